This design comes from an exercise in tuning for small area and a short achievable clock period on the open sky130 flow, not from production work. The RTL was checked by simulation tests, not by an equivalence proof against the original design. Runs are listed by start time; runs that overlapped did not see each other's results, and the first one shown may already differ from the original design. Some runs may be left out. An edit can pass the tests and still lose a function that they never use.

===== flow/config.mk =====
export PLATFORM = sky130hd
export DESIGN_NAME = hl_imuldiv
export DESIGN_NICKNAME = hl_imuldiv
export VERILOG_FILES = /design/flow/design.v
export SDC_FILE = /design/flow/constraint.sdc
export NUM_CORES = 4
export LEC_CHECK = 0
export CAP_MARGIN = 20
export CORE_MARGIN = 2
export CORE_UTILIZATION = 40
export SLEW_MARGIN = 20

===== flow/constraint.sdc =====
create_clock -name core_clock -period 14.0 [get_ports {clk}]
set_input_delay 2.8000 -clock core_clock [delete_from_list [all_inputs] [get_ports {clk}]]
set_output_delay 2.8000 -clock core_clock [all_outputs]
set_load 0.01 [all_outputs]

===== flow/design.v =====
module hl_imul (
    input  wire        clk,
    input  wire        rst,
    input  wire        start,
    input  wire [7:0]  op,
    input  wire        ct,
    input  wire [5:0]  s,
    input  wire [63:0] l,
    input  wire [63:0] r,
    output wire        busy,
    output reg         done,
    output wire [63:0] result,
    output reg         ov
);
    reg        busy_q;
    reg        post_q;
    reg [1:0]  idx;
    reg [1:0]  nlast;      
    reg        hu_q, sh_q, hi_q, im_q;
    reg [5:0]  s_q;
    reg [63:0] lq;
    reg [63:0] rq;         
    reg [65:0] acc;        
    reg [6:0]  shamt;
    assign busy   = busy_q;
    assign result = acc[63:0];
    wire hu_in = (op == 8'h0C);
    wire sh_in = (op == 8'h0A);
    wire hi_in = (op == 8'h0B) || (op == 8'h0C);
    wire im_in = (op == 8'h09);
    wire e1 = hu_in ? ~|r[63:16] : (&r[63:15] | ~|r[63:15]);
    wire e2 = hu_in ? ~|r[63:32] : (&r[63:31] | ~|r[63:31]);
    wire e3 = hu_in ? ~|r[63:48] : (&r[63:47] | ~|r[63:47]);
    wire [1:0] nlast_in = ct ? 2'd3 : e1 ? 2'd0 : e2 ? 2'd1 : e3 ? 2'd2 : 2'd3;
    reg  [65:0] rnd_in;
    integer i;
    always @* begin
        rnd_in = 66'd0;
        for (i = 0; i < 63; i = i + 1)
            rnd_in[i] = sh_in && (s == i + 1);
    end
    function [23:0] booth (input [16:0] y);
        integer j;
        begin
            for (j = 0; j < 8; j = j + 1) begin
                booth[j]    = y[2*j+1] ^ y[2*j];
                booth[8+j]  = (y[2*j+2] & ~y[2*j+1] & ~y[2*j]) | (~y[2*j+2] & y[2*j+1] & y[2*j]);
                booth[16+j] = y[2*j+2];
            end
        end
    endfunction
    reg  [7:0]  bo, bt, bn;    
    wire [65:0] lx   = hu_q ? {2'b00, lq} : {{2{lq[63]}}, lq};
    wire        last = (idx == nlast);
    wire        d8   = hu_q & last & rq[15];
    wire accn65 = ~acc[65];
    wire [65:0] pp0 = (({66{bo[0]}} & lx) | ({66{bt[0]}} & {lx[64:0], 1'b0})) ^ {66{bn[0]}};
    wire ppn0 = ~pp0[65];
    wire [65:0] pp1 = (({66{bo[1]}} & lx) | ({66{bt[1]}} & {lx[64:0], 1'b0})) ^ {66{bn[1]}};
    wire ppn1 = ~pp1[65];
    wire [65:0] pp2 = (({66{bo[2]}} & lx) | ({66{bt[2]}} & {lx[64:0], 1'b0})) ^ {66{bn[2]}};
    wire ppn2 = ~pp2[65];
    wire [65:0] pp3 = (({66{bo[3]}} & lx) | ({66{bt[3]}} & {lx[64:0], 1'b0})) ^ {66{bn[3]}};
    wire ppn3 = ~pp3[65];
    wire [65:0] pp4 = (({66{bo[4]}} & lx) | ({66{bt[4]}} & {lx[64:0], 1'b0})) ^ {66{bn[4]}};
    wire ppn4 = ~pp4[65];
    wire [65:0] pp5 = (({66{bo[5]}} & lx) | ({66{bt[5]}} & {lx[64:0], 1'b0})) ^ {66{bn[5]}};
    wire ppn5 = ~pp5[65];
    wire [65:0] pp6 = (({66{bo[6]}} & lx) | ({66{bt[6]}} & {lx[64:0], 1'b0})) ^ {66{bn[6]}};
    wire ppn6 = ~pp6[65];
    wire [65:0] pp7 = (({66{bo[7]}} & lx) | ({66{bt[7]}} & {lx[64:0], 1'b0})) ^ {66{bn[7]}};
    wire ppn7 = ~pp7[65];
    wire [63:0] r8 = {64{d8}} & lq;
    wire h1s = acc[0] ^ bn[0];
    wire h1c = acc[0] & bn[0];
    wire h2s = acc[1] ^ h1c;
    wire h2c = acc[1] & h1c;
    wire f3s = acc[2] ^ bn[1] ^ h2c;
    wire f3c = (acc[2] & bn[1]) | (acc[2] & h2c) | (bn[1] & h2c);
    wire h4s = pp0[2] ^ pp1[0];
    wire h4c = pp0[2] & pp1[0];
    wire f5s = acc[3] ^ pp0[3] ^ pp1[1];
    wire f5c = (acc[3] & pp0[3]) | (acc[3] & pp1[1]) | (pp0[3] & pp1[1]);
    wire h6s = f3c ^ h4c;
    wire h6c = f3c & h4c;
    wire f7s = acc[4] ^ bn[2] ^ pp0[4];
    wire f7c = (acc[4] & bn[2]) | (acc[4] & pp0[4]) | (bn[2] & pp0[4]);
    wire f8s = pp1[2] ^ pp2[0] ^ f5c;
    wire f8c = (pp1[2] & pp2[0]) | (pp1[2] & f5c) | (pp2[0] & f5c);
    wire h9s = h6c ^ f7s;
    wire h9c = h6c & f7s;
    wire f10s = acc[5] ^ pp0[5] ^ pp1[3];
    wire f10c = (acc[5] & pp0[5]) | (acc[5] & pp1[3]) | (pp0[5] & pp1[3]);
    wire f11s = pp2[1] ^ f7c ^ f10s;
    wire f11c = (pp2[1] & f7c) | (pp2[1] & f10s) | (f7c & f10s);
    wire h12s = h9c ^ f8c;
    wire h12c = h9c & f8c;
    wire f13s = acc[6] ^ bn[3] ^ pp0[6];
    wire f13c = (acc[6] & bn[3]) | (acc[6] & pp0[6]) | (bn[3] & pp0[6]);
    wire f14s = pp1[4] ^ pp2[2] ^ pp3[0];
    wire f14c = (pp1[4] & pp2[2]) | (pp1[4] & pp3[0]) | (pp2[2] & pp3[0]);
    wire f15s = f10c ^ f13s ^ f14s;
    wire f15c = (f10c & f13s) | (f10c & f14s) | (f13s & f14s);
    wire h16s = f11c ^ f15s;
    wire h16c = f11c & f15s;
    wire f17s = acc[7] ^ pp0[7] ^ pp1[5];
    wire f17c = (acc[7] & pp0[7]) | (acc[7] & pp1[5]) | (pp0[7] & pp1[5]);
    wire f18s = pp2[3] ^ pp3[1] ^ f13c;
    wire f18c = (pp2[3] & pp3[1]) | (pp2[3] & f13c) | (pp3[1] & f13c);
    wire f19s = f14c ^ f17s ^ f18s;
    wire f19c = (f14c & f17s) | (f14c & f18s) | (f17s & f18s);
    wire h20s = f15c ^ h16c;
    wire h20c = f15c & h16c;
    wire f21s = acc[8] ^ bn[4] ^ pp0[8];
    wire f21c = (acc[8] & bn[4]) | (acc[8] & pp0[8]) | (bn[4] & pp0[8]);
    wire f22s = pp1[6] ^ pp2[4] ^ pp3[2];
    wire f22c = (pp1[6] & pp2[4]) | (pp1[6] & pp3[2]) | (pp2[4] & pp3[2]);
    wire f23s = pp4[0] ^ f17c ^ f21s;
    wire f23c = (pp4[0] & f17c) | (pp4[0] & f21s) | (f17c & f21s);
    wire f24s = f22s ^ f18c ^ f23s;
    wire f24c = (f22s & f18c) | (f22s & f23s) | (f18c & f23s);
    wire h25s = f19c ^ h20c;
    wire h25c = f19c & h20c;
    wire f26s = acc[9] ^ pp0[9] ^ pp1[7];
    wire f26c = (acc[9] & pp0[9]) | (acc[9] & pp1[7]) | (pp0[9] & pp1[7]);
    wire f27s = pp2[5] ^ pp3[3] ^ pp4[1];
    wire f27c = (pp2[5] & pp3[3]) | (pp2[5] & pp4[1]) | (pp3[3] & pp4[1]);
    wire f28s = f21c ^ f22c ^ f26s;
    wire f28c = (f21c & f22c) | (f21c & f26s) | (f22c & f26s);
    wire f29s = f27s ^ f23c ^ f28s;
    wire f29c = (f27s & f23c) | (f27s & f28s) | (f23c & f28s);
    wire h30s = f24c ^ f29s;
    wire h30c = f24c & f29s;
    wire f31s = acc[10] ^ bn[5] ^ pp0[10];
    wire f31c = (acc[10] & bn[5]) | (acc[10] & pp0[10]) | (bn[5] & pp0[10]);
    wire f32s = pp1[8] ^ pp2[6] ^ pp3[4];
    wire f32c = (pp1[8] & pp2[6]) | (pp1[8] & pp3[4]) | (pp2[6] & pp3[4]);
    wire f33s = pp4[2] ^ pp5[0] ^ f26c;
    wire f33c = (pp4[2] & pp5[0]) | (pp4[2] & f26c) | (pp5[0] & f26c);
    wire f34s = f27c ^ f31s ^ f32s;
    wire f34c = (f27c & f31s) | (f27c & f32s) | (f31s & f32s);
    wire f35s = f33s ^ f28c ^ f34s;
    wire f35c = (f33s & f28c) | (f33s & f34s) | (f28c & f34s);
    wire h36s = f29c ^ f35s;
    wire h36c = f29c & f35s;
    wire f37s = acc[11] ^ pp0[11] ^ pp1[9];
    wire f37c = (acc[11] & pp0[11]) | (acc[11] & pp1[9]) | (pp0[11] & pp1[9]);
    wire f38s = pp2[7] ^ pp3[5] ^ pp4[3];
    wire f38c = (pp2[7] & pp3[5]) | (pp2[7] & pp4[3]) | (pp3[5] & pp4[3]);
    wire f39s = pp5[1] ^ f31c ^ f32c;
    wire f39c = (pp5[1] & f31c) | (pp5[1] & f32c) | (f31c & f32c);
    wire f40s = f37s ^ f38s ^ f33c;
    wire f40c = (f37s & f38s) | (f37s & f33c) | (f38s & f33c);
    wire f41s = f39s ^ f34c ^ f40s;
    wire f41c = (f39s & f34c) | (f39s & f40s) | (f34c & f40s);
    wire h42s = f35c ^ h36c;
    wire h42c = f35c & h36c;
    wire f43s = acc[12] ^ bn[6] ^ pp0[12];
    wire f43c = (acc[12] & bn[6]) | (acc[12] & pp0[12]) | (bn[6] & pp0[12]);
    wire f44s = pp1[10] ^ pp2[8] ^ pp3[6];
    wire f44c = (pp1[10] & pp2[8]) | (pp1[10] & pp3[6]) | (pp2[8] & pp3[6]);
    wire f45s = pp4[4] ^ pp5[2] ^ pp6[0];
    wire f45c = (pp4[4] & pp5[2]) | (pp4[4] & pp6[0]) | (pp5[2] & pp6[0]);
    wire f46s = f37c ^ f38c ^ f43s;
    wire f46c = (f37c & f38c) | (f37c & f43s) | (f38c & f43s);
    wire f47s = f44s ^ f45s ^ f39c;
    wire f47c = (f44s & f45s) | (f44s & f39c) | (f45s & f39c);
    wire f48s = f46s ^ f40c ^ f47s;
    wire f48c = (f46s & f40c) | (f46s & f47s) | (f40c & f47s);
    wire h49s = f41c ^ f48s;
    wire h49c = f41c & f48s;
    wire f50s = acc[13] ^ pp0[13] ^ pp1[11];
    wire f50c = (acc[13] & pp0[13]) | (acc[13] & pp1[11]) | (pp0[13] & pp1[11]);
    wire f51s = pp2[9] ^ pp3[7] ^ pp4[5];
    wire f51c = (pp2[9] & pp3[7]) | (pp2[9] & pp4[5]) | (pp3[7] & pp4[5]);
    wire f52s = pp5[3] ^ pp6[1] ^ f43c;
    wire f52c = (pp5[3] & pp6[1]) | (pp5[3] & f43c) | (pp6[1] & f43c);
    wire f53s = f44c ^ f45c ^ f50s;
    wire f53c = (f44c & f45c) | (f44c & f50s) | (f45c & f50s);
    wire f54s = f51s ^ f52s ^ f46c;
    wire f54c = (f51s & f52s) | (f51s & f46c) | (f52s & f46c);
    wire f55s = f53s ^ f47c ^ f54s;
    wire f55c = (f53s & f47c) | (f53s & f54s) | (f47c & f54s);
    wire h56s = f48c ^ f55s;
    wire h56c = f48c & f55s;
    wire f57s = acc[14] ^ bn[7] ^ pp0[14];
    wire f57c = (acc[14] & bn[7]) | (acc[14] & pp0[14]) | (bn[7] & pp0[14]);
    wire f58s = pp1[12] ^ pp2[10] ^ pp3[8];
    wire f58c = (pp1[12] & pp2[10]) | (pp1[12] & pp3[8]) | (pp2[10] & pp3[8]);
    wire f59s = pp4[6] ^ pp5[4] ^ pp6[2];
    wire f59c = (pp4[6] & pp5[4]) | (pp4[6] & pp6[2]) | (pp5[4] & pp6[2]);
    wire f60s = pp7[0] ^ f50c ^ f51c;
    wire f60c = (pp7[0] & f50c) | (pp7[0] & f51c) | (f50c & f51c);
    wire f61s = f57s ^ f58s ^ f59s;
    wire f61c = (f57s & f58s) | (f57s & f59s) | (f58s & f59s);
    wire f62s = f52c ^ f60s ^ f53c;
    wire f62c = (f52c & f60s) | (f52c & f53c) | (f60s & f53c);
    wire f63s = f61s ^ f54c ^ f62s;
    wire f63c = (f61s & f54c) | (f61s & f62s) | (f54c & f62s);
    wire h64s = f55c ^ f63s;
    wire h64c = f55c & f63s;
    wire f65s = acc[15] ^ pp0[15] ^ pp1[13];
    wire f65c = (acc[15] & pp0[15]) | (acc[15] & pp1[13]) | (pp0[15] & pp1[13]);
    wire f66s = pp2[11] ^ pp3[9] ^ pp4[7];
    wire f66c = (pp2[11] & pp3[9]) | (pp2[11] & pp4[7]) | (pp3[9] & pp4[7]);
    wire f67s = pp5[5] ^ pp6[3] ^ pp7[1];
    wire f67c = (pp5[5] & pp6[3]) | (pp5[5] & pp7[1]) | (pp6[3] & pp7[1]);
    wire f68s = f57c ^ f58c ^ f59c;
    wire f68c = (f57c & f58c) | (f57c & f59c) | (f58c & f59c);
    wire f69s = f65s ^ f66s ^ f67s;
    wire f69c = (f65s & f66s) | (f65s & f67s) | (f66s & f67s);
    wire f70s = f60c ^ f68s ^ f61c;
    wire f70c = (f60c & f68s) | (f60c & f61c) | (f68s & f61c);
    wire f71s = f69s ^ f62c ^ f70s;
    wire f71c = (f69s & f62c) | (f69s & f70s) | (f62c & f70s);
    wire h72s = f63c ^ f71s;
    wire h72c = f63c & f71s;
    wire f73s = acc[16] ^ r8[0] ^ pp0[16];
    wire f73c = (acc[16] & r8[0]) | (acc[16] & pp0[16]) | (r8[0] & pp0[16]);
    wire f74s = pp1[14] ^ pp2[12] ^ pp3[10];
    wire f74c = (pp1[14] & pp2[12]) | (pp1[14] & pp3[10]) | (pp2[12] & pp3[10]);
    wire f75s = pp4[8] ^ pp5[6] ^ pp6[4];
    wire f75c = (pp4[8] & pp5[6]) | (pp4[8] & pp6[4]) | (pp5[6] & pp6[4]);
    wire f76s = pp7[2] ^ f65c ^ f66c;
    wire f76c = (pp7[2] & f65c) | (pp7[2] & f66c) | (f65c & f66c);
    wire f77s = f67c ^ f73s ^ f74s;
    wire f77c = (f67c & f73s) | (f67c & f74s) | (f73s & f74s);
    wire f78s = f75s ^ f68c ^ f76s;
    wire f78c = (f75s & f68c) | (f75s & f76s) | (f68c & f76s);
    wire f79s = f69c ^ f77s ^ f70c;
    wire f79c = (f69c & f77s) | (f69c & f70c) | (f77s & f70c);
    wire f80s = f78s ^ f71c ^ f79s;
    wire f80c = (f78s & f71c) | (f78s & f79s) | (f71c & f79s);
    wire f81s = acc[17] ^ r8[1] ^ pp0[17];
    wire f81c = (acc[17] & r8[1]) | (acc[17] & pp0[17]) | (r8[1] & pp0[17]);
    wire f82s = pp1[15] ^ pp2[13] ^ pp3[11];
    wire f82c = (pp1[15] & pp2[13]) | (pp1[15] & pp3[11]) | (pp2[13] & pp3[11]);
    wire f83s = pp4[9] ^ pp5[7] ^ pp6[5];
    wire f83c = (pp4[9] & pp5[7]) | (pp4[9] & pp6[5]) | (pp5[7] & pp6[5]);
    wire f84s = pp7[3] ^ f73c ^ f74c;
    wire f84c = (pp7[3] & f73c) | (pp7[3] & f74c) | (f73c & f74c);
    wire f85s = f75c ^ f81s ^ f82s;
    wire f85c = (f75c & f81s) | (f75c & f82s) | (f81s & f82s);
    wire f86s = f83s ^ f76c ^ f84s;
    wire f86c = (f83s & f76c) | (f83s & f84s) | (f76c & f84s);
    wire f87s = f77c ^ f85s ^ f78c;
    wire f87c = (f77c & f85s) | (f77c & f78c) | (f85s & f78c);
    wire f88s = f86s ^ f79c ^ f87s;
    wire f88c = (f86s & f79c) | (f86s & f87s) | (f79c & f87s);
    wire f89s = acc[18] ^ r8[2] ^ pp0[18];
    wire f89c = (acc[18] & r8[2]) | (acc[18] & pp0[18]) | (r8[2] & pp0[18]);
    wire f90s = pp1[16] ^ pp2[14] ^ pp3[12];
    wire f90c = (pp1[16] & pp2[14]) | (pp1[16] & pp3[12]) | (pp2[14] & pp3[12]);
    wire f91s = pp4[10] ^ pp5[8] ^ pp6[6];
    wire f91c = (pp4[10] & pp5[8]) | (pp4[10] & pp6[6]) | (pp5[8] & pp6[6]);
    wire f92s = pp7[4] ^ f81c ^ f82c;
    wire f92c = (pp7[4] & f81c) | (pp7[4] & f82c) | (f81c & f82c);
    wire f93s = f83c ^ f89s ^ f90s;
    wire f93c = (f83c & f89s) | (f83c & f90s) | (f89s & f90s);
    wire f94s = f91s ^ f84c ^ f92s;
    wire f94c = (f91s & f84c) | (f91s & f92s) | (f84c & f92s);
    wire f95s = f85c ^ f93s ^ f86c;
    wire f95c = (f85c & f93s) | (f85c & f86c) | (f93s & f86c);
    wire f96s = f94s ^ f87c ^ f95s;
    wire f96c = (f94s & f87c) | (f94s & f95s) | (f87c & f95s);
    wire f97s = acc[19] ^ r8[3] ^ pp0[19];
    wire f97c = (acc[19] & r8[3]) | (acc[19] & pp0[19]) | (r8[3] & pp0[19]);
    wire f98s = pp1[17] ^ pp2[15] ^ pp3[13];
    wire f98c = (pp1[17] & pp2[15]) | (pp1[17] & pp3[13]) | (pp2[15] & pp3[13]);
    wire f99s = pp4[11] ^ pp5[9] ^ pp6[7];
    wire f99c = (pp4[11] & pp5[9]) | (pp4[11] & pp6[7]) | (pp5[9] & pp6[7]);
    wire f100s = pp7[5] ^ f89c ^ f90c;
    wire f100c = (pp7[5] & f89c) | (pp7[5] & f90c) | (f89c & f90c);
    wire f101s = f91c ^ f97s ^ f98s;
    wire f101c = (f91c & f97s) | (f91c & f98s) | (f97s & f98s);
    wire f102s = f99s ^ f92c ^ f100s;
    wire f102c = (f99s & f92c) | (f99s & f100s) | (f92c & f100s);
    wire f103s = f93c ^ f101s ^ f94c;
    wire f103c = (f93c & f101s) | (f93c & f94c) | (f101s & f94c);
    wire f104s = f102s ^ f95c ^ f103s;
    wire f104c = (f102s & f95c) | (f102s & f103s) | (f95c & f103s);
    wire f105s = acc[20] ^ r8[4] ^ pp0[20];
    wire f105c = (acc[20] & r8[4]) | (acc[20] & pp0[20]) | (r8[4] & pp0[20]);
    wire f106s = pp1[18] ^ pp2[16] ^ pp3[14];
    wire f106c = (pp1[18] & pp2[16]) | (pp1[18] & pp3[14]) | (pp2[16] & pp3[14]);
    wire f107s = pp4[12] ^ pp5[10] ^ pp6[8];
    wire f107c = (pp4[12] & pp5[10]) | (pp4[12] & pp6[8]) | (pp5[10] & pp6[8]);
    wire f108s = pp7[6] ^ f97c ^ f98c;
    wire f108c = (pp7[6] & f97c) | (pp7[6] & f98c) | (f97c & f98c);
    wire f109s = f99c ^ f105s ^ f106s;
    wire f109c = (f99c & f105s) | (f99c & f106s) | (f105s & f106s);
    wire f110s = f107s ^ f100c ^ f108s;
    wire f110c = (f107s & f100c) | (f107s & f108s) | (f100c & f108s);
    wire f111s = f101c ^ f109s ^ f102c;
    wire f111c = (f101c & f109s) | (f101c & f102c) | (f109s & f102c);
    wire f112s = f110s ^ f103c ^ f111s;
    wire f112c = (f110s & f103c) | (f110s & f111s) | (f103c & f111s);
    wire f113s = acc[21] ^ r8[5] ^ pp0[21];
    wire f113c = (acc[21] & r8[5]) | (acc[21] & pp0[21]) | (r8[5] & pp0[21]);
    wire f114s = pp1[19] ^ pp2[17] ^ pp3[15];
    wire f114c = (pp1[19] & pp2[17]) | (pp1[19] & pp3[15]) | (pp2[17] & pp3[15]);
    wire f115s = pp4[13] ^ pp5[11] ^ pp6[9];
    wire f115c = (pp4[13] & pp5[11]) | (pp4[13] & pp6[9]) | (pp5[11] & pp6[9]);
    wire f116s = pp7[7] ^ f105c ^ f106c;
    wire f116c = (pp7[7] & f105c) | (pp7[7] & f106c) | (f105c & f106c);
    wire f117s = f107c ^ f113s ^ f114s;
    wire f117c = (f107c & f113s) | (f107c & f114s) | (f113s & f114s);
    wire f118s = f115s ^ f108c ^ f116s;
    wire f118c = (f115s & f108c) | (f115s & f116s) | (f108c & f116s);
    wire f119s = f109c ^ f117s ^ f110c;
    wire f119c = (f109c & f117s) | (f109c & f110c) | (f117s & f110c);
    wire f120s = f118s ^ f111c ^ f119s;
    wire f120c = (f118s & f111c) | (f118s & f119s) | (f111c & f119s);
    wire f121s = acc[22] ^ r8[6] ^ pp0[22];
    wire f121c = (acc[22] & r8[6]) | (acc[22] & pp0[22]) | (r8[6] & pp0[22]);
    wire f122s = pp1[20] ^ pp2[18] ^ pp3[16];
    wire f122c = (pp1[20] & pp2[18]) | (pp1[20] & pp3[16]) | (pp2[18] & pp3[16]);
    wire f123s = pp4[14] ^ pp5[12] ^ pp6[10];
    wire f123c = (pp4[14] & pp5[12]) | (pp4[14] & pp6[10]) | (pp5[12] & pp6[10]);
    wire f124s = pp7[8] ^ f113c ^ f114c;
    wire f124c = (pp7[8] & f113c) | (pp7[8] & f114c) | (f113c & f114c);
    wire f125s = f115c ^ f121s ^ f122s;
    wire f125c = (f115c & f121s) | (f115c & f122s) | (f121s & f122s);
    wire f126s = f123s ^ f116c ^ f124s;
    wire f126c = (f123s & f116c) | (f123s & f124s) | (f116c & f124s);
    wire f127s = f117c ^ f125s ^ f118c;
    wire f127c = (f117c & f125s) | (f117c & f118c) | (f125s & f118c);
    wire f128s = f126s ^ f119c ^ f127s;
    wire f128c = (f126s & f119c) | (f126s & f127s) | (f119c & f127s);
    wire f129s = acc[23] ^ r8[7] ^ pp0[23];
    wire f129c = (acc[23] & r8[7]) | (acc[23] & pp0[23]) | (r8[7] & pp0[23]);
    wire f130s = pp1[21] ^ pp2[19] ^ pp3[17];
    wire f130c = (pp1[21] & pp2[19]) | (pp1[21] & pp3[17]) | (pp2[19] & pp3[17]);
    wire f131s = pp4[15] ^ pp5[13] ^ pp6[11];
    wire f131c = (pp4[15] & pp5[13]) | (pp4[15] & pp6[11]) | (pp5[13] & pp6[11]);
    wire f132s = pp7[9] ^ f121c ^ f122c;
    wire f132c = (pp7[9] & f121c) | (pp7[9] & f122c) | (f121c & f122c);
    wire f133s = f123c ^ f129s ^ f130s;
    wire f133c = (f123c & f129s) | (f123c & f130s) | (f129s & f130s);
    wire f134s = f131s ^ f124c ^ f132s;
    wire f134c = (f131s & f124c) | (f131s & f132s) | (f124c & f132s);
    wire f135s = f125c ^ f133s ^ f126c;
    wire f135c = (f125c & f133s) | (f125c & f126c) | (f133s & f126c);
    wire f136s = f134s ^ f127c ^ f135s;
    wire f136c = (f134s & f127c) | (f134s & f135s) | (f127c & f135s);
    wire f137s = acc[24] ^ r8[8] ^ pp0[24];
    wire f137c = (acc[24] & r8[8]) | (acc[24] & pp0[24]) | (r8[8] & pp0[24]);
    wire f138s = pp1[22] ^ pp2[20] ^ pp3[18];
    wire f138c = (pp1[22] & pp2[20]) | (pp1[22] & pp3[18]) | (pp2[20] & pp3[18]);
    wire f139s = pp4[16] ^ pp5[14] ^ pp6[12];
    wire f139c = (pp4[16] & pp5[14]) | (pp4[16] & pp6[12]) | (pp5[14] & pp6[12]);
    wire f140s = pp7[10] ^ f129c ^ f130c;
    wire f140c = (pp7[10] & f129c) | (pp7[10] & f130c) | (f129c & f130c);
    wire f141s = f131c ^ f137s ^ f138s;
    wire f141c = (f131c & f137s) | (f131c & f138s) | (f137s & f138s);
    wire f142s = f139s ^ f132c ^ f140s;
    wire f142c = (f139s & f132c) | (f139s & f140s) | (f132c & f140s);
    wire f143s = f133c ^ f141s ^ f134c;
    wire f143c = (f133c & f141s) | (f133c & f134c) | (f141s & f134c);
    wire f144s = f142s ^ f135c ^ f143s;
    wire f144c = (f142s & f135c) | (f142s & f143s) | (f135c & f143s);
    wire f145s = acc[25] ^ r8[9] ^ pp0[25];
    wire f145c = (acc[25] & r8[9]) | (acc[25] & pp0[25]) | (r8[9] & pp0[25]);
    wire f146s = pp1[23] ^ pp2[21] ^ pp3[19];
    wire f146c = (pp1[23] & pp2[21]) | (pp1[23] & pp3[19]) | (pp2[21] & pp3[19]);
    wire f147s = pp4[17] ^ pp5[15] ^ pp6[13];
    wire f147c = (pp4[17] & pp5[15]) | (pp4[17] & pp6[13]) | (pp5[15] & pp6[13]);
    wire f148s = pp7[11] ^ f137c ^ f138c;
    wire f148c = (pp7[11] & f137c) | (pp7[11] & f138c) | (f137c & f138c);
    wire f149s = f139c ^ f145s ^ f146s;
    wire f149c = (f139c & f145s) | (f139c & f146s) | (f145s & f146s);
    wire f150s = f147s ^ f140c ^ f148s;
    wire f150c = (f147s & f140c) | (f147s & f148s) | (f140c & f148s);
    wire f151s = f141c ^ f149s ^ f142c;
    wire f151c = (f141c & f149s) | (f141c & f142c) | (f149s & f142c);
    wire f152s = f150s ^ f143c ^ f151s;
    wire f152c = (f150s & f143c) | (f150s & f151s) | (f143c & f151s);
    wire f153s = acc[26] ^ r8[10] ^ pp0[26];
    wire f153c = (acc[26] & r8[10]) | (acc[26] & pp0[26]) | (r8[10] & pp0[26]);
    wire f154s = pp1[24] ^ pp2[22] ^ pp3[20];
    wire f154c = (pp1[24] & pp2[22]) | (pp1[24] & pp3[20]) | (pp2[22] & pp3[20]);
    wire f155s = pp4[18] ^ pp5[16] ^ pp6[14];
    wire f155c = (pp4[18] & pp5[16]) | (pp4[18] & pp6[14]) | (pp5[16] & pp6[14]);
    wire f156s = pp7[12] ^ f145c ^ f146c;
    wire f156c = (pp7[12] & f145c) | (pp7[12] & f146c) | (f145c & f146c);
    wire f157s = f147c ^ f153s ^ f154s;
    wire f157c = (f147c & f153s) | (f147c & f154s) | (f153s & f154s);
    wire f158s = f155s ^ f148c ^ f156s;
    wire f158c = (f155s & f148c) | (f155s & f156s) | (f148c & f156s);
    wire f159s = f149c ^ f157s ^ f150c;
    wire f159c = (f149c & f157s) | (f149c & f150c) | (f157s & f150c);
    wire f160s = f158s ^ f151c ^ f159s;
    wire f160c = (f158s & f151c) | (f158s & f159s) | (f151c & f159s);
    wire f161s = acc[27] ^ r8[11] ^ pp0[27];
    wire f161c = (acc[27] & r8[11]) | (acc[27] & pp0[27]) | (r8[11] & pp0[27]);
    wire f162s = pp1[25] ^ pp2[23] ^ pp3[21];
    wire f162c = (pp1[25] & pp2[23]) | (pp1[25] & pp3[21]) | (pp2[23] & pp3[21]);
    wire f163s = pp4[19] ^ pp5[17] ^ pp6[15];
    wire f163c = (pp4[19] & pp5[17]) | (pp4[19] & pp6[15]) | (pp5[17] & pp6[15]);
    wire f164s = pp7[13] ^ f153c ^ f154c;
    wire f164c = (pp7[13] & f153c) | (pp7[13] & f154c) | (f153c & f154c);
    wire f165s = f155c ^ f161s ^ f162s;
    wire f165c = (f155c & f161s) | (f155c & f162s) | (f161s & f162s);
    wire f166s = f163s ^ f156c ^ f164s;
    wire f166c = (f163s & f156c) | (f163s & f164s) | (f156c & f164s);
    wire f167s = f157c ^ f165s ^ f158c;
    wire f167c = (f157c & f165s) | (f157c & f158c) | (f165s & f158c);
    wire f168s = f166s ^ f159c ^ f167s;
    wire f168c = (f166s & f159c) | (f166s & f167s) | (f159c & f167s);
    wire f169s = acc[28] ^ r8[12] ^ pp0[28];
    wire f169c = (acc[28] & r8[12]) | (acc[28] & pp0[28]) | (r8[12] & pp0[28]);
    wire f170s = pp1[26] ^ pp2[24] ^ pp3[22];
    wire f170c = (pp1[26] & pp2[24]) | (pp1[26] & pp3[22]) | (pp2[24] & pp3[22]);
    wire f171s = pp4[20] ^ pp5[18] ^ pp6[16];
    wire f171c = (pp4[20] & pp5[18]) | (pp4[20] & pp6[16]) | (pp5[18] & pp6[16]);
    wire f172s = pp7[14] ^ f161c ^ f162c;
    wire f172c = (pp7[14] & f161c) | (pp7[14] & f162c) | (f161c & f162c);
    wire f173s = f163c ^ f169s ^ f170s;
    wire f173c = (f163c & f169s) | (f163c & f170s) | (f169s & f170s);
    wire f174s = f171s ^ f164c ^ f172s;
    wire f174c = (f171s & f164c) | (f171s & f172s) | (f164c & f172s);
    wire f175s = f165c ^ f173s ^ f166c;
    wire f175c = (f165c & f173s) | (f165c & f166c) | (f173s & f166c);
    wire f176s = f174s ^ f167c ^ f175s;
    wire f176c = (f174s & f167c) | (f174s & f175s) | (f167c & f175s);
    wire f177s = acc[29] ^ r8[13] ^ pp0[29];
    wire f177c = (acc[29] & r8[13]) | (acc[29] & pp0[29]) | (r8[13] & pp0[29]);
    wire f178s = pp1[27] ^ pp2[25] ^ pp3[23];
    wire f178c = (pp1[27] & pp2[25]) | (pp1[27] & pp3[23]) | (pp2[25] & pp3[23]);
    wire f179s = pp4[21] ^ pp5[19] ^ pp6[17];
    wire f179c = (pp4[21] & pp5[19]) | (pp4[21] & pp6[17]) | (pp5[19] & pp6[17]);
    wire f180s = pp7[15] ^ f169c ^ f170c;
    wire f180c = (pp7[15] & f169c) | (pp7[15] & f170c) | (f169c & f170c);
    wire f181s = f171c ^ f177s ^ f178s;
    wire f181c = (f171c & f177s) | (f171c & f178s) | (f177s & f178s);
    wire f182s = f179s ^ f172c ^ f180s;
    wire f182c = (f179s & f172c) | (f179s & f180s) | (f172c & f180s);
    wire f183s = f173c ^ f181s ^ f174c;
    wire f183c = (f173c & f181s) | (f173c & f174c) | (f181s & f174c);
    wire f184s = f182s ^ f175c ^ f183s;
    wire f184c = (f182s & f175c) | (f182s & f183s) | (f175c & f183s);
    wire f185s = acc[30] ^ r8[14] ^ pp0[30];
    wire f185c = (acc[30] & r8[14]) | (acc[30] & pp0[30]) | (r8[14] & pp0[30]);
    wire f186s = pp1[28] ^ pp2[26] ^ pp3[24];
    wire f186c = (pp1[28] & pp2[26]) | (pp1[28] & pp3[24]) | (pp2[26] & pp3[24]);
    wire f187s = pp4[22] ^ pp5[20] ^ pp6[18];
    wire f187c = (pp4[22] & pp5[20]) | (pp4[22] & pp6[18]) | (pp5[20] & pp6[18]);
    wire f188s = pp7[16] ^ f177c ^ f178c;
    wire f188c = (pp7[16] & f177c) | (pp7[16] & f178c) | (f177c & f178c);
    wire f189s = f179c ^ f185s ^ f186s;
    wire f189c = (f179c & f185s) | (f179c & f186s) | (f185s & f186s);
    wire f190s = f187s ^ f180c ^ f188s;
    wire f190c = (f187s & f180c) | (f187s & f188s) | (f180c & f188s);
    wire f191s = f181c ^ f189s ^ f182c;
    wire f191c = (f181c & f189s) | (f181c & f182c) | (f189s & f182c);
    wire f192s = f190s ^ f183c ^ f191s;
    wire f192c = (f190s & f183c) | (f190s & f191s) | (f183c & f191s);
    wire f193s = acc[31] ^ r8[15] ^ pp0[31];
    wire f193c = (acc[31] & r8[15]) | (acc[31] & pp0[31]) | (r8[15] & pp0[31]);
    wire f194s = pp1[29] ^ pp2[27] ^ pp3[25];
    wire f194c = (pp1[29] & pp2[27]) | (pp1[29] & pp3[25]) | (pp2[27] & pp3[25]);
    wire f195s = pp4[23] ^ pp5[21] ^ pp6[19];
    wire f195c = (pp4[23] & pp5[21]) | (pp4[23] & pp6[19]) | (pp5[21] & pp6[19]);
    wire f196s = pp7[17] ^ f185c ^ f186c;
    wire f196c = (pp7[17] & f185c) | (pp7[17] & f186c) | (f185c & f186c);
    wire f197s = f187c ^ f193s ^ f194s;
    wire f197c = (f187c & f193s) | (f187c & f194s) | (f193s & f194s);
    wire f198s = f195s ^ f188c ^ f196s;
    wire f198c = (f195s & f188c) | (f195s & f196s) | (f188c & f196s);
    wire f199s = f189c ^ f197s ^ f190c;
    wire f199c = (f189c & f197s) | (f189c & f190c) | (f197s & f190c);
    wire f200s = f198s ^ f191c ^ f199s;
    wire f200c = (f198s & f191c) | (f198s & f199s) | (f191c & f199s);
    wire f201s = acc[32] ^ r8[16] ^ pp0[32];
    wire f201c = (acc[32] & r8[16]) | (acc[32] & pp0[32]) | (r8[16] & pp0[32]);
    wire f202s = pp1[30] ^ pp2[28] ^ pp3[26];
    wire f202c = (pp1[30] & pp2[28]) | (pp1[30] & pp3[26]) | (pp2[28] & pp3[26]);
    wire f203s = pp4[24] ^ pp5[22] ^ pp6[20];
    wire f203c = (pp4[24] & pp5[22]) | (pp4[24] & pp6[20]) | (pp5[22] & pp6[20]);
    wire f204s = pp7[18] ^ f193c ^ f194c;
    wire f204c = (pp7[18] & f193c) | (pp7[18] & f194c) | (f193c & f194c);
    wire f205s = f195c ^ f201s ^ f202s;
    wire f205c = (f195c & f201s) | (f195c & f202s) | (f201s & f202s);
    wire f206s = f203s ^ f196c ^ f204s;
    wire f206c = (f203s & f196c) | (f203s & f204s) | (f196c & f204s);
    wire f207s = f197c ^ f205s ^ f198c;
    wire f207c = (f197c & f205s) | (f197c & f198c) | (f205s & f198c);
    wire f208s = f206s ^ f199c ^ f207s;
    wire f208c = (f206s & f199c) | (f206s & f207s) | (f199c & f207s);
    wire f209s = acc[33] ^ r8[17] ^ pp0[33];
    wire f209c = (acc[33] & r8[17]) | (acc[33] & pp0[33]) | (r8[17] & pp0[33]);
    wire f210s = pp1[31] ^ pp2[29] ^ pp3[27];
    wire f210c = (pp1[31] & pp2[29]) | (pp1[31] & pp3[27]) | (pp2[29] & pp3[27]);
    wire f211s = pp4[25] ^ pp5[23] ^ pp6[21];
    wire f211c = (pp4[25] & pp5[23]) | (pp4[25] & pp6[21]) | (pp5[23] & pp6[21]);
    wire f212s = pp7[19] ^ f201c ^ f202c;
    wire f212c = (pp7[19] & f201c) | (pp7[19] & f202c) | (f201c & f202c);
    wire f213s = f203c ^ f209s ^ f210s;
    wire f213c = (f203c & f209s) | (f203c & f210s) | (f209s & f210s);
    wire f214s = f211s ^ f204c ^ f212s;
    wire f214c = (f211s & f204c) | (f211s & f212s) | (f204c & f212s);
    wire f215s = f205c ^ f213s ^ f206c;
    wire f215c = (f205c & f213s) | (f205c & f206c) | (f213s & f206c);
    wire f216s = f214s ^ f207c ^ f215s;
    wire f216c = (f214s & f207c) | (f214s & f215s) | (f207c & f215s);
    wire f217s = acc[34] ^ r8[18] ^ pp0[34];
    wire f217c = (acc[34] & r8[18]) | (acc[34] & pp0[34]) | (r8[18] & pp0[34]);
    wire f218s = pp1[32] ^ pp2[30] ^ pp3[28];
    wire f218c = (pp1[32] & pp2[30]) | (pp1[32] & pp3[28]) | (pp2[30] & pp3[28]);
    wire f219s = pp4[26] ^ pp5[24] ^ pp6[22];
    wire f219c = (pp4[26] & pp5[24]) | (pp4[26] & pp6[22]) | (pp5[24] & pp6[22]);
    wire f220s = pp7[20] ^ f209c ^ f210c;
    wire f220c = (pp7[20] & f209c) | (pp7[20] & f210c) | (f209c & f210c);
    wire f221s = f211c ^ f217s ^ f218s;
    wire f221c = (f211c & f217s) | (f211c & f218s) | (f217s & f218s);
    wire f222s = f219s ^ f212c ^ f220s;
    wire f222c = (f219s & f212c) | (f219s & f220s) | (f212c & f220s);
    wire f223s = f213c ^ f221s ^ f214c;
    wire f223c = (f213c & f221s) | (f213c & f214c) | (f221s & f214c);
    wire f224s = f222s ^ f215c ^ f223s;
    wire f224c = (f222s & f215c) | (f222s & f223s) | (f215c & f223s);
    wire f225s = acc[35] ^ r8[19] ^ pp0[35];
    wire f225c = (acc[35] & r8[19]) | (acc[35] & pp0[35]) | (r8[19] & pp0[35]);
    wire f226s = pp1[33] ^ pp2[31] ^ pp3[29];
    wire f226c = (pp1[33] & pp2[31]) | (pp1[33] & pp3[29]) | (pp2[31] & pp3[29]);
    wire f227s = pp4[27] ^ pp5[25] ^ pp6[23];
    wire f227c = (pp4[27] & pp5[25]) | (pp4[27] & pp6[23]) | (pp5[25] & pp6[23]);
    wire f228s = pp7[21] ^ f217c ^ f218c;
    wire f228c = (pp7[21] & f217c) | (pp7[21] & f218c) | (f217c & f218c);
    wire f229s = f219c ^ f225s ^ f226s;
    wire f229c = (f219c & f225s) | (f219c & f226s) | (f225s & f226s);
    wire f230s = f227s ^ f220c ^ f228s;
    wire f230c = (f227s & f220c) | (f227s & f228s) | (f220c & f228s);
    wire f231s = f221c ^ f229s ^ f222c;
    wire f231c = (f221c & f229s) | (f221c & f222c) | (f229s & f222c);
    wire f232s = f230s ^ f223c ^ f231s;
    wire f232c = (f230s & f223c) | (f230s & f231s) | (f223c & f231s);
    wire f233s = acc[36] ^ r8[20] ^ pp0[36];
    wire f233c = (acc[36] & r8[20]) | (acc[36] & pp0[36]) | (r8[20] & pp0[36]);
    wire f234s = pp1[34] ^ pp2[32] ^ pp3[30];
    wire f234c = (pp1[34] & pp2[32]) | (pp1[34] & pp3[30]) | (pp2[32] & pp3[30]);
    wire f235s = pp4[28] ^ pp5[26] ^ pp6[24];
    wire f235c = (pp4[28] & pp5[26]) | (pp4[28] & pp6[24]) | (pp5[26] & pp6[24]);
    wire f236s = pp7[22] ^ f225c ^ f226c;
    wire f236c = (pp7[22] & f225c) | (pp7[22] & f226c) | (f225c & f226c);
    wire f237s = f227c ^ f233s ^ f234s;
    wire f237c = (f227c & f233s) | (f227c & f234s) | (f233s & f234s);
    wire f238s = f235s ^ f228c ^ f236s;
    wire f238c = (f235s & f228c) | (f235s & f236s) | (f228c & f236s);
    wire f239s = f229c ^ f237s ^ f230c;
    wire f239c = (f229c & f237s) | (f229c & f230c) | (f237s & f230c);
    wire f240s = f238s ^ f231c ^ f239s;
    wire f240c = (f238s & f231c) | (f238s & f239s) | (f231c & f239s);
    wire f241s = acc[37] ^ r8[21] ^ pp0[37];
    wire f241c = (acc[37] & r8[21]) | (acc[37] & pp0[37]) | (r8[21] & pp0[37]);
    wire f242s = pp1[35] ^ pp2[33] ^ pp3[31];
    wire f242c = (pp1[35] & pp2[33]) | (pp1[35] & pp3[31]) | (pp2[33] & pp3[31]);
    wire f243s = pp4[29] ^ pp5[27] ^ pp6[25];
    wire f243c = (pp4[29] & pp5[27]) | (pp4[29] & pp6[25]) | (pp5[27] & pp6[25]);
    wire f244s = pp7[23] ^ f233c ^ f234c;
    wire f244c = (pp7[23] & f233c) | (pp7[23] & f234c) | (f233c & f234c);
    wire f245s = f235c ^ f241s ^ f242s;
    wire f245c = (f235c & f241s) | (f235c & f242s) | (f241s & f242s);
    wire f246s = f243s ^ f236c ^ f244s;
    wire f246c = (f243s & f236c) | (f243s & f244s) | (f236c & f244s);
    wire f247s = f237c ^ f245s ^ f238c;
    wire f247c = (f237c & f245s) | (f237c & f238c) | (f245s & f238c);
    wire f248s = f246s ^ f239c ^ f247s;
    wire f248c = (f246s & f239c) | (f246s & f247s) | (f239c & f247s);
    wire f249s = acc[38] ^ r8[22] ^ pp0[38];
    wire f249c = (acc[38] & r8[22]) | (acc[38] & pp0[38]) | (r8[22] & pp0[38]);
    wire f250s = pp1[36] ^ pp2[34] ^ pp3[32];
    wire f250c = (pp1[36] & pp2[34]) | (pp1[36] & pp3[32]) | (pp2[34] & pp3[32]);
    wire f251s = pp4[30] ^ pp5[28] ^ pp6[26];
    wire f251c = (pp4[30] & pp5[28]) | (pp4[30] & pp6[26]) | (pp5[28] & pp6[26]);
    wire f252s = pp7[24] ^ f241c ^ f242c;
    wire f252c = (pp7[24] & f241c) | (pp7[24] & f242c) | (f241c & f242c);
    wire f253s = f243c ^ f249s ^ f250s;
    wire f253c = (f243c & f249s) | (f243c & f250s) | (f249s & f250s);
    wire f254s = f251s ^ f244c ^ f252s;
    wire f254c = (f251s & f244c) | (f251s & f252s) | (f244c & f252s);
    wire f255s = f245c ^ f253s ^ f246c;
    wire f255c = (f245c & f253s) | (f245c & f246c) | (f253s & f246c);
    wire f256s = f254s ^ f247c ^ f255s;
    wire f256c = (f254s & f247c) | (f254s & f255s) | (f247c & f255s);
    wire f257s = acc[39] ^ r8[23] ^ pp0[39];
    wire f257c = (acc[39] & r8[23]) | (acc[39] & pp0[39]) | (r8[23] & pp0[39]);
    wire f258s = pp1[37] ^ pp2[35] ^ pp3[33];
    wire f258c = (pp1[37] & pp2[35]) | (pp1[37] & pp3[33]) | (pp2[35] & pp3[33]);
    wire f259s = pp4[31] ^ pp5[29] ^ pp6[27];
    wire f259c = (pp4[31] & pp5[29]) | (pp4[31] & pp6[27]) | (pp5[29] & pp6[27]);
    wire f260s = pp7[25] ^ f249c ^ f250c;
    wire f260c = (pp7[25] & f249c) | (pp7[25] & f250c) | (f249c & f250c);
    wire f261s = f251c ^ f257s ^ f258s;
    wire f261c = (f251c & f257s) | (f251c & f258s) | (f257s & f258s);
    wire f262s = f259s ^ f252c ^ f260s;
    wire f262c = (f259s & f252c) | (f259s & f260s) | (f252c & f260s);
    wire f263s = f253c ^ f261s ^ f254c;
    wire f263c = (f253c & f261s) | (f253c & f254c) | (f261s & f254c);
    wire f264s = f262s ^ f255c ^ f263s;
    wire f264c = (f262s & f255c) | (f262s & f263s) | (f255c & f263s);
    wire f265s = acc[40] ^ r8[24] ^ pp0[40];
    wire f265c = (acc[40] & r8[24]) | (acc[40] & pp0[40]) | (r8[24] & pp0[40]);
    wire f266s = pp1[38] ^ pp2[36] ^ pp3[34];
    wire f266c = (pp1[38] & pp2[36]) | (pp1[38] & pp3[34]) | (pp2[36] & pp3[34]);
    wire f267s = pp4[32] ^ pp5[30] ^ pp6[28];
    wire f267c = (pp4[32] & pp5[30]) | (pp4[32] & pp6[28]) | (pp5[30] & pp6[28]);
    wire f268s = pp7[26] ^ f257c ^ f258c;
    wire f268c = (pp7[26] & f257c) | (pp7[26] & f258c) | (f257c & f258c);
    wire f269s = f259c ^ f265s ^ f266s;
    wire f269c = (f259c & f265s) | (f259c & f266s) | (f265s & f266s);
    wire f270s = f267s ^ f260c ^ f268s;
    wire f270c = (f267s & f260c) | (f267s & f268s) | (f260c & f268s);
    wire f271s = f261c ^ f269s ^ f262c;
    wire f271c = (f261c & f269s) | (f261c & f262c) | (f269s & f262c);
    wire f272s = f270s ^ f263c ^ f271s;
    wire f272c = (f270s & f263c) | (f270s & f271s) | (f263c & f271s);
    wire f273s = acc[41] ^ r8[25] ^ pp0[41];
    wire f273c = (acc[41] & r8[25]) | (acc[41] & pp0[41]) | (r8[25] & pp0[41]);
    wire f274s = pp1[39] ^ pp2[37] ^ pp3[35];
    wire f274c = (pp1[39] & pp2[37]) | (pp1[39] & pp3[35]) | (pp2[37] & pp3[35]);
    wire f275s = pp4[33] ^ pp5[31] ^ pp6[29];
    wire f275c = (pp4[33] & pp5[31]) | (pp4[33] & pp6[29]) | (pp5[31] & pp6[29]);
    wire f276s = pp7[27] ^ f265c ^ f266c;
    wire f276c = (pp7[27] & f265c) | (pp7[27] & f266c) | (f265c & f266c);
    wire f277s = f267c ^ f273s ^ f274s;
    wire f277c = (f267c & f273s) | (f267c & f274s) | (f273s & f274s);
    wire f278s = f275s ^ f268c ^ f276s;
    wire f278c = (f275s & f268c) | (f275s & f276s) | (f268c & f276s);
    wire f279s = f269c ^ f277s ^ f270c;
    wire f279c = (f269c & f277s) | (f269c & f270c) | (f277s & f270c);
    wire f280s = f278s ^ f271c ^ f279s;
    wire f280c = (f278s & f271c) | (f278s & f279s) | (f271c & f279s);
    wire f281s = acc[42] ^ r8[26] ^ pp0[42];
    wire f281c = (acc[42] & r8[26]) | (acc[42] & pp0[42]) | (r8[26] & pp0[42]);
    wire f282s = pp1[40] ^ pp2[38] ^ pp3[36];
    wire f282c = (pp1[40] & pp2[38]) | (pp1[40] & pp3[36]) | (pp2[38] & pp3[36]);
    wire f283s = pp4[34] ^ pp5[32] ^ pp6[30];
    wire f283c = (pp4[34] & pp5[32]) | (pp4[34] & pp6[30]) | (pp5[32] & pp6[30]);
    wire f284s = pp7[28] ^ f273c ^ f274c;
    wire f284c = (pp7[28] & f273c) | (pp7[28] & f274c) | (f273c & f274c);
    wire f285s = f275c ^ f281s ^ f282s;
    wire f285c = (f275c & f281s) | (f275c & f282s) | (f281s & f282s);
    wire f286s = f283s ^ f276c ^ f284s;
    wire f286c = (f283s & f276c) | (f283s & f284s) | (f276c & f284s);
    wire f287s = f277c ^ f285s ^ f278c;
    wire f287c = (f277c & f285s) | (f277c & f278c) | (f285s & f278c);
    wire f288s = f286s ^ f279c ^ f287s;
    wire f288c = (f286s & f279c) | (f286s & f287s) | (f279c & f287s);
    wire f289s = acc[43] ^ r8[27] ^ pp0[43];
    wire f289c = (acc[43] & r8[27]) | (acc[43] & pp0[43]) | (r8[27] & pp0[43]);
    wire f290s = pp1[41] ^ pp2[39] ^ pp3[37];
    wire f290c = (pp1[41] & pp2[39]) | (pp1[41] & pp3[37]) | (pp2[39] & pp3[37]);
    wire f291s = pp4[35] ^ pp5[33] ^ pp6[31];
    wire f291c = (pp4[35] & pp5[33]) | (pp4[35] & pp6[31]) | (pp5[33] & pp6[31]);
    wire f292s = pp7[29] ^ f281c ^ f282c;
    wire f292c = (pp7[29] & f281c) | (pp7[29] & f282c) | (f281c & f282c);
    wire f293s = f283c ^ f289s ^ f290s;
    wire f293c = (f283c & f289s) | (f283c & f290s) | (f289s & f290s);
    wire f294s = f291s ^ f284c ^ f292s;
    wire f294c = (f291s & f284c) | (f291s & f292s) | (f284c & f292s);
    wire f295s = f285c ^ f293s ^ f286c;
    wire f295c = (f285c & f293s) | (f285c & f286c) | (f293s & f286c);
    wire f296s = f294s ^ f287c ^ f295s;
    wire f296c = (f294s & f287c) | (f294s & f295s) | (f287c & f295s);
    wire f297s = acc[44] ^ r8[28] ^ pp0[44];
    wire f297c = (acc[44] & r8[28]) | (acc[44] & pp0[44]) | (r8[28] & pp0[44]);
    wire f298s = pp1[42] ^ pp2[40] ^ pp3[38];
    wire f298c = (pp1[42] & pp2[40]) | (pp1[42] & pp3[38]) | (pp2[40] & pp3[38]);
    wire f299s = pp4[36] ^ pp5[34] ^ pp6[32];
    wire f299c = (pp4[36] & pp5[34]) | (pp4[36] & pp6[32]) | (pp5[34] & pp6[32]);
    wire f300s = pp7[30] ^ f289c ^ f290c;
    wire f300c = (pp7[30] & f289c) | (pp7[30] & f290c) | (f289c & f290c);
    wire f301s = f291c ^ f297s ^ f298s;
    wire f301c = (f291c & f297s) | (f291c & f298s) | (f297s & f298s);
    wire f302s = f299s ^ f292c ^ f300s;
    wire f302c = (f299s & f292c) | (f299s & f300s) | (f292c & f300s);
    wire f303s = f293c ^ f301s ^ f294c;
    wire f303c = (f293c & f301s) | (f293c & f294c) | (f301s & f294c);
    wire f304s = f302s ^ f295c ^ f303s;
    wire f304c = (f302s & f295c) | (f302s & f303s) | (f295c & f303s);
    wire f305s = acc[45] ^ r8[29] ^ pp0[45];
    wire f305c = (acc[45] & r8[29]) | (acc[45] & pp0[45]) | (r8[29] & pp0[45]);
    wire f306s = pp1[43] ^ pp2[41] ^ pp3[39];
    wire f306c = (pp1[43] & pp2[41]) | (pp1[43] & pp3[39]) | (pp2[41] & pp3[39]);
    wire f307s = pp4[37] ^ pp5[35] ^ pp6[33];
    wire f307c = (pp4[37] & pp5[35]) | (pp4[37] & pp6[33]) | (pp5[35] & pp6[33]);
    wire f308s = pp7[31] ^ f297c ^ f298c;
    wire f308c = (pp7[31] & f297c) | (pp7[31] & f298c) | (f297c & f298c);
    wire f309s = f299c ^ f305s ^ f306s;
    wire f309c = (f299c & f305s) | (f299c & f306s) | (f305s & f306s);
    wire f310s = f307s ^ f300c ^ f308s;
    wire f310c = (f307s & f300c) | (f307s & f308s) | (f300c & f308s);
    wire f311s = f301c ^ f309s ^ f302c;
    wire f311c = (f301c & f309s) | (f301c & f302c) | (f309s & f302c);
    wire f312s = f310s ^ f303c ^ f311s;
    wire f312c = (f310s & f303c) | (f310s & f311s) | (f303c & f311s);
    wire f313s = acc[46] ^ r8[30] ^ pp0[46];
    wire f313c = (acc[46] & r8[30]) | (acc[46] & pp0[46]) | (r8[30] & pp0[46]);
    wire f314s = pp1[44] ^ pp2[42] ^ pp3[40];
    wire f314c = (pp1[44] & pp2[42]) | (pp1[44] & pp3[40]) | (pp2[42] & pp3[40]);
    wire f315s = pp4[38] ^ pp5[36] ^ pp6[34];
    wire f315c = (pp4[38] & pp5[36]) | (pp4[38] & pp6[34]) | (pp5[36] & pp6[34]);
    wire f316s = pp7[32] ^ f305c ^ f306c;
    wire f316c = (pp7[32] & f305c) | (pp7[32] & f306c) | (f305c & f306c);
    wire f317s = f307c ^ f313s ^ f314s;
    wire f317c = (f307c & f313s) | (f307c & f314s) | (f313s & f314s);
    wire f318s = f315s ^ f308c ^ f316s;
    wire f318c = (f315s & f308c) | (f315s & f316s) | (f308c & f316s);
    wire f319s = f309c ^ f317s ^ f310c;
    wire f319c = (f309c & f317s) | (f309c & f310c) | (f317s & f310c);
    wire f320s = f318s ^ f311c ^ f319s;
    wire f320c = (f318s & f311c) | (f318s & f319s) | (f311c & f319s);
    wire f321s = acc[47] ^ r8[31] ^ pp0[47];
    wire f321c = (acc[47] & r8[31]) | (acc[47] & pp0[47]) | (r8[31] & pp0[47]);
    wire f322s = pp1[45] ^ pp2[43] ^ pp3[41];
    wire f322c = (pp1[45] & pp2[43]) | (pp1[45] & pp3[41]) | (pp2[43] & pp3[41]);
    wire f323s = pp4[39] ^ pp5[37] ^ pp6[35];
    wire f323c = (pp4[39] & pp5[37]) | (pp4[39] & pp6[35]) | (pp5[37] & pp6[35]);
    wire f324s = pp7[33] ^ f313c ^ f314c;
    wire f324c = (pp7[33] & f313c) | (pp7[33] & f314c) | (f313c & f314c);
    wire f325s = f315c ^ f321s ^ f322s;
    wire f325c = (f315c & f321s) | (f315c & f322s) | (f321s & f322s);
    wire f326s = f323s ^ f316c ^ f324s;
    wire f326c = (f323s & f316c) | (f323s & f324s) | (f316c & f324s);
    wire f327s = f317c ^ f325s ^ f318c;
    wire f327c = (f317c & f325s) | (f317c & f318c) | (f325s & f318c);
    wire f328s = f326s ^ f319c ^ f327s;
    wire f328c = (f326s & f319c) | (f326s & f327s) | (f319c & f327s);
    wire f329s = acc[48] ^ r8[32] ^ pp0[48];
    wire f329c = (acc[48] & r8[32]) | (acc[48] & pp0[48]) | (r8[32] & pp0[48]);
    wire f330s = pp1[46] ^ pp2[44] ^ pp3[42];
    wire f330c = (pp1[46] & pp2[44]) | (pp1[46] & pp3[42]) | (pp2[44] & pp3[42]);
    wire f331s = pp4[40] ^ pp5[38] ^ pp6[36];
    wire f331c = (pp4[40] & pp5[38]) | (pp4[40] & pp6[36]) | (pp5[38] & pp6[36]);
    wire f332s = pp7[34] ^ f321c ^ f322c;
    wire f332c = (pp7[34] & f321c) | (pp7[34] & f322c) | (f321c & f322c);
    wire f333s = f323c ^ f329s ^ f330s;
    wire f333c = (f323c & f329s) | (f323c & f330s) | (f329s & f330s);
    wire f334s = f331s ^ f324c ^ f332s;
    wire f334c = (f331s & f324c) | (f331s & f332s) | (f324c & f332s);
    wire f335s = f325c ^ f333s ^ f326c;
    wire f335c = (f325c & f333s) | (f325c & f326c) | (f333s & f326c);
    wire f336s = f334s ^ f327c ^ f335s;
    wire f336c = (f334s & f327c) | (f334s & f335s) | (f327c & f335s);
    wire f337s = acc[49] ^ r8[33] ^ pp0[49];
    wire f337c = (acc[49] & r8[33]) | (acc[49] & pp0[49]) | (r8[33] & pp0[49]);
    wire f338s = pp1[47] ^ pp2[45] ^ pp3[43];
    wire f338c = (pp1[47] & pp2[45]) | (pp1[47] & pp3[43]) | (pp2[45] & pp3[43]);
    wire f339s = pp4[41] ^ pp5[39] ^ pp6[37];
    wire f339c = (pp4[41] & pp5[39]) | (pp4[41] & pp6[37]) | (pp5[39] & pp6[37]);
    wire f340s = pp7[35] ^ f329c ^ f330c;
    wire f340c = (pp7[35] & f329c) | (pp7[35] & f330c) | (f329c & f330c);
    wire f341s = f331c ^ f337s ^ f338s;
    wire f341c = (f331c & f337s) | (f331c & f338s) | (f337s & f338s);
    wire f342s = f339s ^ f332c ^ f340s;
    wire f342c = (f339s & f332c) | (f339s & f340s) | (f332c & f340s);
    wire f343s = f333c ^ f341s ^ f334c;
    wire f343c = (f333c & f341s) | (f333c & f334c) | (f341s & f334c);
    wire f344s = f342s ^ f335c ^ f343s;
    wire f344c = (f342s & f335c) | (f342s & f343s) | (f335c & f343s);
    wire f345s = acc[50] ^ r8[34] ^ pp0[50];
    wire f345c = (acc[50] & r8[34]) | (acc[50] & pp0[50]) | (r8[34] & pp0[50]);
    wire f346s = pp1[48] ^ pp2[46] ^ pp3[44];
    wire f346c = (pp1[48] & pp2[46]) | (pp1[48] & pp3[44]) | (pp2[46] & pp3[44]);
    wire f347s = pp4[42] ^ pp5[40] ^ pp6[38];
    wire f347c = (pp4[42] & pp5[40]) | (pp4[42] & pp6[38]) | (pp5[40] & pp6[38]);
    wire f348s = pp7[36] ^ f337c ^ f338c;
    wire f348c = (pp7[36] & f337c) | (pp7[36] & f338c) | (f337c & f338c);
    wire f349s = f339c ^ f345s ^ f346s;
    wire f349c = (f339c & f345s) | (f339c & f346s) | (f345s & f346s);
    wire f350s = f347s ^ f340c ^ f348s;
    wire f350c = (f347s & f340c) | (f347s & f348s) | (f340c & f348s);
    wire f351s = f341c ^ f349s ^ f342c;
    wire f351c = (f341c & f349s) | (f341c & f342c) | (f349s & f342c);
    wire f352s = f350s ^ f343c ^ f351s;
    wire f352c = (f350s & f343c) | (f350s & f351s) | (f343c & f351s);
    wire f353s = acc[51] ^ r8[35] ^ pp0[51];
    wire f353c = (acc[51] & r8[35]) | (acc[51] & pp0[51]) | (r8[35] & pp0[51]);
    wire f354s = pp1[49] ^ pp2[47] ^ pp3[45];
    wire f354c = (pp1[49] & pp2[47]) | (pp1[49] & pp3[45]) | (pp2[47] & pp3[45]);
    wire f355s = pp4[43] ^ pp5[41] ^ pp6[39];
    wire f355c = (pp4[43] & pp5[41]) | (pp4[43] & pp6[39]) | (pp5[41] & pp6[39]);
    wire f356s = pp7[37] ^ f345c ^ f346c;
    wire f356c = (pp7[37] & f345c) | (pp7[37] & f346c) | (f345c & f346c);
    wire f357s = f347c ^ f353s ^ f354s;
    wire f357c = (f347c & f353s) | (f347c & f354s) | (f353s & f354s);
    wire f358s = f355s ^ f348c ^ f356s;
    wire f358c = (f355s & f348c) | (f355s & f356s) | (f348c & f356s);
    wire f359s = f349c ^ f357s ^ f350c;
    wire f359c = (f349c & f357s) | (f349c & f350c) | (f357s & f350c);
    wire f360s = f358s ^ f351c ^ f359s;
    wire f360c = (f358s & f351c) | (f358s & f359s) | (f351c & f359s);
    wire f361s = acc[52] ^ r8[36] ^ pp0[52];
    wire f361c = (acc[52] & r8[36]) | (acc[52] & pp0[52]) | (r8[36] & pp0[52]);
    wire f362s = pp1[50] ^ pp2[48] ^ pp3[46];
    wire f362c = (pp1[50] & pp2[48]) | (pp1[50] & pp3[46]) | (pp2[48] & pp3[46]);
    wire f363s = pp4[44] ^ pp5[42] ^ pp6[40];
    wire f363c = (pp4[44] & pp5[42]) | (pp4[44] & pp6[40]) | (pp5[42] & pp6[40]);
    wire f364s = pp7[38] ^ f353c ^ f354c;
    wire f364c = (pp7[38] & f353c) | (pp7[38] & f354c) | (f353c & f354c);
    wire f365s = f355c ^ f361s ^ f362s;
    wire f365c = (f355c & f361s) | (f355c & f362s) | (f361s & f362s);
    wire f366s = f363s ^ f356c ^ f364s;
    wire f366c = (f363s & f356c) | (f363s & f364s) | (f356c & f364s);
    wire f367s = f357c ^ f365s ^ f358c;
    wire f367c = (f357c & f365s) | (f357c & f358c) | (f365s & f358c);
    wire f368s = f366s ^ f359c ^ f367s;
    wire f368c = (f366s & f359c) | (f366s & f367s) | (f359c & f367s);
    wire f369s = acc[53] ^ r8[37] ^ pp0[53];
    wire f369c = (acc[53] & r8[37]) | (acc[53] & pp0[53]) | (r8[37] & pp0[53]);
    wire f370s = pp1[51] ^ pp2[49] ^ pp3[47];
    wire f370c = (pp1[51] & pp2[49]) | (pp1[51] & pp3[47]) | (pp2[49] & pp3[47]);
    wire f371s = pp4[45] ^ pp5[43] ^ pp6[41];
    wire f371c = (pp4[45] & pp5[43]) | (pp4[45] & pp6[41]) | (pp5[43] & pp6[41]);
    wire f372s = pp7[39] ^ f361c ^ f362c;
    wire f372c = (pp7[39] & f361c) | (pp7[39] & f362c) | (f361c & f362c);
    wire f373s = f363c ^ f369s ^ f370s;
    wire f373c = (f363c & f369s) | (f363c & f370s) | (f369s & f370s);
    wire f374s = f371s ^ f364c ^ f372s;
    wire f374c = (f371s & f364c) | (f371s & f372s) | (f364c & f372s);
    wire f375s = f365c ^ f373s ^ f366c;
    wire f375c = (f365c & f373s) | (f365c & f366c) | (f373s & f366c);
    wire f376s = f374s ^ f367c ^ f375s;
    wire f376c = (f374s & f367c) | (f374s & f375s) | (f367c & f375s);
    wire f377s = acc[54] ^ r8[38] ^ pp0[54];
    wire f377c = (acc[54] & r8[38]) | (acc[54] & pp0[54]) | (r8[38] & pp0[54]);
    wire f378s = pp1[52] ^ pp2[50] ^ pp3[48];
    wire f378c = (pp1[52] & pp2[50]) | (pp1[52] & pp3[48]) | (pp2[50] & pp3[48]);
    wire f379s = pp4[46] ^ pp5[44] ^ pp6[42];
    wire f379c = (pp4[46] & pp5[44]) | (pp4[46] & pp6[42]) | (pp5[44] & pp6[42]);
    wire f380s = pp7[40] ^ f369c ^ f370c;
    wire f380c = (pp7[40] & f369c) | (pp7[40] & f370c) | (f369c & f370c);
    wire f381s = f371c ^ f377s ^ f378s;
    wire f381c = (f371c & f377s) | (f371c & f378s) | (f377s & f378s);
    wire f382s = f379s ^ f372c ^ f380s;
    wire f382c = (f379s & f372c) | (f379s & f380s) | (f372c & f380s);
    wire f383s = f373c ^ f381s ^ f374c;
    wire f383c = (f373c & f381s) | (f373c & f374c) | (f381s & f374c);
    wire f384s = f382s ^ f375c ^ f383s;
    wire f384c = (f382s & f375c) | (f382s & f383s) | (f375c & f383s);
    wire f385s = acc[55] ^ r8[39] ^ pp0[55];
    wire f385c = (acc[55] & r8[39]) | (acc[55] & pp0[55]) | (r8[39] & pp0[55]);
    wire f386s = pp1[53] ^ pp2[51] ^ pp3[49];
    wire f386c = (pp1[53] & pp2[51]) | (pp1[53] & pp3[49]) | (pp2[51] & pp3[49]);
    wire f387s = pp4[47] ^ pp5[45] ^ pp6[43];
    wire f387c = (pp4[47] & pp5[45]) | (pp4[47] & pp6[43]) | (pp5[45] & pp6[43]);
    wire f388s = pp7[41] ^ f377c ^ f378c;
    wire f388c = (pp7[41] & f377c) | (pp7[41] & f378c) | (f377c & f378c);
    wire f389s = f379c ^ f385s ^ f386s;
    wire f389c = (f379c & f385s) | (f379c & f386s) | (f385s & f386s);
    wire f390s = f387s ^ f380c ^ f388s;
    wire f390c = (f387s & f380c) | (f387s & f388s) | (f380c & f388s);
    wire f391s = f381c ^ f389s ^ f382c;
    wire f391c = (f381c & f389s) | (f381c & f382c) | (f389s & f382c);
    wire f392s = f390s ^ f383c ^ f391s;
    wire f392c = (f390s & f383c) | (f390s & f391s) | (f383c & f391s);
    wire f393s = acc[56] ^ r8[40] ^ pp0[56];
    wire f393c = (acc[56] & r8[40]) | (acc[56] & pp0[56]) | (r8[40] & pp0[56]);
    wire f394s = pp1[54] ^ pp2[52] ^ pp3[50];
    wire f394c = (pp1[54] & pp2[52]) | (pp1[54] & pp3[50]) | (pp2[52] & pp3[50]);
    wire f395s = pp4[48] ^ pp5[46] ^ pp6[44];
    wire f395c = (pp4[48] & pp5[46]) | (pp4[48] & pp6[44]) | (pp5[46] & pp6[44]);
    wire f396s = pp7[42] ^ f385c ^ f386c;
    wire f396c = (pp7[42] & f385c) | (pp7[42] & f386c) | (f385c & f386c);
    wire f397s = f387c ^ f393s ^ f394s;
    wire f397c = (f387c & f393s) | (f387c & f394s) | (f393s & f394s);
    wire f398s = f395s ^ f388c ^ f396s;
    wire f398c = (f395s & f388c) | (f395s & f396s) | (f388c & f396s);
    wire f399s = f389c ^ f397s ^ f390c;
    wire f399c = (f389c & f397s) | (f389c & f390c) | (f397s & f390c);
    wire f400s = f398s ^ f391c ^ f399s;
    wire f400c = (f398s & f391c) | (f398s & f399s) | (f391c & f399s);
    wire f401s = acc[57] ^ r8[41] ^ pp0[57];
    wire f401c = (acc[57] & r8[41]) | (acc[57] & pp0[57]) | (r8[41] & pp0[57]);
    wire f402s = pp1[55] ^ pp2[53] ^ pp3[51];
    wire f402c = (pp1[55] & pp2[53]) | (pp1[55] & pp3[51]) | (pp2[53] & pp3[51]);
    wire f403s = pp4[49] ^ pp5[47] ^ pp6[45];
    wire f403c = (pp4[49] & pp5[47]) | (pp4[49] & pp6[45]) | (pp5[47] & pp6[45]);
    wire f404s = pp7[43] ^ f393c ^ f394c;
    wire f404c = (pp7[43] & f393c) | (pp7[43] & f394c) | (f393c & f394c);
    wire f405s = f395c ^ f401s ^ f402s;
    wire f405c = (f395c & f401s) | (f395c & f402s) | (f401s & f402s);
    wire f406s = f403s ^ f396c ^ f404s;
    wire f406c = (f403s & f396c) | (f403s & f404s) | (f396c & f404s);
    wire f407s = f397c ^ f405s ^ f398c;
    wire f407c = (f397c & f405s) | (f397c & f398c) | (f405s & f398c);
    wire f408s = f406s ^ f399c ^ f407s;
    wire f408c = (f406s & f399c) | (f406s & f407s) | (f399c & f407s);
    wire f409s = acc[58] ^ r8[42] ^ pp0[58];
    wire f409c = (acc[58] & r8[42]) | (acc[58] & pp0[58]) | (r8[42] & pp0[58]);
    wire f410s = pp1[56] ^ pp2[54] ^ pp3[52];
    wire f410c = (pp1[56] & pp2[54]) | (pp1[56] & pp3[52]) | (pp2[54] & pp3[52]);
    wire f411s = pp4[50] ^ pp5[48] ^ pp6[46];
    wire f411c = (pp4[50] & pp5[48]) | (pp4[50] & pp6[46]) | (pp5[48] & pp6[46]);
    wire f412s = pp7[44] ^ f401c ^ f402c;
    wire f412c = (pp7[44] & f401c) | (pp7[44] & f402c) | (f401c & f402c);
    wire f413s = f403c ^ f409s ^ f410s;
    wire f413c = (f403c & f409s) | (f403c & f410s) | (f409s & f410s);
    wire f414s = f411s ^ f404c ^ f412s;
    wire f414c = (f411s & f404c) | (f411s & f412s) | (f404c & f412s);
    wire f415s = f405c ^ f413s ^ f406c;
    wire f415c = (f405c & f413s) | (f405c & f406c) | (f413s & f406c);
    wire f416s = f414s ^ f407c ^ f415s;
    wire f416c = (f414s & f407c) | (f414s & f415s) | (f407c & f415s);
    wire f417s = acc[59] ^ r8[43] ^ pp0[59];
    wire f417c = (acc[59] & r8[43]) | (acc[59] & pp0[59]) | (r8[43] & pp0[59]);
    wire f418s = pp1[57] ^ pp2[55] ^ pp3[53];
    wire f418c = (pp1[57] & pp2[55]) | (pp1[57] & pp3[53]) | (pp2[55] & pp3[53]);
    wire f419s = pp4[51] ^ pp5[49] ^ pp6[47];
    wire f419c = (pp4[51] & pp5[49]) | (pp4[51] & pp6[47]) | (pp5[49] & pp6[47]);
    wire f420s = pp7[45] ^ f409c ^ f410c;
    wire f420c = (pp7[45] & f409c) | (pp7[45] & f410c) | (f409c & f410c);
    wire f421s = f411c ^ f417s ^ f418s;
    wire f421c = (f411c & f417s) | (f411c & f418s) | (f417s & f418s);
    wire f422s = f419s ^ f412c ^ f420s;
    wire f422c = (f419s & f412c) | (f419s & f420s) | (f412c & f420s);
    wire f423s = f413c ^ f421s ^ f414c;
    wire f423c = (f413c & f421s) | (f413c & f414c) | (f421s & f414c);
    wire f424s = f422s ^ f415c ^ f423s;
    wire f424c = (f422s & f415c) | (f422s & f423s) | (f415c & f423s);
    wire f425s = acc[60] ^ r8[44] ^ pp0[60];
    wire f425c = (acc[60] & r8[44]) | (acc[60] & pp0[60]) | (r8[44] & pp0[60]);
    wire f426s = pp1[58] ^ pp2[56] ^ pp3[54];
    wire f426c = (pp1[58] & pp2[56]) | (pp1[58] & pp3[54]) | (pp2[56] & pp3[54]);
    wire f427s = pp4[52] ^ pp5[50] ^ pp6[48];
    wire f427c = (pp4[52] & pp5[50]) | (pp4[52] & pp6[48]) | (pp5[50] & pp6[48]);
    wire f428s = pp7[46] ^ f417c ^ f418c;
    wire f428c = (pp7[46] & f417c) | (pp7[46] & f418c) | (f417c & f418c);
    wire f429s = f419c ^ f425s ^ f426s;
    wire f429c = (f419c & f425s) | (f419c & f426s) | (f425s & f426s);
    wire f430s = f427s ^ f420c ^ f428s;
    wire f430c = (f427s & f420c) | (f427s & f428s) | (f420c & f428s);
    wire f431s = f421c ^ f429s ^ f422c;
    wire f431c = (f421c & f429s) | (f421c & f422c) | (f429s & f422c);
    wire f432s = f430s ^ f423c ^ f431s;
    wire f432c = (f430s & f423c) | (f430s & f431s) | (f423c & f431s);
    wire f433s = acc[61] ^ r8[45] ^ pp0[61];
    wire f433c = (acc[61] & r8[45]) | (acc[61] & pp0[61]) | (r8[45] & pp0[61]);
    wire f434s = pp1[59] ^ pp2[57] ^ pp3[55];
    wire f434c = (pp1[59] & pp2[57]) | (pp1[59] & pp3[55]) | (pp2[57] & pp3[55]);
    wire f435s = pp4[53] ^ pp5[51] ^ pp6[49];
    wire f435c = (pp4[53] & pp5[51]) | (pp4[53] & pp6[49]) | (pp5[51] & pp6[49]);
    wire f436s = pp7[47] ^ f425c ^ f426c;
    wire f436c = (pp7[47] & f425c) | (pp7[47] & f426c) | (f425c & f426c);
    wire f437s = f427c ^ f433s ^ f434s;
    wire f437c = (f427c & f433s) | (f427c & f434s) | (f433s & f434s);
    wire f438s = f435s ^ f428c ^ f436s;
    wire f438c = (f435s & f428c) | (f435s & f436s) | (f428c & f436s);
    wire f439s = f429c ^ f437s ^ f430c;
    wire f439c = (f429c & f437s) | (f429c & f430c) | (f437s & f430c);
    wire f440s = f438s ^ f431c ^ f439s;
    wire f440c = (f438s & f431c) | (f438s & f439s) | (f431c & f439s);
    wire f441s = acc[62] ^ r8[46] ^ pp0[62];
    wire f441c = (acc[62] & r8[46]) | (acc[62] & pp0[62]) | (r8[46] & pp0[62]);
    wire f442s = pp1[60] ^ pp2[58] ^ pp3[56];
    wire f442c = (pp1[60] & pp2[58]) | (pp1[60] & pp3[56]) | (pp2[58] & pp3[56]);
    wire f443s = pp4[54] ^ pp5[52] ^ pp6[50];
    wire f443c = (pp4[54] & pp5[52]) | (pp4[54] & pp6[50]) | (pp5[52] & pp6[50]);
    wire f444s = pp7[48] ^ f433c ^ f434c;
    wire f444c = (pp7[48] & f433c) | (pp7[48] & f434c) | (f433c & f434c);
    wire f445s = f435c ^ f441s ^ f442s;
    wire f445c = (f435c & f441s) | (f435c & f442s) | (f441s & f442s);
    wire f446s = f443s ^ f436c ^ f444s;
    wire f446c = (f443s & f436c) | (f443s & f444s) | (f436c & f444s);
    wire f447s = f437c ^ f445s ^ f438c;
    wire f447c = (f437c & f445s) | (f437c & f438c) | (f445s & f438c);
    wire f448s = f446s ^ f439c ^ f447s;
    wire f448c = (f446s & f439c) | (f446s & f447s) | (f439c & f447s);
    wire f449s = acc[63] ^ r8[47] ^ pp0[63];
    wire f449c = (acc[63] & r8[47]) | (acc[63] & pp0[63]) | (r8[47] & pp0[63]);
    wire f450s = pp1[61] ^ pp2[59] ^ pp3[57];
    wire f450c = (pp1[61] & pp2[59]) | (pp1[61] & pp3[57]) | (pp2[59] & pp3[57]);
    wire f451s = pp4[55] ^ pp5[53] ^ pp6[51];
    wire f451c = (pp4[55] & pp5[53]) | (pp4[55] & pp6[51]) | (pp5[53] & pp6[51]);
    wire f452s = pp7[49] ^ f441c ^ f442c;
    wire f452c = (pp7[49] & f441c) | (pp7[49] & f442c) | (f441c & f442c);
    wire f453s = f443c ^ f449s ^ f450s;
    wire f453c = (f443c & f449s) | (f443c & f450s) | (f449s & f450s);
    wire f454s = f451s ^ f444c ^ f452s;
    wire f454c = (f451s & f444c) | (f451s & f452s) | (f444c & f452s);
    wire f455s = f445c ^ f453s ^ f446c;
    wire f455c = (f445c & f453s) | (f445c & f446c) | (f453s & f446c);
    wire f456s = f454s ^ f447c ^ f455s;
    wire f456c = (f454s & f447c) | (f454s & f455s) | (f447c & f455s);
    wire f457s = acc[64] ^ r8[48] ^ pp0[64];
    wire f457c = (acc[64] & r8[48]) | (acc[64] & pp0[64]) | (r8[48] & pp0[64]);
    wire f458s = pp1[62] ^ pp2[60] ^ pp3[58];
    wire f458c = (pp1[62] & pp2[60]) | (pp1[62] & pp3[58]) | (pp2[60] & pp3[58]);
    wire f459s = pp4[56] ^ pp5[54] ^ pp6[52];
    wire f459c = (pp4[56] & pp5[54]) | (pp4[56] & pp6[52]) | (pp5[54] & pp6[52]);
    wire f460s = pp7[50] ^ f449c ^ f450c;
    wire f460c = (pp7[50] & f449c) | (pp7[50] & f450c) | (f449c & f450c);
    wire f461s = f451c ^ f457s ^ f458s;
    wire f461c = (f451c & f457s) | (f451c & f458s) | (f457s & f458s);
    wire f462s = f459s ^ f452c ^ f460s;
    wire f462c = (f459s & f452c) | (f459s & f460s) | (f452c & f460s);
    wire f463s = f453c ^ f461s ^ f454c;
    wire f463c = (f453c & f461s) | (f453c & f454c) | (f461s & f454c);
    wire f464s = f462s ^ f455c ^ f463s;
    wire f464c = (f462s & f455c) | (f462s & f463s) | (f455c & f463s);
    wire f465s = accn65 ^ r8[49] ^ ppn0;
    wire f465c = (accn65 & r8[49]) | (accn65 & ppn0) | (r8[49] & ppn0);
    wire f466s = pp1[63] ^ pp2[61] ^ pp3[59];
    wire f466c = (pp1[63] & pp2[61]) | (pp1[63] & pp3[59]) | (pp2[61] & pp3[59]);
    wire f467s = pp4[57] ^ pp5[55] ^ pp6[53];
    wire f467c = (pp4[57] & pp5[55]) | (pp4[57] & pp6[53]) | (pp5[55] & pp6[53]);
    wire f468s = pp7[51] ^ f457c ^ f458c;
    wire f468c = (pp7[51] & f457c) | (pp7[51] & f458c) | (f457c & f458c);
    wire f469s = f459c ^ f465s ^ f466s;
    wire f469c = (f459c & f465s) | (f459c & f466s) | (f465s & f466s);
    wire f470s = f467s ^ f460c ^ f468s;
    wire f470c = (f467s & f460c) | (f467s & f468s) | (f460c & f468s);
    wire f471s = f461c ^ f469s ^ f462c;
    wire f471c = (f461c & f469s) | (f461c & f462c) | (f469s & f462c);
    wire f472s = f470s ^ f463c ^ f471s;
    wire f472c = (f470s & f463c) | (f470s & f471s) | (f463c & f471s);
    wire f473s = 1'b1 ^ r8[50] ^ pp1[64];
    wire f473c = (1'b1 & r8[50]) | (1'b1 & pp1[64]) | (r8[50] & pp1[64]);
    wire f474s = pp2[62] ^ pp3[60] ^ pp4[58];
    wire f474c = (pp2[62] & pp3[60]) | (pp2[62] & pp4[58]) | (pp3[60] & pp4[58]);
    wire f475s = pp5[56] ^ pp6[54] ^ pp7[52];
    wire f475c = (pp5[56] & pp6[54]) | (pp5[56] & pp7[52]) | (pp6[54] & pp7[52]);
    wire f476s = f465c ^ f466c ^ f467c;
    wire f476c = (f465c & f466c) | (f465c & f467c) | (f466c & f467c);
    wire f477s = f473s ^ f474s ^ f475s;
    wire f477c = (f473s & f474s) | (f473s & f475s) | (f474s & f475s);
    wire f478s = f468c ^ f476s ^ f469c;
    wire f478c = (f468c & f476s) | (f468c & f469c) | (f476s & f469c);
    wire f479s = f477s ^ f470c ^ f478s;
    wire f479c = (f477s & f470c) | (f477s & f478s) | (f470c & f478s);
    wire h480s = f471c ^ f479s;
    wire h480c = f471c & f479s;
    wire f481s = r8[51] ^ ppn1 ^ pp2[63];
    wire f481c = (r8[51] & ppn1) | (r8[51] & pp2[63]) | (ppn1 & pp2[63]);
    wire f482s = pp3[61] ^ pp4[59] ^ pp5[57];
    wire f482c = (pp3[61] & pp4[59]) | (pp3[61] & pp5[57]) | (pp4[59] & pp5[57]);
    wire f483s = pp6[55] ^ pp7[53] ^ f473c;
    wire f483c = (pp6[55] & pp7[53]) | (pp6[55] & f473c) | (pp7[53] & f473c);
    wire f484s = f474c ^ f475c ^ f481s;
    wire f484c = (f474c & f475c) | (f474c & f481s) | (f475c & f481s);
    wire f485s = f482s ^ f476c ^ f483s;
    wire f485c = (f482s & f476c) | (f482s & f483s) | (f476c & f483s);
    wire f486s = f477c ^ f484s ^ f478c;
    wire f486c = (f477c & f484s) | (f477c & f478c) | (f484s & f478c);
    wire f487s = f485s ^ f479c ^ f486s;
    wire f487c = (f485s & f479c) | (f485s & f486s) | (f479c & f486s);
    wire f488s = 1'b1 ^ r8[52] ^ pp2[64];
    wire f488c = (1'b1 & r8[52]) | (1'b1 & pp2[64]) | (r8[52] & pp2[64]);
    wire f489s = pp3[62] ^ pp4[60] ^ pp5[58];
    wire f489c = (pp3[62] & pp4[60]) | (pp3[62] & pp5[58]) | (pp4[60] & pp5[58]);
    wire f490s = pp6[56] ^ pp7[54] ^ f481c;
    wire f490c = (pp6[56] & pp7[54]) | (pp6[56] & f481c) | (pp7[54] & f481c);
    wire f491s = f482c ^ f488s ^ f489s;
    wire f491c = (f482c & f488s) | (f482c & f489s) | (f488s & f489s);
    wire f492s = f483c ^ f490s ^ f484c;
    wire f492c = (f483c & f490s) | (f483c & f484c) | (f490s & f484c);
    wire f493s = f491s ^ f485c ^ f492s;
    wire f493c = (f491s & f485c) | (f491s & f492s) | (f485c & f492s);
    wire h494s = f486c ^ f493s;
    wire h494c = f486c & f493s;
    wire f495s = r8[53] ^ ppn2 ^ pp3[63];
    wire f495c = (r8[53] & ppn2) | (r8[53] & pp3[63]) | (ppn2 & pp3[63]);
    wire f496s = pp4[61] ^ pp5[59] ^ pp6[57];
    wire f496c = (pp4[61] & pp5[59]) | (pp4[61] & pp6[57]) | (pp5[59] & pp6[57]);
    wire f497s = pp7[55] ^ f488c ^ f489c;
    wire f497c = (pp7[55] & f488c) | (pp7[55] & f489c) | (f488c & f489c);
    wire f498s = f495s ^ f496s ^ f490c;
    wire f498c = (f495s & f496s) | (f495s & f490c) | (f496s & f490c);
    wire f499s = f497s ^ f491c ^ f492c;
    wire f499c = (f497s & f491c) | (f497s & f492c) | (f491c & f492c);
    wire f500s = f498s ^ f493c ^ f499s;
    wire f500c = (f498s & f493c) | (f498s & f499s) | (f493c & f499s);
    wire f501s = 1'b1 ^ r8[54] ^ pp3[64];
    wire f501c = (1'b1 & r8[54]) | (1'b1 & pp3[64]) | (r8[54] & pp3[64]);
    wire f502s = pp4[62] ^ pp5[60] ^ pp6[58];
    wire f502c = (pp4[62] & pp5[60]) | (pp4[62] & pp6[58]) | (pp5[60] & pp6[58]);
    wire f503s = pp7[56] ^ f495c ^ f496c;
    wire f503c = (pp7[56] & f495c) | (pp7[56] & f496c) | (f495c & f496c);
    wire f504s = f501s ^ f502s ^ f497c;
    wire f504c = (f501s & f502s) | (f501s & f497c) | (f502s & f497c);
    wire f505s = f503s ^ f498c ^ f504s;
    wire f505c = (f503s & f498c) | (f503s & f504s) | (f498c & f504s);
    wire h506s = f499c ^ f505s;
    wire h506c = f499c & f505s;
    wire f507s = r8[55] ^ ppn3 ^ pp4[63];
    wire f507c = (r8[55] & ppn3) | (r8[55] & pp4[63]) | (ppn3 & pp4[63]);
    wire f508s = pp5[61] ^ pp6[59] ^ pp7[57];
    wire f508c = (pp5[61] & pp6[59]) | (pp5[61] & pp7[57]) | (pp6[59] & pp7[57]);
    wire f509s = f501c ^ f502c ^ f507s;
    wire f509c = (f501c & f502c) | (f501c & f507s) | (f502c & f507s);
    wire f510s = f508s ^ f503c ^ f509s;
    wire f510c = (f508s & f503c) | (f508s & f509s) | (f503c & f509s);
    wire f511s = f504c ^ f510s ^ f505c;
    wire f511c = (f504c & f510s) | (f504c & f505c) | (f510s & f505c);
    wire f512s = 1'b1 ^ r8[56] ^ pp4[64];
    wire f512c = (1'b1 & r8[56]) | (1'b1 & pp4[64]) | (r8[56] & pp4[64]);
    wire f513s = pp5[62] ^ pp6[60] ^ pp7[58];
    wire f513c = (pp5[62] & pp6[60]) | (pp5[62] & pp7[58]) | (pp6[60] & pp7[58]);
    wire f514s = f507c ^ f508c ^ f512s;
    wire f514c = (f507c & f508c) | (f507c & f512s) | (f508c & f512s);
    wire f515s = f513s ^ f509c ^ f514s;
    wire f515c = (f513s & f509c) | (f513s & f514s) | (f509c & f514s);
    wire h516s = f510c ^ f515s;
    wire h516c = f510c & f515s;
    wire f517s = r8[57] ^ ppn4 ^ pp5[63];
    wire f517c = (r8[57] & ppn4) | (r8[57] & pp5[63]) | (ppn4 & pp5[63]);
    wire f518s = pp6[61] ^ pp7[59] ^ f512c;
    wire f518c = (pp6[61] & pp7[59]) | (pp6[61] & f512c) | (pp7[59] & f512c);
    wire f519s = f513c ^ f517s ^ f518s;
    wire f519c = (f513c & f517s) | (f513c & f518s) | (f517s & f518s);
    wire f520s = f514c ^ f515c ^ f519s;
    wire f520c = (f514c & f515c) | (f514c & f519s) | (f515c & f519s);
    wire f521s = 1'b1 ^ r8[58] ^ pp5[64];
    wire f521c = (1'b1 & r8[58]) | (1'b1 & pp5[64]) | (r8[58] & pp5[64]);
    wire f522s = pp6[62] ^ pp7[60] ^ f517c;
    wire f522c = (pp6[62] & pp7[60]) | (pp6[62] & f517c) | (pp7[60] & f517c);
    wire f523s = f521s ^ f518c ^ f522s;
    wire f523c = (f521s & f518c) | (f521s & f522s) | (f518c & f522s);
    wire h524s = f519c ^ f523s;
    wire h524c = f519c & f523s;
    wire f525s = r8[59] ^ ppn5 ^ pp6[63];
    wire f525c = (r8[59] & ppn5) | (r8[59] & pp6[63]) | (ppn5 & pp6[63]);
    wire f526s = pp7[61] ^ f521c ^ f525s;
    wire f526c = (pp7[61] & f521c) | (pp7[61] & f525s) | (f521c & f525s);
    wire f527s = f522c ^ f526s ^ f523c;
    wire f527c = (f522c & f526s) | (f522c & f523c) | (f526s & f523c);
    wire f528s = 1'b1 ^ r8[60] ^ pp6[64];
    wire f528c = (1'b1 & r8[60]) | (1'b1 & pp6[64]) | (r8[60] & pp6[64]);
    wire f529s = pp7[62] ^ f525c ^ f528s;
    wire f529c = (pp7[62] & f525c) | (pp7[62] & f528s) | (f525c & f528s);
    wire h530s = f526c ^ f529s;
    wire h530c = f526c & f529s;
    wire f531s = r8[61] ^ ppn6 ^ pp7[63];
    wire f531c = (r8[61] & ppn6) | (r8[61] & pp7[63]) | (ppn6 & pp7[63]);
    wire f532s = f528c ^ f531s ^ f529c;
    wire f532c = (f528c & f531s) | (f528c & f529c) | (f531s & f529c);
    wire f533s = 1'b1 ^ r8[62] ^ pp7[64];
    wire f533c = (1'b1 & r8[62]) | (1'b1 & pp7[64]) | (r8[62] & pp7[64]);
    wire h534s = f531c ^ f533s;
    wire h534c = f531c & f533s;
    wire f535s = r8[63] ^ ppn7 ^ f533c;
    wire f535c = (r8[63] & ppn7) | (r8[63] & f533c) | (ppn7 & f533c);
    wire [81:0] tra = {1'b1, 1'b1, h534c, h534s, h530c, h530s, h524c, h524s, h516c, h516s, h506c, h506s, h494c, h494s, h480c, h480s, f464c, f456c, f448c, f440c, f432c, f424c, f416c, f408c, f400c, f392c, f384c, f376c, f368c, f360c, f352c, f344c, f336c, f328c, f320c, f312c, f304c, f296c, f288c, f280c, f272c, f264c, f256c, f248c, f240c, f232c, f224c, f216c, f208c, f200c, f192c, f184c, f176c, f168c, f160c, f152c, f144c, f136c, f128c, f120c, f112c, f104c, f96c, f88c, f80c, h72c, h64c, h56c, h49c, h42c, f41s, h30c, h25c, f24s, f19s, h12c, f11s, h9s, f5s, f3s, h2s, h1s};
    wire [81:0] trb = {1'b0, f535c, f535s, f532c, f532s, f527c, f527s, f520c, f520s, f511c, f511s, f500c, f500s, f487c, f487s, f472c, f472s, f464s, f456s, f448s, f440s, f432s, f424s, f416s, f408s, f400s, f392s, f384s, f376s, f368s, f360s, f352s, f344s, f336s, f328s, f320s, f312s, f304s, f296s, f288s, f280s, f272s, f264s, f256s, f248s, f240s, f232s, f224s, f216s, f208s, f200s, f192s, f184s, f176s, f168s, f160s, f152s, f144s, f136s, f128s, f120s, f112s, f104s, f96s, f88s, f80s, h72s, h64s, h56s, h49s, h42s, h36s, h30s, h25s, h20s, h16s, h12s, f8s, h6s, h4s, pp0[1], pp0[0]};
    wire [81:0] sum;
    wire        sum_co;
    hl_add82 u_cpa (.a(tra), .b(trb), .ci(1'b0), .s(sum), .co(sum_co));
    wire [129:0] c  = {acc, rq};
    wire [191:0] cx = {{62{acc[65]}}, c};
    wire [126:0] x6 = shamt[6] ? cx[64 +: 127] : cx[0 +: 127];
    wire [94:0]  x5 = shamt[5] ? x6[32 +: 95]  : x6[0 +: 95];
    wire [78:0]  x4 = shamt[4] ? x5[16 +: 79]  : x5[0 +: 79];
    wire [70:0]  x3 = shamt[3] ? x4[8 +: 71]   : x4[0 +: 71];
    wire [66:0]  x2 = shamt[2] ? x3[4 +: 67]   : x3[0 +: 67];
    wire [64:0]  x1 = shamt[1] ? x2[2 +: 65]   : x2[0 +: 65];
    wire [63:0]  win = shamt[0] ? x1[1 +: 64]  : x1[0 +: 64];
    reg sat;
    always @* begin
        sat = 1'b0;
        for (i = 63; i < 129; i = i + 1)
            if (shamt <= i - 63) sat = sat | (c[i] ^ acc[65]);
    end
    wire [63:0] fin = (sh_q & sat) ? {acc[65], {63{~acc[65]}}} : win;
    always @(posedge clk) begin
        if (rst) begin
            busy_q <= 1'b0;
            post_q <= 1'b0;
            done   <= 1'b0;
        end else begin
            done <= busy_q & post_q;
            if (!busy_q) begin
                busy_q <= start;
                post_q <= 1'b0;
            end else if (!post_q) begin
                if (idx == nlast) post_q <= 1'b1;
            end else begin
                busy_q <= 1'b0;
                post_q <= 1'b0;
            end
        end
    end
    always @(posedge clk) begin
        shamt <= (hi_q ? 7'd64 : sh_q ? {1'b0, s_q} : 7'd0) + {1'b0, ~nlast, 4'b0000};
        if (!busy_q) begin
            lq    <= l;
            rq    <= r;
            s_q   <= s;
            hu_q  <= hu_in;
            sh_q  <= sh_in;
            hi_q  <= hi_in;
            im_q  <= im_in;
            nlast <= nlast_in;
            acc   <= rnd_in;
            idx   <= 2'd0;
            {bn, bt, bo} <= booth({r[15:0], 1'b0});
        end else if (!post_q) begin
            acc   <= sum[81:16];
            rq    <= {sum[15:0], rq[63:16]};
            idx   <= idx + 2'd1;
            {bn, bt, bo} <= booth({rq[31:16], rq[15]});
        end else begin
            acc[63:0] <= fin;
            ov        <= (im_q | sh_q) & sat;
        end
    end
endmodule
module hl_bitlen (
    input  wire [63:0] v,
    output reg  [6:0]  n
);
    reg [7:0]  nz;
    reg [23:0] pos;
    reg [2:0]  g;
    integer i, j;
    always @* begin
        for (i = 0; i < 8; i = i + 1) begin
            nz[i] = |v[8*i +: 8];
            pos[3*i +: 3] = 3'd0;
            for (j = 0; j < 8; j = j + 1)
                if (v[8*i+j]) pos[3*i +: 3] = j;
        end
        g = 3'd0;
        for (i = 0; i < 8; i = i + 1)
            if (nz[i]) g = i;
        n = (|nz) ? ({1'b0, g, pos[3*g +: 3]} + 7'd1) : 7'd0;
    end
endmodule
module hl_idiv (
    input  wire        clk,
    input  wire        rst,
    input  wire        start,
    input  wire [7:0]  op,
    input  wire        ct,
    input  wire [63:0] l,
    input  wire [63:0] r,
    output wire        busy,
    output reg         done,
    output wire [63:0] result,
    output reg         ov,
    output reg         dz
);
    localparam PH_A = 2'd0, PH_B = 2'd1, PH_IT = 2'd2, PH_FIX = 2'd3;
    reg        busy_q;
    reg [1:0]  ph;
    reg [5:0]  kc;         
    reg [5:0]  kal;        
    reg        sgn_q, rem_q, ct_q;
    reg        negl, negq, ovf, frz;
    reg [63:0] x;          
    reg [63:0] d;          
    reg [63:0] rm;         
    assign busy   = busy_q;
    assign result = x;
    wire        xs = sgn_q & x[63];
    wire        ds = sgn_q & d[63];
    wire [63:0] xa = x ^ {64{xs}};
    wire [63:0] da = d ^ {64{ds}};
    wire [63:0] xmag, dmag;
    wire        xmag_co, dmag_co;
    hl_add64 u_xmag (.a(xa), .b(64'd0), .ci(xs), .s(xmag), .co(xmag_co));
    hl_add64 u_dmag (.a(da), .b(64'd0), .ci(ds), .s(dmag), .co(dmag_co));
    wire        p2x = ~|(xa[63:1] & ~xa[62:0]);
    wire        p2d = ~|(da[63:1] & ~da[62:0]);
    wire [6:0]  blx, bld;
    hl_bitlen u_blx (.v(xa), .n(blx));
    hl_bitlen u_bld (.v(da), .n(bld));
    wire [6:0]  a = blx + {6'd0, xs & p2x};
    wire [6:0]  b = bld + {6'd0, ds & p2d};
    wire [7:0]  q2 = {1'b0, a} - {1'b0, b} + 8'd2;
    wire [5:0]  kcalc = (a >= b) ? q2[6:1] : 6'd0;
    wire        dz_a  = ~|d;
    wire        ovf_a = sgn_q & (x == 64'h8000_0000_0000_0000) & (&d);
    wire [5:0]  k_a   = ct_q ? 6'd32 : (dz_a | ovf_a) ? 6'd0 : kcalc;
    wire [63:0] r1 = kal[0] ? {x[1:0],   x[63:2]}   : x;
    wire [63:0] r2 = kal[1] ? {r1[3:0],  r1[63:4]}  : r1;
    wire [63:0] r3 = kal[2] ? {r2[7:0],  r2[63:8]}  : r2;
    wire [63:0] r4 = kal[3] ? {r3[15:0], r3[63:16]} : r3;
    wire [63:0] rot = kal[4] ? {r4[31:0], r4[63:32]} : r4;
    reg  [63:0] lowm;
    integer i;
    always @* begin
        for (i = 0; i < 64; i = i + 1)
            lowm[i] = (kal <= (63 - i) / 2);
    end
    wire [64:0] ta = {rm, x[63]};
    wire [64:0] sa;
    wire        ca;    
    hl_sub65 u_sa (.a(ta), .b(~{1'b0, d}), .ci(1'b1), .s(sa), .co(ca));
    wire [63:0] rma = ca ? sa[63:0] : ta[63:0];
    wire [64:0] tb = {rma, x[62]};
    wire [64:0] sb;
    wire        cb;
    hl_sub65 u_sb (.a(tb), .b(~{1'b0, d}), .ci(1'b1), .s(sb), .co(cb));
    wire [63:0] rm_next = cb ? sb[63:0] : tb[63:0];
    wire [1:0]  digit = {ca, cb};
    wire        negf = rem_q ? negl : negq;
    wire [63:0] xsel = rem_q ? rm : x;
    wire [63:0] xneg;
    wire        xneg_co;
    hl_add64 u_xneg (.a(xsel ^ {64{negf}}), .b(64'd0), .ci(negf), .s(xneg), .co(xneg_co));
    wire [63:0] fin  = ovf ? (rem_q ? 64'd0 : 64'h8000_0000_0000_0000) :
                       (dz & !rem_q) ? {64{1'b1}} : xneg;
    always @(posedge clk) begin
        if (rst) begin
            busy_q <= 1'b0;
            done   <= 1'b0;
        end else begin
            done <= busy_q && (ph == PH_FIX);
            if (!busy_q) begin
                busy_q <= start;
                ph     <= PH_A;
            end else begin
                case (ph)
                    PH_A:   ph <= PH_B;
                    PH_B:   ph <= (kc == 6'd0) ? PH_FIX : PH_IT;
                    PH_IT:  if (kc == 6'd1) ph <= PH_FIX;
                    default: busy_q <= 1'b0;
                endcase
            end
        end
    end
    always @(posedge clk) begin
        if (!busy_q) begin
            x     <= l;
            d     <= r;
            sgn_q <= (op == 8'h0D) || (op == 8'h10);
            rem_q <= (op == 8'h10) || (op == 8'h11);
            ct_q  <= ct;
        end else begin
            case (ph)
                PH_A: begin
                    x    <= xmag;
                    d    <= dmag;
                    kc   <= k_a;
                    kal  <= (dz_a | ovf_a) ? 6'd0 : k_a;
                    frz  <= dz_a | ovf_a;
                    dz   <= dz_a;
                    ovf  <= ovf_a;
                    negl <= xs;
                    negq <= xs ^ ds;
                end
                PH_B: begin
                    rm <= rot & lowm;
                    x  <= rot & ~lowm;
                end
                PH_IT: begin
                    if (!frz) rm <= rm_next;
                    x  <= {x[61:0], digit};
                    kc <= kc - 6'd1;
                end
                default: begin
                    x  <= fin;
                    ov <= ovf & !rem_q;
                end
            endcase
        end
    end
endmodule
module hl_imuldiv (
    input  wire        clk,
    input  wire        rst,
    input  wire        in_valid,
    input  wire [7:0]  in_op,
    input  wire        in_ct,
    input  wire [5:0]  in_s,
    input  wire [63:0] in_l,
    input  wire [63:0] in_r,
    output wire        mul_busy,
    output wire        mul_done,
    output wire [63:0] mul_result,
    output wire        mul_ov,
    output wire        div_busy,
    output wire        div_done,
    output wire [63:0] div_result,
    output wire        div_ov,
    output wire        div_dz
);
    wire is_mul = (in_op == 8'h09) || (in_op == 8'h0A) || (in_op == 8'h0B) || (in_op == 8'h0C);
    wire is_div = (in_op == 8'h0D) || (in_op == 8'h0F) || (in_op == 8'h10) || (in_op == 8'h11);
    hl_imul u_mul (
        .clk    (clk),
        .rst    (rst),
        .start  (in_valid && is_mul),
        .op     (in_op),
        .ct     (in_ct),
        .s      (in_s),
        .l      (in_l),
        .r      (in_r),
        .busy   (mul_busy),
        .done   (mul_done),
        .result (mul_result),
        .ov     (mul_ov)
    );
    hl_idiv u_div (
        .clk    (clk),
        .rst    (rst),
        .start  (in_valid && is_div),
        .op     (in_op),
        .ct     (in_ct),
        .l      (in_l),
        .r      (in_r),
        .busy   (div_busy),
        .done   (div_done),
        .result (div_result),
        .ov     (div_ov),
        .dz     (div_dz)
    );
endmodule
module hl_add82 (input wire [81:0] a, input wire [81:0] b, input wire ci, output wire [81:0] s, output wire co);
    wire [81:0] p = a ^ b;
    wire [81:0] g = a & b;
    wire g0c = g[0] | (p[0] & ci);
    wire n1g = g[1] | (p[1] & g0c);
    wire n2g = g[3] | (p[3] & g[2]);
    wire n2p = p[3] & p[2];
    wire n3g = g[5] | (p[5] & g[4]);
    wire n3p = p[5] & p[4];
    wire n4g = g[7] | (p[7] & g[6]);
    wire n4p = p[7] & p[6];
    wire n5g = g[9] | (p[9] & g[8]);
    wire n5p = p[9] & p[8];
    wire n6g = g[11] | (p[11] & g[10]);
    wire n6p = p[11] & p[10];
    wire n7g = g[13] | (p[13] & g[12]);
    wire n7p = p[13] & p[12];
    wire n8g = g[15] | (p[15] & g[14]);
    wire n8p = p[15] & p[14];
    wire n9g = g[17] | (p[17] & g[16]);
    wire n9p = p[17] & p[16];
    wire n10g = g[19] | (p[19] & g[18]);
    wire n10p = p[19] & p[18];
    wire n11g = g[21] | (p[21] & g[20]);
    wire n11p = p[21] & p[20];
    wire n12g = g[23] | (p[23] & g[22]);
    wire n12p = p[23] & p[22];
    wire n13g = g[25] | (p[25] & g[24]);
    wire n13p = p[25] & p[24];
    wire n14g = g[27] | (p[27] & g[26]);
    wire n14p = p[27] & p[26];
    wire n15g = g[29] | (p[29] & g[28]);
    wire n15p = p[29] & p[28];
    wire n16g = g[31] | (p[31] & g[30]);
    wire n16p = p[31] & p[30];
    wire n17g = g[33] | (p[33] & g[32]);
    wire n17p = p[33] & p[32];
    wire n18g = g[35] | (p[35] & g[34]);
    wire n18p = p[35] & p[34];
    wire n19g = g[37] | (p[37] & g[36]);
    wire n19p = p[37] & p[36];
    wire n20g = g[39] | (p[39] & g[38]);
    wire n20p = p[39] & p[38];
    wire n21g = g[41] | (p[41] & g[40]);
    wire n21p = p[41] & p[40];
    wire n22g = g[43] | (p[43] & g[42]);
    wire n22p = p[43] & p[42];
    wire n23g = g[45] | (p[45] & g[44]);
    wire n23p = p[45] & p[44];
    wire n24g = g[47] | (p[47] & g[46]);
    wire n24p = p[47] & p[46];
    wire n25g = g[49] | (p[49] & g[48]);
    wire n25p = p[49] & p[48];
    wire n26g = g[51] | (p[51] & g[50]);
    wire n26p = p[51] & p[50];
    wire n27g = g[53] | (p[53] & g[52]);
    wire n27p = p[53] & p[52];
    wire n28g = g[55] | (p[55] & g[54]);
    wire n28p = p[55] & p[54];
    wire n29g = g[57] | (p[57] & g[56]);
    wire n29p = p[57] & p[56];
    wire n30g = g[59] | (p[59] & g[58]);
    wire n30p = p[59] & p[58];
    wire n31g = g[61] | (p[61] & g[60]);
    wire n31p = p[61] & p[60];
    wire n32g = g[63] | (p[63] & g[62]);
    wire n32p = p[63] & p[62];
    wire n33g = g[65] | (p[65] & g[64]);
    wire n33p = p[65] & p[64];
    wire n34g = g[67] | (p[67] & g[66]);
    wire n34p = p[67] & p[66];
    wire n35g = g[69] | (p[69] & g[68]);
    wire n35p = p[69] & p[68];
    wire n36g = g[71] | (p[71] & g[70]);
    wire n36p = p[71] & p[70];
    wire n37g = g[73] | (p[73] & g[72]);
    wire n37p = p[73] & p[72];
    wire n38g = g[75] | (p[75] & g[74]);
    wire n38p = p[75] & p[74];
    wire n39g = g[77] | (p[77] & g[76]);
    wire n39p = p[77] & p[76];
    wire n40g = g[79] | (p[79] & g[78]);
    wire n40p = p[79] & p[78];
    wire n41g = g[81] | (p[81] & g[80]);
    wire n41p = p[81] & p[80];
    wire n42g = g[2] | (p[2] & n1g);
    wire n43g = n2g | (n2p & n1g);
    wire n44g = g[6] | (p[6] & n3g);
    wire n44p = p[6] & n3p;
    wire n45g = n4g | (n4p & n3g);
    wire n45p = n4p & n3p;
    wire n46g = g[10] | (p[10] & n5g);
    wire n46p = p[10] & n5p;
    wire n47g = n6g | (n6p & n5g);
    wire n47p = n6p & n5p;
    wire n48g = g[14] | (p[14] & n7g);
    wire n48p = p[14] & n7p;
    wire n49g = n8g | (n8p & n7g);
    wire n49p = n8p & n7p;
    wire n50g = g[18] | (p[18] & n9g);
    wire n50p = p[18] & n9p;
    wire n51g = n10g | (n10p & n9g);
    wire n51p = n10p & n9p;
    wire n52g = g[22] | (p[22] & n11g);
    wire n52p = p[22] & n11p;
    wire n53g = n12g | (n12p & n11g);
    wire n53p = n12p & n11p;
    wire n54g = g[26] | (p[26] & n13g);
    wire n54p = p[26] & n13p;
    wire n55g = n14g | (n14p & n13g);
    wire n55p = n14p & n13p;
    wire n56g = g[30] | (p[30] & n15g);
    wire n56p = p[30] & n15p;
    wire n57g = n16g | (n16p & n15g);
    wire n57p = n16p & n15p;
    wire n58g = g[34] | (p[34] & n17g);
    wire n58p = p[34] & n17p;
    wire n59g = n18g | (n18p & n17g);
    wire n59p = n18p & n17p;
    wire n60g = g[38] | (p[38] & n19g);
    wire n60p = p[38] & n19p;
    wire n61g = n20g | (n20p & n19g);
    wire n61p = n20p & n19p;
    wire n62g = g[42] | (p[42] & n21g);
    wire n62p = p[42] & n21p;
    wire n63g = n22g | (n22p & n21g);
    wire n63p = n22p & n21p;
    wire n64g = g[46] | (p[46] & n23g);
    wire n64p = p[46] & n23p;
    wire n65g = n24g | (n24p & n23g);
    wire n65p = n24p & n23p;
    wire n66g = g[50] | (p[50] & n25g);
    wire n66p = p[50] & n25p;
    wire n67g = n26g | (n26p & n25g);
    wire n67p = n26p & n25p;
    wire n68g = g[54] | (p[54] & n27g);
    wire n68p = p[54] & n27p;
    wire n69g = n28g | (n28p & n27g);
    wire n69p = n28p & n27p;
    wire n70g = g[58] | (p[58] & n29g);
    wire n70p = p[58] & n29p;
    wire n71g = n30g | (n30p & n29g);
    wire n71p = n30p & n29p;
    wire n72g = g[62] | (p[62] & n31g);
    wire n72p = p[62] & n31p;
    wire n73g = n32g | (n32p & n31g);
    wire n73p = n32p & n31p;
    wire n74g = g[66] | (p[66] & n33g);
    wire n74p = p[66] & n33p;
    wire n75g = n34g | (n34p & n33g);
    wire n75p = n34p & n33p;
    wire n76g = g[70] | (p[70] & n35g);
    wire n76p = p[70] & n35p;
    wire n77g = n36g | (n36p & n35g);
    wire n77p = n36p & n35p;
    wire n78g = g[74] | (p[74] & n37g);
    wire n78p = p[74] & n37p;
    wire n79g = n38g | (n38p & n37g);
    wire n79p = n38p & n37p;
    wire n80g = g[78] | (p[78] & n39g);
    wire n80p = p[78] & n39p;
    wire n81g = n40g | (n40p & n39g);
    wire n81p = n40p & n39p;
    wire n82g = g[4] | (p[4] & n43g);
    wire n83g = n3g | (n3p & n43g);
    wire n84g = n44g | (n44p & n43g);
    wire n85g = n45g | (n45p & n43g);
    wire n86g = g[12] | (p[12] & n47g);
    wire n86p = p[12] & n47p;
    wire n87g = n7g | (n7p & n47g);
    wire n87p = n7p & n47p;
    wire n88g = n48g | (n48p & n47g);
    wire n88p = n48p & n47p;
    wire n89g = n49g | (n49p & n47g);
    wire n89p = n49p & n47p;
    wire n90g = g[20] | (p[20] & n51g);
    wire n90p = p[20] & n51p;
    wire n91g = n11g | (n11p & n51g);
    wire n91p = n11p & n51p;
    wire n92g = n52g | (n52p & n51g);
    wire n92p = n52p & n51p;
    wire n93g = n53g | (n53p & n51g);
    wire n93p = n53p & n51p;
    wire n94g = g[28] | (p[28] & n55g);
    wire n94p = p[28] & n55p;
    wire n95g = n15g | (n15p & n55g);
    wire n95p = n15p & n55p;
    wire n96g = n56g | (n56p & n55g);
    wire n96p = n56p & n55p;
    wire n97g = n57g | (n57p & n55g);
    wire n97p = n57p & n55p;
    wire n98g = g[36] | (p[36] & n59g);
    wire n98p = p[36] & n59p;
    wire n99g = n19g | (n19p & n59g);
    wire n99p = n19p & n59p;
    wire n100g = n60g | (n60p & n59g);
    wire n100p = n60p & n59p;
    wire n101g = n61g | (n61p & n59g);
    wire n101p = n61p & n59p;
    wire n102g = g[44] | (p[44] & n63g);
    wire n102p = p[44] & n63p;
    wire n103g = n23g | (n23p & n63g);
    wire n103p = n23p & n63p;
    wire n104g = n64g | (n64p & n63g);
    wire n104p = n64p & n63p;
    wire n105g = n65g | (n65p & n63g);
    wire n105p = n65p & n63p;
    wire n106g = g[52] | (p[52] & n67g);
    wire n106p = p[52] & n67p;
    wire n107g = n27g | (n27p & n67g);
    wire n107p = n27p & n67p;
    wire n108g = n68g | (n68p & n67g);
    wire n108p = n68p & n67p;
    wire n109g = n69g | (n69p & n67g);
    wire n109p = n69p & n67p;
    wire n110g = g[60] | (p[60] & n71g);
    wire n110p = p[60] & n71p;
    wire n111g = n31g | (n31p & n71g);
    wire n111p = n31p & n71p;
    wire n112g = n72g | (n72p & n71g);
    wire n112p = n72p & n71p;
    wire n113g = n73g | (n73p & n71g);
    wire n113p = n73p & n71p;
    wire n114g = g[68] | (p[68] & n75g);
    wire n114p = p[68] & n75p;
    wire n115g = n35g | (n35p & n75g);
    wire n115p = n35p & n75p;
    wire n116g = n76g | (n76p & n75g);
    wire n116p = n76p & n75p;
    wire n117g = n77g | (n77p & n75g);
    wire n117p = n77p & n75p;
    wire n118g = g[76] | (p[76] & n79g);
    wire n118p = p[76] & n79p;
    wire n119g = n39g | (n39p & n79g);
    wire n119p = n39p & n79p;
    wire n120g = n80g | (n80p & n79g);
    wire n120p = n80p & n79p;
    wire n121g = n81g | (n81p & n79g);
    wire n121p = n81p & n79p;
    wire n122g = g[8] | (p[8] & n85g);
    wire n123g = n5g | (n5p & n85g);
    wire n124g = n46g | (n46p & n85g);
    wire n125g = n47g | (n47p & n85g);
    wire n126g = n86g | (n86p & n85g);
    wire n127g = n87g | (n87p & n85g);
    wire n128g = n88g | (n88p & n85g);
    wire n129g = n89g | (n89p & n85g);
    wire n130g = g[24] | (p[24] & n93g);
    wire n130p = p[24] & n93p;
    wire n131g = n13g | (n13p & n93g);
    wire n131p = n13p & n93p;
    wire n132g = n54g | (n54p & n93g);
    wire n132p = n54p & n93p;
    wire n133g = n55g | (n55p & n93g);
    wire n133p = n55p & n93p;
    wire n134g = n94g | (n94p & n93g);
    wire n134p = n94p & n93p;
    wire n135g = n95g | (n95p & n93g);
    wire n135p = n95p & n93p;
    wire n136g = n96g | (n96p & n93g);
    wire n136p = n96p & n93p;
    wire n137g = n97g | (n97p & n93g);
    wire n137p = n97p & n93p;
    wire n138g = g[40] | (p[40] & n101g);
    wire n138p = p[40] & n101p;
    wire n139g = n21g | (n21p & n101g);
    wire n139p = n21p & n101p;
    wire n140g = n62g | (n62p & n101g);
    wire n140p = n62p & n101p;
    wire n141g = n63g | (n63p & n101g);
    wire n141p = n63p & n101p;
    wire n142g = n102g | (n102p & n101g);
    wire n142p = n102p & n101p;
    wire n143g = n103g | (n103p & n101g);
    wire n143p = n103p & n101p;
    wire n144g = n104g | (n104p & n101g);
    wire n144p = n104p & n101p;
    wire n145g = n105g | (n105p & n101g);
    wire n145p = n105p & n101p;
    wire n146g = g[56] | (p[56] & n109g);
    wire n146p = p[56] & n109p;
    wire n147g = n29g | (n29p & n109g);
    wire n147p = n29p & n109p;
    wire n148g = n70g | (n70p & n109g);
    wire n148p = n70p & n109p;
    wire n149g = n71g | (n71p & n109g);
    wire n149p = n71p & n109p;
    wire n150g = n110g | (n110p & n109g);
    wire n150p = n110p & n109p;
    wire n151g = n111g | (n111p & n109g);
    wire n151p = n111p & n109p;
    wire n152g = n112g | (n112p & n109g);
    wire n152p = n112p & n109p;
    wire n153g = n113g | (n113p & n109g);
    wire n153p = n113p & n109p;
    wire n154g = g[72] | (p[72] & n117g);
    wire n154p = p[72] & n117p;
    wire n155g = n37g | (n37p & n117g);
    wire n155p = n37p & n117p;
    wire n156g = n78g | (n78p & n117g);
    wire n156p = n78p & n117p;
    wire n157g = n79g | (n79p & n117g);
    wire n157p = n79p & n117p;
    wire n158g = n118g | (n118p & n117g);
    wire n158p = n118p & n117p;
    wire n159g = n119g | (n119p & n117g);
    wire n159p = n119p & n117p;
    wire n160g = n120g | (n120p & n117g);
    wire n160p = n120p & n117p;
    wire n161g = n121g | (n121p & n117g);
    wire n161p = n121p & n117p;
    wire n162g = g[16] | (p[16] & n129g);
    wire n163g = n9g | (n9p & n129g);
    wire n164g = n50g | (n50p & n129g);
    wire n165g = n51g | (n51p & n129g);
    wire n166g = n90g | (n90p & n129g);
    wire n167g = n91g | (n91p & n129g);
    wire n168g = n92g | (n92p & n129g);
    wire n169g = n93g | (n93p & n129g);
    wire n170g = n130g | (n130p & n129g);
    wire n171g = n131g | (n131p & n129g);
    wire n172g = n132g | (n132p & n129g);
    wire n173g = n133g | (n133p & n129g);
    wire n174g = n134g | (n134p & n129g);
    wire n175g = n135g | (n135p & n129g);
    wire n176g = n136g | (n136p & n129g);
    wire n177g = n137g | (n137p & n129g);
    wire n178g = g[48] | (p[48] & n145g);
    wire n178p = p[48] & n145p;
    wire n179g = n25g | (n25p & n145g);
    wire n179p = n25p & n145p;
    wire n180g = n66g | (n66p & n145g);
    wire n180p = n66p & n145p;
    wire n181g = n67g | (n67p & n145g);
    wire n181p = n67p & n145p;
    wire n182g = n106g | (n106p & n145g);
    wire n182p = n106p & n145p;
    wire n183g = n107g | (n107p & n145g);
    wire n183p = n107p & n145p;
    wire n184g = n108g | (n108p & n145g);
    wire n184p = n108p & n145p;
    wire n185g = n109g | (n109p & n145g);
    wire n185p = n109p & n145p;
    wire n186g = n146g | (n146p & n145g);
    wire n186p = n146p & n145p;
    wire n187g = n147g | (n147p & n145g);
    wire n187p = n147p & n145p;
    wire n188g = n148g | (n148p & n145g);
    wire n188p = n148p & n145p;
    wire n189g = n149g | (n149p & n145g);
    wire n189p = n149p & n145p;
    wire n190g = n150g | (n150p & n145g);
    wire n190p = n150p & n145p;
    wire n191g = n151g | (n151p & n145g);
    wire n191p = n151p & n145p;
    wire n192g = n152g | (n152p & n145g);
    wire n192p = n152p & n145p;
    wire n193g = n153g | (n153p & n145g);
    wire n193p = n153p & n145p;
    wire n194g = g[80] | (p[80] & n161g);
    wire n194p = p[80] & n161p;
    wire n195g = n41g | (n41p & n161g);
    wire n195p = n41p & n161p;
    wire n196g = g[32] | (p[32] & n177g);
    wire n197g = n17g | (n17p & n177g);
    wire n198g = n58g | (n58p & n177g);
    wire n199g = n59g | (n59p & n177g);
    wire n200g = n98g | (n98p & n177g);
    wire n201g = n99g | (n99p & n177g);
    wire n202g = n100g | (n100p & n177g);
    wire n203g = n101g | (n101p & n177g);
    wire n204g = n138g | (n138p & n177g);
    wire n205g = n139g | (n139p & n177g);
    wire n206g = n140g | (n140p & n177g);
    wire n207g = n141g | (n141p & n177g);
    wire n208g = n142g | (n142p & n177g);
    wire n209g = n143g | (n143p & n177g);
    wire n210g = n144g | (n144p & n177g);
    wire n211g = n145g | (n145p & n177g);
    wire n212g = n178g | (n178p & n177g);
    wire n213g = n179g | (n179p & n177g);
    wire n214g = n180g | (n180p & n177g);
    wire n215g = n181g | (n181p & n177g);
    wire n216g = n182g | (n182p & n177g);
    wire n217g = n183g | (n183p & n177g);
    wire n218g = n184g | (n184p & n177g);
    wire n219g = n185g | (n185p & n177g);
    wire n220g = n186g | (n186p & n177g);
    wire n221g = n187g | (n187p & n177g);
    wire n222g = n188g | (n188p & n177g);
    wire n223g = n189g | (n189p & n177g);
    wire n224g = n190g | (n190p & n177g);
    wire n225g = n191g | (n191p & n177g);
    wire n226g = n192g | (n192p & n177g);
    wire n227g = n193g | (n193p & n177g);
    wire n228g = g[64] | (p[64] & n227g);
    wire n229g = n33g | (n33p & n227g);
    wire n230g = n74g | (n74p & n227g);
    wire n231g = n75g | (n75p & n227g);
    wire n232g = n114g | (n114p & n227g);
    wire n233g = n115g | (n115p & n227g);
    wire n234g = n116g | (n116p & n227g);
    wire n235g = n117g | (n117p & n227g);
    wire n236g = n154g | (n154p & n227g);
    wire n237g = n155g | (n155p & n227g);
    wire n238g = n156g | (n156p & n227g);
    wire n239g = n157g | (n157p & n227g);
    wire n240g = n158g | (n158p & n227g);
    wire n241g = n159g | (n159p & n227g);
    wire n242g = n160g | (n160p & n227g);
    wire n243g = n161g | (n161p & n227g);
    wire n244g = n194g | (n194p & n227g);
    wire n245g = n195g | (n195p & n227g);
    wire [81:0] c = {n244g, n243g, n242g, n241g, n240g, n239g, n238g, n237g, n236g, n235g, n234g, n233g, n232g, n231g, n230g, n229g, n228g, n227g, n226g, n225g, n224g, n223g, n222g, n221g, n220g, n219g, n218g, n217g, n216g, n215g, n214g, n213g, n212g, n211g, n210g, n209g, n208g, n207g, n206g, n205g, n204g, n203g, n202g, n201g, n200g, n199g, n198g, n197g, n196g, n177g, n176g, n175g, n174g, n173g, n172g, n171g, n170g, n169g, n168g, n167g, n166g, n165g, n164g, n163g, n162g, n129g, n128g, n127g, n126g, n125g, n124g, n123g, n122g, n85g, n84g, n83g, n82g, n43g, n42g, n1g, g0c, ci};
    assign s = p ^ c;
    assign co = n245g;
endmodule
module hl_sub65 (input wire [64:0] a, input wire [64:0] b, input wire ci, output wire [64:0] s, output wire co);
    wire [64:0] p = a ^ b;
    wire [64:0] g = a & b;
    wire g0c = g[0] | (p[0] & ci);
    wire n1g = g[1] | (p[1] & g0c);
    wire n2g = g[3] | (p[3] & g[2]);
    wire n2p = p[3] & p[2];
    wire n3g = g[5] | (p[5] & g[4]);
    wire n3p = p[5] & p[4];
    wire n4g = g[7] | (p[7] & g[6]);
    wire n4p = p[7] & p[6];
    wire n5g = g[9] | (p[9] & g[8]);
    wire n5p = p[9] & p[8];
    wire n6g = g[11] | (p[11] & g[10]);
    wire n6p = p[11] & p[10];
    wire n7g = g[13] | (p[13] & g[12]);
    wire n7p = p[13] & p[12];
    wire n8g = g[15] | (p[15] & g[14]);
    wire n8p = p[15] & p[14];
    wire n9g = g[17] | (p[17] & g[16]);
    wire n9p = p[17] & p[16];
    wire n10g = g[19] | (p[19] & g[18]);
    wire n10p = p[19] & p[18];
    wire n11g = g[21] | (p[21] & g[20]);
    wire n11p = p[21] & p[20];
    wire n12g = g[23] | (p[23] & g[22]);
    wire n12p = p[23] & p[22];
    wire n13g = g[25] | (p[25] & g[24]);
    wire n13p = p[25] & p[24];
    wire n14g = g[27] | (p[27] & g[26]);
    wire n14p = p[27] & p[26];
    wire n15g = g[29] | (p[29] & g[28]);
    wire n15p = p[29] & p[28];
    wire n16g = g[31] | (p[31] & g[30]);
    wire n16p = p[31] & p[30];
    wire n17g = g[33] | (p[33] & g[32]);
    wire n17p = p[33] & p[32];
    wire n18g = g[35] | (p[35] & g[34]);
    wire n18p = p[35] & p[34];
    wire n19g = g[37] | (p[37] & g[36]);
    wire n19p = p[37] & p[36];
    wire n20g = g[39] | (p[39] & g[38]);
    wire n20p = p[39] & p[38];
    wire n21g = g[41] | (p[41] & g[40]);
    wire n21p = p[41] & p[40];
    wire n22g = g[43] | (p[43] & g[42]);
    wire n22p = p[43] & p[42];
    wire n23g = g[45] | (p[45] & g[44]);
    wire n23p = p[45] & p[44];
    wire n24g = g[47] | (p[47] & g[46]);
    wire n24p = p[47] & p[46];
    wire n25g = g[49] | (p[49] & g[48]);
    wire n25p = p[49] & p[48];
    wire n26g = g[51] | (p[51] & g[50]);
    wire n26p = p[51] & p[50];
    wire n27g = g[53] | (p[53] & g[52]);
    wire n27p = p[53] & p[52];
    wire n28g = g[55] | (p[55] & g[54]);
    wire n28p = p[55] & p[54];
    wire n29g = g[57] | (p[57] & g[56]);
    wire n29p = p[57] & p[56];
    wire n30g = g[59] | (p[59] & g[58]);
    wire n30p = p[59] & p[58];
    wire n31g = g[61] | (p[61] & g[60]);
    wire n31p = p[61] & p[60];
    wire n32g = g[63] | (p[63] & g[62]);
    wire n32p = p[63] & p[62];
    wire n33g = g[2] | (p[2] & n1g);
    wire n34g = n2g | (n2p & n1g);
    wire n35g = g[6] | (p[6] & n3g);
    wire n35p = p[6] & n3p;
    wire n36g = n4g | (n4p & n3g);
    wire n36p = n4p & n3p;
    wire n37g = g[10] | (p[10] & n5g);
    wire n37p = p[10] & n5p;
    wire n38g = n6g | (n6p & n5g);
    wire n38p = n6p & n5p;
    wire n39g = g[14] | (p[14] & n7g);
    wire n39p = p[14] & n7p;
    wire n40g = n8g | (n8p & n7g);
    wire n40p = n8p & n7p;
    wire n41g = g[18] | (p[18] & n9g);
    wire n41p = p[18] & n9p;
    wire n42g = n10g | (n10p & n9g);
    wire n42p = n10p & n9p;
    wire n43g = g[22] | (p[22] & n11g);
    wire n43p = p[22] & n11p;
    wire n44g = n12g | (n12p & n11g);
    wire n44p = n12p & n11p;
    wire n45g = g[26] | (p[26] & n13g);
    wire n45p = p[26] & n13p;
    wire n46g = n14g | (n14p & n13g);
    wire n46p = n14p & n13p;
    wire n47g = g[30] | (p[30] & n15g);
    wire n47p = p[30] & n15p;
    wire n48g = n16g | (n16p & n15g);
    wire n48p = n16p & n15p;
    wire n49g = g[34] | (p[34] & n17g);
    wire n49p = p[34] & n17p;
    wire n50g = n18g | (n18p & n17g);
    wire n50p = n18p & n17p;
    wire n51g = g[38] | (p[38] & n19g);
    wire n51p = p[38] & n19p;
    wire n52g = n20g | (n20p & n19g);
    wire n52p = n20p & n19p;
    wire n53g = g[42] | (p[42] & n21g);
    wire n53p = p[42] & n21p;
    wire n54g = n22g | (n22p & n21g);
    wire n54p = n22p & n21p;
    wire n55g = g[46] | (p[46] & n23g);
    wire n55p = p[46] & n23p;
    wire n56g = n24g | (n24p & n23g);
    wire n56p = n24p & n23p;
    wire n57g = g[50] | (p[50] & n25g);
    wire n57p = p[50] & n25p;
    wire n58g = n26g | (n26p & n25g);
    wire n58p = n26p & n25p;
    wire n59g = g[54] | (p[54] & n27g);
    wire n59p = p[54] & n27p;
    wire n60g = n28g | (n28p & n27g);
    wire n60p = n28p & n27p;
    wire n61g = g[58] | (p[58] & n29g);
    wire n61p = p[58] & n29p;
    wire n62g = n30g | (n30p & n29g);
    wire n62p = n30p & n29p;
    wire n63g = g[62] | (p[62] & n31g);
    wire n63p = p[62] & n31p;
    wire n64g = n32g | (n32p & n31g);
    wire n64p = n32p & n31p;
    wire n65g = g[4] | (p[4] & n34g);
    wire n66g = n3g | (n3p & n34g);
    wire n67g = n35g | (n35p & n34g);
    wire n68g = n36g | (n36p & n34g);
    wire n69g = g[12] | (p[12] & n38g);
    wire n69p = p[12] & n38p;
    wire n70g = n7g | (n7p & n38g);
    wire n70p = n7p & n38p;
    wire n71g = n39g | (n39p & n38g);
    wire n71p = n39p & n38p;
    wire n72g = n40g | (n40p & n38g);
    wire n72p = n40p & n38p;
    wire n73g = g[20] | (p[20] & n42g);
    wire n73p = p[20] & n42p;
    wire n74g = n11g | (n11p & n42g);
    wire n74p = n11p & n42p;
    wire n75g = n43g | (n43p & n42g);
    wire n75p = n43p & n42p;
    wire n76g = n44g | (n44p & n42g);
    wire n76p = n44p & n42p;
    wire n77g = g[28] | (p[28] & n46g);
    wire n77p = p[28] & n46p;
    wire n78g = n15g | (n15p & n46g);
    wire n78p = n15p & n46p;
    wire n79g = n47g | (n47p & n46g);
    wire n79p = n47p & n46p;
    wire n80g = n48g | (n48p & n46g);
    wire n80p = n48p & n46p;
    wire n81g = g[36] | (p[36] & n50g);
    wire n81p = p[36] & n50p;
    wire n82g = n19g | (n19p & n50g);
    wire n82p = n19p & n50p;
    wire n83g = n51g | (n51p & n50g);
    wire n83p = n51p & n50p;
    wire n84g = n52g | (n52p & n50g);
    wire n84p = n52p & n50p;
    wire n85g = g[44] | (p[44] & n54g);
    wire n85p = p[44] & n54p;
    wire n86g = n23g | (n23p & n54g);
    wire n86p = n23p & n54p;
    wire n87g = n55g | (n55p & n54g);
    wire n87p = n55p & n54p;
    wire n88g = n56g | (n56p & n54g);
    wire n88p = n56p & n54p;
    wire n89g = g[52] | (p[52] & n58g);
    wire n89p = p[52] & n58p;
    wire n90g = n27g | (n27p & n58g);
    wire n90p = n27p & n58p;
    wire n91g = n59g | (n59p & n58g);
    wire n91p = n59p & n58p;
    wire n92g = n60g | (n60p & n58g);
    wire n92p = n60p & n58p;
    wire n93g = g[60] | (p[60] & n62g);
    wire n93p = p[60] & n62p;
    wire n94g = n31g | (n31p & n62g);
    wire n94p = n31p & n62p;
    wire n95g = n63g | (n63p & n62g);
    wire n95p = n63p & n62p;
    wire n96g = n64g | (n64p & n62g);
    wire n96p = n64p & n62p;
    wire n97g = g[8] | (p[8] & n68g);
    wire n98g = n5g | (n5p & n68g);
    wire n99g = n37g | (n37p & n68g);
    wire n100g = n38g | (n38p & n68g);
    wire n101g = n69g | (n69p & n68g);
    wire n102g = n70g | (n70p & n68g);
    wire n103g = n71g | (n71p & n68g);
    wire n104g = n72g | (n72p & n68g);
    wire n105g = g[24] | (p[24] & n76g);
    wire n105p = p[24] & n76p;
    wire n106g = n13g | (n13p & n76g);
    wire n106p = n13p & n76p;
    wire n107g = n45g | (n45p & n76g);
    wire n107p = n45p & n76p;
    wire n108g = n46g | (n46p & n76g);
    wire n108p = n46p & n76p;
    wire n109g = n77g | (n77p & n76g);
    wire n109p = n77p & n76p;
    wire n110g = n78g | (n78p & n76g);
    wire n110p = n78p & n76p;
    wire n111g = n79g | (n79p & n76g);
    wire n111p = n79p & n76p;
    wire n112g = n80g | (n80p & n76g);
    wire n112p = n80p & n76p;
    wire n113g = g[40] | (p[40] & n84g);
    wire n113p = p[40] & n84p;
    wire n114g = n21g | (n21p & n84g);
    wire n114p = n21p & n84p;
    wire n115g = n53g | (n53p & n84g);
    wire n115p = n53p & n84p;
    wire n116g = n54g | (n54p & n84g);
    wire n116p = n54p & n84p;
    wire n117g = n85g | (n85p & n84g);
    wire n117p = n85p & n84p;
    wire n118g = n86g | (n86p & n84g);
    wire n118p = n86p & n84p;
    wire n119g = n87g | (n87p & n84g);
    wire n119p = n87p & n84p;
    wire n120g = n88g | (n88p & n84g);
    wire n120p = n88p & n84p;
    wire n121g = g[56] | (p[56] & n92g);
    wire n121p = p[56] & n92p;
    wire n122g = n29g | (n29p & n92g);
    wire n122p = n29p & n92p;
    wire n123g = n61g | (n61p & n92g);
    wire n123p = n61p & n92p;
    wire n124g = n62g | (n62p & n92g);
    wire n124p = n62p & n92p;
    wire n125g = n93g | (n93p & n92g);
    wire n125p = n93p & n92p;
    wire n126g = n94g | (n94p & n92g);
    wire n126p = n94p & n92p;
    wire n127g = n95g | (n95p & n92g);
    wire n127p = n95p & n92p;
    wire n128g = n96g | (n96p & n92g);
    wire n128p = n96p & n92p;
    wire n129g = g[16] | (p[16] & n104g);
    wire n130g = n9g | (n9p & n104g);
    wire n131g = n41g | (n41p & n104g);
    wire n132g = n42g | (n42p & n104g);
    wire n133g = n73g | (n73p & n104g);
    wire n134g = n74g | (n74p & n104g);
    wire n135g = n75g | (n75p & n104g);
    wire n136g = n76g | (n76p & n104g);
    wire n137g = n105g | (n105p & n104g);
    wire n138g = n106g | (n106p & n104g);
    wire n139g = n107g | (n107p & n104g);
    wire n140g = n108g | (n108p & n104g);
    wire n141g = n109g | (n109p & n104g);
    wire n142g = n110g | (n110p & n104g);
    wire n143g = n111g | (n111p & n104g);
    wire n144g = n112g | (n112p & n104g);
    wire n145g = g[48] | (p[48] & n120g);
    wire n145p = p[48] & n120p;
    wire n146g = n25g | (n25p & n120g);
    wire n146p = n25p & n120p;
    wire n147g = n57g | (n57p & n120g);
    wire n147p = n57p & n120p;
    wire n148g = n58g | (n58p & n120g);
    wire n148p = n58p & n120p;
    wire n149g = n89g | (n89p & n120g);
    wire n149p = n89p & n120p;
    wire n150g = n90g | (n90p & n120g);
    wire n150p = n90p & n120p;
    wire n151g = n91g | (n91p & n120g);
    wire n151p = n91p & n120p;
    wire n152g = n92g | (n92p & n120g);
    wire n152p = n92p & n120p;
    wire n153g = n121g | (n121p & n120g);
    wire n153p = n121p & n120p;
    wire n154g = n122g | (n122p & n120g);
    wire n154p = n122p & n120p;
    wire n155g = n123g | (n123p & n120g);
    wire n155p = n123p & n120p;
    wire n156g = n124g | (n124p & n120g);
    wire n156p = n124p & n120p;
    wire n157g = n125g | (n125p & n120g);
    wire n157p = n125p & n120p;
    wire n158g = n126g | (n126p & n120g);
    wire n158p = n126p & n120p;
    wire n159g = n127g | (n127p & n120g);
    wire n159p = n127p & n120p;
    wire n160g = n128g | (n128p & n120g);
    wire n160p = n128p & n120p;
    wire n161g = g[32] | (p[32] & n144g);
    wire n162g = n17g | (n17p & n144g);
    wire n163g = n49g | (n49p & n144g);
    wire n164g = n50g | (n50p & n144g);
    wire n165g = n81g | (n81p & n144g);
    wire n166g = n82g | (n82p & n144g);
    wire n167g = n83g | (n83p & n144g);
    wire n168g = n84g | (n84p & n144g);
    wire n169g = n113g | (n113p & n144g);
    wire n170g = n114g | (n114p & n144g);
    wire n171g = n115g | (n115p & n144g);
    wire n172g = n116g | (n116p & n144g);
    wire n173g = n117g | (n117p & n144g);
    wire n174g = n118g | (n118p & n144g);
    wire n175g = n119g | (n119p & n144g);
    wire n176g = n120g | (n120p & n144g);
    wire n177g = n145g | (n145p & n144g);
    wire n178g = n146g | (n146p & n144g);
    wire n179g = n147g | (n147p & n144g);
    wire n180g = n148g | (n148p & n144g);
    wire n181g = n149g | (n149p & n144g);
    wire n182g = n150g | (n150p & n144g);
    wire n183g = n151g | (n151p & n144g);
    wire n184g = n152g | (n152p & n144g);
    wire n185g = n153g | (n153p & n144g);
    wire n186g = n154g | (n154p & n144g);
    wire n187g = n155g | (n155p & n144g);
    wire n188g = n156g | (n156p & n144g);
    wire n189g = n157g | (n157p & n144g);
    wire n190g = n158g | (n158p & n144g);
    wire n191g = n159g | (n159p & n144g);
    wire n192g = n160g | (n160p & n144g);
    wire n193g = g[64] | (p[64] & n192g);
    wire [64:0] c = {n192g, n191g, n190g, n189g, n188g, n187g, n186g, n185g, n184g, n183g, n182g, n181g, n180g, n179g, n178g, n177g, n176g, n175g, n174g, n173g, n172g, n171g, n170g, n169g, n168g, n167g, n166g, n165g, n164g, n163g, n162g, n161g, n144g, n143g, n142g, n141g, n140g, n139g, n138g, n137g, n136g, n135g, n134g, n133g, n132g, n131g, n130g, n129g, n104g, n103g, n102g, n101g, n100g, n99g, n98g, n97g, n68g, n67g, n66g, n65g, n34g, n33g, n1g, g0c, ci};
    assign s = p ^ c;
    assign co = n193g;
endmodule
module hl_add64 (input wire [63:0] a, input wire [63:0] b, input wire ci, output wire [63:0] s, output wire co);
    wire [63:0] p = a ^ b;
    wire [63:0] g = a & b;
    wire g0c = g[0] | (p[0] & ci);
    wire n1g = g[1] | (p[1] & g0c);
    wire n2g = g[3] | (p[3] & g[2]);
    wire n2p = p[3] & p[2];
    wire n3g = g[5] | (p[5] & g[4]);
    wire n3p = p[5] & p[4];
    wire n4g = g[7] | (p[7] & g[6]);
    wire n4p = p[7] & p[6];
    wire n5g = g[9] | (p[9] & g[8]);
    wire n5p = p[9] & p[8];
    wire n6g = g[11] | (p[11] & g[10]);
    wire n6p = p[11] & p[10];
    wire n7g = g[13] | (p[13] & g[12]);
    wire n7p = p[13] & p[12];
    wire n8g = g[15] | (p[15] & g[14]);
    wire n8p = p[15] & p[14];
    wire n9g = g[17] | (p[17] & g[16]);
    wire n9p = p[17] & p[16];
    wire n10g = g[19] | (p[19] & g[18]);
    wire n10p = p[19] & p[18];
    wire n11g = g[21] | (p[21] & g[20]);
    wire n11p = p[21] & p[20];
    wire n12g = g[23] | (p[23] & g[22]);
    wire n12p = p[23] & p[22];
    wire n13g = g[25] | (p[25] & g[24]);
    wire n13p = p[25] & p[24];
    wire n14g = g[27] | (p[27] & g[26]);
    wire n14p = p[27] & p[26];
    wire n15g = g[29] | (p[29] & g[28]);
    wire n15p = p[29] & p[28];
    wire n16g = g[31] | (p[31] & g[30]);
    wire n16p = p[31] & p[30];
    wire n17g = g[33] | (p[33] & g[32]);
    wire n17p = p[33] & p[32];
    wire n18g = g[35] | (p[35] & g[34]);
    wire n18p = p[35] & p[34];
    wire n19g = g[37] | (p[37] & g[36]);
    wire n19p = p[37] & p[36];
    wire n20g = g[39] | (p[39] & g[38]);
    wire n20p = p[39] & p[38];
    wire n21g = g[41] | (p[41] & g[40]);
    wire n21p = p[41] & p[40];
    wire n22g = g[43] | (p[43] & g[42]);
    wire n22p = p[43] & p[42];
    wire n23g = g[45] | (p[45] & g[44]);
    wire n23p = p[45] & p[44];
    wire n24g = g[47] | (p[47] & g[46]);
    wire n24p = p[47] & p[46];
    wire n25g = g[49] | (p[49] & g[48]);
    wire n25p = p[49] & p[48];
    wire n26g = g[51] | (p[51] & g[50]);
    wire n26p = p[51] & p[50];
    wire n27g = g[53] | (p[53] & g[52]);
    wire n27p = p[53] & p[52];
    wire n28g = g[55] | (p[55] & g[54]);
    wire n28p = p[55] & p[54];
    wire n29g = g[57] | (p[57] & g[56]);
    wire n29p = p[57] & p[56];
    wire n30g = g[59] | (p[59] & g[58]);
    wire n30p = p[59] & p[58];
    wire n31g = g[61] | (p[61] & g[60]);
    wire n31p = p[61] & p[60];
    wire n32g = g[63] | (p[63] & g[62]);
    wire n32p = p[63] & p[62];
    wire n33g = g[2] | (p[2] & n1g);
    wire n34g = n2g | (n2p & n1g);
    wire n35g = g[6] | (p[6] & n3g);
    wire n35p = p[6] & n3p;
    wire n36g = n4g | (n4p & n3g);
    wire n36p = n4p & n3p;
    wire n37g = g[10] | (p[10] & n5g);
    wire n37p = p[10] & n5p;
    wire n38g = n6g | (n6p & n5g);
    wire n38p = n6p & n5p;
    wire n39g = g[14] | (p[14] & n7g);
    wire n39p = p[14] & n7p;
    wire n40g = n8g | (n8p & n7g);
    wire n40p = n8p & n7p;
    wire n41g = g[18] | (p[18] & n9g);
    wire n41p = p[18] & n9p;
    wire n42g = n10g | (n10p & n9g);
    wire n42p = n10p & n9p;
    wire n43g = g[22] | (p[22] & n11g);
    wire n43p = p[22] & n11p;
    wire n44g = n12g | (n12p & n11g);
    wire n44p = n12p & n11p;
    wire n45g = g[26] | (p[26] & n13g);
    wire n45p = p[26] & n13p;
    wire n46g = n14g | (n14p & n13g);
    wire n46p = n14p & n13p;
    wire n47g = g[30] | (p[30] & n15g);
    wire n47p = p[30] & n15p;
    wire n48g = n16g | (n16p & n15g);
    wire n48p = n16p & n15p;
    wire n49g = g[34] | (p[34] & n17g);
    wire n49p = p[34] & n17p;
    wire n50g = n18g | (n18p & n17g);
    wire n50p = n18p & n17p;
    wire n51g = g[38] | (p[38] & n19g);
    wire n51p = p[38] & n19p;
    wire n52g = n20g | (n20p & n19g);
    wire n52p = n20p & n19p;
    wire n53g = g[42] | (p[42] & n21g);
    wire n53p = p[42] & n21p;
    wire n54g = n22g | (n22p & n21g);
    wire n54p = n22p & n21p;
    wire n55g = g[46] | (p[46] & n23g);
    wire n55p = p[46] & n23p;
    wire n56g = n24g | (n24p & n23g);
    wire n56p = n24p & n23p;
    wire n57g = g[50] | (p[50] & n25g);
    wire n57p = p[50] & n25p;
    wire n58g = n26g | (n26p & n25g);
    wire n58p = n26p & n25p;
    wire n59g = g[54] | (p[54] & n27g);
    wire n59p = p[54] & n27p;
    wire n60g = n28g | (n28p & n27g);
    wire n60p = n28p & n27p;
    wire n61g = g[58] | (p[58] & n29g);
    wire n61p = p[58] & n29p;
    wire n62g = n30g | (n30p & n29g);
    wire n62p = n30p & n29p;
    wire n63g = g[62] | (p[62] & n31g);
    wire n63p = p[62] & n31p;
    wire n64g = n32g | (n32p & n31g);
    wire n64p = n32p & n31p;
    wire n65g = g[4] | (p[4] & n34g);
    wire n66g = n3g | (n3p & n34g);
    wire n67g = n35g | (n35p & n34g);
    wire n68g = n36g | (n36p & n34g);
    wire n69g = g[12] | (p[12] & n38g);
    wire n69p = p[12] & n38p;
    wire n70g = n7g | (n7p & n38g);
    wire n70p = n7p & n38p;
    wire n71g = n39g | (n39p & n38g);
    wire n71p = n39p & n38p;
    wire n72g = n40g | (n40p & n38g);
    wire n72p = n40p & n38p;
    wire n73g = g[20] | (p[20] & n42g);
    wire n73p = p[20] & n42p;
    wire n74g = n11g | (n11p & n42g);
    wire n74p = n11p & n42p;
    wire n75g = n43g | (n43p & n42g);
    wire n75p = n43p & n42p;
    wire n76g = n44g | (n44p & n42g);
    wire n76p = n44p & n42p;
    wire n77g = g[28] | (p[28] & n46g);
    wire n77p = p[28] & n46p;
    wire n78g = n15g | (n15p & n46g);
    wire n78p = n15p & n46p;
    wire n79g = n47g | (n47p & n46g);
    wire n79p = n47p & n46p;
    wire n80g = n48g | (n48p & n46g);
    wire n80p = n48p & n46p;
    wire n81g = g[36] | (p[36] & n50g);
    wire n81p = p[36] & n50p;
    wire n82g = n19g | (n19p & n50g);
    wire n82p = n19p & n50p;
    wire n83g = n51g | (n51p & n50g);
    wire n83p = n51p & n50p;
    wire n84g = n52g | (n52p & n50g);
    wire n84p = n52p & n50p;
    wire n85g = g[44] | (p[44] & n54g);
    wire n85p = p[44] & n54p;
    wire n86g = n23g | (n23p & n54g);
    wire n86p = n23p & n54p;
    wire n87g = n55g | (n55p & n54g);
    wire n87p = n55p & n54p;
    wire n88g = n56g | (n56p & n54g);
    wire n88p = n56p & n54p;
    wire n89g = g[52] | (p[52] & n58g);
    wire n89p = p[52] & n58p;
    wire n90g = n27g | (n27p & n58g);
    wire n90p = n27p & n58p;
    wire n91g = n59g | (n59p & n58g);
    wire n91p = n59p & n58p;
    wire n92g = n60g | (n60p & n58g);
    wire n92p = n60p & n58p;
    wire n93g = g[60] | (p[60] & n62g);
    wire n93p = p[60] & n62p;
    wire n94g = n31g | (n31p & n62g);
    wire n94p = n31p & n62p;
    wire n95g = n63g | (n63p & n62g);
    wire n95p = n63p & n62p;
    wire n96g = n64g | (n64p & n62g);
    wire n96p = n64p & n62p;
    wire n97g = g[8] | (p[8] & n68g);
    wire n98g = n5g | (n5p & n68g);
    wire n99g = n37g | (n37p & n68g);
    wire n100g = n38g | (n38p & n68g);
    wire n101g = n69g | (n69p & n68g);
    wire n102g = n70g | (n70p & n68g);
    wire n103g = n71g | (n71p & n68g);
    wire n104g = n72g | (n72p & n68g);
    wire n105g = g[24] | (p[24] & n76g);
    wire n105p = p[24] & n76p;
    wire n106g = n13g | (n13p & n76g);
    wire n106p = n13p & n76p;
    wire n107g = n45g | (n45p & n76g);
    wire n107p = n45p & n76p;
    wire n108g = n46g | (n46p & n76g);
    wire n108p = n46p & n76p;
    wire n109g = n77g | (n77p & n76g);
    wire n109p = n77p & n76p;
    wire n110g = n78g | (n78p & n76g);
    wire n110p = n78p & n76p;
    wire n111g = n79g | (n79p & n76g);
    wire n111p = n79p & n76p;
    wire n112g = n80g | (n80p & n76g);
    wire n112p = n80p & n76p;
    wire n113g = g[40] | (p[40] & n84g);
    wire n113p = p[40] & n84p;
    wire n114g = n21g | (n21p & n84g);
    wire n114p = n21p & n84p;
    wire n115g = n53g | (n53p & n84g);
    wire n115p = n53p & n84p;
    wire n116g = n54g | (n54p & n84g);
    wire n116p = n54p & n84p;
    wire n117g = n85g | (n85p & n84g);
    wire n117p = n85p & n84p;
    wire n118g = n86g | (n86p & n84g);
    wire n118p = n86p & n84p;
    wire n119g = n87g | (n87p & n84g);
    wire n119p = n87p & n84p;
    wire n120g = n88g | (n88p & n84g);
    wire n120p = n88p & n84p;
    wire n121g = g[56] | (p[56] & n92g);
    wire n121p = p[56] & n92p;
    wire n122g = n29g | (n29p & n92g);
    wire n122p = n29p & n92p;
    wire n123g = n61g | (n61p & n92g);
    wire n123p = n61p & n92p;
    wire n124g = n62g | (n62p & n92g);
    wire n124p = n62p & n92p;
    wire n125g = n93g | (n93p & n92g);
    wire n125p = n93p & n92p;
    wire n126g = n94g | (n94p & n92g);
    wire n126p = n94p & n92p;
    wire n127g = n95g | (n95p & n92g);
    wire n127p = n95p & n92p;
    wire n128g = n96g | (n96p & n92g);
    wire n128p = n96p & n92p;
    wire n129g = g[16] | (p[16] & n104g);
    wire n130g = n9g | (n9p & n104g);
    wire n131g = n41g | (n41p & n104g);
    wire n132g = n42g | (n42p & n104g);
    wire n133g = n73g | (n73p & n104g);
    wire n134g = n74g | (n74p & n104g);
    wire n135g = n75g | (n75p & n104g);
    wire n136g = n76g | (n76p & n104g);
    wire n137g = n105g | (n105p & n104g);
    wire n138g = n106g | (n106p & n104g);
    wire n139g = n107g | (n107p & n104g);
    wire n140g = n108g | (n108p & n104g);
    wire n141g = n109g | (n109p & n104g);
    wire n142g = n110g | (n110p & n104g);
    wire n143g = n111g | (n111p & n104g);
    wire n144g = n112g | (n112p & n104g);
    wire n145g = g[48] | (p[48] & n120g);
    wire n145p = p[48] & n120p;
    wire n146g = n25g | (n25p & n120g);
    wire n146p = n25p & n120p;
    wire n147g = n57g | (n57p & n120g);
    wire n147p = n57p & n120p;
    wire n148g = n58g | (n58p & n120g);
    wire n148p = n58p & n120p;
    wire n149g = n89g | (n89p & n120g);
    wire n149p = n89p & n120p;
    wire n150g = n90g | (n90p & n120g);
    wire n150p = n90p & n120p;
    wire n151g = n91g | (n91p & n120g);
    wire n151p = n91p & n120p;
    wire n152g = n92g | (n92p & n120g);
    wire n152p = n92p & n120p;
    wire n153g = n121g | (n121p & n120g);
    wire n153p = n121p & n120p;
    wire n154g = n122g | (n122p & n120g);
    wire n154p = n122p & n120p;
    wire n155g = n123g | (n123p & n120g);
    wire n155p = n123p & n120p;
    wire n156g = n124g | (n124p & n120g);
    wire n156p = n124p & n120p;
    wire n157g = n125g | (n125p & n120g);
    wire n157p = n125p & n120p;
    wire n158g = n126g | (n126p & n120g);
    wire n158p = n126p & n120p;
    wire n159g = n127g | (n127p & n120g);
    wire n159p = n127p & n120p;
    wire n160g = n128g | (n128p & n120g);
    wire n160p = n128p & n120p;
    wire n161g = g[32] | (p[32] & n144g);
    wire n162g = n17g | (n17p & n144g);
    wire n163g = n49g | (n49p & n144g);
    wire n164g = n50g | (n50p & n144g);
    wire n165g = n81g | (n81p & n144g);
    wire n166g = n82g | (n82p & n144g);
    wire n167g = n83g | (n83p & n144g);
    wire n168g = n84g | (n84p & n144g);
    wire n169g = n113g | (n113p & n144g);
    wire n170g = n114g | (n114p & n144g);
    wire n171g = n115g | (n115p & n144g);
    wire n172g = n116g | (n116p & n144g);
    wire n173g = n117g | (n117p & n144g);
    wire n174g = n118g | (n118p & n144g);
    wire n175g = n119g | (n119p & n144g);
    wire n176g = n120g | (n120p & n144g);
    wire n177g = n145g | (n145p & n144g);
    wire n178g = n146g | (n146p & n144g);
    wire n179g = n147g | (n147p & n144g);
    wire n180g = n148g | (n148p & n144g);
    wire n181g = n149g | (n149p & n144g);
    wire n182g = n150g | (n150p & n144g);
    wire n183g = n151g | (n151p & n144g);
    wire n184g = n152g | (n152p & n144g);
    wire n185g = n153g | (n153p & n144g);
    wire n186g = n154g | (n154p & n144g);
    wire n187g = n155g | (n155p & n144g);
    wire n188g = n156g | (n156p & n144g);
    wire n189g = n157g | (n157p & n144g);
    wire n190g = n158g | (n158p & n144g);
    wire n191g = n159g | (n159p & n144g);
    wire n192g = n160g | (n160p & n144g);
    wire [63:0] c = {n191g, n190g, n189g, n188g, n187g, n186g, n185g, n184g, n183g, n182g, n181g, n180g, n179g, n178g, n177g, n176g, n175g, n174g, n173g, n172g, n171g, n170g, n169g, n168g, n167g, n166g, n165g, n164g, n163g, n162g, n161g, n144g, n143g, n142g, n141g, n140g, n139g, n138g, n137g, n136g, n135g, n134g, n133g, n132g, n131g, n130g, n129g, n104g, n103g, n102g, n101g, n100g, n99g, n98g, n97g, n68g, n67g, n66g, n65g, n34g, n33g, n1g, g0c, ci};
    assign s = p ^ c;
    assign co = n192g;
endmodule

===== flow/run.sh =====
#!/bin/bash
# synth_recipe.tcl (not shown) runs the flow's synth.tcl, then flattens the netlist and writes it again
# the make line also repeats each setting of config.mk as NAME=value (left out here)
make -C /OpenROAD-flow-scripts/flow DESIGN_CONFIG=/design/flow/config.mk WORK_HOME=/design/flow/orfs CLKGATE_MAP_FILE= SYNTH_SCRIPT=/design/flow/synth_recipe.tcl finish

==> results of run 1 <==
-- per-layer routing --
layer | up-vias | track usage (%) | wire length, um
met3 | 1286 | 8.858 | 42310
met4 | 28 | 28.91 | 35760
met1 | 37170 | 47.14 | 141400
met2 | 5177 | 58.47 | 168700
met5 | - | 0 | 194
li1 | 31900 | - | -
-- through the flow --
stage	cell area, um2	cells	hold WS (ns)
2_1_floorplan	76750	9268	0.4203
3_3_place_gp	80800	11380	0.4263
3_5_place_dp	80810	11390	0.4323
4_1_cts	82770	11490	0.4471
5_1_grt	82780	11490	0.4826
6_report	82800	11510	0.4446
-- worst paths after layout --
path                              startpoint             end  depth (start not counted)
worst min-delay path            u_mul.s_q[1]  u_mul.shamt[1]                          1
worst max register to register      register    u_div.rm[62]                         27
worst min register to register  u_mul.s_q[1]  u_mul.shamt[1]                          1
worst max-delay path                register    u_div.rm[62]                         27
-- cells by family after synthesis --
family,after synthesis,share of synthesized area [%]
compound gates,2484,21.31
simple gates,2103,12.91
buf+inv,1760,9.083
xor+xnor,1022,11.68
fa+ha+maj,810,18.37
mux,637,10.83
flops,452,15.82
-- registers in the layout, indices dropped and copies added, names as in the netlist, 8 cells and up, named ones only --
name,cells
u_div.d,63
u_div.rm,64
u_div.x,64
u_mul.acc,66
u_mul.bo,8
u_mul.bt,8
u_mul.lq,64
u_mul.rq,64
-- layout by cell type, fill, tap and decap left out, types with 279 or more instances in the layout --
cell and count:
xnor2_1 749, nor2_1 659, o21ai_0 564, inv_1 847, edfxtp_1 309, a21oi_1 513
mux2i_1 289, a22oi_1 522, ha_1 279, fa_1 528, nand2_1 665, clkdlybuf4s50_1 280
-- layout make-up --
cell class / instances / area, um2 / share of cell area, %
clock inverter: 39 / 436.7 / 0.5273
inverter: 865 / 3257 / 3.933
tap: 2511 / 3142 / 3.794
antenna: 11 / 27.53 / 0.03324
sequential: 452 / 12170 / 14.70
clock buffer: 70 / 1516 / 1.831
timing repair buffer: 501 / 4503 / 5.438
multi-input combinational: 7056 / 57750 / 69.75
==> reports/metrics.csv, run 1 <==
metric;value;unit
Port Buffers;280;
hold buffers post-CTS;0;
crit-path leading delay family;compound AO/OA/AOI/OAI gates;
clk slew on worst S/H paths;0.07;ns
Setup violations, final;0;
Routed Antenna Nets;0;
Post-synth EDFFs;309;
Total Routing Usage GR;38.36;%
Final Worst Setup Slack;4.235;ns
clock skew;0.07983;ns
Worst Hold Class;reg -> reg;
critical path launch point type;register;
Clk Latency, worst-skew pair;0.74;ns
Crit-path slowest cell;nand2_1;
DIE HEIGHT;442.0;um
Tightest Pin Transition;1.307;ns
critical path required time;14.57;ns
row cnt;160;
average size of a mapped cell;8.281;um2
clk buf depth;3;
first-pass GRT wire length;548.0;mm
Die ar.;195400;um2
Slew HR;10.34;%
Crit Path Class;reg -> reg;
Arrival @ worst endpoint;10.34;ns
CTS tree;built;
asr flop ratio synth;0;%
largest net degree at the start of global routing;111;
Max-Cap Viols;0;
Mapped Nets;10220;
vias;75560;
WP buf/inv;3;
Synth Register Bits;452;
routed vias/inst;6.567;
Commonest cells post-synth;inv_1, xnor2_1, nand2_1;
DP HPWL;291.6;mm
post-synth cell types;124;
RSZ-0062 raised after global routing;false;
final worst path period share;69.75;%
Post-CTS Setup Bufs;0;
Area Overhead vs Synth;7.885;%
top cells by area, synth;fa_1, edfxtp_1, xnor2_1, a22oi_1, ha_1;
total core area;190400;um2
cell area after synthesis;76750;um2
share of cells above drive strength 1;8.961;%
worst-path maximum fanout;62;
Top FF cell, synth;edfxtp_1;
Max Slew Vio Count;0;
Seq/Total Area, Yosys;15.82;%
final wirelength;388.4;mm
placer's final routability congestion estimate;1.059;
initial core utilization;40.31;%
post-CTS resize count;0;
Clock Sinks;452;
initial antenna violation count;31;
leading area contributor after synthesis;fa_1;
clock root cell;clkbuf_16;
DRC viols;0;
drt wl/cell;33.76;um
Gate Count Post-Synth;9268;
nature of the critical path endpoint;register;
fill cell count;18950;
Die W;442.0;um
status;complete, no violations;
Final Util;43.49;%
nets;9890;
io pins;281;
synth warn;3;
setup TNS;0;ns
H-tree depth;2;
slowest stage delay, CP;0.84;ns
DR iter-0 viols;11050;
share of the synthesized area in the top cell type;13.77;%
minimum clock period;9.765;ns
CTS buffer count;58;
number of global-route vias before repair;72810;
Place WS;4.388;ns
drt pass-1 iters;9;
R2R Setup Slk;4.24;ns
Remaining Overflow, GRT;0;
fmax;102.4;MHz
Hold Violations, Final;0;
most frequent cell after synthesis;inv_1;
Power of run 1 is not shown: the default activity estimate is doubtful for this run.
## Run 2: large edit since run 1, in outline
flow/design.v: 2485 -> 2597 lines; modules unchanged: 2
  hl_imul: edited, 1207 -> 1203 lines, shown in part
  hl_idiv: edited, 131 -> 128 lines
  hl_add82: edited, 417 -> 821 lines, not shown
  hl_add66: new, 189 lines
  hl_add64: edited, 329 -> 185 lines
  removed: hl_sub65
==> module hl_imul, changes in run 2, first 34 of 1144 lines <==
@@ -54,3 +54,3 @@
     wire        last = (idx == nlast);
-    wire        d8   = hu_q & last & rq[15];
+    wire        d8   = hu_q & last & rq[15];    
     wire accn65 = ~acc[65];
@@ -217,10 +217,10 @@
     wire h72c = f63c & f71s;
-    wire f73s = acc[16] ^ r8[0] ^ pp0[16];
-    wire f73c = (acc[16] & r8[0]) | (acc[16] & pp0[16]) | (r8[0] & pp0[16]);
-    wire f74s = pp1[14] ^ pp2[12] ^ pp3[10];
-    wire f74c = (pp1[14] & pp2[12]) | (pp1[14] & pp3[10]) | (pp2[12] & pp3[10]);
-    wire f75s = pp4[8] ^ pp5[6] ^ pp6[4];
-    wire f75c = (pp4[8] & pp5[6]) | (pp4[8] & pp6[4]) | (pp5[6] & pp6[4]);
-    wire f76s = pp7[2] ^ f65c ^ f66c;
-    wire f76c = (pp7[2] & f65c) | (pp7[2] & f66c) | (f65c & f66c);
+    wire f73s = acc[16] ^ pp0[16] ^ pp1[14];
+    wire f73c = (acc[16] & pp0[16]) | (acc[16] & pp1[14]) | (pp0[16] & pp1[14]);
+    wire f74s = pp2[12] ^ pp3[10] ^ pp4[8];
+    wire f74c = (pp2[12] & pp3[10]) | (pp2[12] & pp4[8]) | (pp3[10] & pp4[8]);
+    wire f75s = pp5[6] ^ pp6[4] ^ pp7[2];
+    wire f75c = (pp5[6] & pp6[4]) | (pp5[6] & pp7[2]) | (pp6[4] & pp7[2]);
+    wire f76s = r8[0] ^ f65c ^ f66c;
+    wire f76c = (r8[0] & f65c) | (r8[0] & f66c) | (f65c & f66c);
     wire f77s = f67c ^ f73s ^ f74s;
@@ -233,10 +233,10 @@
     wire f80c = (f78s & f71c) | (f78s & f79s) | (f71c & f79s);
-    wire f81s = acc[17] ^ r8[1] ^ pp0[17];
-    wire f81c = (acc[17] & r8[1]) | (acc[17] & pp0[17]) | (r8[1] & pp0[17]);
-    wire f82s = pp1[15] ^ pp2[13] ^ pp3[11];
-    wire f82c = (pp1[15] & pp2[13]) | (pp1[15] & pp3[11]) | (pp2[13] & pp3[11]);
-    wire f83s = pp4[9] ^ pp5[7] ^ pp6[5];
-    wire f83c = (pp4[9] & pp5[7]) | (pp4[9] & pp6[5]) | (pp5[7] & pp6[5]);
-    wire f84s = pp7[3] ^ f73c ^ f74c;
-    wire f84c = (pp7[3] & f73c) | (pp7[3] & f74c) | (f73c & f74c);
==> module hl_idiv, changes in run 2 <==
@@ -30,6 +30,5 @@
     wire [63:0] da = d ^ {64{ds}};
-    wire [63:0] xmag, dmag;
-    wire        xmag_co, dmag_co;
+    wire [63:0] xmag;
+    wire        xmag_co;
     hl_add64 u_xmag (.a(xa), .b(64'd0), .ci(xs), .s(xmag), .co(xmag_co));
-    hl_add64 u_dmag (.a(da), .b(64'd0), .ci(ds), .s(dmag), .co(dmag_co));
     wire        p2x = ~|(xa[63:1] & ~xa[62:0]);
@@ -51,17 +50,16 @@
     wire [63:0] rot = kal[4] ? {r4[31:0], r4[63:32]} : r4;
-    reg  [63:0] lowm;
-    integer i;
-    always @* begin
-        for (i = 0; i < 64; i = i + 1)
-            lowm[i] = (kal <= (63 - i) / 2);
-    end
+    wire [63:0] lowm = {64{1'b1}} >> {kal, 1'b0};
+    wire        nd = ~ds;
+    wire [65:0] bm = ~{2'b00, da};           
     wire [64:0] ta = {rm, x[63]};
-    wire [64:0] sa;
-    wire        ca;    
-    hl_sub65 u_sa (.a(ta), .b(~{1'b0, d}), .ci(1'b1), .s(sa), .co(ca));
+    wire [65:0] sa;
+    wire        sa_co;
+    hl_add66 u_sa (.a({1'b0, ta}), .b(bm), .ci(nd), .s(sa), .co(sa_co));
+    wire        ca = ~sa[65];                
     wire [63:0] rma = ca ? sa[63:0] : ta[63:0];
     wire [64:0] tb = {rma, x[62]};
-    wire [64:0] sb;
-    wire        cb;
-    hl_sub65 u_sb (.a(tb), .b(~{1'b0, d}), .ci(1'b1), .s(sb), .co(cb));
+    wire [65:0] sb;
+    wire        sb_co;
+    hl_add66 u_sb (.a({1'b0, tb}), .b(bm), .ci(nd), .s(sb), .co(sb_co));
+    wire        cb = ~sb[65];
     wire [63:0] rm_next = cb ? sb[63:0] : tb[63:0];
@@ -105,3 +103,2 @@
                     x    <= xmag;
-                    d    <= dmag;
                     kc   <= k_a;
==> module hl_add66 as of run 2 <==
module hl_add66 (input wire [65:0] a, input wire [65:0] b, input wire ci, output wire [65:0] s, output wire co);
    wire [65:0] p = a ^ b;
    wire [65:0] g = a & b;
    wire g0c = g[0] | (p[0] & ci);
    wire n1g = g[1] | (p[1] & g0c);
    wire n2g = g[3] | (p[3] & g[2]);
    wire n2p = p[3] & p[2];
    wire n3g = g[5] | (p[5] & g[4]);
    wire n3p = p[5] & p[4];
    wire n4g = g[7] | (p[7] & g[6]);
    wire n4p = p[7] & p[6];
    wire n5g = g[9] | (p[9] & g[8]);
    wire n5p = p[9] & p[8];
    wire n6g = g[11] | (p[11] & g[10]);
    wire n6p = p[11] & p[10];
    wire n7g = g[13] | (p[13] & g[12]);
    wire n7p = p[13] & p[12];
    wire n8g = g[15] | (p[15] & g[14]);
    wire n8p = p[15] & p[14];
    wire n9g = g[17] | (p[17] & g[16]);
    wire n9p = p[17] & p[16];
    wire n10g = g[19] | (p[19] & g[18]);
    wire n10p = p[19] & p[18];
    wire n11g = g[21] | (p[21] & g[20]);
    wire n11p = p[21] & p[20];
    wire n12g = g[23] | (p[23] & g[22]);
    wire n12p = p[23] & p[22];
    wire n13g = g[25] | (p[25] & g[24]);
    wire n13p = p[25] & p[24];
    wire n14g = g[27] | (p[27] & g[26]);
    wire n14p = p[27] & p[26];
    wire n15g = g[29] | (p[29] & g[28]);
    wire n15p = p[29] & p[28];
    wire n16g = g[31] | (p[31] & g[30]);
    wire n16p = p[31] & p[30];
    wire n17g = g[33] | (p[33] & g[32]);
    wire n17p = p[33] & p[32];
    wire n18g = g[35] | (p[35] & g[34]);
    wire n18p = p[35] & p[34];
    wire n19g = g[37] | (p[37] & g[36]);
    wire n19p = p[37] & p[36];
    wire n20g = g[39] | (p[39] & g[38]);
    wire n20p = p[39] & p[38];
    wire n21g = g[41] | (p[41] & g[40]);
    wire n21p = p[41] & p[40];
    wire n22g = g[43] | (p[43] & g[42]);
    wire n22p = p[43] & p[42];
    wire n23g = g[45] | (p[45] & g[44]);
    wire n23p = p[45] & p[44];
    wire n24g = g[47] | (p[47] & g[46]);
    wire n24p = p[47] & p[46];
    wire n25g = g[49] | (p[49] & g[48]);
    wire n25p = p[49] & p[48];
    wire n26g = g[51] | (p[51] & g[50]);
    wire n26p = p[51] & p[50];
    wire n27g = g[53] | (p[53] & g[52]);
    wire n27p = p[53] & p[52];
    wire n28g = g[55] | (p[55] & g[54]);
    wire n28p = p[55] & p[54];
    wire n29g = g[57] | (p[57] & g[56]);
    wire n29p = p[57] & p[56];
    wire n30g = g[59] | (p[59] & g[58]);
    wire n30p = p[59] & p[58];
    wire n31g = g[61] | (p[61] & g[60]);
    wire n31p = p[61] & p[60];
    wire n32g = g[63] | (p[63] & g[62]);
    wire n32p = p[63] & p[62];
    wire n33g = g[65] | (p[65] & g[64]);
    wire n33p = p[65] & p[64];
    wire n34g = n2g | (n2p & n1g);
    wire n35g = n4g | (n4p & n3g);
    wire n35p = n4p & n3p;
    wire n36g = n6g | (n6p & n5g);
    wire n36p = n6p & n5p;
    wire n37g = n8g | (n8p & n7g);
    wire n37p = n8p & n7p;
    wire n38g = n10g | (n10p & n9g);
    wire n38p = n10p & n9p;
    wire n39g = n12g | (n12p & n11g);
    wire n39p = n12p & n11p;
    wire n40g = n14g | (n14p & n13g);
    wire n40p = n14p & n13p;
    wire n41g = n16g | (n16p & n15g);
    wire n41p = n16p & n15p;
    wire n42g = n18g | (n18p & n17g);
    wire n42p = n18p & n17p;
    wire n43g = n20g | (n20p & n19g);
    wire n43p = n20p & n19p;
    wire n44g = n22g | (n22p & n21g);
    wire n44p = n22p & n21p;
    wire n45g = n24g | (n24p & n23g);
    wire n45p = n24p & n23p;
    wire n46g = n26g | (n26p & n25g);
    wire n46p = n26p & n25p;
    wire n47g = n28g | (n28p & n27g);
    wire n47p = n28p & n27p;
    wire n48g = n30g | (n30p & n29g);
    wire n48p = n30p & n29p;
    wire n49g = n32g | (n32p & n31g);
    wire n49p = n32p & n31p;
    wire n50g = n35g | (n35p & n34g);
    wire n51g = n37g | (n37p & n36g);
    wire n51p = n37p & n36p;
    wire n52g = n39g | (n39p & n38g);
    wire n52p = n39p & n38p;
    wire n53g = n41g | (n41p & n40g);
    wire n53p = n41p & n40p;
    wire n54g = n43g | (n43p & n42g);
    wire n54p = n43p & n42p;
    wire n55g = n45g | (n45p & n44g);
    wire n55p = n45p & n44p;
    wire n56g = n47g | (n47p & n46g);
    wire n56p = n47p & n46p;
    wire n57g = n49g | (n49p & n48g);
    wire n57p = n49p & n48p;
    wire n58g = n51g | (n51p & n50g);
    wire n59g = n53g | (n53p & n52g);
    wire n59p = n53p & n52p;
    wire n60g = n55g | (n55p & n54g);
    wire n60p = n55p & n54p;
    wire n61g = n57g | (n57p & n56g);
    wire n61p = n57p & n56p;
    wire n62g = n59g | (n59p & n58g);
    wire n63g = n61g | (n61p & n60g);
    wire n63p = n61p & n60p;
    wire n64g = n63g | (n63p & n62g);
    wire n65g = n60g | (n60p & n62g);
    wire n66g = n52g | (n52p & n58g);
    wire n67g = n54g | (n54p & n62g);
    wire n68g = n56g | (n56p & n65g);
    wire n69g = n36g | (n36p & n50g);
    wire n70g = n38g | (n38p & n58g);
    wire n71g = n40g | (n40p & n66g);
    wire n72g = n42g | (n42p & n62g);
    wire n73g = n44g | (n44p & n67g);
    wire n74g = n46g | (n46p & n65g);
    wire n75g = n48g | (n48p & n68g);
    wire n76g = n3g | (n3p & n34g);
    wire n77g = n5g | (n5p & n50g);
    wire n78g = n7g | (n7p & n69g);
    wire n79g = n9g | (n9p & n58g);
    wire n80g = n11g | (n11p & n70g);
    wire n81g = n13g | (n13p & n66g);
    wire n82g = n15g | (n15p & n71g);
    wire n83g = n17g | (n17p & n62g);
    wire n84g = n19g | (n19p & n72g);
    wire n85g = n21g | (n21p & n67g);
    wire n86g = n23g | (n23p & n73g);
    wire n87g = n25g | (n25p & n65g);
    wire n88g = n27g | (n27p & n74g);
    wire n89g = n29g | (n29p & n68g);
    wire n90g = n31g | (n31p & n75g);
    wire n91g = n33g | (n33p & n64g);
    wire n92g = g[2] | (p[2] & n1g);
    wire n93g = g[4] | (p[4] & n34g);
    wire n94g = g[6] | (p[6] & n76g);
    wire n95g = g[8] | (p[8] & n50g);
    wire n96g = g[10] | (p[10] & n77g);
    wire n97g = g[12] | (p[12] & n69g);
    wire n98g = g[14] | (p[14] & n78g);
    wire n99g = g[16] | (p[16] & n58g);
    wire n100g = g[18] | (p[18] & n79g);
    wire n101g = g[20] | (p[20] & n70g);
    wire n102g = g[22] | (p[22] & n80g);
    wire n103g = g[24] | (p[24] & n66g);
    wire n104g = g[26] | (p[26] & n81g);
    wire n105g = g[28] | (p[28] & n71g);
    wire n106g = g[30] | (p[30] & n82g);
    wire n107g = g[32] | (p[32] & n62g);
    wire n108g = g[34] | (p[34] & n83g);
    wire n109g = g[36] | (p[36] & n72g);
    wire n110g = g[38] | (p[38] & n84g);
    wire n111g = g[40] | (p[40] & n67g);
    wire n112g = g[42] | (p[42] & n85g);
    wire n113g = g[44] | (p[44] & n73g);
    wire n114g = g[46] | (p[46] & n86g);
    wire n115g = g[48] | (p[48] & n65g);
    wire n116g = g[50] | (p[50] & n87g);
    wire n117g = g[52] | (p[52] & n74g);
    wire n118g = g[54] | (p[54] & n88g);
    wire n119g = g[56] | (p[56] & n68g);
    wire n120g = g[58] | (p[58] & n89g);
    wire n121g = g[60] | (p[60] & n75g);
    wire n122g = g[62] | (p[62] & n90g);
    wire n123g = g[64] | (p[64] & n64g);
    wire [65:0] c = {n123g, n64g, n122g, n90g, n121g, n75g, n120g, n89g, n119g, n68g, n118g, n88g, n117g, n74g, n116g, n87g, n115g, n65g, n114g, n86g, n113g, n73g, n112g, n85g, n111g, n67g, n110g, n84g, n109g, n72g, n108g, n83g, n107g, n62g, n106g, n82g, n105g, n71g, n104g, n81g, n103g, n66g, n102g, n80g, n101g, n70g, n100g, n79g, n99g, n58g, n98g, n78g, n97g, n69g, n96g, n77g, n95g, n50g, n94g, n76g, n93g, n34g, n92g, n1g, g0c, ci};
    assign s = p ^ c;
    assign co = n91g;
endmodule
==> module hl_add64 as of run 2 <==
module hl_add64 (input wire [63:0] a, input wire [63:0] b, input wire ci, output wire [63:0] s, output wire co);
    wire [63:0] p = a ^ b;
    wire [63:0] g = a & b;
    wire g0c = g[0] | (p[0] & ci);
    wire n1g = g[1] | (p[1] & g0c);
    wire n2g = g[3] | (p[3] & g[2]);
    wire n2p = p[3] & p[2];
    wire n3g = g[5] | (p[5] & g[4]);
    wire n3p = p[5] & p[4];
    wire n4g = g[7] | (p[7] & g[6]);
    wire n4p = p[7] & p[6];
    wire n5g = g[9] | (p[9] & g[8]);
    wire n5p = p[9] & p[8];
    wire n6g = g[11] | (p[11] & g[10]);
    wire n6p = p[11] & p[10];
    wire n7g = g[13] | (p[13] & g[12]);
    wire n7p = p[13] & p[12];
    wire n8g = g[15] | (p[15] & g[14]);
    wire n8p = p[15] & p[14];
    wire n9g = g[17] | (p[17] & g[16]);
    wire n9p = p[17] & p[16];
    wire n10g = g[19] | (p[19] & g[18]);
    wire n10p = p[19] & p[18];
    wire n11g = g[21] | (p[21] & g[20]);
    wire n11p = p[21] & p[20];
    wire n12g = g[23] | (p[23] & g[22]);
    wire n12p = p[23] & p[22];
    wire n13g = g[25] | (p[25] & g[24]);
    wire n13p = p[25] & p[24];
    wire n14g = g[27] | (p[27] & g[26]);
    wire n14p = p[27] & p[26];
    wire n15g = g[29] | (p[29] & g[28]);
    wire n15p = p[29] & p[28];
    wire n16g = g[31] | (p[31] & g[30]);
    wire n16p = p[31] & p[30];
    wire n17g = g[33] | (p[33] & g[32]);
    wire n17p = p[33] & p[32];
    wire n18g = g[35] | (p[35] & g[34]);
    wire n18p = p[35] & p[34];
    wire n19g = g[37] | (p[37] & g[36]);
    wire n19p = p[37] & p[36];
    wire n20g = g[39] | (p[39] & g[38]);
    wire n20p = p[39] & p[38];
    wire n21g = g[41] | (p[41] & g[40]);
    wire n21p = p[41] & p[40];
    wire n22g = g[43] | (p[43] & g[42]);
    wire n22p = p[43] & p[42];
    wire n23g = g[45] | (p[45] & g[44]);
    wire n23p = p[45] & p[44];
    wire n24g = g[47] | (p[47] & g[46]);
    wire n24p = p[47] & p[46];
    wire n25g = g[49] | (p[49] & g[48]);
    wire n25p = p[49] & p[48];
    wire n26g = g[51] | (p[51] & g[50]);
    wire n26p = p[51] & p[50];
    wire n27g = g[53] | (p[53] & g[52]);
    wire n27p = p[53] & p[52];
    wire n28g = g[55] | (p[55] & g[54]);
    wire n28p = p[55] & p[54];
    wire n29g = g[57] | (p[57] & g[56]);
    wire n29p = p[57] & p[56];
    wire n30g = g[59] | (p[59] & g[58]);
    wire n30p = p[59] & p[58];
    wire n31g = g[61] | (p[61] & g[60]);
    wire n31p = p[61] & p[60];
    wire n32g = g[63] | (p[63] & g[62]);
    wire n32p = p[63] & p[62];
    wire n33g = n2g | (n2p & n1g);
    wire n34g = n4g | (n4p & n3g);
    wire n34p = n4p & n3p;
    wire n35g = n6g | (n6p & n5g);
    wire n35p = n6p & n5p;
    wire n36g = n8g | (n8p & n7g);
    wire n36p = n8p & n7p;
    wire n37g = n10g | (n10p & n9g);
    wire n37p = n10p & n9p;
    wire n38g = n12g | (n12p & n11g);
    wire n38p = n12p & n11p;
    wire n39g = n14g | (n14p & n13g);
    wire n39p = n14p & n13p;
    wire n40g = n16g | (n16p & n15g);
    wire n40p = n16p & n15p;
    wire n41g = n18g | (n18p & n17g);
    wire n41p = n18p & n17p;
    wire n42g = n20g | (n20p & n19g);
    wire n42p = n20p & n19p;
    wire n43g = n22g | (n22p & n21g);
    wire n43p = n22p & n21p;
    wire n44g = n24g | (n24p & n23g);
    wire n44p = n24p & n23p;
    wire n45g = n26g | (n26p & n25g);
    wire n45p = n26p & n25p;
    wire n46g = n28g | (n28p & n27g);
    wire n46p = n28p & n27p;
    wire n47g = n30g | (n30p & n29g);
    wire n47p = n30p & n29p;
    wire n48g = n32g | (n32p & n31g);
    wire n48p = n32p & n31p;
    wire n49g = n34g | (n34p & n33g);
    wire n50g = n36g | (n36p & n35g);
    wire n50p = n36p & n35p;
    wire n51g = n38g | (n38p & n37g);
    wire n51p = n38p & n37p;
    wire n52g = n40g | (n40p & n39g);
    wire n52p = n40p & n39p;
    wire n53g = n42g | (n42p & n41g);
    wire n53p = n42p & n41p;
    wire n54g = n44g | (n44p & n43g);
    wire n54p = n44p & n43p;
    wire n55g = n46g | (n46p & n45g);
    wire n55p = n46p & n45p;
    wire n56g = n48g | (n48p & n47g);
    wire n56p = n48p & n47p;
    wire n57g = n50g | (n50p & n49g);
    wire n58g = n52g | (n52p & n51g);
    wire n58p = n52p & n51p;
    wire n59g = n54g | (n54p & n53g);
    wire n59p = n54p & n53p;
    wire n60g = n56g | (n56p & n55g);
    wire n60p = n56p & n55p;
    wire n61g = n58g | (n58p & n57g);
    wire n62g = n60g | (n60p & n59g);
    wire n62p = n60p & n59p;
    wire n63g = n62g | (n62p & n61g);
    wire n64g = n59g | (n59p & n61g);
    wire n65g = n51g | (n51p & n57g);
    wire n66g = n53g | (n53p & n61g);
    wire n67g = n55g | (n55p & n64g);
    wire n68g = n35g | (n35p & n49g);
    wire n69g = n37g | (n37p & n57g);
    wire n70g = n39g | (n39p & n65g);
    wire n71g = n41g | (n41p & n61g);
    wire n72g = n43g | (n43p & n66g);
    wire n73g = n45g | (n45p & n64g);
    wire n74g = n47g | (n47p & n67g);
    wire n75g = n3g | (n3p & n33g);
    wire n76g = n5g | (n5p & n49g);
    wire n77g = n7g | (n7p & n68g);
    wire n78g = n9g | (n9p & n57g);
    wire n79g = n11g | (n11p & n69g);
    wire n80g = n13g | (n13p & n65g);
    wire n81g = n15g | (n15p & n70g);
    wire n82g = n17g | (n17p & n61g);
    wire n83g = n19g | (n19p & n71g);
    wire n84g = n21g | (n21p & n66g);
    wire n85g = n23g | (n23p & n72g);
    wire n86g = n25g | (n25p & n64g);
    wire n87g = n27g | (n27p & n73g);
    wire n88g = n29g | (n29p & n67g);
    wire n89g = n31g | (n31p & n74g);
    wire n90g = g[2] | (p[2] & n1g);
    wire n91g = g[4] | (p[4] & n33g);
    wire n92g = g[6] | (p[6] & n75g);
    wire n93g = g[8] | (p[8] & n49g);
    wire n94g = g[10] | (p[10] & n76g);
    wire n95g = g[12] | (p[12] & n68g);
    wire n96g = g[14] | (p[14] & n77g);
    wire n97g = g[16] | (p[16] & n57g);
    wire n98g = g[18] | (p[18] & n78g);
    wire n99g = g[20] | (p[20] & n69g);
    wire n100g = g[22] | (p[22] & n79g);
    wire n101g = g[24] | (p[24] & n65g);
    wire n102g = g[26] | (p[26] & n80g);
    wire n103g = g[28] | (p[28] & n70g);
    wire n104g = g[30] | (p[30] & n81g);
    wire n105g = g[32] | (p[32] & n61g);
    wire n106g = g[34] | (p[34] & n82g);
    wire n107g = g[36] | (p[36] & n71g);
    wire n108g = g[38] | (p[38] & n83g);
    wire n109g = g[40] | (p[40] & n66g);
    wire n110g = g[42] | (p[42] & n84g);
    wire n111g = g[44] | (p[44] & n72g);
    wire n112g = g[46] | (p[46] & n85g);
    wire n113g = g[48] | (p[48] & n64g);
    wire n114g = g[50] | (p[50] & n86g);
    wire n115g = g[52] | (p[52] & n73g);
    wire n116g = g[54] | (p[54] & n87g);
    wire n117g = g[56] | (p[56] & n67g);
    wire n118g = g[58] | (p[58] & n88g);
    wire n119g = g[60] | (p[60] & n74g);
    wire n120g = g[62] | (p[62] & n89g);
    wire [63:0] c = {n120g, n89g, n119g, n74g, n118g, n88g, n117g, n67g, n116g, n87g, n115g, n73g, n114g, n86g, n113g, n64g, n112g, n85g, n111g, n72g, n110g, n84g, n109g, n66g, n108g, n83g, n107g, n71g, n106g, n82g, n105g, n61g, n104g, n81g, n103g, n70g, n102g, n80g, n101g, n65g, n100g, n79g, n99g, n69g, n98g, n78g, n97g, n57g, n96g, n77g, n95g, n68g, n94g, n76g, n93g, n49g, n92g, n75g, n91g, n33g, n90g, n1g, g0c, ci};
    assign s = p ^ c;
    assign co = n63g;
endmodule
removed: flow/run.sh
==> flow/flow/run.sh (new file) <==
#!/bin/bash
# The standard layout, with the timing repair of floorplan, CTS and global
# route aiming at a shorter period than the clock's (the SDC is unchanged).
set -euo pipefail
bash standard.sh SETUP_SLACK_MARGIN=8 finish > standard_flow.log 2>&1
==> flow/standard.sh (new file) <==
#!/bin/bash
# synth_recipe.tcl (not shown) runs the flow's synth.tcl, then flattens the netlist and writes it again
# the make line also repeats each setting of config.mk as NAME=value (left out here)
make -C /OpenROAD-flow-scripts/flow DESIGN_CONFIG=/design/flow/config.mk WORK_HOME=/design/flow/orfs CLKGATE_MAP_FILE= SYNTH_SCRIPT=/design/flow/synth_recipe.tcl "${@:-finish}"
--- a/flow/config.mk
+++ b/flow/config.mk
@@ -7,5 +7,7 @@
 export LEC_CHECK = 0
+export ABC_AREA = 1
 export CAP_MARGIN = 20
 export CORE_MARGIN = 2
-export CORE_UTILIZATION = 40
+export CORE_UTILIZATION = 50
 export SLEW_MARGIN = 20
+export TNS_END_PERCENT = 10
==> run 2 against run 1 <==
  * Final cell count rose by 5.0%
  * Maximum frequency grew 56%
  * Setup slack gained 3.5 ns
  * Largest cell class unchanged
==> reports/metrics.csv, run 2 <==
metric;value;unit
vias;79560;
most frequent cells in the layout;inv_1, nand2_1, o21ai_0;
CTS buffer count;56;
Die ar.;148500;um2
Tightest Pin Transition;1.303;ns
initial core utilization;50.49;%
synth warn;3;
final worst path period share;44.60;%
Max Slew Vio Count;0;
final wirelength;395.4;mm
placed cells;11650;
row cnt;139;
DIE HEIGHT;385.3;um
Slew HR;12.22;%
Area Overhead vs Synth;19.76;%
Post-synth EDFFs;309;
Commonest cells post-synth;inv_1, nand2_1, o21ai_0;
Worst Hold Class;reg -> reg;
worst-path maximum fanout;8;
Top FF cell, synth;edfxtp_1;
DP HPWL;287.0;mm
DRC viols;0;
Seq/Total Area, Yosys;16.70;%
Final Worst Setup Slack;7.755;ns
total core area;144000;um2
status;complete, no violations;
Die W;385.3;um
clock root cell;clkbuf_16;
top cells by area, synth;fa_1, edfxtp_1, xor2_1, inv_1, o21ai_0;
Routed Antenna Nets;0;
Place WS;6.070;ns
Crit Path Class;reg -> reg;
Clock Sinks;452;
clock skew;0.06236;ns
Gate Count Post-Synth;9948;
cell area after synthesis;72700;um2
most frequent cell after synthesis;inv_1;
commonest non-fill, non-tap cell in the layout;inv_1;
H-tree depth;2;
RSZ-0062 raised after global routing;true;
setup TNS;0;ns
leading area contributor after synthesis;fa_1;
nets;11160;
DR iter-0 viols;12650;
largest net degree at the start of global routing;100;
Worst R2R End;u_mul.acc[61];
drt pass-1 iters;9;
Synth Register Bits;452;
drt wl/cell;32.74;um
asr flop ratio synth;0;%
critical path launch point type;register;
clk slew on worst S/H paths;0.07;ns
most flop-heavy register;u_mul.acc;
Total Routing Usage GR;51.05;%
fmax;160.1;MHz
number of global-route vias before repair;75190;
share of the synthesized area in the top cell type;15.72;%
Max-Cap Viols;0;
io pins;281;
initial antenna violation count;20;
Final Util;60.46;%
Setup violations, final;0;
worst hold stages;2;
nature of the critical path endpoint;register;
R2R cell count;24;
clk buf depth;3;
max FFs per register;66;
Crit. Startpoint;u_mul.bo[2];
Port Buffers;280;
routed vias/inst;6.588;
Final Non-Filler Cells;12080;
share of cells above drive strength 1;13.57;%
Clk Latency, worst-skew pair;0.75;ns
FF-to-FF Start;u_mul.bo[2];
minimum clock period;6.245;ns
average size of a mapped cell;7.308;um2
R2R Setup Slk;7.76;ns
post-synth cell types;82;
placer's final routability congestion estimate;1.134;
critical path required time;14.67;ns
Hold Violations, Final;0;
Arrival @ worst endpoint;6.91;ns
first-pass GRT wire length;543.8;mm
Remaining Overflow, GRT;0;
Mapped Nets;10990;
CTS tree;built;
Critical Path Sink;u_mul.acc[61];
[run 2: kinds of logic after synthesis]
kind of cell,synth area share [%]
compound gates,20.76
simple gates,14.89
mux,2.878
xor+xnor,11.06
buf+inv,12.36
flops,16.70
fa+ha+maj,21.35
[run 2: per-layer routing]
metal	wire (um)	GRT usage, %	part of all wire (%)	vias up
li1	-	-	-	33290
met1	132100	59.38	33	37620
met2	161300	74.55	41	6631
met3	51730	14.99	13	2007
met4	50200	49.19	13	14
met5	116	0.1624	0.029	-
[run 2: repair_timing]
action | CTS | global route
hold buffers | 0 | 0
endpoints found under the setup margin | 156 | 135
setup buffers | 129 | 134
gates resized for setup | 639 | 482
pin swaps | 76 | 172
gates cloned | 37 | 11
[run 2: critical path, cell delays in order, from the launching register on]
cell and delay, ns:
edfxtp_1 0.50, clkinv_4 0.11, buf_12 0.14, buf_4 0.19, buf_16 0.20, o22ai_2 0.10, xor2_1 0.21, fa_2 0.59
clkinvlp_4 0.26, fa_1 0.47, inv_1 0.07, fa_1 0.42, fa_1 0.44, ha_1 0.30, ha_2 0.37, a21oi_1 0.31
inv_1 0.13, a31oi_1 0.24, o21ai_0 0.16, a21boi_0 0.29, o311ai_2 0.13, or2_2 0.30, nand3_2 0.07, nand2_1 0.06
o21ai_0 0.07
[run 2: layout make-up]
cell class | count | area, um2
antenna | 14 | 35.03
inverter | 1639 | 6481
sequential | 452 | 12160
multi-input combinational | 7230 | 56100
tap | 1903 | 2381
clock inverter | 36 | 467.9
timing repair inverter | 2 | 25.02
timing repair buffer | 732 | 7924
fill | 13110 | 56940
clock buffer | 68 | 1499
[run 2: how the worst min path moves through the flow]
stage | from | end | slack (ns)
after global routing | u_mul.s_q[0] | u_mul.shamt[0] | 0.48
after CTS | u_mul.s_q[0] | u_mul.shamt[0] | 0.47
after floorplan | u_mul.s_q[0] | u_mul.shamt[0] | 0.44
after global placement | u_mul.s_q[1] | u_mul.shamt[1] | 0.44
final | u_mul.s_q[0] | u_mul.shamt[0] | 0.47
after detailed placement | u_mul.s_q[0] | u_mul.shamt[0] | 0.45
[run 2: per-stage QoR]
stage,hold WS [ns],instance area [um2]
after global placement,0.4440,76330
after floorplan,0.4393,72740
after detailed placement,0.4539,76330
after CTS,0.4701,83250
final,0.4657,87070
after global routing,0.4843,87040
Power of run 2 is left out: the tool's default activity adds up to more than one toggle a clock period on the data nets, which glitch-free logic cannot reach.
==> inputs of run 3 (changes only) <==
--- a/flow/design.v
+++ b/flow/design.v
@@ -1275,17 +1275,28 @@
     wire [63:0] lowm = {64{1'b1}} >> {kal, 1'b0};
-    wire        nd = ~ds;
-    wire [65:0] bm = ~{2'b00, da};           
-    wire [64:0] ta = {rm, x[63]};
-    wire [65:0] sa;
-    wire        sa_co;
-    hl_add66 u_sa (.a({1'b0, ta}), .b(bm), .ci(nd), .s(sa), .co(sa_co));
-    wire        ca = ~sa[65];                
-    wire [63:0] rma = ca ? sa[63:0] : ta[63:0];
-    wire [64:0] tb = {rma, x[62]};
-    wire [65:0] sb;
-    wire        sb_co;
-    hl_add66 u_sb (.a({1'b0, tb}), .b(bm), .ci(nd), .s(sb), .co(sb_co));
-    wire        cb = ~sb[65];
-    wire [63:0] rm_next = cb ? sb[63:0] : tb[63:0];
-    wire [1:0]  digit = {ca, cb};
+    wire [65:0] t   = {rm, x[63:62]};
+    wire [67:0] t68 = {2'b00, t};
+    wire        nd  = ~ds;
+    wire [67:0] b1  = ~{4'b0000, da};        
+    wire [67:0] b2  = ~{3'b000, da, ds};     
+    wire [67:0] cs3 = t68 ^ b1 ^ b2;         
+    wire [67:0] cc3 = (t68 & b1) | (t68 & b2) | (b1 & b2);
+    wire [67:0] s3, s2, s1;
+    wire        s3_co, s2_co, s1_co;
+    hl_add68 u_s3 (.a(cs3), .b({cc3[66:0], nd}), .ci(nd), .s(s3), .co(s3_co));
+    hl_add68 u_s2 (.a(t68), .b(b2), .ci(nd), .s(s2), .co(s2_co));
+    hl_add68 u_s1 (.a(t68), .b(b1), .ci(nd), .s(s1), .co(s1_co));
+    wire        c3 = ~s3[67], c2 = ~s2[67], c1 = ~s1[67];    
+    reg  [1:0]  digit;
+    reg  [63:0] rm_next;
+    always @* begin
+        if (c3) begin
+            digit = 2'd3; rm_next = s3[63:0];
+        end else if (c2) begin
+            digit = 2'd2; rm_next = s2[63:0];
+        end else if (c1) begin
+            digit = 2'd1; rm_next = s1[63:0];
+        end else begin
+            digit = 2'd0; rm_next = t[63:0];
+        end
+    end
     wire        negf = rem_q ? negl : negq;
@@ -2223,5 +2234,5 @@
 endmodule
-module hl_add66 (input wire [65:0] a, input wire [65:0] b, input wire ci, output wire [65:0] s, output wire co);
-    wire [65:0] p = a ^ b;
-    wire [65:0] g = a & b;
+module hl_add68 (input wire [67:0] a, input wire [67:0] b, input wire ci, output wire [67:0] s, output wire co);
+    wire [67:0] p = a ^ b;
+    wire [67:0] g = a & b;
     wire g0c = g[0] | (p[0] & ci);
@@ -2292,121 +2303,273 @@
     wire n33p = p[65] & p[64];
-    wire n34g = n2g | (n2p & n1g);
-    wire n35g = n4g | (n4p & n3g);
-    wire n35p = n4p & n3p;
-    wire n36g = n6g | (n6p & n5g);
-    wire n36p = n6p & n5p;
-    wire n37g = n8g | (n8p & n7g);
-    wire n37p = n8p & n7p;
-    wire n38g = n10g | (n10p & n9g);
-    wire n38p = n10p & n9p;
-    wire n39g = n12g | (n12p & n11g);
-    wire n39p = n12p & n11p;
-    wire n40g = n14g | (n14p & n13g);
-    wire n40p = n14p & n13p;
-    wire n41g = n16g | (n16p & n15g);
-    wire n41p = n16p & n15p;
-    wire n42g = n18g | (n18p & n17g);
-    wire n42p = n18p & n17p;
-    wire n43g = n20g | (n20p & n19g);
-    wire n43p = n20p & n19p;
-    wire n44g = n22g | (n22p & n21g);
-    wire n44p = n22p & n21p;
-    wire n45g = n24g | (n24p & n23g);
-    wire n45p = n24p & n23p;
-    wire n46g = n26g | (n26p & n25g);
-    wire n46p = n26p & n25p;
-    wire n47g = n28g | (n28p & n27g);
-    wire n47p = n28p & n27p;
-    wire n48g = n30g | (n30p & n29g);
-    wire n48p = n30p & n29p;
-    wire n49g = n32g | (n32p & n31g);
-    wire n49p = n32p & n31p;
-    wire n50g = n35g | (n35p & n34g);
-    wire n51g = n37g | (n37p & n36g);
-    wire n51p = n37p & n36p;
-    wire n52g = n39g | (n39p & n38g);
-    wire n52p = n39p & n38p;
-    wire n53g = n41g | (n41p & n40g);
-    wire n53p = n41p & n40p;
-    wire n54g = n43g | (n43p & n42g);
-    wire n54p = n43p & n42p;
-    wire n55g = n45g | (n45p & n44g);
-    wire n55p = n45p & n44p;
-    wire n56g = n47g | (n47p & n46g);
-    wire n56p = n47p & n46p;
-    wire n57g = n49g | (n49p & n48g);
-    wire n57p = n49p & n48p;
-    wire n58g = n51g | (n51p & n50g);
-    wire n59g = n53g | (n53p & n52g);
-    wire n59p = n53p & n52p;
-    wire n60g = n55g | (n55p & n54g);
-    wire n60p = n55p & n54p;
-    wire n61g = n57g | (n57p & n56g);
-    wire n61p = n57p & n56p;
-    wire n62g = n59g | (n59p & n58g);
-    wire n63g = n61g | (n61p & n60g);
-    wire n63p = n61p & n60p;
-    wire n64g = n63g | (n63p & n62g);
-    wire n65g = n60g | (n60p & n62g);
-    wire n66g = n52g | (n52p & n58g);
-    wire n67g = n54g | (n54p & n62g);
-    wire n68g = n56g | (n56p & n65g);
-    wire n69g = n36g | (n36p & n50g);
-    wire n70g = n38g | (n38p & n58g);
-    wire n71g = n40g | (n40p & n66g);
-    wire n72g = n42g | (n42p & n62g);
-    wire n73g = n44g | (n44p & n67g);
-    wire n74g = n46g | (n46p & n65g);
-    wire n75g = n48g | (n48p & n68g);
-    wire n76g = n3g | (n3p & n34g);
-    wire n77g = n5g | (n5p & n50g);
-    wire n78g = n7g | (n7p & n69g);
-    wire n79g = n9g | (n9p & n58g);
-    wire n80g = n11g | (n11p & n70g);
-    wire n81g = n13g | (n13p & n66g);
-    wire n82g = n15g | (n15p & n71g);
-    wire n83g = n17g | (n17p & n62g);
-    wire n84g = n19g | (n19p & n72g);
-    wire n85g = n21g | (n21p & n67g);
-    wire n86g = n23g | (n23p & n73g);
-    wire n87g = n25g | (n25p & n65g);
-    wire n88g = n27g | (n27p & n74g);
-    wire n89g = n29g | (n29p & n68g);
-    wire n90g = n31g | (n31p & n75g);
-    wire n91g = n33g | (n33p & n64g);
-    wire n92g = g[2] | (p[2] & n1g);
-    wire n93g = g[4] | (p[4] & n34g);
-    wire n94g = g[6] | (p[6] & n76g);
-    wire n95g = g[8] | (p[8] & n50g);
-    wire n96g = g[10] | (p[10] & n77g);
-    wire n97g = g[12] | (p[12] & n69g);
-    wire n98g = g[14] | (p[14] & n78g);
-    wire n99g = g[16] | (p[16] & n58g);
-    wire n100g = g[18] | (p[18] & n79g);
-    wire n101g = g[20] | (p[20] & n70g);
-    wire n102g = g[22] | (p[22] & n80g);
-    wire n103g = g[24] | (p[24] & n66g);
-    wire n104g = g[26] | (p[26] & n81g);
-    wire n105g = g[28] | (p[28] & n71g);
-    wire n106g = g[30] | (p[30] & n82g);
-    wire n107g = g[32] | (p[32] & n62g);
-    wire n108g = g[34] | (p[34] & n83g);
-    wire n109g = g[36] | (p[36] & n72g);
-    wire n110g = g[38] | (p[38] & n84g);
-    wire n111g = g[40] | (p[40] & n67g);
-    wire n112g = g[42] | (p[42] & n85g);
-    wire n113g = g[44] | (p[44] & n73g);
-    wire n114g = g[46] | (p[46] & n86g);
-    wire n115g = g[48] | (p[48] & n65g);
-    wire n116g = g[50] | (p[50] & n87g);
-    wire n117g = g[52] | (p[52] & n74g);
-    wire n118g = g[54] | (p[54] & n88g);
-    wire n119g = g[56] | (p[56] & n68g);
-    wire n120g = g[58] | (p[58] & n89g);
-    wire n121g = g[60] | (p[60] & n75g);
-    wire n122g = g[62] | (p[62] & n90g);
-    wire n123g = g[64] | (p[64] & n64g);
-    wire [65:0] c = {n123g, n64g, n122g, n90g, n121g, n75g, n120g, n89g, n119g, n68g, n118g, n88g, n117g, n74g, n116g, n87g, n115g, n65g, n114g, n86g, n113g, n73g, n112g, n85g, n111g, n67g, n110g, n84g, n109g, n72g, n108g, n83g, n107g, n62g, n106g, n82g, n105g, n71g, n104g, n81g, n103g, n66g, n102g, n80g, n101g, n70g, n100g, n79g, n99g, n58g, n98g, n78g, n97g, n69g, n96g, n77g, n95g, n50g, n94g, n76g, n93g, n34g, n92g, n1g, g0c, ci};
+    wire n34g = g[67] | (p[67] & g[66]);
+    wire n34p = p[67] & p[66];
+    wire n35g = g[2] | (p[2] & n1g);
+    wire n36g = n2g | (n2p & n1g);
+    wire n37g = g[6] | (p[6] & n3g);
+    wire n37p = p[6] & n3p;
+    wire n38g = n4g | (n4p & n3g);
+    wire n38p = n4p & n3p;
+    wire n39g = g[10] | (p[10] & n5g);
+    wire n39p = p[10] & n5p;
+    wire n40g = n6g | (n6p & n5g);
+    wire n40p = n6p & n5p;
+    wire n41g = g[14] | (p[14] & n7g);
+    wire n41p = p[14] & n7p;
+    wire n42g = n8g | (n8p & n7g);
+    wire n42p = n8p & n7p;
+    wire n43g = g[18] | (p[18] & n9g);
+    wire n43p = p[18] & n9p;
+    wire n44g = n10g | (n10p & n9g);
+    wire n44p = n10p & n9p;
+    wire n45g = g[22] | (p[22] & n11g);
+    wire n45p = p[22] & n11p;
+    wire n46g = n12g | (n12p & n11g);
+    wire n46p = n12p & n11p;
+    wire n47g = g[26] | (p[26] & n13g);
+    wire n47p = p[26] & n13p;
+    wire n48g = n14g | (n14p & n13g);
+    wire n48p = n14p & n13p;
+    wire n49g = g[30] | (p[30] & n15g);
+    wire n49p = p[30] & n15p;
+    wire n50g = n16g | (n16p & n15g);
+    wire n50p = n16p & n15p;
+    wire n51g = g[34] | (p[34] & n17g);
+    wire n51p = p[34] & n17p;
+    wire n52g = n18g | (n18p & n17g);
+    wire n52p = n18p & n17p;
+    wire n53g = g[38] | (p[38] & n19g);
+    wire n53p = p[38] & n19p;
+    wire n54g = n20g | (n20p & n19g);
+    wire n54p = n20p & n19p;
+    wire n55g = g[42] | (p[42] & n21g);
+    wire n55p = p[42] & n21p;
+    wire n56g = n22g | (n22p & n21g);
+    wire n56p = n22p & n21p;
+    wire n57g = g[46] | (p[46] & n23g);
+    wire n57p = p[46] & n23p;
+    wire n58g = n24g | (n24p & n23g);
+    wire n58p = n24p & n23p;
+    wire n59g = g[50] | (p[50] & n25g);
+    wire n59p = p[50] & n25p;
+    wire n60g = n26g | (n26p & n25g);
+    wire n60p = n26p & n25p;
+    wire n61g = g[54] | (p[54] & n27g);
+    wire n61p = p[54] & n27p;
+    wire n62g = n28g | (n28p & n27g);
+    wire n62p = n28p & n27p;
+    wire n63g = g[58] | (p[58] & n29g);
+    wire n63p = p[58] & n29p;
+    wire n64g = n30g | (n30p & n29g);
+    wire n64p = n30p & n29p;
+    wire n65g = g[62] | (p[62] & n31g);
+    wire n65p = p[62] & n31p;
+    wire n66g = n32g | (n32p & n31g);
+    wire n66p = n32p & n31p;
+    wire n67g = g[66] | (p[66] & n33g);
+    wire n67p = p[66] & n33p;
+    wire n68g = n34g | (n34p & n33g);
+    wire n68p = n34p & n33p;
+    wire n69g = g[4] | (p[4] & n36g);
+    wire n70g = n3g | (n3p & n36g);
+    wire n71g = n37g | (n37p & n36g);
+    wire n72g = n38g | (n38p & n36g);
+    wire n73g = g[12] | (p[12] & n40g);
+    wire n73p = p[12] & n40p;
+    wire n74g = n7g | (n7p & n40g);
+    wire n74p = n7p & n40p;
+    wire n75g = n41g | (n41p & n40g);
+    wire n75p = n41p & n40p;
+    wire n76g = n42g | (n42p & n40g);
+    wire n76p = n42p & n40p;
+    wire n77g = g[20] | (p[20] & n44g);
+    wire n77p = p[20] & n44p;
+    wire n78g = n11g | (n11p & n44g);
+    wire n78p = n11p & n44p;
+    wire n79g = n45g | (n45p & n44g);
+    wire n79p = n45p & n44p;
+    wire n80g = n46g | (n46p & n44g);
+    wire n80p = n46p & n44p;
+    wire n81g = g[28] | (p[28] & n48g);
+    wire n81p = p[28] & n48p;
+    wire n82g = n15g | (n15p & n48g);
+    wire n82p = n15p & n48p;
+    wire n83g = n49g | (n49p & n48g);
+    wire n83p = n49p & n48p;
+    wire n84g = n50g | (n50p & n48g);
+    wire n84p = n50p & n48p;
+    wire n85g = g[36] | (p[36] & n52g);
+    wire n85p = p[36] & n52p;
+    wire n86g = n19g | (n19p & n52g);
+    wire n86p = n19p & n52p;
+    wire n87g = n53g | (n53p & n52g);
+    wire n87p = n53p & n52p;
+    wire n88g = n54g | (n54p & n52g);
+    wire n88p = n54p & n52p;
+    wire n89g = g[44] | (p[44] & n56g);
+    wire n89p = p[44] & n56p;
+    wire n90g = n23g | (n23p & n56g);
+    wire n90p = n23p & n56p;
+    wire n91g = n57g | (n57p & n56g);
+    wire n91p = n57p & n56p;
+    wire n92g = n58g | (n58p & n56g);
+    wire n92p = n58p & n56p;
+    wire n93g = g[52] | (p[52] & n60g);
+    wire n93p = p[52] & n60p;
+    wire n94g = n27g | (n27p & n60g);
+    wire n94p = n27p & n60p;
+    wire n95g = n61g | (n61p & n60g);
+    wire n95p = n61p & n60p;
+    wire n96g = n62g | (n62p & n60g);
+    wire n96p = n62p & n60p;
+    wire n97g = g[60] | (p[60] & n64g);
+    wire n97p = p[60] & n64p;
+    wire n98g = n31g | (n31p & n64g);
+    wire n98p = n31p & n64p;
+    wire n99g = n65g | (n65p & n64g);
+    wire n99p = n65p & n64p;
+    wire n100g = n66g | (n66p & n64g);
+    wire n100p = n66p & n64p;
+    wire n101g = g[8] | (p[8] & n72g);
+    wire n102g = n5g | (n5p & n72g);
+    wire n103g = n39g | (n39p & n72g);
+    wire n104g = n40g | (n40p & n72g);
+    wire n105g = n73g | (n73p & n72g);
+    wire n106g = n74g | (n74p & n72g);
+    wire n107g = n75g | (n75p & n72g);
+    wire n108g = n76g | (n76p & n72g);
+    wire n109g = g[24] | (p[24] & n80g);
+    wire n109p = p[24] & n80p;
+    wire n110g = n13g | (n13p & n80g);
+    wire n110p = n13p & n80p;
+    wire n111g = n47g | (n47p & n80g);
+    wire n111p = n47p & n80p;
+    wire n112g = n48g | (n48p & n80g);
+    wire n112p = n48p & n80p;
+    wire n113g = n81g | (n81p & n80g);
+    wire n113p = n81p & n80p;
+    wire n114g = n82g | (n82p & n80g);
+    wire n114p = n82p & n80p;
+    wire n115g = n83g | (n83p & n80g);
+    wire n115p = n83p & n80p;
+    wire n116g = n84g | (n84p & n80g);
+    wire n116p = n84p & n80p;
+    wire n117g = g[40] | (p[40] & n88g);
+    wire n117p = p[40] & n88p;
+    wire n118g = n21g | (n21p & n88g);
+    wire n118p = n21p & n88p;
+    wire n119g = n55g | (n55p & n88g);
+    wire n119p = n55p & n88p;
+    wire n120g = n56g | (n56p & n88g);
+    wire n120p = n56p & n88p;
+    wire n121g = n89g | (n89p & n88g);
+    wire n121p = n89p & n88p;
+    wire n122g = n90g | (n90p & n88g);
+    wire n122p = n90p & n88p;
+    wire n123g = n91g | (n91p & n88g);
+    wire n123p = n91p & n88p;
+    wire n124g = n92g | (n92p & n88g);
+    wire n124p = n92p & n88p;
+    wire n125g = g[56] | (p[56] & n96g);
+    wire n125p = p[56] & n96p;
+    wire n126g = n29g | (n29p & n96g);
+    wire n126p = n29p & n96p;
+    wire n127g = n63g | (n63p & n96g);
+    wire n127p = n63p & n96p;
+    wire n128g = n64g | (n64p & n96g);
+    wire n128p = n64p & n96p;
+    wire n129g = n97g | (n97p & n96g);
+    wire n129p = n97p & n96p;
+    wire n130g = n98g | (n98p & n96g);
+    wire n130p = n98p & n96p;
+    wire n131g = n99g | (n99p & n96g);
+    wire n131p = n99p & n96p;
+    wire n132g = n100g | (n100p & n96g);
+    wire n132p = n100p & n96p;
+    wire n133g = g[16] | (p[16] & n108g);
+    wire n134g = n9g | (n9p & n108g);
+    wire n135g = n43g | (n43p & n108g);
+    wire n136g = n44g | (n44p & n108g);
+    wire n137g = n77g | (n77p & n108g);
+    wire n138g = n78g | (n78p & n108g);
+    wire n139g = n79g | (n79p & n108g);
+    wire n140g = n80g | (n80p & n108g);
+    wire n141g = n109g | (n109p & n108g);
+    wire n142g = n110g | (n110p & n108g);
+    wire n143g = n111g | (n111p & n108g);
+    wire n144g = n112g | (n112p & n108g);
+    wire n145g = n113g | (n113p & n108g);
+    wire n146g = n114g | (n114p & n108g);
+    wire n147g = n115g | (n115p & n108g);
+    wire n148g = n116g | (n116p & n108g);
+    wire n149g = g[48] | (p[48] & n124g);
+    wire n149p = p[48] & n124p;
+    wire n150g = n25g | (n25p & n124g);
+    wire n150p = n25p & n124p;
+    wire n151g = n59g | (n59p & n124g);
+    wire n151p = n59p & n124p;
+    wire n152g = n60g | (n60p & n124g);
+    wire n152p = n60p & n124p;
+    wire n153g = n93g | (n93p & n124g);
+    wire n153p = n93p & n124p;
+    wire n154g = n94g | (n94p & n124g);
+    wire n154p = n94p & n124p;
+    wire n155g = n95g | (n95p & n124g);
+    wire n155p = n95p & n124p;
+    wire n156g = n96g | (n96p & n124g);
+    wire n156p = n96p & n124p;
+    wire n157g = n125g | (n125p & n124g);
+    wire n157p = n125p & n124p;
+    wire n158g = n126g | (n126p & n124g);
+    wire n158p = n126p & n124p;
+    wire n159g = n127g | (n127p & n124g);
+    wire n159p = n127p & n124p;
+    wire n160g = n128g | (n128p & n124g);
+    wire n160p = n128p & n124p;
+    wire n161g = n129g | (n129p & n124g);
+    wire n161p = n129p & n124p;
+    wire n162g = n130g | (n130p & n124g);
+    wire n162p = n130p & n124p;
+    wire n163g = n131g | (n131p & n124g);
+    wire n163p = n131p & n124p;
+    wire n164g = n132g | (n132p & n124g);
+    wire n164p = n132p & n124p;
+    wire n165g = g[32] | (p[32] & n148g);
+    wire n166g = n17g | (n17p & n148g);
+    wire n167g = n51g | (n51p & n148g);
+    wire n168g = n52g | (n52p & n148g);
+    wire n169g = n85g | (n85p & n148g);
+    wire n170g = n86g | (n86p & n148g);
+    wire n171g = n87g | (n87p & n148g);
+    wire n172g = n88g | (n88p & n148g);
+    wire n173g = n117g | (n117p & n148g);
+    wire n174g = n118g | (n118p & n148g);
+    wire n175g = n119g | (n119p & n148g);
+    wire n176g = n120g | (n120p & n148g);
+    wire n177g = n121g | (n121p & n148g);
+    wire n178g = n122g | (n122p & n148g);
+    wire n179g = n123g | (n123p & n148g);
+    wire n180g = n124g | (n124p & n148g);
+    wire n181g = n149g | (n149p & n148g);
+    wire n182g = n150g | (n150p & n148g);
+    wire n183g = n151g | (n151p & n148g);
+    wire n184g = n152g | (n152p & n148g);
+    wire n185g = n153g | (n153p & n148g);
+    wire n186g = n154g | (n154p & n148g);
+    wire n187g = n155g | (n155p & n148g);
+    wire n188g = n156g | (n156p & n148g);
+    wire n189g = n157g | (n157p & n148g);
+    wire n190g = n158g | (n158p & n148g);
+    wire n191g = n159g | (n159p & n148g);
+    wire n192g = n160g | (n160p & n148g);
+    wire n193g = n161g | (n161p & n148g);
+    wire n194g = n162g | (n162p & n148g);
+    wire n195g = n163g | (n163p & n148g);
+    wire n196g = n164g | (n164p & n148g);
+    wire n197g = g[64] | (p[64] & n196g);
+    wire n198g = n33g | (n33p & n196g);
+    wire n199g = n67g | (n67p & n196g);
+    wire n200g = n68g | (n68p & n196g);
+    wire [67:0] c = {n199g, n198g, n197g, n196g, n195g, n194g, n193g, n192g, n191g, n190g, n189g, n188g, n187g, n186g, n185g, n184g, n183g, n182g, n181g, n180g, n179g, n178g, n177g, n176g, n175g, n174g, n173g, n172g, n171g, n170g, n169g, n168g, n167g, n166g, n165g, n148g, n147g, n146g, n145g, n144g, n143g, n142g, n141g, n140g, n139g, n138g, n137g, n136g, n135g, n134g, n133g, n108g, n107g, n106g, n105g, n104g, n103g, n102g, n101g, n72g, n71g, n70g, n69g, n36g, n35g, n1g, g0c, ci};
     assign s = p ^ c;
-    assign co = n91g;
+    assign co = n200g;
 endmodule
==> flow/run.sh (new file) <==
#!/bin/bash
# synth_recipe.tcl (not shown) runs the flow's synth.tcl, then flattens the netlist and writes it again
# the make line also repeats each setting of config.mk as NAME=value (left out here)
make -C /OpenROAD-flow-scripts/flow DESIGN_CONFIG=/design/flow/config.mk WORK_HOME=/design/flow/orfs CLKGATE_MAP_FILE= SYNTH_SCRIPT=/design/flow/synth_recipe.tcl finish
--- a/flow/config.mk
+++ b/flow/config.mk
@@ -10,3 +10,4 @@
 export CORE_MARGIN = 2
-export CORE_UTILIZATION = 50
+export CORE_UTILIZATION = 40
+export SETUP_SLACK_MARGIN = 5
 export SLEW_MARGIN = 20
removed: flow/flow/run.sh
removed: flow/standard.sh
==> run 3 against run 2 <==
  * Still clean on timing, DRC and antenna
  * Synthesized cell count grew 16%
  * Wire length grew 9.9%
  * Via count grew 7.3%
  * Count of clock-buffer cells in the layout grew 6
  * Maximum frequency shrank 21%
  * Critical endpoint is now u_mul.acc[53]
  * Sequential share of layout area grew 0.12 points
  * Synthesized area grew 9.5%
  * Register-to-register slack lost 1.6 ns
  * Cell area shrank 0.81%
  * Largest cell class unchanged
  * Utilization shrank 17 points
==> reports/metrics.csv, run 3 <==
metric;value;unit
status;complete, no violations;
clock skew;0.04979;ns
Die W;450.1;um
critical path required time;14.71;ns
routed vias/inst;6.056;
placer's final routability congestion estimate;1.071;
most frequent cells in the layout;nand2_1, inv_1, o21ai_0;
Max Slew Vio Count;0;
DIE HEIGHT;450.1;um
RSZ-0062 raised after global routing;false;
Placed Area;84160;um2
post-synth cell types;72;
hold buffers post-CTS;0;
final wirelength;434.5;mm
Final Non-Filler Cells;14100;
final worst path period share;56.18;%
critical path launch point type;register;
fmax;127.1;MHz
max FFs per register;66;
clock root cell;clkbuf_16;
Critical Path Sink;u_mul.acc[53];
Gate Count Post-Synth;11570;
fin area;86370;um2
hold slack;0.4715;ns
Hold Violations, Final;0;
Critical Path, Cell by Cell;clkinv_1, nor2_1, inv_1, o22ai_1, xor2_1, fa_1, fa_1, inv_1, fa_1, fa_1, ha_1, nand2_1, nor2_1, inv_1, nor2_1, inv_1, nor4_1, nand3_1, a31o_2, nand3_1, nand3_1, nand2_1;
row cnt;163;
slowest stage delay, CP;0.76;ns
leading area contributor after synthesis;fa_1;
DP HPWL;343.0;mm
Crit. Startpoint;u_mul.lq[63];
top cells by area, synth;fa_1, edfxtp_1, nand2_1, inv_1, xor2_1;
Routed Antenna Nets;0;
largest net degree at the start of global routing;130;
Post-synth EDFFs;309;
Worst R2R End;u_mul.acc[53];
Tightest Pin Transition;1.428;ns
DR iter-0 viols;10840;
average size of a mapped cell;6.881;um2
clk buf depth;3;
Commonest cells post-synth;nand2_1, inv_1, o21ai_0;
setup TNS;0;ns
Top FF cell, synth;edfxtp_1;
share of cells above drive strength 1;3.754;%
H-tree depth;2;
io pins;281;
total core area;197600;um2
Arrival @ worst endpoint;8.57;ns
Total Routing Usage GR;41.46;%
most frequent cell after synthesis;nand2_1;
commonest non-fill, non-tap cell in the layout;nand2_1;
Slew HR;3.821;%
Crit Path Class;reg -> reg;
Crit-path slowest cell;nor2_1;
Area Overhead vs Synth;8.511;%
Port Buffers;280;
first-pass GRT wire length;610.0;mm
Die ar.;202600;um2
CTS buffer count;59;
asr flop ratio synth;0;%
number of global-route vias before repair;82800;
minimum clock period;7.865;ns
Register Area;12160;um2
clk slew on worst S/H paths;0.07;ns
worst-path maximum fanout;17;
Synth Register Bits;452;
Max-Cap Viols;0;
share of the synthesized area in the top cell type;14.87;%
Clock Sinks;452;
Mapped Nets;12700;
placed cells;13980;
nature of the critical path endpoint;register;
initial core utilization;40.27;%
vias;85400;
Remaining Overflow, GRT;0;
cell area after synthesis;79590;um2
Clk Latency, worst-skew pair;0.76;ns
CTS tree;built;
post-CTS resize count;0;
initial antenna violation count;16;
multi-input logic area;57910;um2
R2R cell count;22;
Setup violations, final;0;
nets;12530;
synth warn;3;
fill cell count;20740;
drt pass-1 iters;10;
drt wl/cell;30.81;um
Seq/Total Area, Yosys;15.25;%
Worst Hold Class;reg -> reg;
DRC viols;0;
FF-to-FF Start;u_mul.lq[63];
Post-CTS Setup Bufs;0;
most flop-heavy register;u_mul.acc;
R2R Setup Slk;6.13;ns
-- run 3: changes by cell type after synthesis, sizes merged, moves of 67 or more --
cell / delta
ha: +67
inv: +154
nand2: +922
nand3: +350
nor2: +154
o21ai: -171
-- run 3: worst min-delay path by stage --
stage	start	endpoint	slack [ns]	cells after the start
after floorplan	u_mul.s_q[0]	u_mul.shamt[0]	0.44	2
after global placement	u_mul.s_q[3]	u_mul.shamt[3]	0.46	2
after detailed placement	u_mul.s_q[1]	u_mul.shamt[1]	0.47	2
after CTS	u_mul.s_q[1]	u_mul.shamt[1]	0.48	2
after global routing	u_mul.s_q[3]	u_mul.shamt[3]	0.51	2
final	u_mul.s_q[1]	u_mul.shamt[1]	0.47	2
-- run 3: logic make-up (layout without fill, tap and decap cells) --
group           Yosys count  after routing  synth area share (%)
compound gates         2582           2582                 18.56
xor+xnor                863            863                 9.534
mux                     194            194                 2.440
buf+inv                2468           2355                 12.13
simple gates           4023           4023                 21.02
flops                   452            452                 15.25
other cells               0              8                     0
fa+ha+maj               985            985                 21.06
-- run 3: cell type report --
cell class | instances | share of cell area [%]
Tap cell | 2640 | 3.825
Antenna cell | 8 | 0.02318
Multi-Input combinational cell | 8647 | 67.06
Sequential cell | 452 | 14.08
Clock buffer | 74 | 1.869
Inverter | 1802 | 7.852
Timing Repair Buffer | 441 | 4.679
Clock inverter | 38 | 0.6172
-- run 3: metrics by stage --
stage | utilization (%) | setup slack [ns]
CTS | 43.67 | 6.245
global route | 43.69 | 5.649
finish | 43.70 | 6.135
detailed placement | 42.58 | 6.249
floorplan | - | 8.464
global placement | 42.58 | 6.159
-- run 3: routing by layer --
layer / track usage [%] / wire [um]
met5: 0.3078 / 145
met4: 33.96 / 43790
met3: 7.838 / 39170
met2: 65.28 / 192200
met1: 49.18 / 159200
-- run 3: worst max-delay path, delay by kind of cell, from the launching register on --
kind | cells | cell delay (ns)
XOR/XNOR | 1 | 0.29
adder cells (fa/ha/maj) | 5 | 2.70
buffers and inverters | 5 | 1.22
AO/OA/AOI/OAI | 2 | 0.55
AND/OR/NAND/NOR | 9 | 2.61
flip-flops | 1 | 0.43
Power of run 3 is not shown: the default activity estimate is doubtful for this run.
==> inputs of run 4 (changes only) <==
--- a/flow/design.v
+++ b/flow/design.v
@@ -1192,4 +1192,3 @@
             {bn, bt, bo} <= booth({r[15:0], 1'b0});
-        end else if (!post_q) begin
-            acc   <= sum[81:16];
+        end else begin
             rq    <= {sum[15:0], rq[63:16]};
@@ -1197,5 +1196,8 @@
             {bn, bt, bo} <= booth({rq[31:16], rq[15]});
-        end else begin
-            acc[63:0] <= fin;
-            ov        <= (im_q | sh_q) & sat;
+            if (!post_q) begin
+                acc <= sum[81:16];
+            end else begin
+                acc[63:0] <= fin;
+                ov        <= (im_q | sh_q) & sat;
+            end
         end
@@ -1275,28 +1277,17 @@
     wire [63:0] lowm = {64{1'b1}} >> {kal, 1'b0};
-    wire [65:0] t   = {rm, x[63:62]};
-    wire [67:0] t68 = {2'b00, t};
-    wire        nd  = ~ds;
-    wire [67:0] b1  = ~{4'b0000, da};        
-    wire [67:0] b2  = ~{3'b000, da, ds};     
-    wire [67:0] cs3 = t68 ^ b1 ^ b2;         
-    wire [67:0] cc3 = (t68 & b1) | (t68 & b2) | (b1 & b2);
-    wire [67:0] s3, s2, s1;
-    wire        s3_co, s2_co, s1_co;
-    hl_add68 u_s3 (.a(cs3), .b({cc3[66:0], nd}), .ci(nd), .s(s3), .co(s3_co));
-    hl_add68 u_s2 (.a(t68), .b(b2), .ci(nd), .s(s2), .co(s2_co));
-    hl_add68 u_s1 (.a(t68), .b(b1), .ci(nd), .s(s1), .co(s1_co));
-    wire        c3 = ~s3[67], c2 = ~s2[67], c1 = ~s1[67];    
-    reg  [1:0]  digit;
-    reg  [63:0] rm_next;
-    always @* begin
-        if (c3) begin
-            digit = 2'd3; rm_next = s3[63:0];
-        end else if (c2) begin
-            digit = 2'd2; rm_next = s2[63:0];
-        end else if (c1) begin
-            digit = 2'd1; rm_next = s1[63:0];
-        end else begin
-            digit = 2'd0; rm_next = t[63:0];
-        end
-    end
+    wire        nd = ~ds;
+    wire [65:0] bm = ~{2'b00, da};           
+    wire [64:0] ta = {rm, x[63]};
+    wire [65:0] sa;
+    wire        sa_co;
+    hl_add66 u_sa (.a({1'b0, ta}), .b(bm), .ci(nd), .s(sa), .co(sa_co));
+    wire        ca = ~sa[65];                
+    wire [63:0] rma = ca ? sa[63:0] : ta[63:0];
+    wire [64:0] tb = {rma, x[62]};
+    wire [65:0] sb;
+    wire        sb_co;
+    hl_add66 u_sb (.a({1'b0, tb}), .b(bm), .ci(nd), .s(sb), .co(sb_co));
+    wire        cb = ~sb[65];
+    wire [63:0] rm_next = cb ? sb[63:0] : tb[63:0];
+    wire [1:0]  digit = {ca, cb};
     wire        negf = rem_q ? negl : negq;
@@ -2234,5 +2225,5 @@
 endmodule
-module hl_add68 (input wire [67:0] a, input wire [67:0] b, input wire ci, output wire [67:0] s, output wire co);
-    wire [67:0] p = a ^ b;
-    wire [67:0] g = a & b;
+module hl_add66 (input wire [65:0] a, input wire [65:0] b, input wire ci, output wire [65:0] s, output wire co);
+    wire [65:0] p = a ^ b;
+    wire [65:0] g = a & b;
     wire g0c = g[0] | (p[0] & ci);
@@ -2303,273 +2294,121 @@
     wire n33p = p[65] & p[64];
-    wire n34g = g[67] | (p[67] & g[66]);
-    wire n34p = p[67] & p[66];
-    wire n35g = g[2] | (p[2] & n1g);
-    wire n36g = n2g | (n2p & n1g);
-    wire n37g = g[6] | (p[6] & n3g);
-    wire n37p = p[6] & n3p;
-    wire n38g = n4g | (n4p & n3g);
-    wire n38p = n4p & n3p;
-    wire n39g = g[10] | (p[10] & n5g);
-    wire n39p = p[10] & n5p;
-    wire n40g = n6g | (n6p & n5g);
-    wire n40p = n6p & n5p;
-    wire n41g = g[14] | (p[14] & n7g);
-    wire n41p = p[14] & n7p;
-    wire n42g = n8g | (n8p & n7g);
-    wire n42p = n8p & n7p;
-    wire n43g = g[18] | (p[18] & n9g);
-    wire n43p = p[18] & n9p;
-    wire n44g = n10g | (n10p & n9g);
-    wire n44p = n10p & n9p;
-    wire n45g = g[22] | (p[22] & n11g);
-    wire n45p = p[22] & n11p;
-    wire n46g = n12g | (n12p & n11g);
-    wire n46p = n12p & n11p;
-    wire n47g = g[26] | (p[26] & n13g);
-    wire n47p = p[26] & n13p;
-    wire n48g = n14g | (n14p & n13g);
-    wire n48p = n14p & n13p;
-    wire n49g = g[30] | (p[30] & n15g);
-    wire n49p = p[30] & n15p;
-    wire n50g = n16g | (n16p & n15g);
-    wire n50p = n16p & n15p;
-    wire n51g = g[34] | (p[34] & n17g);
-    wire n51p = p[34] & n17p;
-    wire n52g = n18g | (n18p & n17g);
-    wire n52p = n18p & n17p;
-    wire n53g = g[38] | (p[38] & n19g);
-    wire n53p = p[38] & n19p;
-    wire n54g = n20g | (n20p & n19g);
-    wire n54p = n20p & n19p;
-    wire n55g = g[42] | (p[42] & n21g);
-    wire n55p = p[42] & n21p;
-    wire n56g = n22g | (n22p & n21g);
-    wire n56p = n22p & n21p;
-    wire n57g = g[46] | (p[46] & n23g);
-    wire n57p = p[46] & n23p;
-    wire n58g = n24g | (n24p & n23g);
-    wire n58p = n24p & n23p;
-    wire n59g = g[50] | (p[50] & n25g);
-    wire n59p = p[50] & n25p;
-    wire n60g = n26g | (n26p & n25g);
-    wire n60p = n26p & n25p;
-    wire n61g = g[54] | (p[54] & n27g);
-    wire n61p = p[54] & n27p;
-    wire n62g = n28g | (n28p & n27g);
-    wire n62p = n28p & n27p;
-    wire n63g = g[58] | (p[58] & n29g);
-    wire n63p = p[58] & n29p;
-    wire n64g = n30g | (n30p & n29g);
-    wire n64p = n30p & n29p;
-    wire n65g = g[62] | (p[62] & n31g);
-    wire n65p = p[62] & n31p;
-    wire n66g = n32g | (n32p & n31g);
-    wire n66p = n32p & n31p;
-    wire n67g = g[66] | (p[66] & n33g);
-    wire n67p = p[66] & n33p;
-    wire n68g = n34g | (n34p & n33g);
-    wire n68p = n34p & n33p;
-    wire n69g = g[4] | (p[4] & n36g);
-    wire n70g = n3g | (n3p & n36g);
-    wire n71g = n37g | (n37p & n36g);
-    wire n72g = n38g | (n38p & n36g);
-    wire n73g = g[12] | (p[12] & n40g);
-    wire n73p = p[12] & n40p;
-    wire n74g = n7g | (n7p & n40g);
-    wire n74p = n7p & n40p;
-    wire n75g = n41g | (n41p & n40g);
-    wire n75p = n41p & n40p;
-    wire n76g = n42g | (n42p & n40g);
-    wire n76p = n42p & n40p;
-    wire n77g = g[20] | (p[20] & n44g);
-    wire n77p = p[20] & n44p;
-    wire n78g = n11g | (n11p & n44g);
-    wire n78p = n11p & n44p;
-    wire n79g = n45g | (n45p & n44g);
-    wire n79p = n45p & n44p;
-    wire n80g = n46g | (n46p & n44g);
-    wire n80p = n46p & n44p;
-    wire n81g = g[28] | (p[28] & n48g);
-    wire n81p = p[28] & n48p;
-    wire n82g = n15g | (n15p & n48g);
-    wire n82p = n15p & n48p;
-    wire n83g = n49g | (n49p & n48g);
-    wire n83p = n49p & n48p;
-    wire n84g = n50g | (n50p & n48g);
-    wire n84p = n50p & n48p;
-    wire n85g = g[36] | (p[36] & n52g);
-    wire n85p = p[36] & n52p;
-    wire n86g = n19g | (n19p & n52g);
-    wire n86p = n19p & n52p;
-    wire n87g = n53g | (n53p & n52g);
-    wire n87p = n53p & n52p;
-    wire n88g = n54g | (n54p & n52g);
-    wire n88p = n54p & n52p;
-    wire n89g = g[44] | (p[44] & n56g);
-    wire n89p = p[44] & n56p;
-    wire n90g = n23g | (n23p & n56g);
-    wire n90p = n23p & n56p;
-    wire n91g = n57g | (n57p & n56g);
-    wire n91p = n57p & n56p;
-    wire n92g = n58g | (n58p & n56g);
-    wire n92p = n58p & n56p;
-    wire n93g = g[52] | (p[52] & n60g);
-    wire n93p = p[52] & n60p;
-    wire n94g = n27g | (n27p & n60g);
-    wire n94p = n27p & n60p;
-    wire n95g = n61g | (n61p & n60g);
-    wire n95p = n61p & n60p;
-    wire n96g = n62g | (n62p & n60g);
-    wire n96p = n62p & n60p;
-    wire n97g = g[60] | (p[60] & n64g);
-    wire n97p = p[60] & n64p;
-    wire n98g = n31g | (n31p & n64g);
-    wire n98p = n31p & n64p;
-    wire n99g = n65g | (n65p & n64g);
-    wire n99p = n65p & n64p;
-    wire n100g = n66g | (n66p & n64g);
-    wire n100p = n66p & n64p;
-    wire n101g = g[8] | (p[8] & n72g);
-    wire n102g = n5g | (n5p & n72g);
-    wire n103g = n39g | (n39p & n72g);
-    wire n104g = n40g | (n40p & n72g);
-    wire n105g = n73g | (n73p & n72g);
-    wire n106g = n74g | (n74p & n72g);
-    wire n107g = n75g | (n75p & n72g);
-    wire n108g = n76g | (n76p & n72g);
-    wire n109g = g[24] | (p[24] & n80g);
-    wire n109p = p[24] & n80p;
-    wire n110g = n13g | (n13p & n80g);
-    wire n110p = n13p & n80p;
-    wire n111g = n47g | (n47p & n80g);
-    wire n111p = n47p & n80p;
-    wire n112g = n48g | (n48p & n80g);
-    wire n112p = n48p & n80p;
-    wire n113g = n81g | (n81p & n80g);
-    wire n113p = n81p & n80p;
-    wire n114g = n82g | (n82p & n80g);
-    wire n114p = n82p & n80p;
-    wire n115g = n83g | (n83p & n80g);
-    wire n115p = n83p & n80p;
-    wire n116g = n84g | (n84p & n80g);
-    wire n116p = n84p & n80p;
-    wire n117g = g[40] | (p[40] & n88g);
-    wire n117p = p[40] & n88p;
-    wire n118g = n21g | (n21p & n88g);
-    wire n118p = n21p & n88p;
-    wire n119g = n55g | (n55p & n88g);
-    wire n119p = n55p & n88p;
-    wire n120g = n56g | (n56p & n88g);
-    wire n120p = n56p & n88p;
-    wire n121g = n89g | (n89p & n88g);
-    wire n121p = n89p & n88p;
-    wire n122g = n90g | (n90p & n88g);
-    wire n122p = n90p & n88p;
-    wire n123g = n91g | (n91p & n88g);
-    wire n123p = n91p & n88p;
-    wire n124g = n92g | (n92p & n88g);
-    wire n124p = n92p & n88p;
-    wire n125g = g[56] | (p[56] & n96g);
-    wire n125p = p[56] & n96p;
-    wire n126g = n29g | (n29p & n96g);
-    wire n126p = n29p & n96p;
-    wire n127g = n63g | (n63p & n96g);
-    wire n127p = n63p & n96p;
-    wire n128g = n64g | (n64p & n96g);
-    wire n128p = n64p & n96p;
-    wire n129g = n97g | (n97p & n96g);
-    wire n129p = n97p & n96p;
-    wire n130g = n98g | (n98p & n96g);
-    wire n130p = n98p & n96p;
-    wire n131g = n99g | (n99p & n96g);
-    wire n131p = n99p & n96p;
-    wire n132g = n100g | (n100p & n96g);
-    wire n132p = n100p & n96p;
-    wire n133g = g[16] | (p[16] & n108g);
-    wire n134g = n9g | (n9p & n108g);
-    wire n135g = n43g | (n43p & n108g);
-    wire n136g = n44g | (n44p & n108g);
-    wire n137g = n77g | (n77p & n108g);
-    wire n138g = n78g | (n78p & n108g);
-    wire n139g = n79g | (n79p & n108g);
-    wire n140g = n80g | (n80p & n108g);
-    wire n141g = n109g | (n109p & n108g);
-    wire n142g = n110g | (n110p & n108g);
-    wire n143g = n111g | (n111p & n108g);
-    wire n144g = n112g | (n112p & n108g);
-    wire n145g = n113g | (n113p & n108g);
-    wire n146g = n114g | (n114p & n108g);
-    wire n147g = n115g | (n115p & n108g);
-    wire n148g = n116g | (n116p & n108g);
-    wire n149g = g[48] | (p[48] & n124g);
-    wire n149p = p[48] & n124p;
-    wire n150g = n25g | (n25p & n124g);
-    wire n150p = n25p & n124p;
-    wire n151g = n59g | (n59p & n124g);
-    wire n151p = n59p & n124p;
-    wire n152g = n60g | (n60p & n124g);
-    wire n152p = n60p & n124p;
-    wire n153g = n93g | (n93p & n124g);
-    wire n153p = n93p & n124p;
-    wire n154g = n94g | (n94p & n124g);
-    wire n154p = n94p & n124p;
-    wire n155g = n95g | (n95p & n124g);
-    wire n155p = n95p & n124p;
-    wire n156g = n96g | (n96p & n124g);
-    wire n156p = n96p & n124p;
-    wire n157g = n125g | (n125p & n124g);
-    wire n157p = n125p & n124p;
-    wire n158g = n126g | (n126p & n124g);
-    wire n158p = n126p & n124p;
-    wire n159g = n127g | (n127p & n124g);
-    wire n159p = n127p & n124p;
-    wire n160g = n128g | (n128p & n124g);
-    wire n160p = n128p & n124p;
-    wire n161g = n129g | (n129p & n124g);
-    wire n161p = n129p & n124p;
-    wire n162g = n130g | (n130p & n124g);
-    wire n162p = n130p & n124p;
-    wire n163g = n131g | (n131p & n124g);
-    wire n163p = n131p & n124p;
-    wire n164g = n132g | (n132p & n124g);
-    wire n164p = n132p & n124p;
-    wire n165g = g[32] | (p[32] & n148g);
-    wire n166g = n17g | (n17p & n148g);
-    wire n167g = n51g | (n51p & n148g);
-    wire n168g = n52g | (n52p & n148g);
-    wire n169g = n85g | (n85p & n148g);
-    wire n170g = n86g | (n86p & n148g);
-    wire n171g = n87g | (n87p & n148g);
-    wire n172g = n88g | (n88p & n148g);
-    wire n173g = n117g | (n117p & n148g);
-    wire n174g = n118g | (n118p & n148g);
-    wire n175g = n119g | (n119p & n148g);
-    wire n176g = n120g | (n120p & n148g);
-    wire n177g = n121g | (n121p & n148g);
-    wire n178g = n122g | (n122p & n148g);
-    wire n179g = n123g | (n123p & n148g);
-    wire n180g = n124g | (n124p & n148g);
-    wire n181g = n149g | (n149p & n148g);
-    wire n182g = n150g | (n150p & n148g);
-    wire n183g = n151g | (n151p & n148g);
-    wire n184g = n152g | (n152p & n148g);
-    wire n185g = n153g | (n153p & n148g);
-    wire n186g = n154g | (n154p & n148g);
-    wire n187g = n155g | (n155p & n148g);
-    wire n188g = n156g | (n156p & n148g);
-    wire n189g = n157g | (n157p & n148g);
-    wire n190g = n158g | (n158p & n148g);
-    wire n191g = n159g | (n159p & n148g);
-    wire n192g = n160g | (n160p & n148g);
-    wire n193g = n161g | (n161p & n148g);
-    wire n194g = n162g | (n162p & n148g);
-    wire n195g = n163g | (n163p & n148g);
-    wire n196g = n164g | (n164p & n148g);
-    wire n197g = g[64] | (p[64] & n196g);
-    wire n198g = n33g | (n33p & n196g);
-    wire n199g = n67g | (n67p & n196g);
-    wire n200g = n68g | (n68p & n196g);
-    wire [67:0] c = {n199g, n198g, n197g, n196g, n195g, n194g, n193g, n192g, n191g, n190g, n189g, n188g, n187g, n186g, n185g, n184g, n183g, n182g, n181g, n180g, n179g, n178g, n177g, n176g, n175g, n174g, n173g, n172g, n171g, n170g, n169g, n168g, n167g, n166g, n165g, n148g, n147g, n146g, n145g, n144g, n143g, n142g, n141g, n140g, n139g, n138g, n137g, n136g, n135g, n134g, n133g, n108g, n107g, n106g, n105g, n104g, n103g, n102g, n101g, n72g, n71g, n70g, n69g, n36g, n35g, n1g, g0c, ci};
+    wire n34g = n2g | (n2p & n1g);
+    wire n35g = n4g | (n4p & n3g);
+    wire n35p = n4p & n3p;
+    wire n36g = n6g | (n6p & n5g);
+    wire n36p = n6p & n5p;
+    wire n37g = n8g | (n8p & n7g);
+    wire n37p = n8p & n7p;
+    wire n38g = n10g | (n10p & n9g);
+    wire n38p = n10p & n9p;
+    wire n39g = n12g | (n12p & n11g);
+    wire n39p = n12p & n11p;
+    wire n40g = n14g | (n14p & n13g);
+    wire n40p = n14p & n13p;
+    wire n41g = n16g | (n16p & n15g);
+    wire n41p = n16p & n15p;
+    wire n42g = n18g | (n18p & n17g);
+    wire n42p = n18p & n17p;
+    wire n43g = n20g | (n20p & n19g);
+    wire n43p = n20p & n19p;
+    wire n44g = n22g | (n22p & n21g);
+    wire n44p = n22p & n21p;
+    wire n45g = n24g | (n24p & n23g);
+    wire n45p = n24p & n23p;
+    wire n46g = n26g | (n26p & n25g);
+    wire n46p = n26p & n25p;
+    wire n47g = n28g | (n28p & n27g);
+    wire n47p = n28p & n27p;
+    wire n48g = n30g | (n30p & n29g);
+    wire n48p = n30p & n29p;
+    wire n49g = n32g | (n32p & n31g);
+    wire n49p = n32p & n31p;
+    wire n50g = n35g | (n35p & n34g);
+    wire n51g = n37g | (n37p & n36g);
+    wire n51p = n37p & n36p;
+    wire n52g = n39g | (n39p & n38g);
+    wire n52p = n39p & n38p;
+    wire n53g = n41g | (n41p & n40g);
+    wire n53p = n41p & n40p;
+    wire n54g = n43g | (n43p & n42g);
+    wire n54p = n43p & n42p;
+    wire n55g = n45g | (n45p & n44g);
+    wire n55p = n45p & n44p;
+    wire n56g = n47g | (n47p & n46g);
+    wire n56p = n47p & n46p;
+    wire n57g = n49g | (n49p & n48g);
+    wire n57p = n49p & n48p;
+    wire n58g = n51g | (n51p & n50g);
+    wire n59g = n53g | (n53p & n52g);
+    wire n59p = n53p & n52p;
+    wire n60g = n55g | (n55p & n54g);
+    wire n60p = n55p & n54p;
+    wire n61g = n57g | (n57p & n56g);
+    wire n61p = n57p & n56p;
+    wire n62g = n59g | (n59p & n58g);
+    wire n63g = n61g | (n61p & n60g);
+    wire n63p = n61p & n60p;
+    wire n64g = n63g | (n63p & n62g);
+    wire n65g = n60g | (n60p & n62g);
+    wire n66g = n52g | (n52p & n58g);
+    wire n67g = n54g | (n54p & n62g);
+    wire n68g = n56g | (n56p & n65g);
+    wire n69g = n36g | (n36p & n50g);
+    wire n70g = n38g | (n38p & n58g);
+    wire n71g = n40g | (n40p & n66g);
+    wire n72g = n42g | (n42p & n62g);
+    wire n73g = n44g | (n44p & n67g);
+    wire n74g = n46g | (n46p & n65g);
+    wire n75g = n48g | (n48p & n68g);
+    wire n76g = n3g | (n3p & n34g);
+    wire n77g = n5g | (n5p & n50g);
+    wire n78g = n7g | (n7p & n69g);
+    wire n79g = n9g | (n9p & n58g);
+    wire n80g = n11g | (n11p & n70g);
+    wire n81g = n13g | (n13p & n66g);
+    wire n82g = n15g | (n15p & n71g);
+    wire n83g = n17g | (n17p & n62g);
+    wire n84g = n19g | (n19p & n72g);
+    wire n85g = n21g | (n21p & n67g);
+    wire n86g = n23g | (n23p & n73g);
+    wire n87g = n25g | (n25p & n65g);
+    wire n88g = n27g | (n27p & n74g);
+    wire n89g = n29g | (n29p & n68g);
+    wire n90g = n31g | (n31p & n75g);
+    wire n91g = n33g | (n33p & n64g);
+    wire n92g = g[2] | (p[2] & n1g);
+    wire n93g = g[4] | (p[4] & n34g);
+    wire n94g = g[6] | (p[6] & n76g);
+    wire n95g = g[8] | (p[8] & n50g);
+    wire n96g = g[10] | (p[10] & n77g);
+    wire n97g = g[12] | (p[12] & n69g);
+    wire n98g = g[14] | (p[14] & n78g);
+    wire n99g = g[16] | (p[16] & n58g);
+    wire n100g = g[18] | (p[18] & n79g);
+    wire n101g = g[20] | (p[20] & n70g);
+    wire n102g = g[22] | (p[22] & n80g);
+    wire n103g = g[24] | (p[24] & n66g);
+    wire n104g = g[26] | (p[26] & n81g);
+    wire n105g = g[28] | (p[28] & n71g);
+    wire n106g = g[30] | (p[30] & n82g);
+    wire n107g = g[32] | (p[32] & n62g);
+    wire n108g = g[34] | (p[34] & n83g);
+    wire n109g = g[36] | (p[36] & n72g);
+    wire n110g = g[38] | (p[38] & n84g);
+    wire n111g = g[40] | (p[40] & n67g);
+    wire n112g = g[42] | (p[42] & n85g);
+    wire n113g = g[44] | (p[44] & n73g);
+    wire n114g = g[46] | (p[46] & n86g);
+    wire n115g = g[48] | (p[48] & n65g);
+    wire n116g = g[50] | (p[50] & n87g);
+    wire n117g = g[52] | (p[52] & n74g);
+    wire n118g = g[54] | (p[54] & n88g);
+    wire n119g = g[56] | (p[56] & n68g);
+    wire n120g = g[58] | (p[58] & n89g);
+    wire n121g = g[60] | (p[60] & n75g);
+    wire n122g = g[62] | (p[62] & n90g);
+    wire n123g = g[64] | (p[64] & n64g);
+    wire [65:0] c = {n123g, n64g, n122g, n90g, n121g, n75g, n120g, n89g, n119g, n68g, n118g, n88g, n117g, n74g, n116g, n87g, n115g, n65g, n114g, n86g, n113g, n73g, n112g, n85g, n111g, n67g, n110g, n84g, n109g, n72g, n108g, n83g, n107g, n62g, n106g, n82g, n105g, n71g, n104g, n81g, n103g, n66g, n102g, n80g, n101g, n70g, n100g, n79g, n99g, n58g, n98g, n78g, n97g, n69g, n96g, n77g, n95g, n50g, n94g, n76g, n93g, n34g, n92g, n1g, g0c, ci};
     assign s = p ^ c;
-    assign co = n200g;
+    assign co = n91g;
 endmodule
==> flow/flow/run.sh (new file) <==
#!/bin/bash
# The standard layout, with the timing repair of floorplan, CTS and global
# route aiming at a shorter period than the clock's (the SDC is unchanged).
set -euo pipefail
bash standard.sh SETUP_SLACK_MARGIN=8 finish > standard_flow.log 2>&1
==> flow/standard.sh (new file) <==
#!/bin/bash
# synth_recipe.tcl (not shown) runs the flow's synth.tcl, then flattens the netlist and writes it again
# the make line also repeats each setting of config.mk as NAME=value (left out here)
make -C /OpenROAD-flow-scripts/flow DESIGN_CONFIG=/design/flow/config.mk WORK_HOME=/design/flow/orfs CLKGATE_MAP_FILE= SYNTH_SCRIPT=/design/flow/synth_recipe.tcl "${@:-finish}"
--- a/flow/config.mk
+++ b/flow/config.mk
@@ -11,3 +11,2 @@
 export CORE_UTILIZATION = 40
-export SETUP_SLACK_MARGIN = 5
 export SLEW_MARGIN = 20
removed: flow/run.sh
==> run 4 against run 3 <==
  * Still clean on timing, DRC and antenna
  * Register-to-register slack gained 1.5 ns
  * Non-clock buffer count rose by 209
  * Cell area shrank 2.2%
  * Via count decreased by 10%
  * Utilization up 3.6 points
  * Global-route usage grew 2.3 points
  * Clock skew grew 0.043 ns
  * Final cell count is 12% lower
  * Synthesized area fell by 9.8%
==> reports/metrics.csv, run 4 <==
metric;value;unit
status;complete, no violations;
Total Routing Usage GR;43.73;%
Max Slew Vio Count;0;
nets;11010;
crit-path leading delay family;adder cells;
Routed Antenna Nets;0;
Critical Path, Cell by Cell;inv_1, o22ai_1, xor2_1, fa_1, fa_1, inv_1, fa_1, inv_1, fa_1, fa_1, ha_1, a21oi_1, inv_1, a31oi_1, inv_1, a21oi_1, o21ai_0, a31oi_4, nor2_1, o21bai_1, nand3_2, nand2_2, o31ai_1;
max FFs per register;66;
worst-path maximum fanout;16;
Placed Area;76040;um2
Setup violations, final;0;
Arrival @ worst endpoint;6.99;ns
DRC viols;0;
most frequent cell after synthesis;inv_1;
Hold Violations, Final;0;
first-pass GRT wire length;568.7;mm
Worst Hold Class;reg -> reg;
DR iter-0 viols;10200;
critical path required time;14.60;ns
WP buf/inv;5;
Tightest Pin Transition;1.290;ns
most flop-heavy register;u_mul.acc;
Seq/Total Area, Yosys;15.80;%
fin area;84450;um2
DIE HEIGHT;427.6;um
top cells by area, synth;fa_1, edfxtp_1, xor2_1, inv_1, o21ai_0;
drt pass-1 iters;6;
commonest non-fill, non-tap cell in the layout;inv_1;
CTS tree;built;
most frequent cells in the layout;inv_1, nand2_1, o21ai_0;
RSZ-0062 raised after global routing;true;
Crit Path Class;reg -> reg;
clock root cell;clkbuf_16;
asr flop ratio synth;0;%
Max-Cap Viols;0;
Clock Sinks;452;
initial antenna violation count;17;
Crit-path slowest cell;inv_1;
fmax;156.5;MHz
critical path launch point type;register;
clk buf depth;3;
Slew HR;13.10;%
Die ar.;182900;um2
row cnt;155;
final wirelength;411.0;mm
nature of the critical path endpoint;register;
share of cells above drive strength 1;10.73;%
Port Buffers;280;
io pins;281;
Gate Count Post-Synth;9882;
synth warn;3;
placed cells;12040;
final worst path period share;45.64;%
total core area;178400;um2
Remaining Overflow, GRT;0;
slowest stage delay, CP;0.59;ns
leading area contributor after synthesis;fa_1;
Die W;427.6;um
Top FF cell, synth;edfxtp_1;
Synth Register Bits;452;
clock skew;0.09310;ns
post-synth cell types;86;
minimum clock period;6.390;ns
cell area after synthesis;71790;um2
vias;76820;
drt wl/cell;33.21;um
CTS buffer count;60;
number of global-route vias before repair;74310;
share of the synthesized area in the top cell type;15.92;%
clk slew on worst S/H paths;0.06;ns
largest net degree at the start of global routing;90;
DP HPWL;304.2;mm
Final Non-Filler Cells;12380;
Mapped Nets;10930;
average size of a mapped cell;7.265;um2
Post-synth EDFFs;229;
Clk Latency, worst-skew pair;0.80;ns
initial core utilization;40.24;%
Commonest cells post-synth;inv_1, nand2_1, o21ai_0;
hold buffers post-CTS;0;
Area Overhead vs Synth;17.64;%
routed vias/inst;6.207;
setup TNS;0;ns
placer's final routability congestion estimate;1.037;
H-tree depth;2;
-- run 4: final cells by class --
type | instances | area, um2
clock inverters | 31 | 367.9
multi-input cells | 7192 | 54350
inverters | 1605 | 6364
clock buffers | 80 | 1732
fillers | 18010 | 93970
well taps | 2355 | 2947
flip-flops and latches | 452 | 11410
repair inverters | 3 | 33.78
diodes | 9 | 22.52
repair buffers | 650 | 7226
-- run 4: worst paths after layout --
check,cells after the start,from,slack [ns],to
max,23,u_mul.lq[51],7.61,u_mul.acc[58]
min,2,u_mul.rq[56],0.42,u_mul.rq[40]
max reg2reg,23,u_mul.lq[51],7.61,u_mul.acc[58]
min reg2reg,2,u_mul.rq[56],0.42,u_mul.rq[40]
-- run 4: routing by layer --
metal	track usage, %	part of all wire, %	vias to the layer above
li1	-	-	32910
met3	9.730	9.6	1516
met5	0	0.012	-
met1	51.01	35	37280
met4	40.15	12	8
met2	66.92	43	5108
-- run 4: logic make-up (layout without fill, tap and decap cells) --
group	count (synthesis)	after routing	synth area share, %
buffers and inverters	2247	2369	12.37
AOI/OAI and AO/OA	2621	2621	20.73
xor gates and xnor gates	909	909	11.44
muxes	207	207	2.886
and+or+nand+nor	2548	2557	15.16
other	0	9	0
DFF	452	452	15.80
adders and majority gates	898	898	21.62
-- run 4: timing repair --
item | CTS | global route
gates cloned | 45 | 3
endpoints found under the setup margin | 144 | 131
setup buffers | 113 | 58
hold endpoints to repair | 0 | 0
pin swaps | 55 | 62
resized for setup | 597 | 166
-- run 4: per-stage QoR --
stage | util (%) | hold WS, ns | worst slack (ns)
after CTS | 46.59 | 0.4209 | 7.794
after floorplan | - | 0.4205 | 7.981
after detailed placement | 42.62 | 0.4524 | 4.961
after global placement | 42.62 | 0.4457 | 5.187
final | 47.33 | 0.4159 | 7.610
after global routing | 47.32 | 0.4569 | 7.404
-- run 4: worst min-delay path: cells and delay by family (launching register included) --
kind	cells	cell delay (ns)
DFF	1	0.34
and+or+nand+nor	1	0.06
AOI/OAI and AO/OA	1	0.06
Power of run 4 is not shown: the default activity estimate is doubtful for this run.
==> inputs of run 5 (changes only) <==
--- a/flow/flow/run.sh
+++ b/flow/flow/run.sh
@@ -4,2 +4,2 @@
 set -euo pipefail
-bash standard.sh SETUP_SLACK_MARGIN=8 finish > standard_flow.log 2>&1
+bash standard.sh SETUP_SLACK_MARGIN=7.5 finish > standard_flow.log 2>&1
==> run 5 against run 4 <==
  * Utilization fell by 0.59 points
  * Synthesized area did not move
  * Clock skew fell by 0.022 ns
  * Register-to-register slack got worse by 0.11 ns
  * Flip-flop and latch count did not move
  * Largest cell class unchanged
  * Global-route usage fell by 2.1 points
  * Synthesized cell count did not move
  * Maximum frequency fell by 1.7%
  * Worst hold slack improved by 0.048 ns
  * First-iteration DRC count fell by 2.5%
  * Sequential share of layout area rose by 0.16 points
  * Critical path type unchanged
==> reports/metrics.csv, run 5 <==
metric;value;unit
Die W;427.6;um
most frequent cell after synthesis;inv_1;
Arrival @ worst endpoint;7.14;ns
RSZ-0062 raised after global routing;true;
nets;11020;
nature of the critical path endpoint;register;
most frequent cells in the layout;inv_1, nand2_1, o21ai_0;
asr flop ratio synth;0;%
DIE HEIGHT;427.6;um
CTS buffer count;59;
clock skew;0.07093;ns
Setup violations, final;0;
placer's final routability congestion estimate;1.039;
Mapped Nets;10930;
Seq/Total Area, Yosys;15.80;%
row cnt;155;
routed vias/inst;6.140;
Synth Register Bits;452;
commonest non-fill, non-tap cell in the layout;inv_1;
Commonest cells post-synth;inv_1, nand2_1, o21ai_0;
met2 Use GR;64.09;%
first-pass GRT wire length;545.7;mm
HP Start;u_mul.rq[44];
minimum clock period;6.500;ns
Port Buffers;280;
met1 Use GR;49.14;%
status;complete, no violations;
worst-path maximum fanout;33;
cell area after synthesis;71790;um2
R2R cell count;27;
number of global-route vias before repair;72110;
DP HPWL;300.6;mm
hold slack;0.4643;ns
initial antenna violation count;17;
gr busiest metal;met2;
drt pass-1 iters;9;
clk slew on worst S/H paths;0.06;ns
post-synth cell types;86;
worst hold stages;2;
Max-Cap Viols;0;
largest net degree at the start of global routing;90;
R2R Setup Slk;7.50;ns
DRC viols;0;
share of cells above drive strength 1;10.41;%
share of the synthesized area in the top cell type;15.92;%
Clock Sinks;452;
CTS tree;built;
Total Routing Usage GR;41.61;%
Post-synth EDFFs;229;
Crit Path Class;reg -> reg;
Gate Count Post-Synth;9882;
initial core utilization;40.24;%
synth warn;3;
Hold Violations, Final;0;
FF-to-FF Start;u_mul.rq[15];
top cells by area, synth;fa_1, edfxtp_1, xor2_1, inv_1, o21ai_0;
most flop-heavy register;u_mul.acc;
Worst Hold Class;reg -> reg;
Worst R2R End;u_mul.acc[65];
worst-case hold path end point;u_mul.rq[28];
final worst path period share;46.43;%
critical path required time;14.64;ns
max FFs per register;66;
io pins;281;
GR met3 Demand/Resource;8.532;%
Routed Antenna Nets;0;
Clk Latency, worst-skew pair;0.77;ns
DR iter-0 viols;9946;
Remaining Overflow, GRT;0;
Die ar.;182900;um2
Max Slew Vio Count;0;
final wirelength;399.5;mm
total core area;178400;um2
vias;76100;
Slew HR;10.16;%
average size of a mapped cell;7.265;um2
Area Overhead vs Synth;16.18;%
clock root cell;clkbuf_16;
setup TNS;0;ns
fmax;153.8;MHz
leading area contributor after synthesis;fa_1;
clk buf depth;3;
critical path launch point type;register;
Top FF cell, synth;edfxtp_1;
fill cell count;18120;
Tightest Pin Transition;1.333;ns
H-tree depth;2;
drt wl/cell;32.23;um
-- run 5: how the worst max path moves through the flow --
stage / start / endpoint / cells past startpoint
3_3_place_gp: u_div.sgn_q / u_div.rm[40] / 28
3_5_place_dp: u_div.sgn_q / u_div.rm[42] / 28
4_1_cts: u_div.sgn_q / u_div.rm[63] / 39
5_1_grt: u_mul.lq[22] / u_mul.acc[65] / 28
2_1_floorplan: u_mul.bn[0] / u_mul.acc[60] / 34
6_report: u_mul.rq[15] / u_mul.acc[65] / 27
-- run 5: layout make-up --
class / instances / area (um2) / share of cell area (%)
diodes: 13 / 32.53 / 0.03901
clock inverters: 33 / 340.3 / 0.4081
inverters: 1605 / 6314 / 7.570
clock buffers: 77 / 1655 / 1.985
repair inverters: 2 / 17.52 / 0.02100
flip-flops and latches: 452 / 11400 / 13.67
multi-input cells: 7190 / 53930 / 64.66
repair buffers: 667 / 6768 / 8.115
well taps: 2355 / 2947 / 3.533
-- run 5: metrics by stage --
step / area [um2] / std cells / worst slack, ns / utilization (%)
finish: 83400 / 12390 / 7.500 / 46.74
global route: 83390 / 12390 / 7.307 / 46.74
CTS: 79480 / 12180 / 7.405 / 44.54
detailed placement: 76000 / 12040 / 4.972 / 42.60
global placement: 75990 / 12030 / 5.116 / 42.59
floorplan: 71790 / 9882 / 7.727 / -
-- run 5: worst max-delay path, stage by stage (launching register included) --
cell and delay, ns:
dfxtp_4 0.46, buf_6 0.42, buf_8 0.41, xor2_1 0.15, fa_1 0.50, inv_1 0.07, fa_1 0.41, inv_1 0.08
fa_1 0.45, fa_1 0.48, ha_1 0.41, a21oi_1 0.19, inv_1 0.07, a31oi_1 0.22, a21boi_0 0.22, a21boi_2 0.34
o21ai_2 0.14, nand2_1 0.08, nand2_1 0.11, nand2_1 0.09, nand2_1 0.09, nand2_1 0.09, nand2_1 0.08, nand3_1 0.11
nand2_1 0.09, nand3_1 0.09, o2111ai_1 0.22, o21ai_0 0.15
-- run 5: what timing repair did --
action,4_1_cts,5_1_grt
endpoints found under the setup margin,141,111
setup buffers,24,183
pin swaps,12,84
cloned,12,17
resized for setup,241,416
hold buffers,0,0
-- run 5: kinds of logic (layout without fill, tap and decap cells) --
| logic type | count (synthesis) | count (layout) | synth area share [%] |
|---|---|---|---|
| xor gates and xnor gates | 909 | 909 | 11.44 |
| DFF | 452 | 452 | 15.80 |
| and+or+nand+nor | 2548 | 2555 | 15.16 |
| adders and majority gates | 898 | 898 | 21.62 |
| AOI/OAI and AO/OA | 2621 | 2621 | 20.73 |
| muxes | 207 | 207 | 2.886 |
| other | 0 | 13 | 0 |
| buffers and inverters | 2247 | 2384 | 12.37 |
-- run 5: routing by layer --
layer	wire length (um)	vias to the layer above
met5	207	-
met4	45700	14
met3	37570	1443
met2	173500	4988
met1	142500	36710
li1	-	32950
Power of run 5 is not shown: the default activity estimate is doubtful for this run.

## static timing again, ports no longer ideal
The flow's constraints put no driver on any port. The routed layouts listed below were extracted and timed again, unchanged, in two steps. Step 1 (the two cells are an assumption about what drives the block):
set clk [get_ports {clk}]
set_driving_cell -lib_cell sky130_fd_sc_hd__clkbuf_16 $clk
set_driving_cell -lib_cell sky130_fd_sc_hd__buf_2 [delete_from_list [all_inputs] $clk]
Step 2, shift: input delay + t, output delay - t, t = (earliest + latest rising clock arrival at the registers) / 2. This alone moves slack from input paths to output paths. Three values: no drivers, after step 1, after step 2; two values: the first two.
| run | t, ns | slack for setup (ns) | worst data-port slew with drivers (ns) |
|---|---|---|---|
| run 1 | 0.784 | 4.235 / 4.235 / 4.235 | 0.08 |
| run 2 | 0.809 | 7.755 / 7.755 / 7.755 | 0.10 |
| run 3 | 0.836 | 6.135 / 6.135 / 6.135 | 0.07 |
| run 4 | 0.841 | 7.610 / 7.610 / 7.610 | 0.07 |
| run 5 | 0.825 | 7.500 / 7.500 / 7.500 | 0.08 |
After both steps every run listed still meets setup and hold.
